What follows belongs to an exercise in optimizing a design on an open flow for a short achievable clock period and few clock cycles; a production flow would make more cautious choices.
At most, simulation tests tie the RTL to the original design; equivalence was not proved.
The runs stand in the order in which they began. Some may have run side by side, so a run need not build on the results above it, and the first need not be the original design.
The series may have gaps, and a smaller design here may also do less where the tests do not look.
Only the layout flow was run in run 2; the RTL was not checked for function there.
No activity file was given, so power comes from the tool's default toggle rates.

--- design/flow/run.sh ---
#!/bin/bash
# synth_recipe.tcl (not shown) runs the flow's synth.tcl, then flattens the netlist and writes it again
# the make line also repeats each setting of config.mk as NAME=value (left out here)
make -C /OpenROAD-flow-scripts/flow DESIGN_CONFIG=/design/flow/config.mk WORK_HOME=/design/flow/orfs CLKGATE_MAP_FILE= SYNTH_SCRIPT=/design/flow/synth_recipe.tcl finish
--- design/flow/config.mk ---
export PLATFORM = sky130hd
export DESIGN_NAME = re_core
export DESIGN_NICKNAME = re_core
export VERILOG_FILES = /design/flow/design.v
export SDC_FILE = /design/flow/constraint.sdc
export NUM_CORES = 4
export LEC_CHECK = 0
export CAP_MARGIN = 20
export CORE_MARGIN = 2
export CORE_UTILIZATION = 40
export PLACE_DENSITY = 0.6
export SLEW_MARGIN = 20
--- design/flow/constraint.sdc ---
create_clock -name core_clock -period 12.0 [get_ports {clk}]
set_input_delay 2.4000 -clock core_clock [delete_from_list [all_inputs] [get_ports {clk}]]
set_output_delay 2.4000 -clock core_clock [all_outputs]
set_load 0.01 [all_outputs]
--- design/flow/design.v ---
module re_core (
    input  wire        clk,
    input  wire        rst,
    input  wire        dztrap,
    output reg         imem_req,
    output reg  [15:0] imem_addr,
    input  wire        imem_ack,
    input  wire        imem_err,
    input  wire [15:0] imem_rdata,
    output reg         dmem_req,
    output reg         dmem_we,
    output reg  [15:0] dmem_addr,
    output reg  [15:0] dmem_wdata,
    input  wire        dmem_ack,
    input  wire        dmem_err,
    input  wire [15:0] dmem_rdata,
    output reg         sys_req,
    output reg  [3:0]  sys_op,
    output reg  [15:0] sys_a,
    output reg  [15:0] sys_b,
    output reg  [15:0] sys_c,
    input  wire        sys_ack,
    input  wire [15:0] sys_r0,
    input  wire [15:0] sys_r1,
    output reg         exc_valid,
    output reg  [2:0]  exc_code,
    output reg  [15:0] exc_pc,
    output reg  [7:0]  exc_info,
    output wire        faulted
);
    localparam SYS_WAIT   = 4'd0;
    localparam SYS_COMMIT = 4'd1;
    localparam SYS_ABORT  = 4'd2;
    localparam SYS_SETV   = 4'd3;
    localparam SYS_ON     = 4'd4;
    localparam SYS_OFF    = 4'd5;
    localparam SYS_SIG    = 4'd6;
    localparam SYS_CLAIM  = 4'd7;
    localparam SYS_SLEEP  = 4'd8;
    localparam SYS_KICK   = 4'd9;
    localparam EXC_ILLEGAL = 3'd0;
    localparam EXC_DIVZERO = 3'd2;
    localparam EXC_FETCH   = 3'd3;
    localparam EXC_DOUBLE  = 3'd4;
    localparam EXC_TRAP    = 3'd5;
    localparam [15:0] E_RANGE = 16'h0101;
    localparam FN = 0, FZ = 1, FC = 2, FV = 3, FS = 4, FD = 5, FI = 6;
    localparam S_FETCH0 = 3'd0;
    localparam S_FETCH1 = 3'd1;
    localparam S_EXEC   = 3'd2;
    localparam S_MEM    = 3'd3;
    localparam S_SYS    = 3'd4;
    localparam S_DIV    = 3'd5;
    localparam S_FAULT  = 3'd6;
    reg [2:0]  state;
    reg [15:0] pc;
    reg [6:0]  flags;
    reg [15:0] g [0:15];
    reg [15:0] ir;
    reg [15:0] ir2;
    reg        exc;        
    reg [15:0] xpc;
    reg [6:0]  xflg;
    reg [3:0]  wb_d;
    reg [3:0]  wb_d2;
    reg        wb_gen;     
    reg [4:0]  div_cnt;
    reg [16:0] div_rem;
    reg [15:0] div_quo;
    reg [15:0] div_dvs;
    reg        div_signed;
    reg        div_qneg;
    reg        div_rneg;
    reg        div_ovf;
    assign faulted = (state == S_FAULT);
    wire [3:0] op = ir[15:12];
    wire [3:0] fd = ir[11:8];
    wire [3:0] fs = ir[7:4];
    wire [3:0] fx = ir[3:0];
    wire [7:0] imm8 = ir[7:0];
    wire [15:0] simm8 = {{8{imm8[7]}}, imm8};
    wire [15:0] ra = g[fd];
    wire [15:0] rb = g[fs];
    wire [15:0] rt = g[fx];
    function two_words(input [15:0] w);
        two_words = (w[7:0] == 8'h00) &&
                    (w[15:12] == 4'h5 || (w[15:12] == 4'h9 && w[11:9] == 3'b000));
    endfunction
    reg illegal;
    always @(*) begin
        illegal = 1'b0;
        case (op)
            4'h0: illegal = (fx >= 4'hD) && fd[0];
            4'h1: begin
                case (fx)
                    4'h3: illegal = fd[0];
                    4'h4: illegal = (fs != 4'h0);
                    4'h5: illegal = (fd != 4'h0);
                    4'h6: illegal = (fs != 4'h0);
                    4'h7: illegal = (fd != 4'h0);
                    4'h8, 4'h9: illegal = (fd != 4'h0) || (fs != 4'h0);
                    4'hA, 4'hC: illegal = 1'b1;           
                    4'hB: illegal = (fd != 4'h0) || (fs != 4'h0) || !exc;
                    4'hD, 4'hE, 4'hF: illegal = 1'b1;
                    default: illegal = 1'b0;
                endcase
            end
            4'h5: illegal = (imm8 != 8'h00);
            4'h8: illegal = (fd == 4'hF);
            4'h9: begin
                if (fd == 4'h0 || fd == 4'h1)      illegal = (imm8 != 8'h00);
                else if (fd == 4'h2 || fd == 4'h3) illegal = (fx != 4'h0);
                else                               illegal = 1'b1;
            end
            4'hB: illegal = (fx > 4'h1);
            4'hC: illegal = (fx > 4'h2) || (fs > 4'hD);
            4'hD: illegal = (fd != 4'h0);
            4'hE, 4'hF: illegal = 1'b1;
            default: illegal = 1'b0;
        endcase
    end
    reg cond_true;
    always @(*) begin
        case (fd)
            4'h0: cond_true = flags[FZ];
            4'h1: cond_true = !flags[FZ];
            4'h2: cond_true = flags[FC];
            4'h3: cond_true = !flags[FC];
            4'h4: cond_true = flags[FN];
            4'h5: cond_true = !flags[FN];
            4'h6: cond_true = flags[FV];
            4'h7: cond_true = !flags[FV];
            4'h8: cond_true = !flags[FC] && !flags[FZ];
            4'h9: cond_true = flags[FC] || flags[FZ];
            4'hA: cond_true = (flags[FN] == flags[FV]);
            4'hB: cond_true = (flags[FN] != flags[FV]);
            4'hC: cond_true = !flags[FZ] && (flags[FN] == flags[FV]);
            4'hD: cond_true = flags[FZ] || (flags[FN] != flags[FV]);
            default: cond_true = 1'b1;
        endcase
    end
    reg [15:0] as_x, as_y;
    reg        as_sub;
    reg [16:0] as_full;
    reg [15:0] as_res;
    reg [15:0] as_sat;
    reg        as_c, as_v;
    always @(*) begin
        as_x = ra;
        as_y = rb;
        as_sub = 1'b0;
        if (op == 4'h0) begin
            as_sub = fx[0] || (fx == 4'h8);
        end else if (op == 4'h1) begin
            as_x = 16'h0000;                       
            as_sub = 1'b1;
        end else begin
            as_y = simm8;                          
            as_sub = (op == 4'h3);
        end
        if (as_sub) begin
            as_full = {1'b0, as_x} - {1'b0, as_y};
            as_c = (as_x < as_y);
            as_v = (as_x[15] != as_y[15]) && (as_full[15] != as_x[15]);
        end else begin
            as_full = {1'b0, as_x} + {1'b0, as_y};
            as_c = as_full[16];
            as_v = (as_x[15] == as_y[15]) && (as_full[15] != as_x[15]);
        end
        as_res = as_full[15:0];
        as_sat = as_v ? (as_x[15] ? 16'h8000 : 16'h7FFF) : as_res;
    end
    reg [15:0] sh_res;
    reg        sh_c;
    reg        sh_keep_c;
    reg [16:0] sh_t;
    reg [4:0]  sh_k;
    always @(*) begin
        sh_res = ra;
        sh_c = 1'b0;
        sh_keep_c = 1'b0;
        sh_t = 17'd0;
        sh_k = (rb > 16'd16) ? 5'd16 : rb[4:0];
        case (fx)
            4'h9: begin                            
                sh_t = {1'b0, ra} << rb;
                sh_res = sh_t[15:0];
                sh_c = sh_t[16];
                sh_keep_c = (rb == 16'd0);
            end
            4'hA: begin                            
                sh_t = {ra, 1'b0} >> rb;
                sh_res = sh_t[16:1];
                sh_c = sh_t[0];
                sh_keep_c = (rb == 16'd0);
            end
            4'hB: begin                            
                sh_t = $signed({ra, 1'b0}) >>> sh_k;
                sh_res = sh_t[16:1];
                sh_c = sh_t[0];
                sh_keep_c = (rb == 16'd0);
            end
            default: begin                         
                sh_res = (ra >> rb[3:0]) | (ra << (5'd16 - {1'b0, rb[3:0]}));
                sh_c = sh_res[15];
                sh_keep_c = (rb[3:0] == 4'd0);
            end
        endcase
    end
    wire        mul_signed = (op == 4'h0);
    wire [31:0] mul_s = $signed(ra) * $signed(rb);
    wire [31:0] mul_u = ra * rb;
    wire [31:0] mul_p = mul_signed ? mul_s : mul_u;
    wire        dv_signed = (fx == 4'hE);
    wire        dv_aneg = dv_signed && ra[15];
    wire        dv_bneg = dv_signed && rb[15];
    wire [15:0] dv_amag = dv_aneg ? (16'h0000 - ra) : ra;
    wire [15:0] dv_bmag = dv_bneg ? (16'h0000 - rb) : rb;
    wire [16:0] div_shift = {div_rem[15:0], div_quo[15]};
    wire [16:0] div_diff = div_shift - {1'b0, div_dvs};
    wire        div_ge = !div_diff[16];
    wire [15:0] div_q_fin = div_qneg ? (16'h0000 - div_quo) : div_quo;
    wire [15:0] div_r_fin = div_rneg ? (16'h0000 - div_rem[15:0]) : div_rem[15:0];
    wire [6:0] div0_flags = {flags[FI], 1'b1, flags[FS], 1'b0, 1'b0, 1'b0,
                             dv_signed ? ra[15] : 1'b1};
    wire [15:0] pc_next1 = pc + 16'd1;
    wire [15:0] pc_next2 = pc + 16'd2;
    function [6:0] set_nz(input [6:0] f, input [15:0] r);
        begin
            set_nz = f;
            set_nz[FN] = r[15];
            set_nz[FZ] = (r == 16'h0000);
        end
    endfunction
    integer i;
    task take_exception(input [2:0] code, input [15:0] save_pc, input [7:0] info,
                        input [15:0] vector, input [6:0] save_flags);
        begin
            exc_valid <= 1'b1;
            if (exc) begin
                flags    <= save_flags;
                exc_code <= EXC_DOUBLE;
                exc_pc   <= save_pc;
                exc_info <= 8'h00;
                state    <= S_FAULT;
            end else begin
                exc_code <= code;
                exc_pc   <= save_pc;
                exc_info <= info;
                xpc      <= save_pc;
                xflg     <= save_flags;
                exc      <= 1'b1;
                flags    <= {1'b0, save_flags[5:0]};
                pc       <= vector;
                state    <= S_FETCH0;
            end
        end
    endtask
    task next_insn(input [15:0] target);
        begin
            pc    <= target;
            state <= S_FETCH0;
        end
    endtask
    task start_sys(input [3:0] code, input [15:0] a, input [15:0] b, input [15:0] c);
        begin
            sys_req <= 1'b1;
            sys_op  <= code;
            sys_a   <= a;
            sys_b   <= b;
            sys_c   <= c;
            state   <= S_SYS;
        end
    endtask
    always @(posedge clk) begin
        if (rst) begin
            state      <= S_FETCH0;
            pc         <= 16'h0000;
            flags      <= 7'h00;
            for (i = 0; i < 16; i = i + 1)
                g[i] <= 16'h0000;
            ir         <= 16'h0000;
            ir2        <= 16'h0000;
            exc        <= 1'b0;
            xpc        <= 16'h0000;
            xflg       <= 7'h00;
            wb_d       <= 4'h0;
            wb_d2      <= 4'h0;
            wb_gen     <= 1'b0;
            div_cnt    <= 5'd0;
            div_rem    <= 17'd0;
            div_quo    <= 16'h0000;
            div_dvs    <= 16'h0000;
            div_signed <= 1'b0;
            div_qneg   <= 1'b0;
            div_rneg   <= 1'b0;
            div_ovf    <= 1'b0;
            imem_req   <= 1'b0;
            imem_addr  <= 16'h0000;
            dmem_req   <= 1'b0;
            dmem_we    <= 1'b0;
            dmem_addr  <= 16'h0000;
            dmem_wdata <= 16'h0000;
            sys_req    <= 1'b0;
            sys_op     <= 4'h0;
            sys_a      <= 16'h0000;
            sys_b      <= 16'h0000;
            sys_c      <= 16'h0000;
            exc_valid  <= 1'b0;
            exc_code   <= 3'd0;
            exc_pc     <= 16'h0000;
            exc_info   <= 8'h00;
        end else begin
            exc_valid <= 1'b0;
            case (state)
                S_FETCH0: begin
                    if (!imem_req) begin
                        imem_req  <= 1'b1;
                        imem_addr <= pc;
                    end else if (imem_ack) begin
                        imem_req <= 1'b0;
                        if (imem_err) begin
                            take_exception(EXC_FETCH, pc, 8'h00, 16'h0006, flags);
                        end else begin
                            ir <= imem_rdata;
                            if (two_words(imem_rdata))
                                state <= S_FETCH1;
                            else
                                state <= S_EXEC;
                        end
                    end
                end
                S_FETCH1: begin
                    if (!imem_req) begin
                        imem_req  <= 1'b1;
                        imem_addr <= pc_next1;
                    end else if (imem_ack) begin
                        imem_req <= 1'b0;
                        if (imem_err) begin
                            take_exception(EXC_FETCH, pc, 8'h00, 16'h0006, flags);
                        end else begin
                            ir2   <= imem_rdata;
                            state <= S_EXEC;
                        end
                    end
                end
                S_EXEC: begin
                    if (illegal) begin
                        take_exception(EXC_ILLEGAL, pc, 8'h00, 16'h0006, flags);
                    end else begin
                        case (op)
                            4'h0: begin
                                case (fx)
                                    4'h0, 4'h1: begin             
                                        g[fd] <= as_res;
                                        flags[FN] <= as_res[15];
                                        flags[FZ] <= (as_res == 16'h0000);
                                        flags[FC] <= as_c;
                                        flags[FV] <= as_v;
                                    end
                                    4'h2, 4'h3: begin             
                                        g[fd] <= as_sat;
                                        flags[FN] <= as_sat[15];
                                        flags[FZ] <= (as_sat == 16'h0000);
                                        flags[FC] <= as_c;
                                        flags[FV] <= as_v;
                                        if (as_v) flags[FS] <= 1'b1;
                                    end
                                    4'h4, 4'h5, 4'h6, 4'h7: begin   
                                        case (fx)
                                            4'h4: begin g[fd] <= ra & rb; flags <= set_nz(flags, ra & rb); end
                                            4'h5: begin g[fd] <= ra | rb; flags <= set_nz(flags, ra | rb); end
                                            4'h6: begin g[fd] <= ra ^ rb; flags <= set_nz(flags, ra ^ rb); end
                                            default: begin g[fd] <= rb; flags <= set_nz(flags, rb); end
                                        endcase
                                    end
                                    4'h8: begin                   
                                        flags[FN] <= as_res[15];
                                        flags[FZ] <= (as_res == 16'h0000);
                                        flags[FC] <= as_c;
                                        flags[FV] <= as_v;
                                    end
                                    4'h9, 4'hA, 4'hB, 4'hC: begin   
                                        g[fd] <= sh_res;
                                        flags[FN] <= sh_res[15];
                                        flags[FZ] <= (sh_res == 16'h0000);
                                        flags[FV] <= 1'b0;
                                        if (!sh_keep_c) flags[FC] <= sh_c;
                                    end
                                    4'hD: begin                   
                                        g[fd]        <= mul_p[15:0];
                                        g[fd | 4'h1] <= mul_p[31:16];
                                        flags[FN] <= mul_p[31];
                                        flags[FZ] <= (mul_p == 32'd0);
                                        flags[FC] <= 1'b0;
                                        flags[FV] <= 1'b0;
                                    end
                                    default: begin                
                                        if (rb == 16'h0000) begin
                                            if (dv_signed)
                                                g[fd] <= ra[15] ? 16'h8000 : 16'h7FFF;
                                            else
                                                g[fd] <= 16'hFFFF;
                                            g[fd | 4'h1] <= ra;
                                            if (dztrap) begin
                                                take_exception(EXC_DIVZERO, pc_next1, 8'h00, 16'h0004, div0_flags);
                                            end else begin
                                                flags <= div0_flags;
                                                next_insn(pc_next1);
                                            end
                                        end else begin
                                            div_cnt    <= 5'd16;
                                            div_rem    <= 17'd0;
                                            div_quo    <= dv_amag;
                                            div_dvs    <= dv_bmag;
                                            div_signed <= dv_signed;
                                            div_qneg   <= dv_aneg ^ dv_bneg;
                                            div_rneg   <= dv_aneg;
                                            div_ovf    <= dv_signed && (ra == 16'h8000) && (rb == 16'hFFFF);
                                            state      <= S_DIV;
                                        end
                                    end
                                endcase
                                if (fx < 4'hE)
                                    next_insn(pc_next1);
                            end
                            4'h1: begin
                                case (fx)
                                    4'h0, 4'h1: begin             
                                        g[fd] <= (fx == 4'h1) ? as_sat : as_res;
                                        flags[FN] <= (fx == 4'h1) ? as_sat[15] : as_res[15];
                                        flags[FZ] <= ((fx == 4'h1) ? as_sat : as_res) == 16'h0000;
                                        flags[FC] <= as_c;
                                        flags[FV] <= as_v;
                                        if (fx == 4'h1 && as_v) flags[FS] <= 1'b1;
                                        next_insn(pc_next1);
                                    end
                                    4'h2: begin                   
                                        g[fd] <= ~rb;
                                        flags <= set_nz(flags, ~rb);
                                        next_insn(pc_next1);
                                    end
                                    4'h3: begin                   
                                        g[fd]        <= mul_p[15:0];
                                        g[fd | 4'h1] <= mul_p[31:16];
                                        flags[FN] <= mul_p[31];
                                        flags[FZ] <= (mul_p == 32'd0);
                                        flags[FC] <= 1'b0;
                                        flags[FV] <= 1'b0;
                                        next_insn(pc_next1);
                                    end
                                    4'h4: begin                   
                                        g[fd] <= {9'd0, flags};
                                        next_insn(pc_next1);
                                    end
                                    4'h5: begin                   
                                        flags <= rb[6:0];
                                        next_insn(pc_next1);
                                    end
                                    4'h6: begin                   
                                        wb_d <= fd;
                                        start_sys(SYS_CLAIM, 16'h0000, 16'h0000, 16'h0000);
                                        pc <= pc_next1;
                                    end
                                    4'h7: begin                   
                                        if (rb >= 16'h0100 && rb <= 16'h017F) begin
                                            start_sys(SYS_SIG, rb, 16'h0000, 16'h0000);
                                            pc <= pc_next1;
                                        end else begin
                                            next_insn(pc_next1);
                                        end
                                    end
                                    4'h8: begin                   
                                        start_sys(SYS_KICK, 16'h0000, 16'h0000, 16'h0000);
                                        pc <= pc_next1;
                                    end
                                    4'h9: begin                   
                                        start_sys(SYS_SLEEP, 16'h0000, 16'h0000, 16'h0000);
                                        pc <= pc_next1;
                                    end
                                    default: begin                
                                        pc  <= xpc;
                                        flags[FN] <= xflg[FN];
                                        flags[FZ] <= xflg[FZ];
                                        flags[FC] <= xflg[FC];
                                        flags[FV] <= xflg[FV];
                                        flags[FI] <= xflg[FI];
                                        flags[FS] <= xflg[FS] | flags[FS];
                                        flags[FD] <= xflg[FD] | flags[FD];
                                        exc <= 1'b0;
                                        state <= S_FETCH0;
                                    end
                                endcase
                            end
                            4'h2: begin                           
                                g[fd] <= as_res;
                                flags[FN] <= as_res[15];
                                flags[FZ] <= (as_res == 16'h0000);
                                flags[FC] <= as_c;
                                flags[FV] <= as_v;
                                next_insn(pc_next1);
                            end
                            4'h3: begin                           
                                flags[FN] <= as_res[15];
                                flags[FZ] <= (as_res == 16'h0000);
                                flags[FC] <= as_c;
                                flags[FV] <= as_v;
                                next_insn(pc_next1);
                            end
                            4'h4: begin                           
                                g[fd] <= simm8;
                                next_insn(pc_next1);
                            end
                            4'h5: begin                           
                                g[fd] <= ir2;
                                next_insn(pc_next2);
                            end
                            4'h6, 4'h7: begin                     
                                dmem_req   <= 1'b1;
                                dmem_we    <= (op == 4'h7);
                                dmem_addr  <= rb + {12'd0, fx};
                                dmem_wdata <= ra;
                                wb_d       <= fd;
                                pc         <= pc_next1;
                                state      <= S_MEM;
                            end
                            4'h8: begin                           
                                if (cond_true)
                                    next_insn(pc_next1 + simm8);
                                else
                                    next_insn(pc_next1);
                            end
                            4'h9: begin                           
                                case (fd)
                                    4'h0: next_insn(ir2);
                                    4'h1: begin
                                        g[15] <= pc_next2;
                                        next_insn(ir2);
                                    end
                                    4'h2: next_insn(rb);
                                    default: begin
                                        g[15] <= pc_next1;
                                        next_insn(rb);
                                    end
                                endcase
                            end
                            4'hA: begin                           
                                if (rb != 16'hFFFF && rb > 16'h017F) begin
                                    g[fd] <= E_RANGE;
                                    next_insn(pc_next1);
                                end else begin
                                    wb_d <= fd;
                                    start_sys(SYS_WAIT, rb, rt, 16'h0000);
                                    pc <= pc_next1;
                                end
                            end
                            4'hB: begin                           
                                if (rb[15:3] != 13'd0) begin
                                    g[fd] <= E_RANGE;
                                    next_insn(pc_next1);
                                end else begin
                                    wb_d <= fd;
                                    start_sys(fx[0] ? SYS_ABORT : SYS_COMMIT, rb, 16'h0000, 16'h0000);
                                    pc <= pc_next1;
                                end
                            end
                            4'hC: begin                           
                                if (rb >= 16'h0018) begin
                                    g[fd] <= E_RANGE;
                                    next_insn(pc_next1);
                                end else begin
                                    wb_d   <= fd;
                                    wb_d2  <= fs + 4'd1;
                                    wb_gen <= 1'b1;
                                    start_sys(SYS_SETV + fx, rb, {8'h00, g[fs + 4'd1][7:0]}, g[fs + 4'd2]);
                                    pc <= pc_next1;
                                end
                            end
                            default: begin                        
                                take_exception(EXC_TRAP, pc_next1, imm8, 16'h0004, flags);
                            end
                        endcase
                    end
                end
                S_MEM: begin
                    if (dmem_ack) begin
                        dmem_req <= 1'b0;
                        if (!dmem_we && !dmem_err)
                            g[wb_d] <= dmem_rdata;
                        state <= S_FETCH0;
                    end
                end
                S_SYS: begin
                    if (sys_ack) begin
                        sys_req <= 1'b0;
                        if (sys_op == SYS_WAIT || sys_op == SYS_COMMIT || sys_op == SYS_ABORT ||
                            sys_op == SYS_CLAIM || wb_gen)
                            g[wb_d] <= sys_r0;
                        if (wb_gen && sys_r0 == 16'h0000)
                            g[wb_d2] <= {8'h00, sys_r1[7:0]};
                        wb_gen <= 1'b0;
                        state  <= S_FETCH0;
                    end
                end
                S_DIV: begin
                    if (div_cnt != 5'd0) begin
                        div_rem <= div_ge ? div_diff : div_shift;
                        div_quo <= {div_quo[14:0], div_ge};
                        div_cnt <= div_cnt - 5'd1;
                    end else begin
                        g[fd]        <= div_q_fin;
                        g[fd | 4'h1] <= div_r_fin;
                        flags[FN] <= div_q_fin[15];
                        flags[FZ] <= (div_q_fin == 16'h0000);
                        flags[FC] <= 1'b0;
                        flags[FV] <= div_ovf;
                        next_insn(pc_next1);
                    end
                end
                default: begin
                end
            endcase
        end
    end
endmodule
==> impl_metrics.tcl, run 1 <==
set metrics [dict create \
    wl_per_cell_um 34.79 \
    seq_area_frac_synth_pct 22.09 \
    drtIter0Drc 9868 \
    antenna_found_initial 15 \
    start_util_pct 40.27 \
    cts_resized 0 \
    tightest_slew_ps 1331 \
    syn_nets 7800 \
    track_usage_pct 40.17 \
    die_w_um 395.1 \
    status "complete, no violations" \
    min_path_type "reg -> reg" \
    hpwl_mm 241.9 \
    synth_mux_area_share_pct 13.31 \
    drive_gt1_share_pct 12.87 \
    ys.flop_type "dfxtp_1" \
    io_buffers 196 \
    cts_buffers 70 \
    min_path_cells 2 \
    synth_compound_area_share_pct 20.46 \
    mostFrequentLayoutCell "nor2_1" \
    synth.avg_cell_area_um2 8.634 \
    r2r_cells 35 \
    slew_violations 0 \
    maxCapViolations 0 \
    synth-simple-area-share_pct 15.98 \
    crit_required_ps 12420 \
    finalCritPeriodShare_pct 92.11 \
    synthCells 7085 \
    grt_max_degree 82 \
    setup_viol 0 \
    synth_comb_area_leader "compound AO/OA/AOI/OAI gates" \
    place_congestion 1.049 \
    synthAdderAreaFrac_pct 17.72 \
    synth_cell_type_count 105 \
    dieHeight_um 395.1 \
    yosysWarnings 1 \
    clock_skew_ps 39.53 \
    hold_viol 0 \
    slew_headroom_pct 10.67 \
    final_cell_mix "nor2_1, nand2_1, inv_1, a21oi_1, fa_1" \
    drc 0 \
    grt_pass1_vias 59230 \
    async_reset_ff_share_pct 0 \
    grt_overflow 0 \
    rsz0062_at_grt "false" \
    cts_setup_buffers 0 \
    fin_nets 7901 \
    cts_sinks 547 \
    cts-root-buf "clkbuf_16" \
    synth-xor-area-share_pct 3.064 \
    vias 62770 \
    critPathKind "reg -> reg" \
    routed_wl_mm 322.9 \
    clk_latency_ps 710 \
    viasPerCell 6.762 \
    arrival_ps 11480 \
    cts_tree "built" \
    fin_crit_ps 11050 \
    max_freq_ghz 0.09047 \
    ctsHoldBuffers 0 \
    tns_ps 0 \
    synthesis.area_um2 61170 \
    grt_pass1_wl_mm 450.1 \
    core_um2 151900 \
    start_kind "flop" \
    die_area_um2 156100 \
    ios 205 \
    syn_to_final_growth_pct 13.11 \
    clk_pin_slew_worst_paths_ps 60 \
    crit_fanout 16 \
    ys_ff_latch 547 \
    cpMostUsedCell "fa_1" \
    num_rows 143 \
    cpPeakStageDelay_ps 900 \
    cts_max_level 3 \
    cts_buffer_depth 3 \
    slowest_stage "dfxtp_1" \
    postRouteAntennaNets 0 \
    synth_edf_count 256 \
    fillerInstances 14800 \
    endpoint_kind "flop" \
    first_pass_iters 7 \
]
[Yosys cell counts (39+ instances only)]
cell / number / share of area [%]
ha_1: 272 / 5.6
o31ai_1: 42 / 0.52
a21o_1: 49 / 0.60
a31oi_1: 48 / 0.49
o211ai_1: 75 / 0.92
fa_1: 371 / 12
or3_1: 47 / 0.48
buf_1: 65 / 0.40
nor4_1: 48 / 0.49
o21a_1: 44 / 0.54
mux4_2: 283 / 10
nand4_1: 39 / 0.40
a211oi_1: 146 / 1.8
inv_1: 601 / 3.7
a21oi_1: 484 / 4.0
nor3_1: 170 / 1.4
o22ai_1: 189 / 1.9
a22oi_1: 86 / 1.1
clkbuf_1: 403 / 2.5
a221oi_1: 54 / 0.77
o21ai_0: 305 / 2.5
nor2_1: 775 / 4.8
xnor2_1: 143 / 2.0
nand2b_1: 49 / 0.50
nand2_1: 704 / 4.3
buf_2: 49 / 0.40
mux2i_1: 155 / 2.5
nor2b_1: 47 / 0.48
edfxtp_1: 256 / 13
nand3_1: 120 / 0.98
xor2_1: 71 / 1.0
dfxtp_1: 291 / 9.5
[path summary, 6_finish.rpt]
kind / start / endpoint / slack (ps)
max reg2reg: flop / g[15][15] / 950
min reg2reg: dmem_addr[4] / dmem_addr[4] / 450
min: dmem_addr[4] / dmem_addr[4] / 450
max: flop / g[15][15] / 950
[flip-flops by register name (all words and copies together), names as in the netlist, 3 cells and up, named ones only]
signal / count
g: 256
sys_op: 4
div_dvs: 16
dmem_wdata: 16
ir: 16
pc: 16
wb_d2: 4
xflg: 7
flags: 7
wb_d: 4
exc_code: 3
state: 3
exc_pc: 16
imem_addr: 16
sys_a: 16
xpc: 16
div_cnt: 5
sys_c: 16
exc_info: 8
div_quo: 16
dmem_addr: 16
sys_b: 16
div_rem: 16
ir2: 16
[cell families after synthesis]
kind of cell             count (synthesis)
AND/OR/NAND/NOR                       2178
AO/OA/AOI/OAI                         1887
buffers and inverters                 1158
adder cells (fa/ha/maj)                644
flip-flops                             547
multiplexers                           457
XOR/XNOR                               214
[worst max-delay path: cells and delay by family, from the launching register on]
kind | cells | cell delay, ps
simple gates | 4 | 1500
fa+ha+maj | 8 | 3760
mux | 1 | 350
buf+inv | 10 | 1260
compound gates | 12 | 2980
flops | 1 | 900
[layer usage]
layer	wire, um	share of wire (%)	GRT usage (%)
met5	74	0.023	0.03079
met4	25040	7.8	24.71
met3	47450	15	15.60
met2	129200	40	55.84
met1	121200	38	52.12
[stage by stage]
stage	instance area [um2]	hold slack (ps)	cells	utilization, %	setup WS [ps]
floorplan	61170	431.9	7085	-	2107
global placement	66660	442.4	9140	43.88	1342
detailed placement	66690	443.6	9141	43.90	1279
CTS	69100	450.8	9270	45.49	1255
global route	69170	473.5	9273	45.53	610.9
finish	69190	446.9	9282	45.55	946.8
[cell type report]
class | instances | area (um2) | area share [%]
clock inverter | 37 | 481.7 | 0.6962
multi-input combinational | 5380 | 43480 | 62.84
sequential | 547 | 13540 | 19.57
clock buffer | 92 | 1927 | 2.785
inverter | 622 | 2335 | 3.374
timing repair buffer | 565 | 4862 | 7.027
antenna | 9 | 22.52 | 0.03255
tap | 2030 | 2540 | 3.671
Testbench counts, summed over its fixed seeds: cycles 115,652.
Power of run 1 is not shown: default switching activity piles up to over one toggle a cycle in this logic, so the estimate is an artifact.
==> run 2: changes to the inputs <==
==> design/flow/design.v (replaced) <==
module re_core (
    input  wire        clk,
    input  wire        rst,
    input  wire        dztrap,
    output wire        imem_req,
    output wire [15:0] imem_addr,
    input  wire        imem_ack,
    input  wire        imem_err,
    input  wire [15:0] imem_rdata,
    output reg         dmem_req,
    output reg         dmem_we,
    output reg  [15:0] dmem_addr,
    output reg  [15:0] dmem_wdata,
    input  wire        dmem_ack,
    input  wire        dmem_err,
    input  wire [15:0] dmem_rdata,
    output reg         sys_req,
    output reg  [3:0]  sys_op,
    output reg  [15:0] sys_a,
    output reg  [15:0] sys_b,
    output reg  [15:0] sys_c,
    input  wire        sys_ack,
    input  wire [15:0] sys_r0,
    input  wire [15:0] sys_r1,
    output reg         exc_valid,
    output reg  [2:0]  exc_code,
    output reg  [15:0] exc_pc,
    output reg  [7:0]  exc_info,
    output reg         faulted
);
    localparam EXC_ILLEGAL = 3'd0;
    localparam EXC_DIVZERO = 3'd2;
    localparam EXC_FETCH   = 3'd3;
    localparam EXC_DOUBLE  = 3'd4;
    localparam EXC_TRAP    = 3'd5;
    localparam [15:0] E_RANGE = 16'h0101;
    localparam FN = 0, FZ = 1, FC = 2, FV = 3, FS = 4, FD = 5, FI = 6;
    integer i;
    reg [15:0] g [0:15];
    reg [6:0]  flags;
    reg        exc;
    reg [15:0] xpc;
    reg [6:0]  xflg;
    reg        dz_q;           
    reg        started;
    reg [15:0] pend;
    reg        f_out;          
    reg [15:0] f_addr;         
    reg        f_kill;         
    reg [15:0] fpc;            
    reg [7:0]  fpc_hi_inc;     
    reg [7:0]  fpc_hi_dec;     
    reg        exp_w2;         
    reg        w2_jmp;         
    reg [2:0]  q_cnt;
    reg [15:0] q_w   [0:3];
    reg [15:0] q_pc  [0:3];
    reg [15:0] q_tg  [0:3];    
    reg [3:0]  q_ci  [0:3];    
    reg [3:0]  q_ei  [0:3];    
    reg        q_tw  [0:3];    
    reg        q_ill [0:3];    
    reg        q_err [0:3];    
    reg        q_cf  [0:3];    
    reg        q_bcc [0:3];
    wire [15:0] rw   = imem_rdata;
    wire [3:0]  r_op = rw[15:12];
    wire [3:0]  r_d  = rw[11:8];
    wire [3:0]  r_s  = rw[7:4];
    wire [3:0]  r_x  = rw[3:0];
    reg r_illw;
    always @(*) begin
        r_illw = 1'b0;
        case (r_op)
            4'h0: r_illw = (r_x >= 4'hD) && r_d[0];
            4'h1: begin
                case (r_x)
                    4'h3: r_illw = r_d[0];
                    4'h4: r_illw = (r_s != 4'h0);
                    4'h5: r_illw = (r_d != 4'h0);
                    4'h6: r_illw = (r_s != 4'h0);
                    4'h7: r_illw = (r_d != 4'h0);
                    4'h8, 4'h9, 4'hB: r_illw = (r_d != 4'h0) || (r_s != 4'h0);
                    4'hA, 4'hC, 4'hD, 4'hE, 4'hF: r_illw = 1'b1;
                    default: r_illw = 1'b0;
                endcase
            end
            4'h5: r_illw = (rw[7:0] != 8'h00);
            4'h8: r_illw = (r_d == 4'hF);
            4'h9: begin
                if (r_d == 4'h0 || r_d == 4'h1)      r_illw = (rw[7:0] != 8'h00);
                else if (r_d == 4'h2 || r_d == 4'h3) r_illw = (r_x != 4'h0);
                else                                 r_illw = 1'b1;
            end
            4'hB: r_illw = (r_x > 4'h1);
            4'hC: r_illw = (r_x > 4'h2) || (r_s > 4'hD);
            4'hD: r_illw = (r_d != 4'h0);
            4'hE, 4'hF: r_illw = 1'b1;
            default: r_illw = 1'b0;
        endcase
    end
    wire r_two  = (rw[7:0] == 8'h00) && (r_op == 4'h5 || (r_op == 4'h9 && r_d[3:1] == 3'b000));
    wire r_ok   = !exp_w2 && !imem_err && !r_illw;
    wire p_tw   = r_ok && r_two;
    wire p_ill  = !exp_w2 && !imem_err && r_illw;
    wire p_err  = imem_err;
    wire p_bcc  = r_ok && (r_op == 4'h8);
    wire p_cf   = r_ok && ((r_op == 4'h8) || (r_op == 4'h9 && r_d[1]) ||
                           (r_op == 4'h1 && r_x == 4'hB));
    wire p_trap = r_ok && (r_op == 4'hD);
    wire p_jmp  = exp_w2 && w2_jmp && !imem_err;
    wire [8:0]  tg_lo = {1'b0, fpc[7:0]} + {1'b0, rw[7:0]};
    wire [7:0]  tg_hi = (tg_lo[8] && !rw[7]) ? fpc_hi_inc :
                        (!tg_lo[8] && rw[7]) ? fpc_hi_dec : fpc[15:8];
    wire [15:0] p_tg  = {tg_hi, tg_lo[7:0]};
    wire [3:0]  p_ci  = (r_op == 4'hC) ? (r_s + 4'd1) : r_x;
    wire [3:0]  p_ei  = r_s + 4'd2;
    wire [15:0] iw = q_w[0];
    wire [3:0]  op = iw[15:12];
    wire [3:0]  fd = iw[11:8];
    wire [3:0]  fs = iw[7:4];
    wire [3:0]  fx = iw[3:0];
    wire [15:0] simm8 = {{8{iw[7]}}, iw[7:0]};
    wire [15:0] w2 = q_w[1];
    wire v0 = (q_cnt != 3'd0);
    wire v1 = (q_cnt[2] || q_cnt[1]);
    wire inst_ok = v0 && (!q_tw[0] || v1);
    wire x_err  = q_err[0] || (q_tw[0] && q_err[1]);
    wire op1    = (op == 4'h1);
    wire c_retx = !x_err && !q_ill[0] && op1 && (fx == 4'hB);
    wire x_ill  = !x_err && (q_ill[0] || (c_retx && !exc));
    wire ok     = !x_err && !q_ill[0];
    wire c_trap = ok && (op == 4'hD);
    wire x_exc  = x_err || x_ill || c_trap;
    wire c_retx_ok = c_retx && exc;
    wire c_op0    = ok && (op == 4'h0);
    wire c_addsub = (c_op0 && (fx <= 4'h3 || fx == 4'h8)) || (ok && op1 && fx <= 4'h1) ||
                    (ok && (op == 4'h2 || op == 4'h3));
    wire c_logic  = (c_op0 && fx >= 4'h4 && fx <= 4'h7) || (ok && op1 && fx == 4'h2);
    wire c_shift  = c_op0 && fx >= 4'h9 && fx <= 4'hC;
    wire c_mul    = (c_op0 && fx == 4'hD) || (ok && op1 && fx == 4'h3);
    wire c_div    = c_op0 && fx >= 4'hE;
    wire c_mff    = ok && op1 && fx == 4'h4;
    wire c_mtf    = ok && op1 && fx == 4'h5;
    wire c_claim  = ok && op1 && fx == 4'h6;
    wire c_sig    = ok && op1 && fx == 4'h7;
    wire c_kick   = ok && op1 && fx == 4'h8;
    wire c_sleep  = ok && op1 && fx == 4'h9;
    wire c_ldi    = ok && op == 4'h4;
    wire c_ldl    = ok && op == 4'h5;
    wire c_ld     = ok && op == 4'h6;
    wire c_st     = ok && op == 4'h7;
    wire c_bcc    = ok && op == 4'h8;
    wire c_call   = ok && op == 4'h9 && fd == 4'h1;
    wire c_jr     = ok && op == 4'h9 && fd[1];       
    wire c_callr  = ok && op == 4'h9 && fd == 4'h3;
    wire c_wait   = ok && op == 4'hA;
    wire c_cmab   = ok && op == 4'hB;
    wire c_ureq   = ok && op == 4'hC;
    wire c_mem    = c_ld || c_st;
    wire c_sys    = c_wait || c_cmab || c_ureq || c_claim || c_sig || c_kick || c_sleep;
    wire [3:0] ci = q_ci[0];
    wire [3:0] ei = q_ei[0];
    wire rd_d = (c_op0 && fx != 4'h7) || c_mul || (ok && (op == 4'h2 || op == 4'h3)) || c_st;
    wire rd_s = c_op0 || (ok && op1 && (fx <= 4'h3 || fx == 4'h5 || fx == 4'h7)) ||
                c_mem || c_jr || c_wait || c_cmab || c_ureq;
    wire rd_c = c_wait || c_ureq;
    wire rd_e = c_ureq;
    wire rd_f = c_bcc || c_mff || c_retx || x_exc;
    wire wr_d  = (c_op0 && fx != 4'h8) || (ok && op1 && (fx <= 4'h4 || fx == 4'h6)) ||
                 (ok && (op == 4'h2 || op == 4'h4 || op == 4'h5 || op == 4'h6)) ||
                 c_wait || c_cmab || c_ureq;
    wire wr_d1 = c_mul || c_div;
    wire wr_15 = c_call || c_callr;
    wire wr_s1 = c_ureq;
    reg        x2_v;
    reg [15:0] x2_wm;           
    reg        x2_wf;           
    wire [15:0] busy = pend | x2_wm;
    wire haz = (rd_d && busy[fd]) || (rd_s && busy[fs]) || (rd_c && busy[ci]) ||
               (rd_e && busy[ei]) || (rd_f && x2_wf) ||
               (wr_d && pend[fd]) || (wr_d1 && pend[{fd[3:1], 1'b1}]) ||
               (wr_15 && pend[15]) || (wr_s1 && pend[ci]);
    reg dq_v, sq_v;
    reg [3:0] dv_st;            
    wire div_busy = (dv_st != 4'd0);
    wire bus_busy = dmem_req || dq_v || sys_req || sq_v;
    wire fire = inst_ok && !faulted && !div_busy && !haz &&
                !(c_mem && dq_v) && !(c_sys && sq_v) &&
                !(x_exc && exc && bus_busy);
    reg cond_true;
    always @(*) begin
        case (fd)
            4'h0: cond_true = flags[FZ];
            4'h1: cond_true = !flags[FZ];
            4'h2: cond_true = flags[FC];
            4'h3: cond_true = !flags[FC];
            4'h4: cond_true = flags[FN];
            4'h5: cond_true = !flags[FN];
            4'h6: cond_true = flags[FV];
            4'h7: cond_true = !flags[FV];
            4'h8: cond_true = !flags[FC] && !flags[FZ];
            4'h9: cond_true = flags[FC] || flags[FZ];
            4'hA: cond_true = (flags[FN] == flags[FV]);
            4'hB: cond_true = (flags[FN] != flags[FV]);
            4'hC: cond_true = !flags[FZ] && (flags[FN] == flags[FV]);
            4'hD: cond_true = flags[FZ] || (flags[FN] != flags[FV]);
            default: cond_true = 1'b1;
        endcase
    end
    wire bcc_go  = q_bcc[0] && v0 && !faulted && !div_busy && !x2_wf;
    wire bcc_tk  = bcc_go && cond_true;
    reg hold;
    always @(*) begin
        hold = 1'b0;
        for (i = 0; i < 4; i = i + 1)
            if (q_cnt > i && q_cf[i]) hold = 1'b1;
    end
    wire dv_decide = (dv_st == 4'd1);
    wire issue = started && !faulted && !f_out && !dv_decide &&
                 (bcc_go || (!q_cnt[2] && !hold));
    wire [15:0] issue_addr = bcc_tk ? q_tg[0] : fpc;
    wire [15:0] ia1 = issue_addr + 16'd1;
    assign imem_req  = f_out || issue;
    assign imem_addr = f_out ? f_addr : issue_addr;
    wire [15:0] ra = g[fd];
    wire [15:0] rb = g[fs];
    wire [15:0] rc = g[ci];
    wire [15:0] re = g[ei];
    wire [15:0] pc0  = q_pc[0];
    wire [15:0] pc0p1 = pc0 + 16'd1;
    wire [15:0] pc0p2 = pc0 + 16'd2;
    wire wait_bad = (rb != 16'hFFFF) && (rb > 16'h017F);
    wire cmab_bad = (rb[15:3] != 13'd0);
    wire ureq_bad = (rb >= 16'h0018);
    wire sig_ok   = (rb >= 16'h0100) && (rb <= 16'h017F);
    wire erange   = (c_wait && wait_bad) || (c_cmab && cmab_bad) || (c_ureq && ureq_bad);
    wire        m_sg = (op == 4'h0);
    wire [16:0] m_a  = {m_sg & ra[15], ra};
    wire [17:0] m_b  = {{2{m_sg & rb[15]}}, rb};
    reg  [31:0] pp [0:9];
    reg  [2:0]  bd;
    reg  [31:0] ax;
    always @(*) begin
        ax = {{15{m_a[16]}}, m_a};
        pp[9] = 32'd0;
        for (i = 0; i < 9; i = i + 1) begin
            bd = (i == 0) ? {m_b[1:0], 1'b0} : m_b[2*i+1 -: 3];
            case (bd)
                3'b001, 3'b010: pp[i] = ax << (2*i);
                3'b011:         pp[i] = ax << (2*i+1);
                3'b100: begin   pp[i] = (~ax) << (2*i+1); pp[9] = pp[9] | (32'd1 << (2*i+1)); end
                3'b101, 3'b110: begin pp[i] = (~ax) << (2*i); pp[9] = pp[9] | (32'd1 << (2*i)); end
                default:        pp[i] = 32'd0;
            endcase
        end
    end
    wire [31:0] l1s0 = pp[0] ^ pp[1] ^ pp[2];
    wire [31:0] l1c0 = ((pp[0] & pp[1]) | (pp[0] & pp[2]) | (pp[1] & pp[2])) << 1;
    wire [31:0] l1s1 = pp[3] ^ pp[4] ^ pp[5];
    wire [31:0] l1c1 = ((pp[3] & pp[4]) | (pp[3] & pp[5]) | (pp[4] & pp[5])) << 1;
    wire [31:0] l1s2 = pp[6] ^ pp[7] ^ pp[8];
    wire [31:0] l1c2 = ((pp[6] & pp[7]) | (pp[6] & pp[8]) | (pp[7] & pp[8])) << 1;
    wire [31:0] l2s0 = l1s0 ^ l1c0 ^ l1s1;
    wire [31:0] l2c0 = ((l1s0 & l1c0) | (l1s0 & l1s1) | (l1c0 & l1s1)) << 1;
    wire [31:0] l2s1 = l1c1 ^ l1s2 ^ l1c2;
    wire [31:0] l2c1 = ((l1c1 & l1s2) | (l1c1 & l1c2) | (l1s2 & l1c2)) << 1;
    wire        m_zero = (ra == 16'h0000) || (rb == 16'h0000);
    localparam K_ADD = 3'd0, K_LOG = 3'd1, K_SH = 3'd2, K_MUL = 3'd3, K_PASS = 3'd4, K_MTF = 3'd5;
    reg [2:0]  x2_k;
    reg [15:0] x2_a, x2_b;
    reg [3:0]  x2_d;
    reg        x2_wd, x2_wd1;
    reg        x2_sub, x2_sat, x2_nowr;
    reg [1:0]  x2_lf;           
    reg [1:0]  x2_sf;           
    reg        x2_sh16, x2_shbig, x2_rorz;
    reg        x2_mz;
    reg [31:0] x2_m0, x2_m1, x2_m2, x2_m3, x2_m4;
    wire [15:0] e_y   = x2_sub ? ~x2_b : x2_b;
    wire [16:0] e_sum = {1'b0, x2_a} + {1'b0, e_y} + {16'd0, x2_sub};
    wire [15:0] e_res = e_sum[15:0];
    wire        e_c   = x2_sub ? !e_sum[16] : e_sum[16];
    wire        e_v   = (x2_a[15] == e_y[15]) && (e_res[15] != x2_a[15]);
    wire [15:0] e_addv = (x2_sat && e_v) ? (x2_a[15] ? 16'h8000 : 16'h7FFF) : e_res;
    reg [15:0] e_log;
    always @(*) begin
        case (x2_lf)
            2'd0: e_log = x2_a & x2_b;
            2'd1: e_log = x2_a | x2_b;
            2'd2: e_log = x2_a ^ x2_b;
            default: e_log = x2_b;
        endcase
    end
    reg [15:0] e_sh;
    reg        e_shc;
    reg [16:0] e_t;
    reg [4:0]  e_k;
    always @(*) begin
        e_k = x2_sh16 ? 5'd16 : {1'b0, x2_b[3:0]};
        e_t = 17'd0;
        case (x2_sf)
            2'd0: begin
                e_t = {1'b0, x2_a} << e_k;
                e_sh = e_t[15:0];  e_shc = e_t[16];
                if (x2_shbig) begin e_sh = 16'h0000; e_shc = 1'b0; end
            end
            2'd1: begin
                e_t = {x2_a, 1'b0} >> e_k;
                e_sh = e_t[16:1];  e_shc = e_t[0];
                if (x2_shbig) begin e_sh = 16'h0000; e_shc = 1'b0; end
            end
            2'd2: begin
                e_t = $signed({x2_a, 1'b0}) >>> e_k;
                e_sh = e_t[16:1];  e_shc = e_t[0];
                if (x2_shbig) begin e_sh = {16{x2_a[15]}}; e_shc = x2_a[15]; end
            end
            default: begin
                e_sh = (x2_a >> x2_b[3:0]) | (x2_a << (5'd16 - {1'b0, x2_b[3:0]}));
                e_shc = e_sh[15];
            end
        endcase
    end
    wire [31:0] l3s = x2_m0 ^ x2_m1 ^ x2_m2;
    wire [31:0] l3c = ((x2_m0 & x2_m1) | (x2_m0 & x2_m2) | (x2_m1 & x2_m2)) << 1;
    wire [31:0] l4s = l3s ^ l3c ^ x2_m3;
    wire [31:0] l4c = ((l3s & l3c) | (l3s & x2_m3) | (l3c & x2_m3)) << 1;
    wire [31:0] l5s = l4s ^ l4c ^ x2_m4;
    wire [31:0] l5c = ((l4s & l4c) | (l4s & x2_m4) | (l4c & x2_m4)) << 1;
    wire [31:0] e_prod = l5s + l5c;
    reg [15:0] e_val;
    always @(*) begin
        case (x2_k)
            K_ADD:   e_val = e_addv;
            K_LOG:   e_val = e_log;
            K_SH:    e_val = e_sh;
            K_MUL:   e_val = e_prod[15:0];
            default: e_val = x2_b;
        endcase
    end
    reg [15:0] dv_a, dv_am, dv_bm;
    reg        dv_sg, dv_bz, dv_qn, dv_rn, dv_ovf;
    reg [3:0]  dv_d;
    reg [15:0] dv_pc1;
    reg [15:0] dv_rem, dv_q;
    reg [2:0]  dv_n;
    reg [19:0] dv_m [1:15];
    wire        m_sg_div = (fx == 4'hE);
    wire [15:0] d_am = (m_sg_div && ra[15]) ? (16'h0000 - ra) : ra;
    wire [15:0] d_bm = (m_sg_div && rb[15]) ? (16'h0000 - rb) : rb;
    wire [2:0] d_nn = (dv_am[15:12] != 4'd0) ? 3'd4 : (dv_am[11:8] != 4'd0) ? 3'd3 :
                      (dv_am[7:4] != 4'd0) ? 3'd2 : (dv_am[3:0] != 4'd0) ? 3'd1 : 3'd0;
    wire [19:0] d_t = {dv_rem, dv_am[15:12]};
    reg  [20:0] d_diff [1:15];
    reg  [3:0]  d_dig;
    reg  [15:0] d_nrem;
    always @(*) begin
        d_dig = 4'd0;
        d_nrem = d_t[15:0];
        for (i = 1; i < 16; i = i + 1) begin
            d_diff[i] = {1'b0, d_t} - {1'b0, dv_m[i]};
            if (!d_diff[i][20]) begin
                d_dig = i;
                d_nrem = d_diff[i][15:0];
            end
        end
    end
    wire [15:0] d_qf = dv_qn ? (16'h0000 - dv_q) : dv_q;
    wire [15:0] d_rf = dv_rn ? (16'h0000 - dv_rem) : dv_rem;
    wire [6:0]  d0_flags = {flags[FI], 1'b1, flags[FS], 1'b0, 1'b0, 1'b0, dv_sg ? dv_a[15] : 1'b1};
    wire [19:0] bm20 = {4'd0, dv_bm};
    reg        dq_we;
    reg [15:0] dq_addr, dq_wdata;
    reg [3:0]  dq_rd;
    reg [3:0]  dm_rd;           
    reg [3:0]  sq_op;
    reg [15:0] sq_a, sq_b, sq_c;
    reg [3:0]  sq_d, sq_d2;
    reg        sq_hd, sq_gen;
    reg [3:0]  sy_d, sy_d2;
    reg        sy_hd, sy_gen;
    wire [15:0] n_daddr = rb + {12'd0, fx};
    reg  [3:0]  n_sop;
    reg         n_spush, n_shd;
    always @(*) begin
        n_spush = 1'b0;
        n_shd = 1'b0;
        n_sop = 4'd0;
        if (c_wait)  begin n_spush = !wait_bad; n_shd = 1'b1; n_sop = 4'd0; end
        if (c_cmab)  begin n_spush = !cmab_bad; n_shd = 1'b1; n_sop = fx[0] ? 4'd2 : 4'd1; end
        if (c_ureq)  begin n_spush = !ureq_bad; n_shd = 1'b1; n_sop = 4'd3 + fx; end
        if (c_sig)   begin n_spush = sig_ok;    n_sop = 4'd6; end
        if (c_claim) begin n_spush = 1'b1; n_shd = 1'b1; n_sop = 4'd7; end
        if (c_sleep) begin n_spush = 1'b1; n_sop = 4'd8; end
        if (c_kick)  begin n_spush = 1'b1; n_sop = 4'd9; end
    end
    wire [15:0] n_sb = c_ureq ? {8'h00, rc[7:0]} : rc;
    wire d_free = !dmem_req || dmem_ack;
    wire s_free = !sys_req || sys_ack;
    wire push_m = fire && c_mem;
    wire push_s = fire && c_sys && n_spush;
    wire [1:0] n_cons = !fire ? 2'd0 : (q_tw[0] ? 2'd2 : 2'd1);
    wire [2:0] q_rem  = q_cnt - {1'b0, n_cons};
    wire       arrive = f_out && imem_ack && !f_kill;
    wire dv_trap = dv_decide && dv_bz && dz_q;
    always @(posedge clk) begin
        if (rst) begin
            started  <= 1'b0;
            dz_q     <= dztrap;
            flags    <= 7'h00;
            exc      <= 1'b0;
            xpc      <= 16'h0000;
            xflg     <= 7'h00;
            for (i = 0; i < 16; i = i + 1)
                g[i] <= 16'h0000;
            pend     <= 16'h0000;
            f_out    <= 1'b0;
            f_addr   <= 16'h0000;
            f_kill   <= 1'b0;
            fpc      <= 16'h0000;
            fpc_hi_inc <= 8'h01;
            fpc_hi_dec <= 8'hFF;
            exp_w2   <= 1'b0;
            w2_jmp   <= 1'b0;
            q_cnt    <= 3'd0;
            x2_v     <= 1'b0;
            x2_wm    <= 16'h0000;
            x2_wf    <= 1'b0;
            x2_wd    <= 1'b0;
            x2_wd1   <= 1'b0;
            x2_k     <= K_PASS;
            dv_st    <= 4'd0;
            dq_v     <= 1'b0;
            sq_v     <= 1'b0;
            dmem_req <= 1'b0;
            dmem_we  <= 1'b0;
            dmem_addr <= 16'h0000;
            dmem_wdata <= 16'h0000;
            sys_req  <= 1'b0;
            sys_op   <= 4'h0;
            sys_a    <= 16'h0000;
            sys_b    <= 16'h0000;
            sys_c    <= 16'h0000;
            exc_valid <= 1'b0;
            exc_code <= 3'd0;
            exc_pc   <= 16'h0000;
            exc_info <= 8'h00;
            faulted  <= 1'b0;
        end else begin
            started   <= 1'b1;
            dz_q      <= dztrap;
            exc_valid <= 1'b0;
            if (issue) begin
                f_out  <= 1'b1;
                f_addr <= issue_addr;
                fpc    <= ia1;
                fpc_hi_inc <= ia1[15:8] + 8'd1;
                fpc_hi_dec <= ia1[15:8] - 8'd1;
            end
            if (f_out && imem_ack) begin
                f_out  <= 1'b0;
                f_kill <= 1'b0;
                if (!f_kill) begin
                    exp_w2 <= p_tw;
                    w2_jmp <= p_tw && (r_op == 4'h9);
                    if (p_err || p_ill) fpc <= 16'h0006;
                    else if (p_trap)    fpc <= 16'h0004;
                    else if (p_jmp)     fpc <= rw;
                end
            end
            for (i = 0; i < 4; i = i + 1) begin
                if (i + n_cons < 4 && i + n_cons < q_cnt) begin
                    q_w[i]   <= q_w[i + n_cons];
                    q_pc[i]  <= q_pc[i + n_cons];
                    q_tg[i]  <= q_tg[i + n_cons];
                    q_ci[i]  <= q_ci[i + n_cons];
                    q_ei[i]  <= q_ei[i + n_cons];
                    q_tw[i]  <= q_tw[i + n_cons];
                    q_ill[i] <= q_ill[i + n_cons];
                    q_err[i] <= q_err[i + n_cons];
                    q_cf[i]  <= q_cf[i + n_cons];
                    q_bcc[i] <= q_bcc[i + n_cons];
                end else if (i == q_rem) begin
                    q_w[i]   <= rw;
                    q_pc[i]  <= f_addr;
                    q_tg[i]  <= p_tg;
                    q_ci[i]  <= p_ci;
                    q_ei[i]  <= p_ei;
                    q_tw[i]  <= p_tw;
                    q_ill[i] <= p_ill;
                    q_err[i] <= p_err;
                    q_cf[i]  <= p_cf;
                    q_bcc[i] <= p_bcc;
                end
            end
            q_cnt <= q_rem + {2'd0, arrive};
            if (dmem_req && dmem_ack && !dmem_we) begin
                if (!dmem_err) g[dm_rd] <= dmem_rdata;
            end
            if (sys_req && sys_ack) begin
                if (sy_hd) g[sy_d] <= sys_r0;
                if (sy_gen && sys_r0 == 16'h0000) g[sy_d2] <= {8'h00, sys_r1[7:0]};
            end
            if (x2_v) begin
                if (x2_wd)  g[x2_d] <= e_val;
                if (x2_wd1) g[{x2_d[3:1], 1'b1}] <= e_prod[31:16];
                case (x2_k)
                    K_ADD: begin
                        flags[FN] <= e_addv[15];
                        flags[FZ] <= (e_addv == 16'h0000);
                        flags[FC] <= e_c;
                        flags[FV] <= e_v;
                        if (x2_sat && e_v) flags[FS] <= 1'b1;
                    end
                    K_LOG: begin
                        flags[FN] <= e_log[15];
                        flags[FZ] <= (e_log == 16'h0000);
                    end
                    K_SH: begin
                        flags[FN] <= e_sh[15];
                        flags[FZ] <= (e_sh == 16'h0000);
                        flags[FV] <= 1'b0;
                        if (!x2_rorz) flags[FC] <= e_shc;
                    end
                    K_MUL: begin
                        flags[FN] <= e_prod[31];
                        flags[FZ] <= x2_mz;
                        flags[FC] <= 1'b0;
                        flags[FV] <= 1'b0;
                    end
                    K_MTF: flags <= x2_b[6:0];
                    default: ;
                endcase
            end
            x2_v  <= 1'b0;
            x2_wm <= 16'h0000;
            x2_wf <= 1'b0;
            if (fire) begin
                if (x_exc) begin
                    exc_valid <= 1'b1;
                    exc_pc    <= c_trap ? pc0p1 : pc0;
                    if (exc) begin
                        exc_code <= EXC_DOUBLE;
                        exc_info <= 8'h00;
                        faulted  <= 1'b1;
                    end else begin
                        exc_code <= x_err ? EXC_FETCH : (x_ill ? EXC_ILLEGAL : EXC_TRAP);
                        exc_info <= (c_trap && !x_ill && !x_err) ? iw[7:0] : 8'h00;
                        xpc      <= c_trap ? pc0p1 : pc0;
                        xflg     <= flags;
                        exc      <= 1'b1;
                        flags[FI] <= 1'b0;
                    end
                end
                if (c_retx)
                    fpc <= exc ? xpc : 16'h0006;
                if (c_bcc && bcc_tk && !issue)
                    fpc <= q_tg[0];
                if (c_retx_ok) begin
                    flags[FN] <= xflg[FN];
                    flags[FZ] <= xflg[FZ];
                    flags[FC] <= xflg[FC];
                    flags[FV] <= xflg[FV];
                    flags[FI] <= xflg[FI];
                    flags[FS] <= xflg[FS] | flags[FS];
                    flags[FD] <= xflg[FD] | flags[FD];
                    exc       <= 1'b0;
                end
                if (c_jr)
                    fpc <= rb;
                x2_a   <= ra;
                x2_b   <= rb;
                x2_d   <= fd;
                x2_wd  <= 1'b0;
                x2_wd1 <= 1'b0;
                x2_sub <= 1'b0;
                x2_sat <= 1'b0;
                x2_k   <= K_PASS;
                x2_lf  <= fx[1:0];
                x2_sf  <= fx[1:0] - 2'd1;
                x2_sh16  <= (rb == 16'd16);
                x2_shbig <= (rb > 16'd16);
                x2_rorz  <= (fx == 4'hC) ? (rb[3:0] == 4'd0) : (rb == 16'h0000);
                x2_mz  <= m_zero;
                x2_m0  <= l2s0;
                x2_m1  <= l2c0;
                x2_m2  <= l2s1;
                x2_m3  <= l2c1;
                x2_m4  <= pp[9];
                if (c_addsub) begin
                    x2_v  <= 1'b1;
                    x2_k  <= K_ADD;
                    x2_wf <= 1'b1;
                    if (op == 4'h0) begin
                        x2_sub <= fx[0] || (fx == 4'h8);
                        x2_sat <= (fx == 4'h2 || fx == 4'h3);
                        x2_wd  <= (fx != 4'h8);
                        x2_wm  <= (fx != 4'h8) ? (16'd1 << fd) : 16'd0;
                    end else if (op == 4'h1) begin
                        x2_a   <= 16'h0000;
                        x2_sub <= 1'b1;
                        x2_sat <= fx[0];
                        x2_wd  <= 1'b1;
                        x2_wm  <= 16'd1 << fd;
                    end else begin
                        x2_b   <= simm8;
                        x2_sub <= (op == 4'h3);
                        x2_wd  <= (op == 4'h2);
                        x2_wm  <= (op == 4'h2) ? (16'd1 << fd) : 16'd0;
                    end
                end
                if (c_logic) begin
                    x2_v  <= 1'b1;
                    x2_k  <= K_LOG;
                    x2_wf <= 1'b1;
                    x2_wd <= 1'b1;
                    x2_wm <= 16'd1 << fd;
                    if (op1) begin
                        x2_b  <= ~rb;
                        x2_lf <= 2'd3;
                    end
                end
                if (c_shift) begin
                    x2_v  <= 1'b1;
                    x2_k  <= K_SH;
                    x2_wf <= 1'b1;
                    x2_wd <= 1'b1;
                    x2_wm <= 16'd1 << fd;
                end
                if (c_mul) begin
                    x2_v   <= 1'b1;
                    x2_k   <= K_MUL;
                    x2_wf  <= 1'b1;
                    x2_wd  <= 1'b1;
                    x2_wd1 <= 1'b1;
                    x2_wm  <= 16'd3 << {fd[3:1], 1'b0};
                end
                if (c_mff) begin
                    x2_v  <= 1'b1;
                    x2_b  <= {9'd0, flags};
                    x2_wd <= 1'b1;
                    x2_wm <= 16'd1 << fd;
                end
                if (c_mtf) begin
                    x2_v  <= 1'b1;
                    x2_k  <= K_MTF;
                    x2_wf <= 1'b1;
                end
                if (c_ldi) begin
                    x2_v  <= 1'b1;
                    x2_b  <= simm8;
                    x2_wd <= 1'b1;
                    x2_wm <= 16'd1 << fd;
                end
                if (c_ldl) begin
                    x2_v  <= 1'b1;
                    x2_b  <= w2;
                    x2_wd <= 1'b1;
                    x2_wm <= 16'd1 << fd;
                end
                if (c_call || c_callr) begin
                    x2_v  <= 1'b1;
                    x2_b  <= c_call ? pc0p2 : pc0p1;
                    x2_d  <= 4'd15;
                    x2_wd <= 1'b1;
                    x2_wm <= 16'h8000;
                end
                if (erange) begin
                    x2_v  <= 1'b1;
                    x2_b  <= E_RANGE;
                    x2_wd <= 1'b1;
                    x2_wm <= 16'd1 << fd;
                end
            end
            if (dq_v) begin
                if (d_free) begin
                    dmem_we    <= dq_we;
                    dmem_addr  <= dq_addr;
                    dmem_wdata <= dq_wdata;
                    dm_rd      <= dq_rd;
                    dq_v       <= 1'b0;
                end
            end else if (push_m) begin
                if (d_free) begin
                    dmem_req   <= 1'b1;
                    dmem_we    <= c_st;
                    dmem_addr  <= n_daddr;
                    dmem_wdata <= ra;
                    dm_rd      <= fd;
                end else begin
                    dq_v     <= 1'b1;
                    dq_we    <= c_st;
                    dq_addr  <= n_daddr;
                    dq_wdata <= ra;
                    dq_rd    <= fd;
                end
            end else if (dmem_ack) begin
                dmem_req <= 1'b0;
            end
            if (sq_v) begin
                if (s_free) begin
                    sys_op <= sq_op;
                    sys_a  <= sq_a;
                    sys_b  <= sq_b;
                    sys_c  <= sq_c;
                    sy_d   <= sq_d;
                    sy_d2  <= sq_d2;
                    sy_hd  <= sq_hd;
                    sy_gen <= sq_gen;
                    sq_v   <= 1'b0;
                end
            end else if (push_s) begin
                if (s_free) begin
                    sys_req <= 1'b1;
                    sys_op  <= n_sop;
                    sys_a   <= rb;
                    sys_b   <= n_sb;
                    sys_c   <= re;
                    sy_d    <= fd;
                    sy_d2   <= ci;
                    sy_hd   <= n_shd;
                    sy_gen  <= c_ureq;
                end else begin
                    sq_v   <= 1'b1;
                    sq_op  <= n_sop;
                    sq_a   <= rb;
                    sq_b   <= n_sb;
                    sq_c   <= re;
                    sq_d   <= fd;
                    sq_d2  <= ci;
                    sq_hd  <= n_shd;
                    sq_gen <= c_ureq;
                end
            end else if (sys_ack) begin
                sys_req <= 1'b0;
            end
            begin : pend_upd
                reg [15:0] p;
                p = pend;
                if (dmem_req && dmem_ack && !dmem_we) p[dm_rd] = 1'b0;
                if (sys_req && sys_ack) begin
                    if (sy_hd)  p[sy_d]  = 1'b0;
                    if (sy_gen) p[sy_d2] = 1'b0;
                end
                if (push_m && c_ld) p[fd] = 1'b1;
                if (push_s && n_shd) p[fd] = 1'b1;
                if (push_s && c_ureq) p[ci] = 1'b1;
                pend <= p;
            end
            if (fire && c_div) begin
                dv_st  <= 4'd1;
                dv_a   <= ra;
                dv_am  <= d_am;
                dv_bm  <= d_bm;
                dv_sg  <= m_sg_div;
                dv_bz  <= (rb == 16'h0000);
                dv_qn  <= m_sg_div && (ra[15] ^ rb[15]);
                dv_rn  <= m_sg_div && ra[15];
                dv_ovf <= m_sg_div && (ra == 16'h8000) && (rb == 16'hFFFF);
                dv_d   <= fd;
                dv_pc1 <= pc0p1;
            end
            case (dv_st)
                4'd1: begin
                    if (dv_bz) begin
                        if (!(dz_q && exc && bus_busy)) begin
                            g[dv_d] <= dv_sg ? (dv_a[15] ? 16'h8000 : 16'h7FFF) : 16'hFFFF;
                            g[{dv_d[3:1], 1'b1}] <= dv_a;
                            flags <= d0_flags;
                            dv_st <= 4'd0;
                            if (dz_q) begin
                                exc_valid <= 1'b1;
                                exc_pc    <= dv_pc1;
                                exc_info  <= 8'h00;
                                if (exc) begin
                                    exc_code <= EXC_DOUBLE;
                                    faulted  <= 1'b1;
                                end else begin
                                    exc_code <= EXC_DIVZERO;
                                    xpc      <= dv_pc1;
                                    xflg     <= d0_flags;
                                    exc      <= 1'b1;
                                    flags    <= {1'b0, d0_flags[5:0]};
                                    fpc      <= 16'h0004;
                                end
                                q_cnt  <= 3'd0;
                                exp_w2 <= 1'b0;
                                if (f_out && !imem_ack) f_kill <= 1'b1;
                            end
                        end
                    end else begin
                        dv_m[1]  <= bm20;
                        dv_m[2]  <= bm20 << 1;
                        dv_m[3]  <= bm20 + (bm20 << 1);
                        dv_m[4]  <= bm20 << 2;
                        dv_m[5]  <= bm20 + (bm20 << 2);
                        dv_m[6]  <= (bm20 + (bm20 << 1)) << 1;
                        dv_m[7]  <= (bm20 << 3) - bm20;
                        dv_m[8]  <= bm20 << 3;
                        dv_m[9]  <= (bm20 << 3) + bm20;
                        dv_m[10] <= (bm20 + (bm20 << 2)) << 1;
                        dv_m[11] <= (bm20 << 3) + (bm20 << 1) + bm20;
                        dv_m[12] <= (bm20 + (bm20 << 1)) << 2;
                        dv_m[13] <= (bm20 << 3) + (bm20 << 2) + bm20;
                        dv_m[14] <= ((bm20 << 3) - bm20) << 1;
                        dv_m[15] <= (bm20 << 4) - bm20;
                        dv_rem <= 16'h0000;
                        dv_q   <= 16'h0000;
                        dv_n   <= d_nn;
                        case (d_nn)
                            3'd3: dv_am <= dv_am << 4;
                            3'd2: dv_am <= dv_am << 8;
                            3'd1: dv_am <= dv_am << 12;
                            default: ;
                        endcase
                        dv_st <= (d_nn == 3'd0) ? 4'd3 : 4'd2;
                    end
                end
                4'd2: begin
                    dv_rem <= d_nrem;
                    dv_q   <= {dv_q[11:0], d_dig};
                    dv_am  <= dv_am << 4;
                    dv_n   <= dv_n - 3'd1;
                    if (dv_n == 3'd1) dv_st <= 4'd3;
                end
                4'd3: begin
                    g[dv_d] <= d_qf;
                    g[{dv_d[3:1], 1'b1}] <= d_rf;
                    flags[FN] <= d_qf[15];
                    flags[FZ] <= (d_qf == 16'h0000);
                    flags[FC] <= 1'b0;
                    flags[FV] <= dv_ovf;
                    dv_st <= 4'd0;
                end
                default: ;
            endcase
        end
    end
endmodule
==> impl_metrics.tcl, run 2 <==
set metrics [dict create \
    status "complete, no violations" \
    largest_register_ffs 256 \
    wl_per_cell_um 36.22 \
    cts_buffers 169 \
    grt_overflow 0 \
    grt_max_degree 102 \
    antenna_found_initial 59 \
    vias 104900 \
    synthesis.area_um2 109300 \
    tns_ps 0 \
    ys.flop_type "edfxtp_1" \
    cts_max_level 4 \
    cts_setup_buffers 0 \
    viasPerCell 6.730 \
    track_usage_pct 39.38 \
    maxCapViolations 0 \
    synth_cell_type_count 99 \
    seq_area_frac_synth_pct 32.71 \
    ios 205 \
    largestRegisters "g: 256 flops, dv_m: 136 flops" \
    syn_nets 12830 \
    min_from "fpc_hi_inc[1]" \
    instances_no_fill 15580 \
    max_freq_ghz 0.1266 \
    clk_latency_ps 910 \
    core_um2 271200 \
    clock_skew_ps 89.33 \
    slew_headroom_pct 15.30 \
    final_cell_mix "a21oi_1, nor2_1, nand2_1, edfxtp_1, o21ai_0" \
    critPathKind "reg -> reg" \
    cts_buffer_depth 4 \
    ctsHoldBuffers 0 \
    io_buffers 196 \
    r2r_cells 18 \
    yosysTopAreaCellShare_pct 27.88 \
    worst_r2r_startpoint "q_w[0][0]" \
    largest_register "g" \
    slew_violations 0 \
    postRouteAntennaNets 0 \
    drtIter0Drc 14920 \
    syn_to_final_growth_pct 11.28 \
    grt_pass1_wl_mm 781.3 \
    yosysWarnings 14 \
    ys_ff_latch 1279 \
    crit_fanout 49 \
    cts-root-buf "clkbuf_16" \
    yosysTopAreaCell "edfxtp_1" \
    r2r-end "q_w[0][4]" \
    first_pass_iters 9 \
    synthTopCellsByArea "edfxtp_1, mux4_2, ha_1, a21oi_1, dfxtp_1" \
    min_path_cells 2 \
    num_rows 191 \
    clk_pin_slew_worst_paths_ps 70 \
    setup_viol 0 \
    crit_required_ps 12500 \
    cts_sinks 1279 \
    drive_gt1_share_pct 11.42 \
    holdPathEnd "fpc_hi_inc[1]" \
    min_path_type "reg -> reg" \
    arrival_ps 8400 \
    cts_resized 0 \
    fin_nets 12670 \
    async_reset_ff_share_pct 0 \
    tightest_slew_ps 1260 \
    endpoint_kind "flop" \
    synthTopCellsByCount "nor2_1, a21oi_1, nand2_1" \
    synthCells 12020 \
    rsz0062_at_grt "false" \
    fillerInstances 25980 \
    start_util_pct 40.31 \
    reg2reg_slack_ps 4100 \
    grt_pass1_vias 99300 \
    routed_wl_mm 564.4 \
    hpwl_mm 416.2 \
    synth.avg_cell_area_um2 9.100 \
    synth_edf_count 1015 \
    fin_crit_ps 7901 \
    cts_tree "built" \
    die_area_um2 277500 \
    post-place-cells 15260 \
    dieHeight_um 526.8 \
    finalCritPeriodShare_pct 65.84 \
    start_kind "flop" \
    drc 0 \
    place_congestion 1.034 \
    hold_viol 0 \
    mostFrequentLayoutCell "a21oi_1" \
    die_w_um 526.8 \
    yosysMostFrequentCell "nor2_1" \
]
==> run 2: changes by cell type in the layout (fill, tap and decap cells not counted), sizes merged, moves of 133 or more <==
cell and delta:
edfxtp +759, a21oi +701, o21ai +465, nor2 +410
nand2 +392, ha +286, xnor2 +235, fa -187
a22oi +166, a211oi +154, xor2 +135, clkbuf +133
==> run 2: metrics by stage <==
stage | util [%] | hold slack, ps | setup slack, ps | instance area (um2)
2_1_floorplan | - | 431.5 | 2518 | 109300
3_3_place_gp | 42.71 | 441.8 | 4192 | 115800
3_5_place_dp | 42.75 | 444.7 | 4121 | 115900
4_1_cts | 44.83 | 452.8 | 4092 | 121600
5_1_grt | 44.84 | 475.8 | 3766 | 121600
6_report | 44.86 | 451.0 | 4099 | 121700
==> run 2: per-layer routing <==
layer | vias up | global-route usage [%] | share of wire [%]
met5 | - | 0 | 0.041
met4 | 34 | 23.83 | 7.2
met3 | 1384 | 9.431 | 10
met2 | 6540 | 60.07 | 44
met1 | 52130 | 50.45 | 39
li1 | 44790 | - | -
==> run 2: worst max-delay path, cell delays in order (launching register included) <==
cell	delay [ps]
edfxtp_1	920
inv_1	350
ha_1	410
nand2_1	490
nand4_1	270
a2111oi_2	410
buf_4	260
nand2_4	330
nor2_4	780
inv_1	130
ha_1	390
nor2_1	130
a211oi_1	90
a21oi_4	150
buf_4	540
a31oi_2	150
buf_4	260
inv_2	620
buf_4	620
==> run 2: cell type report <==
cell class | count | area (um2) | share of cell area (%)
well taps | 3570 | 4467 | 3.671
diodes | 17 | 42.54 | 0.03496
inverters | 523 | 1968 | 1.618
multi-input cells | 9281 | 68710 | 56.47
clock buffers | 226 | 4742 | 3.898
flip-flops and latches | 1279 | 35800 | 29.42
repair buffers | 605 | 5046 | 4.147
clock inverters | 83 | 894.6 | 0.7353
==> run 2: how the worst max path moves through the flow <==
stage | to | from | slack (ps) | cells past startpoint
after floorplan | dv_m[11][10] | rst | 2520 | 5
after global placement | q_pc[1][9] | q_w[0][0] | 4190 | 15
after detailed placement | q_pc[1][9] | q_tw[0] | 4120 | 18
after CTS | q_pc[1][6] | q_w[0][0] | 4090 | 15
after global routing | q_cf[0] | q_w[0][0] | 3770 | 21
final | q_w[0][4] | q_w[0][0] | 4100 | 18
==> run 2: kinds of logic after synthesis <==
kind of cell	after synthesis	share of synthesized area, %
compound gates	3822	22.50
simple gates	3436	14.11
buf+inv	1455	5.111
flops	1279	32.71
fa+ha+maj	743	9.763
mux	695	11.13
xor+xnor	584	4.678
other cells	1	0.003430
Power of run 2 is not shown: the default activity estimate is doubtful for this run.
==> run 3: changes to the inputs <==
--- a/design/flow/design.v
+++ b/design/flow/design.v
@@ -38,12 +38,33 @@
     integer i;
     reg [15:0] g [0:15];
     reg [6:0]  flags;
+    reg [15:0] cvec;           
     reg        exc;
     reg [15:0] xpc;
     reg [6:0]  xflg;
     reg        dz_q;           
     reg        started;
     reg [15:0] pend;
+    function [15:0] conds(input [6:0] f);
+        begin
+            conds[0]  = f[FZ];
+            conds[1]  = !f[FZ];
+            conds[2]  = f[FC];
+            conds[3]  = !f[FC];
+            conds[4]  = f[FN];
+            conds[5]  = !f[FN];
+            conds[6]  = f[FV];
+            conds[7]  = !f[FV];
+            conds[8]  = !f[FC] && !f[FZ];
+            conds[9]  = f[FC] || f[FZ];
+            conds[10] = (f[FN] == f[FV]);
+            conds[11] = (f[FN] != f[FV]);
+            conds[12] = !f[FZ] && (f[FN] == f[FV]);
+            conds[13] = f[FZ] || (f[FN] != f[FV]);
+            conds[14] = 1'b1;
+            conds[15] = 1'b1;
+        end
+    endfunction
     reg        f_out;          
     reg [15:0] f_addr;         
     reg        f_kill;         
@@ -52,63 +73,126 @@
     reg [7:0]  fpc_hi_dec;     
     reg        exp_w2;         
     reg        w2_jmp;         
+    reg        hold;           
+    reg        brdy;           
+    reg        cur_v;
+    reg [15:0] cur_a;
+    reg        cur_ph;         
+    reg        cur_bus;        
+    reg        l_hit;
+    reg [15:0] l_data;
+    reg        l_rdir;
+    reg [15:0] cd [0:63];
+    reg [9:0]  ct [0:63];
+    reg        cr [0:63];      
+    reg [63:0] cvv;
+    function [5:0] cidx(input [15:0] a);
+        cidx = a[5:0] ^ {a[9:7], 3'b000} ^ {4'b0000, a[11:10]};
+    endfunction
+    function ill_fn(input [15:0] w);
+        begin
+            ill_fn = 1'b0;
+            case (w[15:12])
+                4'h0: ill_fn = (w[3:0] >= 4'hD) && w[8];
+                4'h1: begin
+                    case (w[3:0])
+                        4'h3: ill_fn = w[8];
+                        4'h4: ill_fn = (w[7:4] != 4'h0);
+                        4'h5: ill_fn = (w[11:8] != 4'h0);
+                        4'h6: ill_fn = (w[7:4] != 4'h0);
+                        4'h7: ill_fn = (w[11:8] != 4'h0);
+                        4'h8, 4'h9, 4'hB: ill_fn = (w[11:4] != 8'h00);
+                        4'hA, 4'hC, 4'hD, 4'hE, 4'hF: ill_fn = 1'b1;
+                        default: ill_fn = 1'b0;
+                    endcase
+                end
+                4'h5: ill_fn = (w[7:0] != 8'h00);
+                4'h8: ill_fn = (w[11:8] == 4'hF);
+                4'h9: begin
+                    if (w[11:9] == 3'b000)      ill_fn = (w[7:0] != 8'h00);
+                    else if (w[11:9] == 3'b001) ill_fn = (w[3:0] != 4'h0);
+                    else                        ill_fn = 1'b1;
+                end
+                4'hB: ill_fn = (w[3:0] > 4'h1);
+                4'hC: ill_fn = (w[3:0] > 4'h2) || (w[7:4] > 4'hD);
+                4'hD: ill_fn = (w[11:8] != 4'h0);
+                4'hE, 4'hF: ill_fn = 1'b1;
+                default: ill_fn = 1'b0;
+            endcase
+        end
+    endfunction
+    function rdir_fn(input [15:0] w);
+        rdir_fn = ill_fn(w) || (w[15:12] == 4'h8) || (w[15:12] == 4'hD) ||
+                  (w[15:12] == 4'h9 && w[10:9] != 2'b00) ||
+                  (w[15:12] == 4'h1 && w[3:0] == 4'hB);
+    endfunction
     reg [2:0]  q_cnt;
     reg [15:0] q_w   [0:3];
     reg [15:0] q_pc  [0:3];
     reg [15:0] q_tg  [0:3];    
     reg [3:0]  q_ci  [0:3];    
     reg [3:0]  q_ei  [0:3];    
-    reg        q_tw  [0:3];    
-    reg        q_ill [0:3];    
-    reg        q_err [0:3];    
-    reg        q_cf  [0:3];    
-    reg        q_bcc [0:3];
-    wire [15:0] rw   = imem_rdata;
+    reg [20:0] q_pd  [0:3];    
+    localparam P_TW = 0, P_ILL = 1, P_ERR = 2, P_CF = 3, P_BCC = 4, P_EXC = 5,
+               P_RDD = 6, P_RDS = 7, P_RDC = 8, P_RDE = 9, P_RDF = 10,
+               P_WRD = 11, P_WRD1 = 12, P_WR15 = 13, P_WRS1 = 14,
+               P_MEM = 15, P_SYS = 16, P_DIV = 17, P_WF = 18, P_JR = 19, P_RETX = 20;
+    wire        src_c = !cur_ph && l_hit;      
+    wire [15:0] rw    = src_c ? l_data : imem_rdata;
+    wire        r_err = !src_c && imem_err;
     wire [3:0]  r_op = rw[15:12];
     wire [3:0]  r_d  = rw[11:8];
     wire [3:0]  r_s  = rw[7:4];
     wire [3:0]  r_x  = rw[3:0];
-    reg r_illw;
-    always @(*) begin
-        r_illw = 1'b0;
-        case (r_op)
-            4'h0: r_illw = (r_x >= 4'hD) && r_d[0];
-            4'h1: begin
-                case (r_x)
-                    4'h3: r_illw = r_d[0];
-                    4'h4: r_illw = (r_s != 4'h0);
-                    4'h5: r_illw = (r_d != 4'h0);
-                    4'h6: r_illw = (r_s != 4'h0);
-                    4'h7: r_illw = (r_d != 4'h0);
-                    4'h8, 4'h9, 4'hB: r_illw = (r_d != 4'h0) || (r_s != 4'h0);
-                    4'hA, 4'hC, 4'hD, 4'hE, 4'hF: r_illw = 1'b1;
-                    default: r_illw = 1'b0;
-                endcase
-            end
-            4'h5: r_illw = (rw[7:0] != 8'h00);
-            4'h8: r_illw = (r_d == 4'hF);
-            4'h9: begin
-                if (r_d == 4'h0 || r_d == 4'h1)      r_illw = (rw[7:0] != 8'h00);
-                else if (r_d == 4'h2 || r_d == 4'h3) r_illw = (r_x != 4'h0);
-                else                                 r_illw = 1'b1;
-            end
-            4'hB: r_illw = (r_x > 4'h1);
-            4'hC: r_illw = (r_x > 4'h2) || (r_s > 4'hD);
-            4'hD: r_illw = (r_d != 4'h0);
-            4'hE, 4'hF: r_illw = 1'b1;
-            default: r_illw = 1'b0;
-        endcase
-    end
+    wire r_illw = ill_fn(rw);
     wire r_two  = (rw[7:0] == 8'h00) && (r_op == 4'h5 || (r_op == 4'h9 && r_d[3:1] == 3'b000));
-    wire r_ok   = !exp_w2 && !imem_err && !r_illw;
+    wire r_ok   = !exp_w2 && !r_err && !r_illw;
     wire p_tw   = r_ok && r_two;
-    wire p_ill  = !exp_w2 && !imem_err && r_illw;
-    wire p_err  = imem_err;
-    wire p_bcc  = r_ok && (r_op == 4'h8);
-    wire p_cf   = r_ok && ((r_op == 4'h8) || (r_op == 4'h9 && r_d[1]) ||
-                           (r_op == 4'h1 && r_x == 4'hB));
+    wire p_ill  = !exp_w2 && !r_err && r_illw;
+    wire p_err  = r_err;
     wire p_trap = r_ok && (r_op == 4'hD);
-    wire p_jmp  = exp_w2 && w2_jmp && !imem_err;
+    wire p_jmp  = exp_w2 && w2_jmp && !r_err;
+    wire p_retx = r_ok && (r_op == 4'h1) && (r_x == 4'hB);
+    wire p_jr   = r_ok && (r_op == 4'h9) && r_d[1];
+    wire p_bcc  = r_ok && (r_op == 4'h8);
+    wire p_cf   = p_bcc || p_jr || p_retx;
+    reg [20:0] p_pd;
+    always @(*) begin
+        p_pd = 21'd0;
+        p_pd[P_TW]   = p_tw;
+        p_pd[P_ILL]  = p_ill;
+        p_pd[P_ERR]  = p_err;
+        p_pd[P_CF]   = p_cf;
+        p_pd[P_BCC]  = p_bcc;
+        p_pd[P_EXC]  = p_ill || p_err || p_trap;
+        p_pd[P_JR]   = p_jr;
+        p_pd[P_RETX] = p_retx;
+        if (r_ok) begin
+            p_pd[P_RDD] = (r_op == 4'h0 && r_x != 4'h7) || (r_op == 4'h1 && r_x == 4'h3) ||
+                          r_op == 4'h2 || r_op == 4'h3 || r_op == 4'h7;
+            p_pd[P_RDS] = r_op == 4'h0 ||
+                          (r_op == 4'h1 && (r_x <= 4'h3 || r_x == 4'h5 || r_x == 4'h7)) ||
+                          r_op == 4'h6 || r_op == 4'h7 || (r_op == 4'h9 && r_d[1]) ||
+                          r_op == 4'hA || r_op == 4'hB || r_op == 4'hC;
+            p_pd[P_RDC] = r_op == 4'hA || r_op == 4'hC;
+            p_pd[P_RDE] = r_op == 4'hC;
+            p_pd[P_RDF] = (r_op == 4'h1 && (r_x == 4'h4 || r_x == 4'hB)) || r_op == 4'h8 ||
+                          r_op == 4'hD;
+            p_pd[P_WRD] = (r_op == 4'h0 && r_x != 4'h8) || (r_op == 4'h1 && (r_x <= 4'h4 || r_x == 4'h6)) ||
+                          r_op == 4'h2 || r_op == 4'h4 || r_op == 4'h5 || r_op == 4'h6 ||
+                          r_op == 4'hA || r_op == 4'hB || r_op == 4'hC;
+            p_pd[P_WRD1] = (r_op == 4'h0 && r_x >= 4'hD) || (r_op == 4'h1 && r_x == 4'h3);
+            p_pd[P_WR15] = r_op == 4'h9 && r_d[0];
+            p_pd[P_WRS1] = r_op == 4'hC;
+            p_pd[P_MEM]  = r_op == 4'h6 || r_op == 4'h7;
+            p_pd[P_SYS]  = (r_op == 4'h1 && r_x >= 4'h6 && r_x <= 4'h9) ||
+                           r_op == 4'hA || r_op == 4'hB || r_op == 4'hC;
+            p_pd[P_DIV]  = r_op == 4'h0 && r_x >= 4'hE;
+            p_pd[P_WF]   = (r_op == 4'h0 && r_x <= 4'hD) || (r_op == 4'h1 && (r_x <= 4'h3 || r_x == 4'h5)) ||
+                           r_op == 4'h2 || r_op == 4'h3;
+        end
+        if (p_trap) p_pd[P_RDF] = 1'b1;
+    end
     wire [8:0]  tg_lo = {1'b0, fpc[7:0]} + {1'b0, rw[7:0]};
     wire [7:0]  tg_hi = (tg_lo[8] && !rw[7]) ? fpc_hi_inc :
                         (!tg_lo[8] && rw[7]) ? fpc_hi_dec : fpc[15:8];
@@ -122,16 +206,17 @@
     wire [3:0]  fx = iw[3:0];
     wire [15:0] simm8 = {{8{iw[7]}}, iw[7:0]};
     wire [15:0] w2 = q_w[1];
+    wire [20:0] pd = q_pd[0];
     wire v0 = (q_cnt != 3'd0);
     wire v1 = (q_cnt[2] || q_cnt[1]);
-    wire inst_ok = v0 && (!q_tw[0] || v1);
-    wire x_err  = q_err[0] || (q_tw[0] && q_err[1]);
+    wire inst_ok = v0 && (!pd[P_TW] || v1);
+    wire x_err  = pd[P_ERR] || (pd[P_TW] && q_pd[1][P_ERR]);
     wire op1    = (op == 4'h1);
-    wire c_retx = !x_err && !q_ill[0] && op1 && (fx == 4'hB);
-    wire x_ill  = !x_err && (q_ill[0] || (c_retx && !exc));
-    wire ok     = !x_err && !q_ill[0];
+    wire c_retx = pd[P_RETX];
+    wire x_ill  = pd[P_ILL] || (c_retx && !exc);
+    wire ok     = !x_err && !pd[P_ILL];
     wire c_trap = ok && (op == 4'hD);
-    wire x_exc  = x_err || x_ill || c_trap;
+    wire x_exc  = pd[P_EXC] || (pd[P_TW] && q_pd[1][P_ERR]) || (c_retx && !exc);
     wire c_retx_ok = c_retx && exc;
     wire c_op0    = ok && (op == 4'h0);
     wire c_addsub = (c_op0 && (fx <= 4'h3 || fx == 4'h8)) || (ok && op1 && fx <= 4'h1) ||
@@ -150,79 +235,57 @@
     wire c_ldl    = ok && op == 4'h5;
     wire c_ld     = ok && op == 4'h6;
     wire c_st     = ok && op == 4'h7;
-    wire c_bcc    = ok && op == 4'h8;
+    wire c_bcc    = pd[P_BCC];
     wire c_call   = ok && op == 4'h9 && fd == 4'h1;
-    wire c_jr     = ok && op == 4'h9 && fd[1];       
-    wire c_callr  = ok && op == 4'h9 && fd == 4'h3;
+    wire c_jr     = pd[P_JR];                       
+    wire c_callr  = c_jr && fd[0];
     wire c_wait   = ok && op == 4'hA;
     wire c_cmab   = ok && op == 4'hB;
     wire c_ureq   = ok && op == 4'hC;
-    wire c_mem    = c_ld || c_st;
-    wire c_sys    = c_wait || c_cmab || c_ureq || c_claim || c_sig || c_kick || c_sleep;
     wire [3:0] ci = q_ci[0];
     wire [3:0] ei = q_ei[0];
-    wire rd_d = (c_op0 && fx != 4'h7) || c_mul || (ok && (op == 4'h2 || op == 4'h3)) || c_st;
-    wire rd_s = c_op0 || (ok && op1 && (fx <= 4'h3 || fx == 4'h5 || fx == 4'h7)) ||
-                c_mem || c_jr || c_wait || c_cmab || c_ureq;
-    wire rd_c = c_wait || c_ureq;
-    wire rd_e = c_ureq;
-    wire rd_f = c_bcc || c_mff || c_retx || x_exc;
-    wire wr_d  = (c_op0 && fx != 4'h8) || (ok && op1 && (fx <= 4'h4 || fx == 4'h6)) ||
-                 (ok && (op == 4'h2 || op == 4'h4 || op == 4'h5 || op == 4'h6)) ||
-                 c_wait || c_cmab || c_ureq;
-    wire wr_d1 = c_mul || c_div;
-    wire wr_15 = c_call || c_callr;
-    wire wr_s1 = c_ureq;
     reg        x2_v;
     reg [15:0] x2_wm;           
     reg        x2_wf;           
     wire [15:0] busy = pend | x2_wm;
-    wire haz = (rd_d && busy[fd]) || (rd_s && busy[fs]) || (rd_c && busy[ci]) ||
-               (rd_e && busy[ei]) || (rd_f && x2_wf) ||
-               (wr_d && pend[fd]) || (wr_d1 && pend[{fd[3:1], 1'b1}]) ||
-               (wr_15 && pend[15]) || (wr_s1 && pend[ci]);
+    wire haz = (pd[P_RDD] && busy[fd]) || (pd[P_RDS] && busy[fs]) || (pd[P_RDC] && busy[ci]) ||
+               (pd[P_RDE] && busy[ei]) || ((pd[P_RDF] || x_exc) && x2_wf) ||
+               (pd[P_WRD] && pend[fd]) || (pd[P_WRD1] && pend[{fd[3:1], 1'b1}]) ||
+               (pd[P_WR15] && pend[15]) || (pd[P_WRS1] && pend[ci]);
     reg dq_v, sq_v;
-    reg [3:0] dv_st;            
-    wire div_busy = (dv_st != 4'd0);
+    reg [1:0] dv_st;            
+    wire div_busy = (dv_st != 2'd0);
     wire bus_busy = dmem_req || dq_v || sys_req || sq_v;
-    wire fire = inst_ok && !faulted && !div_busy && !haz &&
-                !(c_mem && dq_v) && !(c_sys && sq_v) &&
-                !(x_exc && exc && bus_busy);
-    reg cond_true;
-    always @(*) begin
-        case (fd)
-            4'h0: cond_true = flags[FZ];
-            4'h1: cond_true = !flags[FZ];
-            4'h2: cond_true = flags[FC];
-            4'h3: cond_true = !flags[FC];
-            4'h4: cond_true = flags[FN];
-            4'h5: cond_true = !flags[FN];
-            4'h6: cond_true = flags[FV];
-            4'h7: cond_true = !flags[FV];
-            4'h8: cond_true = !flags[FC] && !flags[FZ];
-            4'h9: cond_true = flags[FC] || flags[FZ];
-            4'hA: cond_true = (flags[FN] == flags[FV]);
-            4'hB: cond_true = (flags[FN] != flags[FV]);
-            4'hC: cond_true = !flags[FZ] && (flags[FN] == flags[FV]);
-            4'hD: cond_true = flags[FZ] || (flags[FN] != flags[FV]);
-            default: cond_true = 1'b1;
-        endcase
-    end
-    wire bcc_go  = q_bcc[0] && v0 && !faulted && !div_busy && !x2_wf;
-    wire bcc_tk  = bcc_go && cond_true;
-    reg hold;
-    always @(*) begin
-        hold = 1'b0;
-        for (i = 0; i < 4; i = i + 1)
-            if (q_cnt > i && q_cf[i]) hold = 1'b1;
-    end
-    wire dv_decide = (dv_st == 4'd1);
-    wire issue = started && !faulted && !f_out && !dv_decide &&
-                 (bcc_go || (!q_cnt[2] && !hold));
+    wire fire_gen = inst_ok && !faulted && !div_busy && !haz &&
+                    !(pd[P_MEM] && dq_v) && !(pd[P_SYS] && sq_v) &&
+                    !(x_exc && exc && bus_busy);
+    wire fire = pd[P_BCC] ? brdy : fire_gen;
+    wire bcc_tk = brdy && cvec[fd];
+    wire dv_decide = (dv_st == 2'd1);
+    wire c_hit  = cur_v && src_c;
+    wire c_ack  = cur_v && cur_bus && imem_ack;
+    wire cmpl   = c_hit || c_ack;
+    wire rdir_c = exp_w2 ? w2_jmp : l_rdir;
+    wire rdir_b = imem_err || (exp_w2 ? w2_jmp : rdir_fn(imem_rdata));
+    wire p_rdir = src_c ? rdir_c : rdir_b;
+    wire room    = ({1'b0, q_cnt} + {3'd0, cur_v}) <= 4'd3;
+    wire ok_base = started && !faulted && !dv_decide && !hold && room;
+    wire issue_reg = brdy || (ok_base && (!cur_v || (c_hit && !rdir_c)));
+    wire issue     = brdy || (ok_base && (!cur_v || (cmpl && !p_rdir)));
     wire [15:0] issue_addr = bcc_tk ? q_tg[0] : fpc;
+    wire launch_cur = !f_out && cur_v && !cur_bus && (cur_ph || !l_hit);
+    wire launch_new = !f_out && issue_reg;
     wire [15:0] ia1 = issue_addr + 16'd1;
-    assign imem_req  = f_out || issue;
-    assign imem_addr = f_out ? f_addr : issue_addr;
+    reg        imem_req_r;
+    reg        bsel_r;
+    reg [15:0] base_r;
+    assign imem_req  = imem_req_r;
+    assign imem_addr = bsel_r ? q_tg[0] : base_r;
+    wire [5:0]  ci1 = cidx(fpc);
+    wire [5:0]  ci2 = cidx(q_tg[0]);
+    wire        lh1 = cvv[ci1] && (ct[ci1] == fpc[15:6]);
+    wire        lh2 = cvv[ci2] && (ct[ci2] == q_tg[0][15:6]);
+    wire [5:0]  cfi = cidx(f_addr);
     wire [15:0] ra = g[fd];
     wire [15:0] rb = g[fs];
     wire [15:0] rc = g[ci];
@@ -265,18 +328,20 @@
     wire [31:0] l2c0 = ((l1s0 & l1c0) | (l1s0 & l1s1) | (l1c0 & l1s1)) << 1;
     wire [31:0] l2s1 = l1c1 ^ l1s2 ^ l1c2;
     wire [31:0] l2c1 = ((l1c1 & l1s2) | (l1c1 & l1c2) | (l1s2 & l1c2)) << 1;
+    wire [31:0] l3s0 = l2s0 ^ l2c0 ^ l2s1;
+    wire [31:0] l3c0 = ((l2s0 & l2c0) | (l2s0 & l2s1) | (l2c0 & l2s1)) << 1;
     wire        m_zero = (ra == 16'h0000) || (rb == 16'h0000);
     localparam K_ADD = 3'd0, K_LOG = 3'd1, K_SH = 3'd2, K_MUL = 3'd3, K_PASS = 3'd4, K_MTF = 3'd5;
     reg [2:0]  x2_k;
     reg [15:0] x2_a, x2_b;
     reg [3:0]  x2_d;
     reg        x2_wd, x2_wd1;
-    reg        x2_sub, x2_sat, x2_nowr;
+    reg        x2_sub, x2_sat;
     reg [1:0]  x2_lf;           
     reg [1:0]  x2_sf;           
-    reg        x2_sh16, x2_shbig, x2_rorz;
+    reg        x2_sh16, x2_shbig, x2_keepc;
     reg        x2_mz;
-    reg [31:0] x2_m0, x2_m1, x2_m2, x2_m3, x2_m4;
+    reg [31:0] x2_m0, x2_m1, x2_m2, x2_m3;
     wire [15:0] e_y   = x2_sub ? ~x2_b : x2_b;
     wire [16:0] e_sum = {1'b0, x2_a} + {1'b0, e_y} + {16'd0, x2_sub};
     wire [15:0] e_res = e_sum[15:0];
@@ -321,12 +386,10 @@
             end
         endcase
     end
-    wire [31:0] l3s = x2_m0 ^ x2_m1 ^ x2_m2;
-    wire [31:0] l3c = ((x2_m0 & x2_m1) | (x2_m0 & x2_m2) | (x2_m1 & x2_m2)) << 1;
-    wire [31:0] l4s = l3s ^ l3c ^ x2_m3;
-    wire [31:0] l4c = ((l3s & l3c) | (l3s & x2_m3) | (l3c & x2_m3)) << 1;
-    wire [31:0] l5s = l4s ^ l4c ^ x2_m4;
-    wire [31:0] l5c = ((l4s & l4c) | (l4s & x2_m4) | (l4c & x2_m4)) << 1;
+    wire [31:0] l4s = x2_m0 ^ x2_m1 ^ x2_m2;
+    wire [31:0] l4c = ((x2_m0 & x2_m1) | (x2_m0 & x2_m2) | (x2_m1 & x2_m2)) << 1;
+    wire [31:0] l5s = l4s ^ l4c ^ x2_m3;
+    wire [31:0] l5c = ((l4s & l4c) | (l4s & x2_m3) | (l4c & x2_m3)) << 1;
     wire [31:0] e_prod = l5s + l5c;
     reg [15:0] e_val;
     always @(*) begin
@@ -369,6 +432,60 @@
     wire [15:0] d_rf = dv_rn ? (16'h0000 - dv_rem) : dv_rem;
     wire [6:0]  d0_flags = {flags[FI], 1'b1, flags[FS], 1'b0, 1'b0, 1'b0, dv_sg ? dv_a[15] : 1'b1};
     wire [19:0] bm20 = {4'd0, dv_bm};
+    wire dv_zdo   = dv_decide && dv_bz && !(dz_q && exc && bus_busy);
+    wire dv_trap  = dv_zdo && dz_q;
+    reg [6:0] flags_n;
+    always @(*) begin
+        flags_n = flags;
+        if (x2_v) begin
+            case (x2_k)
+                K_ADD: begin
+                    flags_n[FN] = e_addv[15];
+                    flags_n[FZ] = (e_addv == 16'h0000);
+                    flags_n[FC] = e_c;
+                    flags_n[FV] = e_v;
+                    if (x2_sat && e_v) flags_n[FS] = 1'b1;
+                end
+                K_LOG: begin
+                    flags_n[FN] = e_log[15];
+                    flags_n[FZ] = (e_log == 16'h0000);
+                end
+                K_SH: begin
+                    flags_n[FN] = e_sh[15];
+                    flags_n[FZ] = (e_sh == 16'h0000);
+                    flags_n[FV] = 1'b0;
+                    if (!x2_keepc) flags_n[FC] = e_shc;
+                end
+                K_MUL: begin
+                    flags_n[FN] = e_prod[31];
+                    flags_n[FZ] = x2_mz;
+                    flags_n[FC] = 1'b0;
+                    flags_n[FV] = 1'b0;
+                end
+                K_MTF: flags_n = x2_b[6:0];
+                default: ;
+            endcase
+        end
+        if (fire && x_exc && !exc)
+            flags_n[FI] = 1'b0;
+        if (fire && c_retx_ok) begin
+            flags_n[FN] = xflg[FN];
+            flags_n[FZ] = xflg[FZ];
+            flags_n[FC] = xflg[FC];
+            flags_n[FV] = xflg[FV];
+            flags_n[FI] = xflg[FI];
+            flags_n[FS] = xflg[FS] | flags[FS];
+            flags_n[FD] = xflg[FD] | flags[FD];
+        end
+        if (dv_zdo)
+            flags_n = (dz_q && !exc) ? {1'b0, d0_flags[5:0]} : d0_flags;
+        if (dv_st == 2'd3) begin
+            flags_n[FN] = d_qf[15];
+            flags_n[FZ] = (d_qf == 16'h0000);
+            flags_n[FC] = 1'b0;
+            flags_n[FV] = dv_ovf;
+        end
+    end
     reg        dq_we;
     reg [15:0] dq_addr, dq_wdata;
     reg [3:0]  dq_rd;
@@ -397,17 +514,94 @@
     wire [15:0] n_sb = c_ureq ? {8'h00, rc[7:0]} : rc;
     wire d_free = !dmem_req || dmem_ack;
     wire s_free = !sys_req || sys_ack;
-    wire push_m = fire && c_mem;
-    wire push_s = fire && c_sys && n_spush;
-    wire [1:0] n_cons = !fire ? 2'd0 : (q_tw[0] ? 2'd2 : 2'd1);
+    wire push_m = fire && pd[P_MEM];
+    wire push_s = fire && pd[P_SYS] && n_spush;
+    wire [1:0] n_cons = !fire ? 2'd0 : (pd[P_TW] ? 2'd2 : 2'd1);
     wire [2:0] q_rem  = q_cnt - {1'b0, n_cons};
-    wire       arrive = f_out && imem_ack && !f_kill;
-    wire dv_trap = dv_decide && dv_bz && dz_q;
+    wire       arrive = cmpl;
+    wire [2:0] q_cnt_n = dv_trap ? 3'd0 : (q_rem + {2'd0, arrive});
+    reg [15:0] nq_w  [0:3];
+    reg [15:0] nq_pc [0:3];
+    reg [15:0] nq_tg [0:3];
+    reg [3:0]  nq_ci [0:3];
+    reg [3:0]  nq_ei [0:3];
+    reg [20:0] nq_pd [0:3];
+    always @(*) begin
+        for (i = 0; i < 4; i = i + 1) begin
+            if (i < q_cnt) begin
+                nq_w[i] = q_w[i]; nq_pc[i] = q_pc[i]; nq_tg[i] = q_tg[i];
+                nq_ci[i] = q_ci[i]; nq_ei[i] = q_ei[i]; nq_pd[i] = q_pd[i];
+            end else begin
+                nq_w[i] = rw; nq_pc[i] = cur_a; nq_tg[i] = p_tg;
+                nq_ci[i] = p_ci; nq_ei[i] = p_ei; nq_pd[i] = p_pd;
+            end
+            if (fire) begin
+                if (!pd[P_TW]) begin
+                    if (i < 3 && i + 1 < q_cnt) begin
+                        nq_w[i] = q_w[i+1]; nq_pc[i] = q_pc[i+1]; nq_tg[i] = q_tg[i+1];
+                        nq_ci[i] = q_ci[i+1]; nq_ei[i] = q_ei[i+1]; nq_pd[i] = q_pd[i+1];
+                    end else begin
+                        nq_w[i] = rw; nq_pc[i] = cur_a; nq_tg[i] = p_tg;
+                        nq_ci[i] = p_ci; nq_ei[i] = p_ei; nq_pd[i] = p_pd;
+                    end
+                end else begin
+                    if (i < 2 && i + 2 < q_cnt) begin
+                        nq_w[i] = q_w[i+2]; nq_pc[i] = q_pc[i+2]; nq_tg[i] = q_tg[i+2];
+                        nq_ci[i] = q_ci[i+2]; nq_ei[i] = q_ei[i+2]; nq_pd[i] = q_pd[i+2];
+                    end else begin
+                        nq_w[i] = rw; nq_pc[i] = cur_a; nq_tg[i] = p_tg;
+                        nq_ci[i] = p_ci; nq_ei[i] = p_ei; nq_pd[i] = p_pd;
+                    end
+                end
+            end
+        end
+    end
+    wire x2_wf_n   = fire && pd[P_WF];
+    wire cur_v_n   = !dv_trap && (issue || (cur_v && !cmpl));
+    wire f_out_n   = (f_out && !imem_ack) || launch_cur || launch_new;
+    wire divb_n    = (dv_st != 2'd0) || (fire && c_div);
+    wire faulted_n = faulted || (fire && x_exc && exc) || dv_decide;
+    wire brdy_n    = nq_pd[0][P_BCC] && (q_cnt_n != 3'd0) && !x2_wf_n && !cur_v_n &&
+                     !f_out_n && !divb_n && !faulted_n;
+    wire [15:0] f_addr_n = launch_cur ? cur_a : (launch_new ? issue_addr : f_addr);
+    wire        f_kill_n = (dv_trap && f_out && !imem_ack) ? 1'b1 :
+                           (cmpl && cur_bus && !imem_ack) ? 1'b1 :
+                           (f_out && imem_ack) ? 1'b0 : f_kill;
+    wire [15:0] cur_a_n  = issue ? issue_addr : cur_a;
+    wire        cur_ph_n = issue ? 1'b0 : (cur_v ? 1'b1 : cur_ph);
+    wire        cur_bus_n = dv_trap ? 1'b0 : issue ? launch_new : launch_cur ? 1'b1 :
+                            cmpl ? 1'b0 : cur_bus;
+    wire [15:0] fpc_n    = (dv_trap && !exc) ? 16'h0004 :
+                           (fire && c_jr) ? rb :
+                           (fire && c_retx) ? (exc ? xpc : 16'h0006) :
+                           issue ? ia1 :
+                           (cmpl && (p_err || p_ill)) ? 16'h0006 :
+                           (cmpl && p_trap) ? 16'h0004 :
+                           (cmpl && p_jmp) ? rw : fpc;
+    wire        hold_n   = dv_trap ? 1'b0 : (fire && pd[P_CF]) ? 1'b0 :
+                           (cmpl && p_cf) ? 1'b1 : hold;
+    wire        exp_w2_n = dv_trap ? 1'b0 : cmpl ? p_tw : exp_w2;
+    wire        w2_jmp_n = cmpl ? (p_tw && (r_op == 4'h9)) : w2_jmp;
+    wire        flt_n    = faulted || (fire && x_exc && exc) || (dv_trap && exc);
+    wire        dvdec_n  = (fire && c_div) || (dv_decide && dv_bz && !dv_zdo);
+    wire        l_hit_n  = bcc_tk ? lh2 : lh1;
+    wire        l_rdir_n = bcc_tk ? cr[ci2] : cr[ci1];
+    wire        room_n   = ({1'b0, q_cnt_n} + {3'd0, cur_v_n}) <= 4'd3;
+    wire        okb_n    = !flt_n && !dvdec_n && !hold_n && room_n;
+    wire        chit_n   = cur_v_n && !cur_ph_n && l_hit_n;
+    wire        rdirc_n  = exp_w2_n ? w2_jmp_n : l_rdir_n;
+    wire        lc_n     = !f_out_n && cur_v_n && !cur_bus_n && (cur_ph_n || !l_hit_n);
+    wire        ln_n     = !f_out_n && (brdy_n || (okb_n && (!cur_v_n || (chit_n && !rdirc_n))));
+    wire        req_n    = f_out_n || lc_n || ln_n;
+    wire [15:0] base_n   = f_out_n ? f_addr_n : (lc_n ? cur_a_n : fpc_n);
+    wire [15:0] cvec_n   = conds(flags_n);
+    wire        bsel_n   = brdy_n && cvec_n[nq_w[0][11:8]];
     always @(posedge clk) begin
         if (rst) begin
             started  <= 1'b0;
             dz_q     <= dztrap;
             flags    <= 7'h00;
+            cvec     <= conds(7'h00);
             exc      <= 1'b0;
             xpc      <= 16'h0000;
             xflg     <= 7'h00;
@@ -417,11 +611,20 @@
             f_out    <= 1'b0;
             f_addr   <= 16'h0000;
             f_kill   <= 1'b0;
+            cur_v    <= 1'b0;
+            cur_ph   <= 1'b0;
+            cur_bus  <= 1'b0;
+            cvv      <= 64'd0;
             fpc      <= 16'h0000;
             fpc_hi_inc <= 8'h01;
             fpc_hi_dec <= 8'hFF;
             exp_w2   <= 1'b0;
             w2_jmp   <= 1'b0;
+            hold     <= 1'b0;
+            brdy     <= 1'b0;
+            imem_req_r <= 1'b0;
+            bsel_r   <= 1'b0;
+            base_r   <= 16'h0000;
             q_cnt    <= 3'd0;
             x2_v     <= 1'b0;
             x2_wm    <= 16'h0000;
@@ -429,7 +632,7 @@
             x2_wd    <= 1'b0;
             x2_wd1   <= 1'b0;
             x2_k     <= K_PASS;
-            dv_st    <= 4'd0;
+            dv_st    <= 2'd0;
             dq_v     <= 1'b0;
             sq_v     <= 1'b0;
             dmem_req <= 1'b0;
@@ -450,50 +653,45 @@
             started   <= 1'b1;
             dz_q      <= dztrap;
             exc_valid <= 1'b0;
+            flags     <= flags_n;
+            cvec      <= conds(flags_n);
+            brdy      <= brdy_n;
+            imem_req_r <= req_n;
+            bsel_r  <= bsel_n;
+            base_r  <= base_n;
+            l_hit   <= l_hit_n;
+            l_data  <= bcc_tk ? cd[ci2] : cd[ci1];
+            l_rdir  <= l_rdir_n;
+            f_out   <= f_out_n;
+            f_addr  <= f_addr_n;
+            f_kill  <= f_kill_n;
+            cur_v   <= cur_v_n;
+            cur_a   <= cur_a_n;
+            cur_ph  <= cur_ph_n;
+            cur_bus <= cur_bus_n;
+            fpc     <= fpc_n;
+            hold    <= hold_n;
+            exp_w2  <= exp_w2_n;
+            w2_jmp  <= w2_jmp_n;
             if (issue) begin
-                f_out  <= 1'b1;
-                f_addr <= issue_addr;
-                fpc    <= ia1;
                 fpc_hi_inc <= ia1[15:8] + 8'd1;
                 fpc_hi_dec <= ia1[15:8] - 8'd1;
             end
-            if (f_out && imem_ack) begin
-                f_out  <= 1'b0;
-                f_kill <= 1'b0;
-                if (!f_kill) begin
-                    exp_w2 <= p_tw;
-                    w2_jmp <= p_tw && (r_op == 4'h9);
-                    if (p_err || p_ill) fpc <= 16'h0006;
-                    else if (p_trap)    fpc <= 16'h0004;
-                    else if (p_jmp)     fpc <= rw;
-                end
+            if (f_out && imem_ack && !imem_err) begin
+                cd[cfi]  <= imem_rdata;
+                ct[cfi]  <= f_addr[15:6];
+                cr[cfi]  <= rdir_fn(imem_rdata);
+                cvv[cfi] <= 1'b1;
             end
             for (i = 0; i < 4; i = i + 1) begin
-                if (i + n_cons < 4 && i + n_cons < q_cnt) begin
-                    q_w[i]   <= q_w[i + n_cons];
-                    q_pc[i]  <= q_pc[i + n_cons];
-                    q_tg[i]  <= q_tg[i + n_cons];
-                    q_ci[i]  <= q_ci[i + n_cons];
-                    q_ei[i]  <= q_ei[i + n_cons];
-                    q_tw[i]  <= q_tw[i + n_cons];
-                    q_ill[i] <= q_ill[i + n_cons];
-                    q_err[i] <= q_err[i + n_cons];
-                    q_cf[i]  <= q_cf[i + n_cons];
-                    q_bcc[i] <= q_bcc[i + n_cons];
-                end else if (i == q_rem) begin
-                    q_w[i]   <= rw;
-                    q_pc[i]  <= f_addr;
-                    q_tg[i]  <= p_tg;
-                    q_ci[i]  <= p_ci;
-                    q_ei[i]  <= p_ei;
-                    q_tw[i]  <= p_tw;
-                    q_ill[i] <= p_ill;
-                    q_err[i] <= p_err;
-                    q_cf[i]  <= p_cf;
-                    q_bcc[i] <= p_bcc;
-                end
+                q_w[i]  <= nq_w[i];
+                q_pc[i] <= nq_pc[i];
+                q_tg[i] <= nq_tg[i];
+                q_ci[i] <= nq_ci[i];
+                q_ei[i] <= nq_ei[i];
+                q_pd[i] <= nq_pd[i];
             end
-            q_cnt <= q_rem + {2'd0, arrive};
+            q_cnt <= q_cnt_n;
             if (dmem_req && dmem_ack && !dmem_we) begin
                 if (!dmem_err) g[dm_rd] <= dmem_rdata;
             end
@@ -504,37 +702,28 @@
             if (x2_v) begin
                 if (x2_wd)  g[x2_d] <= e_val;
                 if (x2_wd1) g[{x2_d[3:1], 1'b1}] <= e_prod[31:16];
-                case (x2_k)
-                    K_ADD: begin
-                        flags[FN] <= e_addv[15];
-                        flags[FZ] <= (e_addv == 16'h0000);
-                        flags[FC] <= e_c;
-                        flags[FV] <= e_v;
-                        if (x2_sat && e_v) flags[FS] <= 1'b1;
-                    end
-                    K_LOG: begin
-                        flags[FN] <= e_log[15];
-                        flags[FZ] <= (e_log == 16'h0000);
-                    end
-                    K_SH: begin
-                        flags[FN] <= e_sh[15];
-                        flags[FZ] <= (e_sh == 16'h0000);
-                        flags[FV] <= 1'b0;
-                        if (!x2_rorz) flags[FC] <= e_shc;
-                    end
-                    K_MUL: begin
-                        flags[FN] <= e_prod[31];
-                        flags[FZ] <= x2_mz;
-                        flags[FC] <= 1'b0;
-                        flags[FV] <= 1'b0;
-                    end
-                    K_MTF: flags <= x2_b[6:0];
-                    default: ;
-                endcase
             end
             x2_v  <= 1'b0;
             x2_wm <= 16'h0000;
-            x2_wf <= 1'b0;
+            x2_wf <= x2_wf_n;
+            x2_a   <= ra;
+            x2_b   <= rb;
+            x2_d   <= fd;
+            x2_wd  <= 1'b0;
+            x2_wd1 <= 1'b0;
+            x2_sub <= 1'b0;
+            x2_sat <= 1'b0;
+            x2_k   <= K_PASS;
+            x2_lf  <= fx[1:0];
+            x2_sf  <= fx[1:0] - 2'd1;
+            x2_sh16  <= (rb == 16'd16);
+            x2_shbig <= (rb > 16'd16);
+            x2_keepc <= (fx == 4'hC) ? (rb[3:0] == 4'd0) : (rb == 16'h0000);
+            x2_mz  <= m_zero;
+            x2_m0  <= l3s0;
+            x2_m1  <= l3c0;
+            x2_m2  <= l2c1;
+            x2_m3  <= pp[9];
             if (fire) begin
                 if (x_exc) begin
                     exc_valid <= 1'b1;
@@ -549,48 +738,13 @@
                         xpc      <= c_trap ? pc0p1 : pc0;
                         xflg     <= flags;
                         exc      <= 1'b1;
-                        flags[FI] <= 1'b0;
                     end
                 end
-                if (c_retx)
-                    fpc <= exc ? xpc : 16'h0006;
-                if (c_bcc && bcc_tk && !issue)
-                    fpc <= q_tg[0];
-                if (c_retx_ok) begin
-                    flags[FN] <= xflg[FN];
-                    flags[FZ] <= xflg[FZ];
-                    flags[FC] <= xflg[FC];
-                    flags[FV] <= xflg[FV];
-                    flags[FI] <= xflg[FI];
-                    flags[FS] <= xflg[FS] | flags[FS];
-                    flags[FD] <= xflg[FD] | flags[FD];
-                    exc       <= 1'b0;
-                end
-                if (c_jr)
-                    fpc <= rb;
-                x2_a   <= ra;
-                x2_b   <= rb;
-                x2_d   <= fd;
-                x2_wd  <= 1'b0;
-                x2_wd1 <= 1'b0;
-                x2_sub <= 1'b0;
-                x2_sat <= 1'b0;
-                x2_k   <= K_PASS;
-                x2_lf  <= fx[1:0];
-                x2_sf  <= fx[1:0] - 2'd1;
-                x2_sh16  <= (rb == 16'd16);
-                x2_shbig <= (rb > 16'd16);
-                x2_rorz  <= (fx == 4'hC) ? (rb[3:0] == 4'd0) : (rb == 16'h0000);
-                x2_mz  <= m_zero;
-                x2_m0  <= l2s0;
-                x2_m1  <= l2c0;
-                x2_m2  <= l2s1;
-                x2_m3  <= l2c1;
-                x2_m4  <= pp[9];
+                if (c_retx_ok)
+                    exc <= 1'b0;
                 if (c_addsub) begin
                     x2_v  <= 1'b1;
                     x2_k  <= K_ADD;
-                    x2_wf <= 1'b1;
                     if (op == 4'h0) begin
                         x2_sub <= fx[0] || (fx == 4'h8);
                         x2_sat <= (fx == 4'h2 || fx == 4'h3);
@@ -612,7 +766,6 @@
                 if (c_logic) begin
                     x2_v  <= 1'b1;
                     x2_k  <= K_LOG;
-                    x2_wf <= 1'b1;
                     x2_wd <= 1'b1;
                     x2_wm <= 16'd1 << fd;
                     if (op1) begin
@@ -623,14 +776,12 @@
                 if (c_shift) begin
                     x2_v  <= 1'b1;
                     x2_k  <= K_SH;
-                    x2_wf <= 1'b1;
                     x2_wd <= 1'b1;
                     x2_wm <= 16'd1 << fd;
                 end
                 if (c_mul) begin
                     x2_v   <= 1'b1;
                     x2_k   <= K_MUL;
-                    x2_wf  <= 1'b1;
                     x2_wd  <= 1'b1;
                     x2_wd1 <= 1'b1;
                     x2_wm  <= 16'd3 << {fd[3:1], 1'b0};
@@ -644,7 +795,6 @@
                 if (c_mtf) begin
                     x2_v  <= 1'b1;
                     x2_k  <= K_MTF;
-                    x2_wf <= 1'b1;
                 end
                 if (c_ldi) begin
                     x2_v  <= 1'b1;
@@ -748,7 +898,7 @@
                 pend <= p;
             end
             if (fire && c_div) begin
-                dv_st  <= 4'd1;
+                dv_st  <= 2'd1;
                 dv_a   <= ra;
                 dv_am  <= d_am;
                 dv_bm  <= d_bm;
@@ -761,13 +911,12 @@
                 dv_pc1 <= pc0p1;
             end
             case (dv_st)
-                4'd1: begin
+                2'd1: begin
                     if (dv_bz) begin
-                        if (!(dz_q && exc && bus_busy)) begin
+                        if (dv_zdo) begin
                             g[dv_d] <= dv_sg ? (dv_a[15] ? 16'h8000 : 16'h7FFF) : 16'hFFFF;
                             g[{dv_d[3:1], 1'b1}] <= dv_a;
-                            flags <= d0_flags;
-                            dv_st <= 4'd0;
+                            dv_st <= 2'd0;
                             if (dz_q) begin
                                 exc_valid <= 1'b1;
                                 exc_pc    <= dv_pc1;
@@ -780,12 +929,7 @@
                                     xpc      <= dv_pc1;
                                     xflg     <= d0_flags;
                                     exc      <= 1'b1;
-                                    flags    <= {1'b0, d0_flags[5:0]};
-                                    fpc      <= 16'h0004;
                                 end
-                                q_cnt  <= 3'd0;
-                                exp_w2 <= 1'b0;
-                                if (f_out && !imem_ack) f_kill <= 1'b1;
                             end
                         end
                     end else begin
@@ -813,24 +957,20 @@
                             3'd1: dv_am <= dv_am << 12;
                             default: ;
                         endcase
-                        dv_st <= (d_nn == 3'd0) ? 4'd3 : 4'd2;
+                        dv_st <= (d_nn == 3'd0) ? 2'd3 : 2'd2;
                     end
                 end
-                4'd2: begin
+                2'd2: begin
                     dv_rem <= d_nrem;
                     dv_q   <= {dv_q[11:0], d_dig};
                     dv_am  <= dv_am << 4;
                     dv_n   <= dv_n - 3'd1;
-                    if (dv_n == 3'd1) dv_st <= 4'd3;
+                    if (dv_n == 3'd1) dv_st <= 2'd3;
                 end
-                4'd3: begin
+                2'd3: begin
                     g[dv_d] <= d_qf;
                     g[{dv_d[3:1], 1'b1}] <= d_rf;
-                    flags[FN] <= d_qf[15];
-                    flags[FZ] <= (d_qf == 16'h0000);
-                    flags[FC] <= 1'b0;
-                    flags[FV] <= dv_ovf;
-                    dv_st <= 4'd0;
+                    dv_st <= 2'd0;
                 end
                 default: ;
             endcase
--- a/design/flow/config.mk
+++ b/design/flow/config.mk
@@ -9,4 +9,5 @@
 export CORE_MARGIN = 2
 export CORE_UTILIZATION = 40
 export PLACE_DENSITY = 0.6
+export SETUP_SLACK_MARGIN = 5
 export SLEW_MARGIN = 20
==> impl_metrics.tcl, run 3 <==
set metrics [dict create \
    status "complete, no violations" \
    setup_viol 0 \
    synthesis.area_um2 199600 \
    largest_register_ffs 1024 \
    die_w_um 710.4 \
    fillerInstances 45630 \
    postRouteAntennaNets 0 \
    syn_to_final_growth_pct 11.52 \
    ff_latch_area_um2 91920 \
    slew_violations 0 \
    crit_fanout 17 \
    cts_sinks 3178 \
    largestRegisters "cd: 1024 flops, ct: 640 flops, g: 256 flops" \
    start_util_pct 40.15 \
    synth.avg_cell_area_um2 11.73 \
    clk_pin_slew_worst_paths_ps 60 \
    grt_pass1_wl_mm 1163 \
    use_met1_pct 40.92 \
    grt_pass1_vias 150100 \
    cts-root-buf "clkbuf_16" \
    start_kind "input port" \
    dieHeight_um 710.4 \
    grt_use_met2_pct 48.65 \
    ys.flop_type "edfxtp_1" \
    vias 159500 \
    mostFrequentLayoutCell "edfxtp_1" \
    async_reset_ff_share_pct 0 \
    fin_nets 17690 \
    multi_input_area_um2 101500 \
    synthTopCellsByArea "edfxtp_1, mux4_2, dfxtp_1, ha_1, a21oi_1" \
    synth-xor-area-share_pct 2.728 \
    synthTopCellsByCount "edfxtp_1, nand2_1, nor2_1" \
    rsz0062_at_grt "false" \
    tns_ps 0 \
    synthAdderAreaFrac_pct 5.335 \
    yosysTopAreaCell "edfxtp_1" \
    grt_max_degree 160 \
    io_buffers 196 \
    slew_headroom_pct 12.05 \
    grtUsageMet3_pct 9.577 \
    first_pass_iters 9 \
    core_um2 497100 \
    tightest_slew_ps 1319 \
    clock_skew_ps 90.47 \
    cts_max_level 5 \
    hold_viol 0 \
    synth_compound_area_share_pct 13.67 \
    dpl_cell_area_um2 210400 \
    cts_buffer_depth 4 \
    yosysWarnings 16 \
    grt_overflow 0 \
    yosysTopAreaCellShare_pct 42.43 \
    num_rows 259 \
    track_usage_pct 32.34 \
    arrival_ps 7690 \
    synth_mux_area_share_pct 18.75 \
    wl_per_cell_um 35.20 \
    cts_buffers 358 \
    ios 205 \
    final_area_um2 222600 \
    syn_nets 17830 \
    viasPerCell 6.683 \
    final_cell_mix "edfxtp_1, nand2_1, mux4_2, nor2_1, a21oi_1" \
    yosysMostFrequentCell "edfxtp_1" \
    seq_area_frac_synth_pct 46.02 \
    routed_wl_mm 840.3 \
    endpoint_kind "flop" \
    cts_tree "built" \
    largest_register "cd" \
    synthCells 17010 \
    maxCapViolations 0 \
    critPathKind "in -> reg" \
    grt_most_used_layer "met2" \
    finalCritPeriodShare_pct 59.24 \
    synth_edf_count 2820 \
    max_freq_ghz 0.1407 \
    ys_ff_latch 3178 \
    place_congestion 1.025 \
    drc 0 \
    crit_required_ps 12580 \
    min_path_type "reg -> reg" \
    fin_crit_ps 7109 \
    synth_cell_type_count 109 \
    synth-simple-area-share_pct 9.702 \
    hpwl_mm 566.4 \
    clk_latency_ps 1070 \
    holdWs_ps 458.0 \
    die_area_um2 504600 \
    antenna_found_initial 44 \
    drive_gt1_share_pct 17.47 \
    drtIter0Drc 25280 \
    synth_comb_area_leader "multiplexers" \
    ctsHoldBuffers 0 \
]
run 3: changes by cell type in the layout (fill, tap and decap cells not counted), moves of 79 or more:
cell / change
edfxtp_1: +1805
mux4_2: +987
nand2_1: +475
mux2i_1: +206
o211ai_1: +191
clkbuf_16: +187
nor2_1: +187
buf_4: +173
nand3_1: +139
o21ai_0: +137
o22ai_1: +129
a221oi_1: -87
dfxtp_1: +82
a211oi_1: -79
run 3: path summary, 6_finish.rpt:
check             slack, ps            end  depth (start not counted)           from
setup / recovery       4890       g[9][15]                         10      sys_r0[4]
hold / removal          460  dmem_addr[11]                          2  dmem_addr[11]
setup reg to reg       5130     imem_req_r                         19       q_cnt[2]
hold reg to reg         460  dmem_addr[11]                          2  dmem_addr[11]
run 3: logic make-up (layout without fill, tap and decap cells):
logic type | count (synthesis) | in the layout
simple gates | 4368 | 4369
compound gates | 4262 | 4262
flops | 3178 | 3178
mux | 1955 | 1955
buf+inv | 1895 | 2062
fa+ha+maj | 741 | 741
xor+xnor | 614 | 614
other cells | 1 | 35
run 3: cell type report:
type | count | area share (%)
multi-input cells | 11940 | 45.60
flip-flops and latches | 3178 | 41.30
clock buffers | 453 | 4.305
well taps | 6655 | 3.741
repair buffers | 799 | 2.988
inverters | 604 | 1.024
clock inverters | 206 | 1.010
diodes | 34 | 0.03823
run 3: timing repair:
action / 4_1_cts / 5_1_grt
resized for setup: 7 / 13
pin swaps: 0 / 1
setup endpoints to repair: 43 / 47
gates cloned: 1 / 1
setup buffers: 2 / 5
run 3: per-stage QoR:
stage / util [%] / cells / setup WS (ps)
2_1_floorplan: - / 17010 / 5382
3_3_place_gp: 42.31 / 23160 / 4133
3_5_place_dp: 42.32 / 23160 / 4036
4_1_cts: 44.71 / 23820 / 5037
5_1_grt: 44.76 / 23850 / 5052
6_report: 44.77 / 23870 / 4891
run 3: routing by layer:
metal | vias to the layer above | share of wire (%)
met5 | - | 0.041
met4 | 22 | 7.8
met3 | 2621 | 13
met2 | 11490 | 43
met1 | 79690 | 36
li1 | 65700 | -
run 3: critical path, cell delays in order:
cell	delay, ps
clkdlybuf4s50_1	1030
nor4_1	550
nand4_1	250
nor4_1	450
and2_1	700
nand2_2	440
nand2_2	420
o22ai_1	110
o21ai_0	650
o21ai_0	640
Testbench counts for the RTL of run 3, summed over its fixed seeds: cycles 52,365.
Power of run 3 is not shown: the default activity estimate is doubtful for this run.
==> run 4: changes to the inputs <==
==> design/flow/flow/run.sh (new file) <==
#!/bin/bash
set -o pipefail
bash standard.sh SETUP_SLACK_MARGIN=6.5 SKIP_INCREMENTAL_REPAIR=1 SKIP_LAST_GASP=1 finish > standard_flow.log 2>&1
==> design/flow/standard.sh (new file) <==
#!/bin/bash
# synth_recipe.tcl (not shown) runs the flow's synth.tcl, then flattens the netlist and writes it again
# the make line also repeats each setting of config.mk as NAME=value (left out here)
make -C /OpenROAD-flow-scripts/flow DESIGN_CONFIG=/design/flow/config.mk WORK_HOME=/design/flow/orfs CLKGATE_MAP_FILE= SYNTH_SCRIPT=/design/flow/synth_recipe.tcl "${@:-finish}"
--- a/design/flow/config.mk
+++ b/design/flow/config.mk
@@ -9,5 +9,4 @@
 export CORE_MARGIN = 2
 export CORE_UTILIZATION = 40
 export PLACE_DENSITY = 0.6
-export SETUP_SLACK_MARGIN = 5
 export SLEW_MARGIN = 20
removed: design/flow/run.sh
==> impl_metrics.tcl, run 4 <==
set metrics [dict create \
    core_um2 497100 \
    yosysWarnings 16 \
    grt_max_degree 133 \
    hpwl_mm 547.0 \
    ios 205 \
    worst_r2r_startpoint "x2_m0[13]" \
    cts_setup_buffers 79 \
    cp-endpoint "g[1][13]" \
    grt_pass1_vias 150100 \
    antenna_found_initial 64 \
    postRouteAntennaNets 0 \
    cts_buffers 359 \
    r2r_cells 18 \
    arrival_ps 6630 \
    status "failed layout checks" \
    max_freq_ghz 0.1666 \
    synth_edf_count 2820 \
    first_pass_iters 11 \
    seq_area_frac_synth_pct 46.02 \
    clk_latency_ps 1070 \
    clock_skew_ps 91.80 \
    slew_violations 11 \
    synth_cell_type_count 109 \
    clk_pin_slew_worst_paths_ps 60 \
    drive_gt1_share_pct 18.28 \
    largest_register_ffs 1024 \
    maxCapViolations 4 \
    start_util_pct 40.15 \
    ys.flop_type "edfxtp_1" \
    largestRegisters "cd: 1024 flops, ct: 640 flops, g: 256 flops" \
    crit_required_ps 12630 \
    dieHeight_um 710.4 \
    cts_resized 190 \
    so.violations "capacitance limit, slew limit" \
    wl_per_cell_um 34.61 \
    grt_pass1_wl_mm 1150 \
    grt_overflow 0 \
    cts_max_level 5 \
    drtIter0Drc 24290 \
    finalCritPeriodShare_pct 50.02 \
    cts_buffer_depth 4 \
    reg2reg_slack_ps 6000 \
    ys_ff_latch 3178 \
    async_reset_ff_share_pct 0 \
    min_path_type "reg -> reg" \
    tns_ps 0 \
    cp-startpoint "x2_m0[13]" \
    mostFrequentLayoutCell "edfxtp_1" \
    crit_fanout 8 \
    hold_viol 0 \
    fin_nets 17740 \
    cts_sinks 3178 \
    min_path_cells 2 \
    largest_register "cd" \
    place_congestion 1.047 \
    yosysMostFrequentCell "edfxtp_1" \
    io_buffers 196 \
    critPathKind "reg -> reg" \
    die_w_um 710.4 \
    num_rows 259 \
    vias 159600 \
    synth.avg_cell_area_um2 11.73 \
    routed_wl_mm 828.2 \
    final_cell_mix "edfxtp_1, nand2_1, mux4_2, nor2_1, a21oi_1" \
    syn_nets 17830 \
    synthesis.area_um2 199600 \
    cts_tree "built" \
    fin_crit_ps 6002 \
    die_area_um2 504600 \
    synthCells 17010 \
    setup_viol 0 \
    start_kind "flop" \
    synthTopCellsByCount "edfxtp_1, nand2_1, nor2_1" \
    syn_to_final_growth_pct 12.39 \
    r2r-end "g[1][13]" \
    ctsHoldBuffers 0 \
    track_usage_pct 31.93 \
    endpoint_kind "flop" \
    tightest_slew_ps 1656 \
    cts-root-buf "clkbuf_16" \
    slew_headroom_pct -11.33 \
    synthTopCellsByArea "edfxtp_1, mux4_2, dfxtp_1, ha_1, a21oi_1" \
    viasPerCell 6.668 \
    yosysTopAreaCell "edfxtp_1" \
    yosysTopAreaCellShare_pct 42.43 \
    drc 0 \
]
[run 4: kinds of logic (layout without fill, tap and decap cells)]
kind of cell               count (synthesis)  in the layout  share of synthesized area [%]
other                                      1             49                       0.001879
DFF                                     3178           3178                          46.02
xor gates and xnor gates                 614            614                          2.728
adders and majority gates                741            741                          5.335
muxes                                   1955           1955                          18.75
AOI/OAI and AO/OA                       4262           4263                          13.67
buffers and inverters                   1895           2101                          3.795
and+or+nand+nor                         4368           4373                          9.702
[run 4: through the flow]
step / hold slack (ps) / worst slack (ps) / instances / utilization, % / instance area (um2)
after global placement: 443.4 / 4414 / 23130 / 42.29 / 210300
final: 454.8 / 5998 / 23930 / 45.12 / 224300
after floorplan: 424.4 / 5643 / 17010 / - / 200200
after CTS: 456.8 / 6482 / 23880 / 45.10 / 224200
after detailed placement: 448.6 / 4471 / 23130 / 42.30 / 210300
after global routing: 477.3 / 5925 / 23890 / 45.11 / 224200
[run 4: worst min path at each step]
stage | from | end | slack, ps
after floorplan | q_ci[0][2] | sq_d2[2] | 420
after global placement | dmem_addr[10] | dmem_addr[10] | 440
after detailed placement | dmem_addr[6] | dmem_addr[6] | 450
after CTS | dmem_addr[6] | dmem_addr[6] | 460
after global routing | xflg[1] | xflg[1] | 480
final | dmem_addr[6] | dmem_addr[6] | 450
[run 4: worst max-delay path: stages, from the launching register on]
cell      delay [ps]
edfxtp_1         400
fa_1             540
inv_1             50
fa_1             470
inv_1             40
ha_1             380
o21a_1           220
o21a_1           160
o21ai_0          320
a22oi_1          110
a21boi_0         490
o21bai_1         260
a221o_1          340
a21oi_1          260
o21ai_0          160
xor2_1           190
buf_4            290
nor2_1            70
a211oi_1         860
[run 4: routing by layer]
layer | vias to the layer above | global-route usage, % | part of all wire, %
met4 | 30 | 20.48 | 7.9
met1 | 79780 | 40.72 | 36
met3 | 2623 | 9.994 | 13
met2 | 11320 | 47.03 | 43
met5 | - | 0.009520 | 0.023
li1 | 65800 | - | -
[run 4: layout make-up]
cell class | instances | area [um2]
fillers | 45290 | 272800
multi-input cells | 11950 | 102000
flip-flops and latches | 3178 | 91900
clock buffers | 450 | 9811
well taps | 6655 | 8327
repair buffers | 836 | 7579
inverters | 604 | 2301
clock inverters | 211 | 2236
diodes | 48 | 120.1
Power of run 4 is not shown: the default activity estimate is doubtful for this run.
==> run 5: changes to the inputs <==
--- a/design/flow/design.v
+++ b/design/flow/design.v
@@ -75,6 +75,8 @@
     reg        w2_jmp;         
     reg        hold;           
     reg        brdy;           
+    reg        jrdy;           
+    reg        rrdy;           
     reg        cur_v;
     reg [15:0] cur_a;
     reg        cur_ph;         
@@ -139,66 +141,94 @@
                P_MEM = 15, P_SYS = 16, P_DIV = 17, P_WF = 18, P_JR = 19, P_RETX = 20;
     wire        src_c = !cur_ph && l_hit;      
     wire [15:0] rw    = src_c ? l_data : imem_rdata;
-    wire        r_err = !src_c && imem_err;
-    wire [3:0]  r_op = rw[15:12];
-    wire [3:0]  r_d  = rw[11:8];
-    wire [3:0]  r_s  = rw[7:4];
-    wire [3:0]  r_x  = rw[3:0];
-    wire r_illw = ill_fn(rw);
-    wire r_two  = (rw[7:0] == 8'h00) && (r_op == 4'h5 || (r_op == 4'h9 && r_d[3:1] == 3'b000));
-    wire r_ok   = !exp_w2 && !r_err && !r_illw;
-    wire p_tw   = r_ok && r_two;
-    wire p_ill  = !exp_w2 && !r_err && r_illw;
-    wire p_err  = r_err;
-    wire p_trap = r_ok && (r_op == 4'hD);
-    wire p_jmp  = exp_w2 && w2_jmp && !r_err;
-    wire p_retx = r_ok && (r_op == 4'h1) && (r_x == 4'hB);
-    wire p_jr   = r_ok && (r_op == 4'h9) && r_d[1];
-    wire p_bcc  = r_ok && (r_op == 4'h8);
-    wire p_cf   = p_bcc || p_jr || p_retx;
-    reg [20:0] p_pd;
-    always @(*) begin
-        p_pd = 21'd0;
-        p_pd[P_TW]   = p_tw;
-        p_pd[P_ILL]  = p_ill;
-        p_pd[P_ERR]  = p_err;
-        p_pd[P_CF]   = p_cf;
-        p_pd[P_BCC]  = p_bcc;
-        p_pd[P_EXC]  = p_ill || p_err || p_trap;
-        p_pd[P_JR]   = p_jr;
-        p_pd[P_RETX] = p_retx;
-        if (r_ok) begin
-            p_pd[P_RDD] = (r_op == 4'h0 && r_x != 4'h7) || (r_op == 4'h1 && r_x == 4'h3) ||
-                          r_op == 4'h2 || r_op == 4'h3 || r_op == 4'h7;
-            p_pd[P_RDS] = r_op == 4'h0 ||
-                          (r_op == 4'h1 && (r_x <= 4'h3 || r_x == 4'h5 || r_x == 4'h7)) ||
-                          r_op == 4'h6 || r_op == 4'h7 || (r_op == 4'h9 && r_d[1]) ||
-                          r_op == 4'hA || r_op == 4'hB || r_op == 4'hC;
-            p_pd[P_RDC] = r_op == 4'hA || r_op == 4'hC;
-            p_pd[P_RDE] = r_op == 4'hC;
-            p_pd[P_RDF] = (r_op == 4'h1 && (r_x == 4'h4 || r_x == 4'hB)) || r_op == 4'h8 ||
-                          r_op == 4'hD;
-            p_pd[P_WRD] = (r_op == 4'h0 && r_x != 4'h8) || (r_op == 4'h1 && (r_x <= 4'h4 || r_x == 4'h6)) ||
-                          r_op == 4'h2 || r_op == 4'h4 || r_op == 4'h5 || r_op == 4'h6 ||
-                          r_op == 4'hA || r_op == 4'hB || r_op == 4'hC;
-            p_pd[P_WRD1] = (r_op == 4'h0 && r_x >= 4'hD) || (r_op == 4'h1 && r_x == 4'h3);
-            p_pd[P_WR15] = r_op == 4'h9 && r_d[0];
-            p_pd[P_WRS1] = r_op == 4'hC;
-            p_pd[P_MEM]  = r_op == 4'h6 || r_op == 4'h7;
-            p_pd[P_SYS]  = (r_op == 4'h1 && r_x >= 4'h6 && r_x <= 4'h9) ||
-                           r_op == 4'hA || r_op == 4'hB || r_op == 4'hC;
-            p_pd[P_DIV]  = r_op == 4'h0 && r_x >= 4'hE;
-            p_pd[P_WF]   = (r_op == 4'h0 && r_x <= 4'hD) || (r_op == 4'h1 && (r_x <= 4'h3 || r_x == 4'h5)) ||
-                           r_op == 4'h2 || r_op == 4'h3;
+    wire [3:0]  r_op  = rw[15:12];
+    localparam V_TG = 0, V_CI = 16, V_EI = 20, V_PD = 24, V_TW = 45, V_ILL = 46, V_ERR = 47,
+               V_TRAP = 48, V_JMP = 49, V_CF = 50, V_RETX = 51, V_JR = 52, V_RDIR = 53, V_J9 = 54;
+    function [54:0] predec(input [15:0] w, input e, input xw2, input xj,
+                           input [15:0] fp, input [7:0] hinc, input [7:0] hdec);
+        reg [3:0]  o, d, sx, x;
+        reg        il, two, okk, tw, ill, trap, jmp, retx, jr, bcc, cf;
+        reg [20:0] pdv;
+        reg [8:0]  tlo;
+        reg [7:0]  thi;
+        begin
+            o = w[15:12]; d = w[11:8]; sx = w[7:4]; x = w[3:0];
+            il   = ill_fn(w);
+            two  = (w[7:0] == 8'h00) && (o == 4'h5 || (o == 4'h9 && d[3:1] == 3'b000));
+            okk  = !xw2 && !e && !il;
+            tw   = okk && two;
+            ill  = !xw2 && !e && il;
+            trap = !xw2 && !e && (o == 4'hD) && (d == 4'h0);
+            jmp  = xw2 && xj && !e;
+            retx = !xw2 && !e && (o == 4'h1) && (x == 4'hB) && (w[11:4] == 8'h00);
+            jr   = !xw2 && !e && (o == 4'h9) && (d[3:1] == 3'b001) && (x == 4'h0);
+            bcc  = okk && (o == 4'h8);
+            cf   = bcc || jr || retx || ill || e;
+            pdv = 21'd0;
+            pdv[P_TW]   = tw;
+            pdv[P_ILL]  = ill;
+            pdv[P_ERR]  = e;
+            pdv[P_CF]   = cf;
+            pdv[P_BCC]  = bcc;
+            pdv[P_EXC]  = ill || e || trap;
+            pdv[P_JR]   = jr;
+            pdv[P_RETX] = retx;
+            if (okk) begin
+                pdv[P_RDD] = (o == 4'h0 && x != 4'h7) || (o == 4'h1 && x == 4'h3) ||
+                             o == 4'h2 || o == 4'h3 || o == 4'h7;
+                pdv[P_RDS] = o == 4'h0 ||
+                             (o == 4'h1 && (x <= 4'h3 || x == 4'h5 || x == 4'h7)) ||
+                             o == 4'h6 || o == 4'h7 || (o == 4'h9 && d[1]) ||
+                             o == 4'hA || o == 4'hB || o == 4'hC;
+                pdv[P_RDC] = o == 4'hA || o == 4'hC;
+                pdv[P_RDE] = o == 4'hC;
+                pdv[P_RDF] = (o == 4'h1 && (x == 4'h4 || x == 4'hB)) || o == 4'h8 || o == 4'hD;
+                pdv[P_WRD] = (o == 4'h0 && x != 4'h8) || (o == 4'h1 && (x <= 4'h4 || x == 4'h6)) ||
+                             o == 4'h2 || o == 4'h4 || o == 4'h5 || o == 4'h6 ||
+                             o == 4'hA || o == 4'hB || o == 4'hC;
+                pdv[P_WRD1] = (o == 4'h0 && x >= 4'hD) || (o == 4'h1 && x == 4'h3);
+                pdv[P_WR15] = o == 4'h9 && d[0];
+                pdv[P_WRS1] = o == 4'hC;
+                pdv[P_MEM]  = o == 4'h6 || o == 4'h7;
+                pdv[P_SYS]  = (o == 4'h1 && x >= 4'h6 && x <= 4'h9) || o == 4'hA || o == 4'hB || o == 4'hC;
+                pdv[P_DIV]  = o == 4'h0 && x >= 4'hE;
+                pdv[P_WF]   = (o == 4'h0 && x <= 4'hD) || (o == 4'h1 && (x <= 4'h3 || x == 4'h5)) ||
+                              o == 4'h2 || o == 4'h3;
+            end
+            if (trap) pdv[P_RDF] = 1'b1;
+            tlo = {1'b0, fp[7:0]} + {1'b0, w[7:0]};
+            thi = (tlo[8] && !w[7]) ? hinc : (!tlo[8] && w[7]) ? hdec : fp[15:8];
+            predec[V_TG +: 16] = {thi, tlo[7:0]};
+            predec[V_CI +: 4]  = (o == 4'hC) ? (sx + 4'd1) : x;
+            predec[V_EI +: 4]  = sx + 4'd2;
+            predec[V_PD +: 21] = pdv;
+            predec[V_TW]   = tw;
+            predec[V_ILL]  = ill;
+            predec[V_ERR]  = e;
+            predec[V_TRAP] = trap;
+            predec[V_JMP]  = jmp;
+            predec[V_CF]   = cf;
+            predec[V_RETX] = retx;
+            predec[V_JR]   = jr;
+            predec[V_RDIR] = e || (xw2 ? xj : rdir_fn(w));
+            predec[V_J9]   = tw && (o == 4'h9);
         end
-        if (p_trap) p_pd[P_RDF] = 1'b1;
-    end
-    wire [8:0]  tg_lo = {1'b0, fpc[7:0]} + {1'b0, rw[7:0]};
-    wire [7:0]  tg_hi = (tg_lo[8] && !rw[7]) ? fpc_hi_inc :
-                        (!tg_lo[8] && rw[7]) ? fpc_hi_dec : fpc[15:8];
-    wire [15:0] p_tg  = {tg_hi, tg_lo[7:0]};
-    wire [3:0]  p_ci  = (r_op == 4'hC) ? (r_s + 4'd1) : r_x;
-    wire [3:0]  p_ei  = r_s + 4'd2;
+    endfunction
+    wire [54:0] pv_b = predec(imem_rdata, imem_err, exp_w2, w2_jmp, fpc, fpc_hi_inc, fpc_hi_dec);
+    wire [54:0] pv_c = predec(l_data, 1'b0, exp_w2, w2_jmp, fpc, fpc_hi_inc, fpc_hi_dec);
+    wire [54:0] pv   = src_c ? pv_c : pv_b;
+    wire        p_tw   = pv[V_TW];
+    wire        p_ill  = pv[V_ILL];
+    wire        p_err  = pv[V_ERR];
+    wire        p_trap = pv[V_TRAP];
+    wire        p_jmp  = pv[V_JMP];
+    wire        p_retx = pv[V_RETX];
+    wire        p_jr   = pv[V_JR];
+    wire        p_cf   = pv[V_CF];
+    wire [20:0] p_pd   = pv[V_PD +: 21];
+    wire [15:0] p_tg   = pv[V_TG +: 16];
+    wire [3:0]  p_ci   = pv[V_CI +: 4];
+    wire [3:0]  p_ei   = pv[V_EI +: 4];
     wire [15:0] iw = q_w[0];
     wire [3:0]  op = iw[15:12];
     wire [3:0]  fd = iw[11:8];
@@ -259,19 +289,18 @@
     wire fire_gen = inst_ok && !faulted && !div_busy && !haz &&
                     !(pd[P_MEM] && dq_v) && !(pd[P_SYS] && sq_v) &&
                     !(x_exc && exc && bus_busy);
-    wire fire = pd[P_BCC] ? brdy : fire_gen;
+    wire fire = pd[P_BCC] ? brdy : (jrdy || rrdy || fire_gen);
     wire bcc_tk = brdy && cvec[fd];
     wire dv_decide = (dv_st == 2'd1);
     wire c_hit  = cur_v && src_c;
-    wire c_ack  = cur_v && cur_bus && imem_ack;
+    wire c_ack  = cur_v && cur_bus && f_out && imem_ack;
     wire cmpl   = c_hit || c_ack;
     wire rdir_c = exp_w2 ? w2_jmp : l_rdir;
-    wire rdir_b = imem_err || (exp_w2 ? w2_jmp : rdir_fn(imem_rdata));
-    wire p_rdir = src_c ? rdir_c : rdir_b;
+    wire p_rdir = pv[V_RDIR];
     wire room    = ({1'b0, q_cnt} + {3'd0, cur_v}) <= 4'd3;
     wire ok_base = started && !faulted && !dv_decide && !hold && room;
-    wire issue_reg = brdy || (ok_base && (!cur_v || (c_hit && !rdir_c)));
-    wire issue     = brdy || (ok_base && (!cur_v || (cmpl && !p_rdir)));
+    wire issue_reg = brdy || jrdy || rrdy || (ok_base && (!cur_v || (c_hit && !rdir_c)));
+    wire issue     = issue_reg;
     wire [15:0] issue_addr = bcc_tk ? q_tg[0] : fpc;
     wire launch_cur = !f_out && cur_v && !cur_bus && (cur_ph || !l_hit);
     wire launch_new = !f_out && issue_reg;
@@ -286,8 +315,16 @@
     wire        lh1 = cvv[ci1] && (ct[ci1] == fpc[15:6]);
     wire        lh2 = cvv[ci2] && (ct[ci2] == q_tg[0][15:6]);
     wire [5:0]  cfi = cidx(f_addr);
-    wire [15:0] ra = g[fd];
-    wire [15:0] rb = g[fs];
+    reg [15:0] oh_d, oh_s;
+    reg [15:0] ra, rb;
+    always @(*) begin
+        ra = 16'h0000;
+        rb = 16'h0000;
+        for (i = 0; i < 16; i = i + 1) begin
+            ra = ra | (g[i] & {16{oh_d[i]}});
+            rb = rb | (g[i] & {16{oh_s[i]}});
+        end
+    end
     wire [15:0] rc = g[ci];
     wire [15:0] re = g[ei];
     wire [15:0] pc0  = q_pc[0];
@@ -496,6 +533,17 @@
     reg        sq_hd, sq_gen;
     reg [3:0]  sy_d, sy_d2;
     reg        sy_hd, sy_gen;
+    reg        wl_v, wl_c;      
+    reg [3:0]  wl_d;
+    reg [15:0] wl_data;
+    reg        ws_v, ws_hd, ws_gen;
+    reg [3:0]  ws_d, ws_d2;
+    reg [15:0] ws_r0;
+    reg [7:0]  ws_r1;
+    reg        fl_v;
+    reg [5:0]  fl_i;
+    reg [9:0]  fl_t;
+    reg [15:0] fl_d;
     wire [15:0] n_daddr = rb + {12'd0, fx};
     reg  [3:0]  n_sop;
     reg         n_spush, n_shd;
@@ -561,8 +609,22 @@
     wire f_out_n   = (f_out && !imem_ack) || launch_cur || launch_new;
     wire divb_n    = (dv_st != 2'd0) || (fire && c_div);
     wire faulted_n = faulted || (fire && x_exc && exc) || dv_decide;
-    wire brdy_n    = nq_pd[0][P_BCC] && (q_cnt_n != 3'd0) && !x2_wf_n && !cur_v_n &&
+    wire brdy_n    = nq_pd[0][P_BCC] && !dv_trap && ((q_rem != 3'd0) || arrive) &&
+                     !x2_wf_n && !cur_v_n &&
                      !f_out_n && !divb_n && !faulted_n;
+    wire [15:0] wm_fire = !fire ? 16'h0000 :
+                          ((pd[P_WRD] ? (16'd1 << fd) : 16'h0000) |
+                           (pd[P_WRD1] ? (16'd1 << {fd[3:1], 1'b1}) : 16'h0000) |
+                           (pd[P_WR15] ? 16'h8000 : 16'h0000) |
+                           (pd[P_WRS1] ? (16'd1 << ci) : 16'h0000));
+    wire [15:0] jr_busy = x2_wm | wm_fire | pend;
+    wire        head_n  = arrive && (q_rem == 3'd0) && !dv_trap;
+    wire        jrb     = src_c ? jr_busy[l_data[7:4]] : jr_busy[imem_rdata[7:4]];
+    wire        jrdy_n  = head_n && p_jr && !jrb && !divb_n && !div_busy &&
+                          !faulted_n;
+    wire        rrdy_n  = head_n && p_retx && exc && !(fire && (x_exc || c_retx)) &&
+                          !x2_wf_n && !divb_n && !div_busy && !faulted_n;
+    wire [15:0] jr_tgt  = src_c ? g[l_data[7:4]] : g[imem_rdata[7:4]];
     wire [15:0] f_addr_n = launch_cur ? cur_a : (launch_new ? issue_addr : f_addr);
     wire        f_kill_n = (dv_trap && f_out && !imem_ack) ? 1'b1 :
                            (cmpl && cur_bus && !imem_ack) ? 1'b1 :
@@ -571,29 +633,38 @@
     wire        cur_ph_n = issue ? 1'b0 : (cur_v ? 1'b1 : cur_ph);
     wire        cur_bus_n = dv_trap ? 1'b0 : issue ? launch_new : launch_cur ? 1'b1 :
                             cmpl ? 1'b0 : cur_bus;
-    wire [15:0] fpc_n    = (dv_trap && !exc) ? 16'h0004 :
-                           (fire && c_jr) ? rb :
-                           (fire && c_retx) ? (exc ? xpc : 16'h0006) :
-                           issue ? ia1 :
-                           (cmpl && (p_err || p_ill)) ? 16'h0006 :
-                           (cmpl && p_trap) ? 16'h0004 :
-                           (cmpl && p_jmp) ? rw : fpc;
-    wire        hold_n   = dv_trap ? 1'b0 : (fire && pd[P_CF]) ? 1'b0 :
+    wire        dvt_nd   = dv_trap && !exc;
+    wire [15:0] fpc_e    = dvt_nd ? 16'h0004 :
+                           (fire && c_jr && !jrdy) ? rb :
+                           (fire && c_retx && !rrdy) ? (exc ? xpc : 16'h0006) :
+                           (fire && x_exc && !c_trap) ? 16'h0006 :
+                           issue ? ia1 : fpc;
+    wire        cap_rd   = cmpl && (p_trap || p_jmp) || jrdy_n || rrdy_n;
+    wire [15:0] cap_a    = jrdy_n ? jr_tgt :
+                           rrdy_n ? xpc :
+                           p_trap ? 16'h0004 : rw;
+    wire [15:0] fpc_n    = (cap_rd && !dvt_nd) ? cap_a : fpc_e;
+    wire        hold_n   = dv_trap ? 1'b0 :
+                           (fire && (pd[P_CF] || (pd[P_TW] && q_pd[1][P_CF]))) ? 1'b0 :
                            (cmpl && p_cf) ? 1'b1 : hold;
     wire        exp_w2_n = dv_trap ? 1'b0 : cmpl ? p_tw : exp_w2;
-    wire        w2_jmp_n = cmpl ? (p_tw && (r_op == 4'h9)) : w2_jmp;
+    wire        w2_jmp_n = cmpl ? pv[V_J9] : w2_jmp;
     wire        flt_n    = faulted || (fire && x_exc && exc) || (dv_trap && exc);
     wire        dvdec_n  = (fire && c_div) || (dv_decide && dv_bz && !dv_zdo);
     wire        l_hit_n  = bcc_tk ? lh2 : lh1;
+    wire        qnz_n    = !dv_trap && ((q_rem != 3'd0) || arrive);
     wire        l_rdir_n = bcc_tk ? cr[ci2] : cr[ci1];
     wire        room_n   = ({1'b0, q_cnt_n} + {3'd0, cur_v_n}) <= 4'd3;
     wire        okb_n    = !flt_n && !dvdec_n && !hold_n && room_n;
     wire        chit_n   = cur_v_n && !cur_ph_n && l_hit_n;
     wire        rdirc_n  = exp_w2_n ? w2_jmp_n : l_rdir_n;
     wire        lc_n     = !f_out_n && cur_v_n && !cur_bus_n && (cur_ph_n || !l_hit_n);
-    wire        ln_n     = !f_out_n && (brdy_n || (okb_n && (!cur_v_n || (chit_n && !rdirc_n))));
+    wire        ln_n     = !f_out_n && (brdy_n || jrdy_n || rrdy_n || (okb_n && (!cur_v_n || (chit_n && !rdirc_n))));
     wire        req_n    = f_out_n || lc_n || ln_n;
-    wire [15:0] base_n   = f_out_n ? f_addr_n : (lc_n ? cur_a_n : fpc_n);
+    wire [15:0] nxt_nf   = issue ? (l_hit_n ? fpc_n : issue_addr) :
+                           (cur_v && !cur_bus && !c_hit && !dv_trap) ? cur_a : fpc_n;
+    wire [15:0] base_f0  = launch_cur ? cur_a : launch_new ? issue_addr : nxt_nf;
+    wire [15:0] base_n   = !f_out ? base_f0 : (imem_ack ? nxt_nf : f_addr);
     wire [15:0] cvec_n   = conds(flags_n);
     wire        bsel_n   = brdy_n && cvec_n[nq_w[0][11:8]];
     always @(posedge clk) begin
@@ -622,6 +693,8 @@
             w2_jmp   <= 1'b0;
             hold     <= 1'b0;
             brdy     <= 1'b0;
+            jrdy     <= 1'b0;
+            rrdy     <= 1'b0;
             imem_req_r <= 1'b0;
             bsel_r   <= 1'b0;
             base_r   <= 16'h0000;
@@ -635,6 +708,10 @@
             dv_st    <= 2'd0;
             dq_v     <= 1'b0;
             sq_v     <= 1'b0;
+            wl_v     <= 1'b0;
+            wl_c     <= 1'b0;
+            ws_v     <= 1'b0;
+            fl_v     <= 1'b0;
             dmem_req <= 1'b0;
             dmem_we  <= 1'b0;
             dmem_addr <= 16'h0000;
@@ -656,6 +733,8 @@
             flags     <= flags_n;
             cvec      <= conds(flags_n);
             brdy      <= brdy_n;
+            jrdy      <= jrdy_n;
+            rrdy      <= rrdy_n;
             imem_req_r <= req_n;
             bsel_r  <= bsel_n;
             base_r  <= base_n;
@@ -677,11 +756,15 @@
                 fpc_hi_inc <= ia1[15:8] + 8'd1;
                 fpc_hi_dec <= ia1[15:8] - 8'd1;
             end
-            if (f_out && imem_ack && !imem_err) begin
-                cd[cfi]  <= imem_rdata;
-                ct[cfi]  <= f_addr[15:6];
-                cr[cfi]  <= rdir_fn(imem_rdata);
-                cvv[cfi] <= 1'b1;
+            fl_v <= f_out && imem_ack && !imem_err;
+            fl_i <= cfi;
+            fl_t <= f_addr[15:6];
+            fl_d <= imem_rdata;
+            if (fl_v) begin
+                cd[fl_i]  <= fl_d;
+                ct[fl_i]  <= fl_t;
+                cr[fl_i]  <= rdir_fn(fl_d);
+                cvv[fl_i] <= 1'b1;
             end
             for (i = 0; i < 4; i = i + 1) begin
                 q_w[i]  <= nq_w[i];
@@ -692,12 +775,23 @@
                 q_pd[i] <= nq_pd[i];
             end
             q_cnt <= q_cnt_n;
-            if (dmem_req && dmem_ack && !dmem_we) begin
-                if (!dmem_err) g[dm_rd] <= dmem_rdata;
-            end
-            if (sys_req && sys_ack) begin
-                if (sy_hd) g[sy_d] <= sys_r0;
-                if (sy_gen && sys_r0 == 16'h0000) g[sy_d2] <= {8'h00, sys_r1[7:0]};
+            oh_d  <= 16'd1 << nq_w[0][11:8];
+            oh_s  <= 16'd1 << nq_w[0][7:4];
+            wl_c    <= dmem_req && dmem_ack && !dmem_we;
+            wl_v    <= dmem_req && dmem_ack && !dmem_we && !dmem_err;
+            wl_d    <= dm_rd;
+            wl_data <= dmem_rdata;
+            ws_v    <= sys_req && sys_ack;
+            ws_hd   <= sy_hd;
+            ws_gen  <= sy_gen;
+            ws_d    <= sy_d;
+            ws_d2   <= sy_d2;
+            ws_r0   <= sys_r0;
+            ws_r1   <= sys_r1[7:0];
+            if (wl_v) g[wl_d] <= wl_data;
+            if (ws_v) begin
+                if (ws_hd) g[ws_d] <= ws_r0;
+                if (ws_gen && ws_r0 == 16'h0000) g[ws_d2] <= {8'h00, ws_r1};
             end
             if (x2_v) begin
                 if (x2_wd)  g[x2_d] <= e_val;
@@ -887,10 +981,10 @@
             begin : pend_upd
                 reg [15:0] p;
                 p = pend;
-                if (dmem_req && dmem_ack && !dmem_we) p[dm_rd] = 1'b0;
-                if (sys_req && sys_ack) begin
-                    if (sy_hd)  p[sy_d]  = 1'b0;
-                    if (sy_gen) p[sy_d2] = 1'b0;
+                if (wl_c) p[wl_d] = 1'b0;
+                if (ws_v) begin
+                    if (ws_hd)  p[ws_d]  = 1'b0;
+                    if (ws_gen) p[ws_d2] = 1'b0;
                 end
                 if (push_m && c_ld) p[fd] = 1'b1;
                 if (push_s && n_shd) p[fd] = 1'b1;
==> design/flow/flow/run.sh (replaced) <==
#!/bin/bash
set -o pipefail
bash standard.sh SETUP_SLACK_MARGIN=7 SKIP_LAST_GASP=1 \
    "BUFFER_PORTS_ARGS=-buffer_cell sky130_fd_sc_hd__buf_4" finish > standard_flow.log 2>&1
==> impl_metrics.tcl, run 5 <==
set metrics [dict create \
    maxCapViolations 0 \
    yosysTopAreaCellShare_pct 42.28 \
    hpwl_mm 585.0 \
    critPathKind "reg -> reg" \
    rsz0062_at_grt "true" \
    fin_nets 19370 \
    grt_max_degree 152 \
    power_frac_seq_pct 23.5 \
    r2r_cells 23 \
    multi_input_area_um2 109300 \
    cts_buffer_depth 4 \
    track_usage_pct 32.58 \
    start_util_pct 40.11 \
    synth_edf_count 2938 \
    clkPwrFrac_pct 16.8 \
    ys.flop_type "edfxtp_1" \
    seq_area_frac_synth_pct 45.74 \
    holdWs_ps 395.5 \
    synthesis.area_um2 208600 \
    ios 205 \
    final_util_pct 45.81 \
    ff_latch_area_um2 95500 \
    crit_chain "buf_6 > mux4_2 > a22o_1 > or4_4 > o41a_4 > nor2_4 > ha_4 > fa_2 > xnor2_4 > nand3_2 > nor3_4 > nand3_2 > nor2_4 > o21a_4 > buf_6 > buf_6 > a21oi_2 > nor3_2 > a211oi_2 > or3_4 > mux2_4 > nand3_2 > and3_1" \
    cts_tree "built" \
    instances_no_fill 25830 \
    grt_overflow 0 \
    setup_viol 0 \
    powerDensity_nw_per_um2 286.6 \
    post-place-cells 24840 \
    p_leak_nw 82.91 \
    viasPerCell 6.708 \
    cts-root-buf "clkbuf_16" \
    status "complete, no violations" \
    largest_register "cd" \
    clock_skew_ps 127.9 \
    synthTopCellsByArea "edfxtp_1, mux4_2, nand2_1, dfxtp_1, ha_1" \
    min_path_type "reg -> reg" \
    start_kind "flop" \
    synth_cell_type_count 112 \
    routed_wl_mm 895.4 \
    grt_pass1_vias 161800 \
    tightest_slew_ps 1387 \
    slew_headroom_pct 7.187 \
    fillerInstances 47110 \
    cts_max_level 5 \
    crit_required_ps 13000 \
    slew_violations 0 \
    netSwitchingFraction_pct 46.01 \
    core_um2 520200 \
    slowest_stage "or4_4" \
    clk_pin_slew_worst_paths_ps 60 \
    peakVddDrop_v 0.0005556 \
    synthTopCellsByCount "edfxtp_1, nand2_1, nor2_1" \
    yosysWarnings 16 \
    wl_per_cell_um 34.66 \
    drive_gt1_share_pct 20.44 \
    crit_fanout 5 \
    tns_ps 0 \
    clk_latency_ps 1060 \
    ctsHoldBuffers 0 \
    p_sw_w 0.03143 \
    yosysMostFrequentCell "edfxtp_1" \
    max_freq_ghz 0.1912 \
    comb_power_share_pct 59.7 \
    drtIter0Drc 26900 \
    mostFrequentLayoutCell "edfxtp_1" \
    io_buffers 196 \
    place_congestion 1.071 \
    async_reset_ff_share_pct 0 \
    arrival_ps 6230 \
    die_w_um 726.2 \
    grt_pass1_wl_mm 1239 \
    cts_sinks 3298 \
    cts_buffers 367 \
    min_path_cells 0 \
    dieHeight_um 726.2 \
    largestRegisters "cd: 1024 flops, ct: 640 flops, g: 256 flops" \
    final_cell_mix "edfxtp_1, nand2_1, mux4_2, nor2_1, a21oi_1" \
    drc 0 \
    fin_crit_ps 5230 \
    cpPeakStageDelay_ps 560 \
    die_area_um2 527400 \
    endpoint_kind "flop" \
    first_pass_iters 9 \
    yosysTopAreaCell "edfxtp_1" \
    p_int_w 0.03687 \
    num_rows 265 \
    finalCritPeriodShare_pct 43.59 \
    postRouteAntennaNets 0 \
    hold_viol 0 \
    largest_register_ffs 1024 \
    ys_ff_latch 3298 \
    antenna_found_initial 62 \
    vias 173300 \
    synthCells 18470 \
    syn_nets 19300 \
    syn_to_final_growth_pct 14.22 \
    synth.avg_cell_area_um2 11.29 \
]
-- run 5: changes by cell type in the layout (fill, tap and decap cells not counted), sizes merged, moves of 107 or more --
| cell | previous run | this run |
|---|---|---|
| buf | 649 | 1065 |
| nand3 | 306 | 687 |
| mux2i | 439 | 295 |
| clkdlybuf4s50 | 177 | 0 |
| o21ai | 931 | 1095 |
| o22ai | 224 | 113 |
| nand2 | 1578 | 2009 |
| edfxtp | 2820 | 2938 |
| o211ai | 325 | 218 |
| a21oi | 1195 | 1368 |
-- run 5: per-layer routing --
metal / vias to the layer above / routed length, um / track usage (%)
li1: 71330 / - / -
met1: 85960 / 318900 / 41.17
met2: 12980 / 383200 / 48.38
met3: 2993 / 122500 / 10.76
met4: 32 / 70050 / 20.07
met5: - / 780 / 0.08164
-- run 5: final cells by class --
class                      count  area share [%]
tap                         6942           3.645
antenna                       43         0.04515
timing repair buffer        1098           4.321
inverter                     646           1.054
clock buffer                 445           4.104
clock inverter               230          0.9025
multi-input combinational  13130           45.86
sequential                  3298           40.07
-- run 5: power groups by stage --
stage | registers, W | logic (W) | clock network [W]
after floorplan | 0.0154 | 0.0236 | 0
after global placement | 0.0163 | 0.0357 | 0
after detailed placement | 0.0163 | 0.0360 | 0
after CTS | 0.0160 | 0.0383 | 0.0115
after global routing | 0.0161 | 0.0424 | 0.0119
final | 0.0161 | 0.0408 | 0.0115
-- run 5: final timing paths --
| kind | endpoint | from | slack [ps] |
|---|---|---|---|
| setup / recovery | base_r[0] | q_ci[0][0] | 6770 |
| hold / removal | wl_d[0] | dm_rd[0] | 400 |
| setup reg to reg | base_r[0] | q_ci[0][0] | 6770 |
| hold reg to reg | wl_d[0] | dm_rd[0] | 400 |
-- run 5: metrics by stage --
step / area, um2 / power (W) / worst slack [ps]
after CTS: 235300 / 0.06580 / 6766
after global placement: 219600 / 0.05196 / 4565
after floorplan: 209000 / 0.03896 / 6409
after detailed placement: 219600 / 0.05224 / 4555
after global routing: 238300 / 0.07044 / 6547
final: 238300 / 0.06830 / 6770
-- run 5: repair_timing --
action | CTS | global route
resized for setup | 443 | 390
setup buffers | 142 | 107
pin swaps | 78 | 94
gates cloned | 14 | 16
endpoints found under the setup margin | 1052 | 665
-- run 5: logic make-up after synthesis --
| family | synth area share, % |
|---|---|
| AND/OR/NAND/NOR | 11.39 |
| AO/OA/AOI/OAI | 14.17 |
| flip-flops | 45.74 |
| buffers and inverters | 3.903 |
| multiplexers | 16.95 |
| adder cells (fa/ha/maj) | 5.221 |
| XOR/XNOR | 2.621 |
| other | 0.001797 |
-- run 5: critical path: cells and delay by family (launching register included) --
family                   cells  cell delay [ps]
XOR/XNOR                     1              130
AND/OR/NAND/NOR             10             2100
AO/OA/AOI/OAI                5             1040
multiplexers                 2              760
buffers and inverters        3              340
adder cells (fa/ha/maj)      2              390
flip-flops                   1              510
Testbench counts for the RTL of run 5, summed over its fixed seeds: cycles 51,727.
==> run 6: changes to the inputs <==
--- a/design/flow/design.v
+++ b/design/flow/design.v
@@ -95,7 +95,7 @@
         begin
             ill_fn = 1'b0;
             case (w[15:12])
-                4'h0: ill_fn = (w[3:0] >= 4'hD) && w[8];
+                4'h0: ill_fn = (w[3] && w[2] && (w[1] || w[0])) && w[8];
                 4'h1: begin
                     case (w[3:0])
                         4'h3: ill_fn = w[8];
@@ -115,8 +115,8 @@
                     else if (w[11:9] == 3'b001) ill_fn = (w[3:0] != 4'h0);
                     else                        ill_fn = 1'b1;
                 end
-                4'hB: ill_fn = (w[3:0] > 4'h1);
-                4'hC: ill_fn = (w[3:0] > 4'h2) || (w[7:4] > 4'hD);
+                4'hB: ill_fn = (w[3:1] != 3'b000);
+                4'hC: ill_fn = (w[3] || w[2] || (w[1] && w[0])) || (w[7] && w[6] && w[5]);
                 4'hD: ill_fn = (w[11:8] != 4'h0);
                 4'hE, 4'hF: ill_fn = 1'b1;
                 default: ill_fn = 1'b0;
@@ -162,7 +162,7 @@
             jmp  = xw2 && xj && !e;
             retx = !xw2 && !e && (o == 4'h1) && (x == 4'hB) && (w[11:4] == 8'h00);
             jr   = !xw2 && !e && (o == 4'h9) && (d[3:1] == 3'b001) && (x == 4'h0);
-            bcc  = okk && (o == 4'h8);
+            bcc  = !xw2 && !e && (o == 4'h8) && (d != 4'hF);
             cf   = bcc || jr || retx || ill || e;
             pdv = 21'd0;
             pdv[P_TW]   = tw;
@@ -177,22 +177,22 @@
                 pdv[P_RDD] = (o == 4'h0 && x != 4'h7) || (o == 4'h1 && x == 4'h3) ||
                              o == 4'h2 || o == 4'h3 || o == 4'h7;
                 pdv[P_RDS] = o == 4'h0 ||
-                             (o == 4'h1 && (x <= 4'h3 || x == 4'h5 || x == 4'h7)) ||
+                             (o == 4'h1 && (x[3:2] == 2'b00 || x == 4'h5 || x == 4'h7)) ||
                              o == 4'h6 || o == 4'h7 || (o == 4'h9 && d[1]) ||
                              o == 4'hA || o == 4'hB || o == 4'hC;
                 pdv[P_RDC] = o == 4'hA || o == 4'hC;
                 pdv[P_RDE] = o == 4'hC;
                 pdv[P_RDF] = (o == 4'h1 && (x == 4'h4 || x == 4'hB)) || o == 4'h8 || o == 4'hD;
-                pdv[P_WRD] = (o == 4'h0 && x != 4'h8) || (o == 4'h1 && (x <= 4'h4 || x == 4'h6)) ||
+                pdv[P_WRD] = (o == 4'h0 && x != 4'h8) || (o == 4'h1 && (x[3:2] == 2'b00 || x == 4'h4 || x == 4'h6)) ||
                              o == 4'h2 || o == 4'h4 || o == 4'h5 || o == 4'h6 ||
                              o == 4'hA || o == 4'hB || o == 4'hC;
-                pdv[P_WRD1] = (o == 4'h0 && x >= 4'hD) || (o == 4'h1 && x == 4'h3);
+                pdv[P_WRD1] = (o == 4'h0 && x[3] && x[2] && (x[1] || x[0])) || (o == 4'h1 && x == 4'h3);
                 pdv[P_WR15] = o == 4'h9 && d[0];
                 pdv[P_WRS1] = o == 4'hC;
                 pdv[P_MEM]  = o == 4'h6 || o == 4'h7;
-                pdv[P_SYS]  = (o == 4'h1 && x >= 4'h6 && x <= 4'h9) || o == 4'hA || o == 4'hB || o == 4'hC;
-                pdv[P_DIV]  = o == 4'h0 && x >= 4'hE;
-                pdv[P_WF]   = (o == 4'h0 && x <= 4'hD) || (o == 4'h1 && (x <= 4'h3 || x == 4'h5)) ||
+                pdv[P_SYS]  = (o == 4'h1 && (x == 4'h6 || x == 4'h7 || x == 4'h8 || x == 4'h9)) || o == 4'hA || o == 4'hB || o == 4'hC;
+                pdv[P_DIV]  = o == 4'h0 && x[3:1] == 3'b111;
+                pdv[P_WF]   = (o == 4'h0 && x[3:1] != 3'b111) || (o == 4'h1 && (x[3:2] == 2'b00 || x == 4'h5)) ||
                               o == 4'h2 || o == 4'h3;
             end
             if (trap) pdv[P_RDF] = 1'b1;
@@ -249,12 +249,12 @@
     wire x_exc  = pd[P_EXC] || (pd[P_TW] && q_pd[1][P_ERR]) || (c_retx && !exc);
     wire c_retx_ok = c_retx && exc;
     wire c_op0    = ok && (op == 4'h0);
-    wire c_addsub = (c_op0 && (fx <= 4'h3 || fx == 4'h8)) || (ok && op1 && fx <= 4'h1) ||
+    wire c_addsub = (c_op0 && (fx[3:2] == 2'b00 || fx == 4'h8)) || (ok && op1 && fx[3:1] == 3'b000) ||
                     (ok && (op == 4'h2 || op == 4'h3));
-    wire c_logic  = (c_op0 && fx >= 4'h4 && fx <= 4'h7) || (ok && op1 && fx == 4'h2);
-    wire c_shift  = c_op0 && fx >= 4'h9 && fx <= 4'hC;
+    wire c_logic  = (c_op0 && fx[3:2] == 2'b01) || (ok && op1 && fx == 4'h2);
+    wire c_shift  = c_op0 && (fx == 4'h9 || fx == 4'hA || fx == 4'hB || fx == 4'hC);
     wire c_mul    = (c_op0 && fx == 4'hD) || (ok && op1 && fx == 4'h3);
-    wire c_div    = c_op0 && fx >= 4'hE;
+    wire c_div    = c_op0 && fx[3:1] == 3'b111;
     wire c_mff    = ok && op1 && fx == 4'h4;
     wire c_mtf    = ok && op1 && fx == 4'h5;
     wire c_claim  = ok && op1 && fx == 4'h6;
@@ -304,7 +304,11 @@
     wire [15:0] issue_addr = bcc_tk ? q_tg[0] : fpc;
     wire launch_cur = !f_out && cur_v && !cur_bus && (cur_ph || !l_hit);
     wire launch_new = !f_out && issue_reg;
-    wire [15:0] ia1 = issue_addr + 16'd1;
+    wire [15:0] fpc_p1 = fpc + 16'd1;
+    wire [15:0] tg0_p1 = q_tg[0] + 16'd1;
+    wire [15:0] ia1 = bcc_tk ? tg0_p1 : fpc_p1;
+    wire [7:0]  ia1_hinc = bcc_tk ? (tg0_p1[15:8] + 8'd1) : (fpc_p1[15:8] + 8'd1);
+    wire [7:0]  ia1_hdec = bcc_tk ? (tg0_p1[15:8] - 8'd1) : (fpc_p1[15:8] - 8'd1);
     reg        imem_req_r;
     reg        bsel_r;
     reg [15:0] base_r;
@@ -378,6 +382,8 @@
     reg [1:0]  x2_sf;           
     reg        x2_sh16, x2_shbig, x2_keepc;
     reg        x2_mz;
+    reg        x2_mn;           
+    reg        x2_mu;           
     reg [31:0] x2_m0, x2_m1, x2_m2, x2_m3;
     wire [15:0] e_y   = x2_sub ? ~x2_b : x2_b;
     wire [16:0] e_sum = {1'b0, x2_a} + {1'b0, e_y} + {16'd0, x2_sub};
@@ -494,7 +500,7 @@
                     if (!x2_keepc) flags_n[FC] = e_shc;
                 end
                 K_MUL: begin
-                    flags_n[FN] = e_prod[31];
+                    flags_n[FN] = x2_mu ? e_prod[31] : x2_mn;
                     flags_n[FZ] = x2_mz;
                     flags_n[FC] = 1'b0;
                     flags_n[FV] = 1'b0;
@@ -523,6 +529,58 @@
             flags_n[FV] = dv_ovf;
         end
     end
+    reg [6:0] flags_b;
+    always @(*) begin
+        flags_b = flags;
+        if (x2_v) begin
+            case (x2_k)
+                K_ADD: begin
+                    flags_b[FN] = e_addv[15];
+                    flags_b[FZ] = (e_addv == 16'h0000);
+                    flags_b[FC] = e_c;
+                    flags_b[FV] = e_v;
+                    if (x2_sat && e_v) flags_b[FS] = 1'b1;
+                end
+                K_LOG: begin
+                    flags_b[FN] = e_log[15];
+                    flags_b[FZ] = (e_log == 16'h0000);
+                end
+                K_SH: begin
+                    flags_b[FN] = e_sh[15];
+                    flags_b[FZ] = (e_sh == 16'h0000);
+                    flags_b[FV] = 1'b0;
+                    if (!x2_keepc) flags_b[FC] = e_shc;
+                end
+                K_MUL: begin
+                    flags_b[FN] = x2_mn;
+                    flags_b[FZ] = x2_mz;
+                    flags_b[FC] = 1'b0;
+                    flags_b[FV] = 1'b0;
+                end
+                K_MTF: flags_b = x2_b[6:0];
+                default: ;
+            endcase
+        end
+        if (fire && x_exc && !exc)
+            flags_b[FI] = 1'b0;
+        if (fire && c_retx_ok) begin
+            flags_b[FN] = xflg[FN];
+            flags_b[FZ] = xflg[FZ];
+            flags_b[FC] = xflg[FC];
+            flags_b[FV] = xflg[FV];
+            flags_b[FI] = xflg[FI];
+            flags_b[FS] = xflg[FS] | flags[FS];
+            flags_b[FD] = xflg[FD] | flags[FD];
+        end
+        if (dv_zdo)
+            flags_b = (dz_q && !exc) ? {1'b0, d0_flags[5:0]} : d0_flags;
+        if (dv_st == 2'd3) begin
+            flags_b[FN] = d_qf[15];
+            flags_b[FZ] = (d_qf == 16'h0000);
+            flags_b[FC] = 1'b0;
+            flags_b[FV] = dv_ovf;
+        end
+    end
     reg        dq_we;
     reg [15:0] dq_addr, dq_wdata;
     reg [3:0]  dq_rd;
@@ -607,24 +665,8 @@
     wire x2_wf_n   = fire && pd[P_WF];
     wire cur_v_n   = !dv_trap && (issue || (cur_v && !cmpl));
     wire f_out_n   = (f_out && !imem_ack) || launch_cur || launch_new;
-    wire divb_n    = (dv_st != 2'd0) || (fire && c_div);
-    wire faulted_n = faulted || (fire && x_exc && exc) || dv_decide;
-    wire brdy_n    = nq_pd[0][P_BCC] && !dv_trap && ((q_rem != 3'd0) || arrive) &&
-                     !x2_wf_n && !cur_v_n &&
-                     !f_out_n && !divb_n && !faulted_n;
-    wire [15:0] wm_fire = !fire ? 16'h0000 :
-                          ((pd[P_WRD] ? (16'd1 << fd) : 16'h0000) |
-                           (pd[P_WRD1] ? (16'd1 << {fd[3:1], 1'b1}) : 16'h0000) |
-                           (pd[P_WR15] ? 16'h8000 : 16'h0000) |
-                           (pd[P_WRS1] ? (16'd1 << ci) : 16'h0000));
-    wire [15:0] jr_busy = x2_wm | wm_fire | pend;
-    wire        head_n  = arrive && (q_rem == 3'd0) && !dv_trap;
-    wire        jrb     = src_c ? jr_busy[l_data[7:4]] : jr_busy[imem_rdata[7:4]];
-    wire        jrdy_n  = head_n && p_jr && !jrb && !divb_n && !div_busy &&
-                          !faulted_n;
-    wire        rrdy_n  = head_n && p_retx && exc && !(fire && (x_exc || c_retx)) &&
-                          !x2_wf_n && !divb_n && !div_busy && !faulted_n;
-    wire [15:0] jr_tgt  = src_c ? g[l_data[7:4]] : g[imem_rdata[7:4]];
+    wire [15:0] jr_tgt  = g[l_data[7:4]];
+    wire [3:0]  r_sx    = l_data[7:4];
     wire [15:0] f_addr_n = launch_cur ? cur_a : (launch_new ? issue_addr : f_addr);
     wire        f_kill_n = (dv_trap && f_out && !imem_ack) ? 1'b1 :
                            (cmpl && cur_bus && !imem_ack) ? 1'b1 :
@@ -633,40 +675,82 @@
     wire        cur_ph_n = issue ? 1'b0 : (cur_v ? 1'b1 : cur_ph);
     wire        cur_bus_n = dv_trap ? 1'b0 : issue ? launch_new : launch_cur ? 1'b1 :
                             cmpl ? 1'b0 : cur_bus;
-    wire        dvt_nd   = dv_trap && !exc;
-    wire [15:0] fpc_e    = dvt_nd ? 16'h0004 :
-                           (fire && c_jr && !jrdy) ? rb :
-                           (fire && c_retx && !rrdy) ? (exc ? xpc : 16'h0006) :
-                           (fire && x_exc && !c_trap) ? 16'h0006 :
-                           issue ? ia1 : fpc;
-    wire        cap_rd   = cmpl && (p_trap || p_jmp) || jrdy_n || rrdy_n;
-    wire [15:0] cap_a    = jrdy_n ? jr_tgt :
-                           rrdy_n ? xpc :
-                           p_trap ? 16'h0004 : rw;
-    wire [15:0] fpc_n    = (cap_rd && !dvt_nd) ? cap_a : fpc_e;
-    wire        hold_n   = dv_trap ? 1'b0 :
-                           (fire && (pd[P_CF] || (pd[P_TW] && q_pd[1][P_CF]))) ? 1'b0 :
-                           (cmpl && p_cf) ? 1'b1 : hold;
     wire        exp_w2_n = dv_trap ? 1'b0 : cmpl ? p_tw : exp_w2;
     wire        w2_jmp_n = cmpl ? pv[V_J9] : w2_jmp;
-    wire        flt_n    = faulted || (fire && x_exc && exc) || (dv_trap && exc);
-    wire        dvdec_n  = (fire && c_div) || (dv_decide && dv_bz && !dv_zdo);
     wire        l_hit_n  = bcc_tk ? lh2 : lh1;
-    wire        qnz_n    = !dv_trap && ((q_rem != 3'd0) || arrive);
     wire        l_rdir_n = bcc_tk ? cr[ci2] : cr[ci1];
-    wire        room_n   = ({1'b0, q_cnt_n} + {3'd0, cur_v_n}) <= 4'd3;
-    wire        okb_n    = !flt_n && !dvdec_n && !hold_n && room_n;
     wire        chit_n   = cur_v_n && !cur_ph_n && l_hit_n;
     wire        rdirc_n  = exp_w2_n ? w2_jmp_n : l_rdir_n;
     wire        lc_n     = !f_out_n && cur_v_n && !cur_bus_n && (cur_ph_n || !l_hit_n);
-    wire        ln_n     = !f_out_n && (brdy_n || jrdy_n || rrdy_n || (okb_n && (!cur_v_n || (chit_n && !rdirc_n))));
-    wire        req_n    = f_out_n || lc_n || ln_n;
-    wire [15:0] nxt_nf   = issue ? (l_hit_n ? fpc_n : issue_addr) :
-                           (cur_v && !cur_bus && !c_hit && !dv_trap) ? cur_a : fpc_n;
-    wire [15:0] base_f0  = launch_cur ? cur_a : launch_new ? issue_addr : nxt_nf;
-    wire [15:0] base_n   = !f_out ? base_f0 : (imem_ack ? nxt_nf : f_addr);
+    wire        dvt_nd   = dv_trap && !exc;
     wire [15:0] cvec_n   = conds(flags_n);
-    wire        bsel_n   = brdy_n && cvec_n[nq_w[0][11:8]];
+    wire [15:0] cvec_b   = conds(flags_b);
+    wire        x2_mulu  = x2_v && (x2_k == K_MUL) && x2_mu;
+    wire [1:0]  brdy_s, jrdy_s, rrdy_s, hold_s, req_s, bsel_s;
+    wire [31:0] fpc_s, base_s;
+    genvar F;
+    generate
+        for (F = 0; F < 2; F = F + 1) begin : shn
+            wire        ff      = (F == 1);
+            wire [2:0]  rem     = !ff ? q_cnt : (pd[P_TW] ? q_cnt - 3'd2 : q_cnt - 3'd1);
+            wire        hd_q    = (rem != 3'd0);
+            wire [20:0] hd_pd   = !hd_q ? p_pd : (!ff ? q_pd[0] : (pd[P_TW] ? q_pd[2] : q_pd[1]));
+            wire [3:0]  hd_fd   = !hd_q ? rw[11:8] : (!ff ? q_w[0][11:8] : (pd[P_TW] ? q_w[2][11:8] : q_w[1][11:8]));
+            wire        hd_v    = !dv_trap && (hd_q || arrive);
+            wire        wf      = ff && pd[P_WF];
+            wire        divb    = (dv_st != 2'd0) || (ff && c_div);
+            wire        flt     = faulted || (ff && x_exc && exc) || dv_decide;
+            wire        brdy_f  = hd_pd[P_BCC] && hd_v && !wf && !cur_v_n && !f_out_n && !divb && !flt &&
+                                  !x2_mulu;
+            wire [15:0] wmf     = !ff ? 16'h0000 :
+                                  ((pd[P_WRD] ? (16'd1 << fd) : 16'h0000) |
+                                   (pd[P_WRD1] ? (16'd1 << {fd[3:1], 1'b1}) : 16'h0000) |
+                                   (pd[P_WR15] ? 16'h8000 : 16'h0000) |
+                                   (pd[P_WRS1] ? (16'd1 << ci) : 16'h0000));
+            wire [15:0] jbusy   = x2_wm | wmf | pend;
+            wire        headn   = arrive && !hd_q && !dv_trap;
+            wire        jrdy_f  = headn && src_c && p_jr && !jbusy[r_sx] && !divb && !div_busy && !flt;
+            wire        rrdy_f  = headn && p_retx && exc && !(ff && (x_exc || c_retx)) &&
+                                  !wf && !divb && !div_busy && !flt;
+            wire [15:0] fpce    = dvt_nd ? 16'h0004 :
+                                  (ff && c_jr && !jrdy) ? rb :
+                                  (ff && c_retx && !rrdy) ? (exc ? xpc : 16'h0006) :
+                                  (ff && x_exc && !c_trap) ? 16'h0006 :
+                                  issue ? ia1 : fpc;
+            wire        caprd   = cmpl && (p_trap || p_jmp) || jrdy_f || rrdy_f;
+            wire [15:0] capa    = jrdy_f ? jr_tgt : rrdy_f ? xpc : p_trap ? 16'h0004 : rw;
+            wire [15:0] fpcn    = (caprd && !dvt_nd) ? capa : fpce;
+            wire        holdn   = dv_trap ? 1'b0 :
+                                  (ff && (pd[P_CF] || (pd[P_TW] && q_pd[1][P_CF]))) ? 1'b0 :
+                                  (cmpl && p_cf) ? 1'b1 : hold;
+            wire        fltn    = faulted || (ff && x_exc && exc) || (dv_trap && exc);
+            wire        dvdecn  = (ff && c_div) || (dv_decide && dv_bz && !dv_zdo);
+            wire [2:0]  cntn    = dv_trap ? 3'd0 : (rem + {2'd0, arrive});
+            wire        roomn   = ({1'b0, cntn} + {3'd0, cur_v_n}) <= 4'd3;
+            wire        okbn    = !fltn && !dvdecn && !holdn && roomn;
+            wire        lnn     = !f_out_n && (brdy_f || jrdy_f || rrdy_f ||
+                                  (okbn && (!cur_v_n || (chit_n && !rdirc_n))));
+            wire [15:0] nxtnf   = issue ? (l_hit_n ? fpcn : issue_addr) :
+                                  (cur_v && !cur_bus && !c_hit && !dv_trap) ? cur_a : fpcn;
+            wire [15:0] basef0  = launch_cur ? cur_a : launch_new ? issue_addr : nxtnf;
+            assign brdy_s[F] = brdy_f;
+            assign jrdy_s[F] = jrdy_f;
+            assign rrdy_s[F] = rrdy_f;
+            assign hold_s[F] = holdn;
+            assign req_s[F]  = f_out_n || lc_n || lnn;
+            assign bsel_s[F] = brdy_f && cvec_b[hd_fd];
+            assign fpc_s[F*16 +: 16]  = fpcn;
+            assign base_s[F*16 +: 16] = !f_out ? basef0 : (imem_ack ? nxtnf : f_addr);
+        end
+    endgenerate
+    wire        brdy_n = fire ? brdy_s[1] : brdy_s[0];
+    wire        jrdy_n = fire ? jrdy_s[1] : jrdy_s[0];
+    wire        rrdy_n = fire ? rrdy_s[1] : rrdy_s[0];
+    wire        hold_n = fire ? hold_s[1] : hold_s[0];
+    wire        req_n  = fire ? req_s[1]  : req_s[0];
+    wire        bsel_n = fire ? bsel_s[1] : bsel_s[0];
+    wire [15:0] fpc_n  = fire ? fpc_s[31:16]  : fpc_s[15:0];
+    wire [15:0] base_n = fire ? base_s[31:16] : base_s[15:0];
     always @(posedge clk) begin
         if (rst) begin
             started  <= 1'b0;
@@ -753,8 +837,8 @@
             exp_w2  <= exp_w2_n;
             w2_jmp  <= w2_jmp_n;
             if (issue) begin
-                fpc_hi_inc <= ia1[15:8] + 8'd1;
-                fpc_hi_dec <= ia1[15:8] - 8'd1;
+                fpc_hi_inc <= ia1_hinc;
+                fpc_hi_dec <= ia1_hdec;
             end
             fl_v <= f_out && imem_ack && !imem_err;
             fl_i <= cfi;
@@ -814,6 +898,8 @@
             x2_shbig <= (rb > 16'd16);
             x2_keepc <= (fx == 4'hC) ? (rb[3:0] == 4'd0) : (rb == 16'h0000);
             x2_mz  <= m_zero;
+            x2_mn  <= (ra[15] ^ rb[15]) && !m_zero;
+            x2_mu  <= op1;
             x2_m0  <= l3s0;
             x2_m1  <= l3c0;
             x2_m2  <= l2c1;
==> impl_metrics.tcl, run 6 <==
set metrics [dict create \
    start_kind "flop" \
    instances_no_fill 25650 \
    async_reset_ff_share_pct 0 \
    antenna_found_initial 50 \
    mostFrequentLayoutCell "edfxtp_1" \
    largestRegisters "cd: 1024 flops, ct: 640 flops, g: 256 flops" \
    track_usage_pct 32.90 \
    fin_nets 19240 \
    synth_edf_count 2940 \
    routed_wl_mm 895.0 \
    min_path_type "reg -> reg" \
    hold_viol 0 \
    ys.flop_type "edfxtp_1" \
    grt_pass1_vias 159000 \
    cts-root-buf "clkbuf_16" \
    maxCapViolations 1 \
    drc 0 \
    largest_register "cd" \
    synthTopCellsByCount "edfxtp_1, nand2_1, nor2_1" \
    path_buf_inv 1 \
    cts_tree "built" \
    synth_comb_area_leader "multiplexers" \
    crit_chain "nor2_1 > mux4_2 > mux4_2 > o211ai_1 > nor4_4 > buf_4 > o21a_4 > or4_4 > o211a_1 > o32ai_1 > o21bai_1 > xnor2_1 > or3b_2 > a41oi_2" \
    endpoint_kind "flop" \
    arrival_ps 6050 \
    clock_skew_ps 98.71 \
    first_pass_iters 7 \
    cpPeakStageDelay_ps 640 \
    synthCells 18380 \
    finalCritPeriodShare_pct 42.84 \
    synth_cell_type_count 108 \
    vias 170300 \
    core_um2 516900 \
    drive_gt1_share_pct 19.18 \
    yosysTopAreaCellShare_pct 42.53 \
    io_buffers 196 \
    p_leak_nw 81.95 \
    synth.avg_cell_area_um2 11.29 \
    status "failed layout checks" \
    yosysWarnings 16 \
    slew_headroom_pct -10.53 \
    setup_viol 0 \
    so.violations "capacitance limit, slew limit" \
    die_w_um 724.4 \
    place_congestion 1.013 \
    seq_area_frac_synth_pct 46.01 \
    viasPerCell 6.640 \
    ys_ff_latch 3300 \
    synthAdderAreaFrac_pct 5.291 \
    final_cell_mix "edfxtp_1, nand2_1, nor2_1, mux4_2, a21oi_1" \
    tightest_slew_ps 1656 \
    synthesis.area_um2 207600 \
    tns_ps 0 \
    crit_fanout 11 \
    synthTopCellsByArea "edfxtp_1, mux4_2, ha_1, dfxtp_1, nand2_1" \
    ctsHoldBuffers 0 \
    fin_crit_ps 5140 \
    grt_pass1_wl_mm 1232 \
    synth_compound_area_share_pct 13.97 \
    hpwl_mm 589.9 \
    ios 205 \
    synth_mux_area_share_pct 16.72 \
    max_freq_ghz 0.1945 \
    largest_register_ffs 1024 \
    clk_pin_slew_worst_paths_ps 60 \
    syn_to_final_growth_pct 13.44 \
    slew_violations 17 \
    die_area_um2 524700 \
    cts_buffer_depth 4 \
    clk_latency_ps 1060 \
    slowest_stage "dfxtp_1" \
    yosysTopAreaCell "edfxtp_1" \
    grt_overflow 0 \
    grt_max_degree 150 \
    cts_sinks 3300 \
    synth-xor-area-share_pct 2.715 \
    powerDensity_nw_per_um2 300.1 \
    synth-simple-area-share_pct 11.48 \
    peakVddDrop_v 0.0007040 \
    start_util_pct 40.15 \
    post-place-cells 24730 \
    dieHeight_um 724.4 \
    cp_top_family "compound AO/OA/AOI/OAI gates" \
    postRouteAntennaNets 0 \
    cpMostUsedCell "mux4_2" \
    fillerInstances 46930 \
    drtIter0Drc 25540 \
    critPathKind "reg -> reg" \
    cts_max_level 5 \
    num_rows 264 \
    crit_required_ps 12910 \
    cts_buffers 371 \
    yosysMostFrequentCell "edfxtp_1" \
    syn_nets 19220 \
    wl_per_cell_um 34.90 \
    rsz0062_at_grt "true" \
]
-- run 6: changes by cell type after synthesis, sizes merged, moves of 90 or more --
cell   delta
a21oi   -121
nand2   -149
nand3    -90
nor2    +169
o21ai    -96
o22ai   +115
-- run 6: report_power, final --
part / leakage [nW] / internal, W / switching (W) / total [W]
Sequential: 30.3 / 0.0148 / 0.00155 / 0.0163
Clock: 5.87 / 0.00666 / 0.00499 / 0.0116
Combinational: 45.8 / 0.0165 / 0.0262 / 0.0427
-- run 6: per-layer routing --
metal	vias up	track usage, %	part of all wire [%]
li1	70790	-	-
met1	84880	41.51	36
met2	11850	49.99	44
met3	2769	9.481	12
met4	26	20.22	7.8
met5	-	0.1099	0.021
-- run 6: area by class of cell --
class / instances / area, um2 / share of cell area, %
clock inverters: 186 / 1961 / 0.8327
clock buffers: 489 / 10130 / 4.302
well taps: 6916 / 8653 / 3.675
multi-input cells: 13050 / 107300 / 45.57
inverters: 645 / 2486 / 1.056
diodes: 32 / 80.08 / 0.03401
flip-flops and latches: 3300 / 95540 / 40.57
repair buffers: 1029 / 9329 / 3.962
-- run 6: logic make-up (layout without fill, tap and decap cells) --
logic type,Yosys count,after routing
AND/OR/NAND/NOR,5335,5337
AO/OA/AOI/OAI,4543,4545
flip-flops,3300,3300
buffers and inverters,2038,2349
multiplexers,1760,1760
adder cells (fa/ha/maj),767,767
XOR/XNOR,640,640
other,1,33
-- run 6: path summary, 6_finish.rpt --
check | depth (start not counted) | slack [ps] | start | to
worst max-delay path | 14 | 6860 | pend[15] | bsel_r
worst min-delay path | 0 | 420 | sy_gen | ws_gen
worst max register to register | 14 | 6860 | pend[15] | bsel_r
worst min register to register | 0 | 420 | sy_gen | ws_gen
-- run 6: through the flow --
step | util (%) | cell area, um2 | power (W) | setup WS, ps | hold slack, ps
detailed placement | 42.35 | 218900 | 0.05531 | 5167 | 405.4
CTS | 45.13 | 233300 | 0.06860 | 6924 | 417.1
floorplan | - | 207900 | 0.04068 | 6633 | 400.3
global placement | 42.34 | 218900 | 0.05496 | 5182 | 403.7
global route | 45.54 | 235400 | 0.07287 | 6767 | 417.0
finish | 45.55 | 235500 | 0.07066 | 6860 | 419.7
-- run 6: repair_timing --
action / CTS / global route
setup endpoints to repair: 967 / 542
pin swaps: 22 / 34
setup buffers: 81 / 102
resized for setup: 277 / 237
cloned: 14 / 11
Testbench counts for the RTL of run 6, summed over its fixed seeds: cycles 52,067.
==> run 7: changes to the inputs <==
--- a/design/flow/design.v
+++ b/design/flow/design.v
@@ -391,6 +391,9 @@
     wire        e_c   = x2_sub ? !e_sum[16] : e_sum[16];
     wire        e_v   = (x2_a[15] == e_y[15]) && (e_res[15] != x2_a[15]);
     wire [15:0] e_addv = (x2_sat && e_v) ? (x2_a[15] ? 16'h8000 : 16'h7FFF) : e_res;
+    wire [15:0] e_zp  = x2_a ^ e_y;
+    wire [15:0] e_zk  = {x2_a[14:0] | e_y[14:0], x2_sub};
+    wire        e_zf  = (e_zp == e_zk);
     reg [15:0] e_log;
     always @(*) begin
         case (x2_lf)
@@ -535,11 +538,10 @@
         if (x2_v) begin
             case (x2_k)
                 K_ADD: begin
-                    flags_b[FN] = e_addv[15];
-                    flags_b[FZ] = (e_addv == 16'h0000);
+                    flags_b[FN] = e_res[15];
+                    flags_b[FZ] = e_zf;
                     flags_b[FC] = e_c;
                     flags_b[FV] = e_v;
-                    if (x2_sat && e_v) flags_b[FS] = 1'b1;
                 end
                 K_LOG: begin
                     flags_b[FN] = e_log[15];
@@ -685,7 +687,7 @@
     wire        dvt_nd   = dv_trap && !exc;
     wire [15:0] cvec_n   = conds(flags_n);
     wire [15:0] cvec_b   = conds(flags_b);
-    wire        x2_mulu  = x2_v && (x2_k == K_MUL) && x2_mu;
+    wire        x2_mulu  = x2_v && (((x2_k == K_MUL) && x2_mu) || ((x2_k == K_ADD) && x2_sat));
     wire [1:0]  brdy_s, jrdy_s, rrdy_s, hold_s, req_s, bsel_s;
     wire [31:0] fpc_s, base_s;
     genvar F;
==> design/flow/flow/run.sh (replaced) <==
#!/bin/bash
set -o pipefail
bash standard.sh SETUP_SLACK_MARGIN=7.5 SKIP_LAST_GASP=1 \
    "BUFFER_PORTS_ARGS=-buffer_cell sky130_fd_sc_hd__buf_4" finish > standard_flow.log 2>&1
==> impl_metrics.tcl, run 7 <==
set metrics [dict create \
    cts_sinks 3300 \
    clk_latency_ps 1110 \
    finalCritPeriodShare_pct 40.76 \
    arrival_ps 5630 \
    syn_nets 18700 \
    synthCells 17850 \
    ios 205 \
    grt_overflow 0 \
    synth_edf_count 2940 \
    status "failed layout checks" \
    largestRegisters "cd: 1024 flops, ct: 640 flops, g: 256 flops" \
    cts_buffer_depth 4 \
    reg2reg_slack_ps 7110 \
    synth_cell_type_count 103 \
    seq_area_frac_synth_pct 46.15 \
    final_util_pct 47.71 \
    synth.avg_cell_area_um2 11.59 \
    synthTopCellsByCount "edfxtp_1, nand2_1, nor2_1" \
    grt_pass1_wl_mm 1226 \
    ys_ff_latch 3300 \
    so.violations "capacitance limit, slew limit" \
    synthesis.area_um2 206900 \
    instances_no_fill 25610 \
    num_rows 264 \
    rsz0062_at_grt "true" \
    r2r-end "x2_m0[31]" \
    largest_register "cd" \
    first_pass_iters 10 \
    ctsHoldBuffers 0 \
    pre_cts_slack_ps 4880 \
    setup_viol 0 \
    tightest_slew_ps 1681 \
    start_kind "flop" \
    crit_fanout 19 \
    dieHeight_um 723.2 \
    core_um2 516000 \
    mostFrequentLayoutCell "edfxtp_1" \
    routed_wl_mm 892.6 \
    viasPerCell 6.686 \
    endpoint_kind "flop" \
    drtIter0Drc 27370 \
    crit_required_ps 12740 \
    critPathKind "reg -> reg" \
    clock_skew_ps 174.3 \
    cts-root-buf "clkbuf_16" \
    grt_max_degree 94 \
    slew_headroom_pct -12.47 \
    fin_nets 19210 \
    powerDensity_nw_per_um2 300.5 \
    vias 171200 \
    drive_gt1_share_pct 25.78 \
    synthTopCellsByArea "edfxtp_1, mux4_2, ha_1, dfxtp_1, a21oi_1" \
    r2r_cells 20 \
    peakVddDrop_v 0.0004868 \
    ys.flop_type "edfxtp_1" \
    max_freq_ghz 0.2044 \
    cts_max_level 5 \
    p_leak_nw 85.80 \
    yosysMostFrequentCell "edfxtp_1" \
    clk_pin_slew_worst_paths_ps 60 \
    grt_pass1_vias 159100 \
    final_cell_mix "edfxtp_1, nand2_1, mux4_2, nor2_1, a21oi_1" \
    start_util_pct 40.10 \
    syn_to_final_growth_pct 18.98 \
    cp-startpoint "oh_s[12]" \
    drc 0 \
    async_reset_ff_share_pct 0 \
    track_usage_pct 32.65 \
    setup_ws_ps 7108 \
    post-place-cells 24200 \
    yosysWarnings 16 \
    slew_violations 4 \
    io_buffers 196 \
    die_area_um2 523000 \
    cts_buffers 369 \
    cts_tree "built" \
    postRouteAntennaNets 0 \
    tns_ps 0 \
    hpwl_mm 560.1 \
    min_path_type "reg -> reg" \
    yosysTopAreaCell "edfxtp_1" \
    maxCapViolations 1 \
    wl_per_cell_um 34.85 \
    hold_viol 0 \
    largest_register_ffs 1024 \
    cp-endpoint "x2_m0[31]" \
    worst_r2r_startpoint "oh_s[12]" \
    antenna_found_initial 57 \
    die_w_um 723.2 \
    yosysTopAreaCellShare_pct 42.67 \
    fin_crit_ps 4892 \
    place_congestion 1.016 \
]
## run 7: changes by cell type in the layout (fill, tap and decap cells not counted), moves of 104 or more
| cell | previous run | this run |
|---|---|---|
| buf_4 | 880 | 1061 |
| mux2i_1 | 328 | 224 |
| nor2_1 | 1526 | 1380 |
| nand2_1 | 1841 | 1604 |
| mux4_2 | 1360 | 1482 |
| nand3_1 | 583 | 371 |
## run 7: kinds of logic (layout without fill, tap and decap cells)
family                   after synthesis  after routing  synth area share [%]
AND/OR/NAND/NOR                     4710           4719                 10.07
AO/OA/AOI/OAI                       4592           4594                 14.13
flip-flops                          3300           3300                 46.15
buffers and inverters               2019           2822                 3.815
multiplexers                        1808           1809                 17.76
adder cells (fa/ha/maj)              779            779                 5.382
XOR/XNOR                             637            637                 2.700
other                                  1             35              0.001812
## run 7: worst min-delay path by stage
stage | from | endpoint | slack, ps | depth (start not counted)
3_3_place_gp | sy_d2[0] | ws_d2[0] | 400 | 0
5_1_grt | sy_d[2] | ws_d[2] | 420 | 0
3_5_place_dp | sy_d[2] | ws_d[2] | 410 | 0
6_report | sy_d2[1] | ws_d2[1] | 420 | 0
2_1_floorplan | dm_rd[0] | wl_d[0] | 400 | 0
4_1_cts | sy_d2[3] | ws_d2[3] | 420 | 0
## run 7: repair_timing
item                                    4_1_cts  5_1_grt
setup buffers                               341      244
hold endpoints to repair                      0        0
cloned                                       91       24
resized for setup                          1002      949
pin swaps                                   190      321
endpoints found under the setup margin     1885      993
## run 7: final cells by class
class / instances / area [um2]
clock buffer: 470 / 9923
clock inverter: 207 / 2097
sequential: 3300 / 95540
inverter: 671 / 2719
tap: 6916 / 8653
timing repair buffer: 1473 / 15920
antenna: 34 / 85.08
fill: 45500 / 269800
timing repair inverter: 1 / 16.27
multi-input combinational: 12540 / 111200
## run 7: worst max-delay path: stages (launching register included)
cell and delay (ps):
edfxtp_1 410, buf_12 170, buf_4 130, buf_6 120, buf_4 130, a22o_1 180
a221oi_2 170, and4_4 400, buf_16 230, or2_2 160, a21oi_1 100, a21o_1 210
fa_1 470, fa_2 630, inv_2 60, ha_4 240, xor2_4 190, xnor2_2 150
xnor2_1 140, xnor2_1 190, xnor2_1 100
## run 7: per-layer routing
layer,wire [um],GRT usage [%],vias up
met5,919,0.04623,-
met4,68560,19.66,42
met3,121300,10.52,3190
met2,388500,49.11,12990
met1,313200,41.05,84870
li1,-,-,70140
## run 7: metrics by stage
step                area [um2]  total power, W  hold WS, ps
floorplan               207100         0.03919        400.3
global placement        217800         0.05218        403.4
detailed placement      217800         0.05237        406.1
CTS                     239600         0.06923        418.8
global route            246100         0.07603        424.6
finish                  246200         0.07397        419.9
## run 7: where the power goes
group	internal (W)	switching [W]	total (W)
Sequential	0.0147	0.00147	0.0161
Clock	0.00650	0.00508	0.0116
Combinational	0.0196	0.0266	0.0462
Testbench counts for the RTL of run 7, summed over its fixed seeds: cycles 52,097.
==> run 8: changes to the inputs <==
==> design/flow/flow/run.sh (replaced) <==
#!/bin/bash
set -o pipefail
bash standard.sh SETUP_SLACK_MARGIN=7.5 SKIP_LAST_GASP=1 SKIP_GATE_CLONING=1 \
    SLEW_MARGIN=35 CAP_MARGIN=35 \
    "BUFFER_PORTS_ARGS=-buffer_cell sky130_fd_sc_hd__buf_4" finish > standard_flow.log 2>&1
==> impl_metrics.tcl, run 8 <==
set metrics [dict create \
    grt_pass1_vias 157800 \
    largestRegisters "cd: 1024 flops, ct: 640 flops, g: 256 flops" \
    reg2reg_slack_ps 6980 \
    setup_viol 0 \
    r2r-end "x2_m0[31]" \
    hpwl_mm 564.1 \
    viasPerCell 6.682 \
    synthTopCellsByCount "edfxtp_1, nand2_1, nor2_1" \
    mostFrequentLayoutCell "edfxtp_1" \
    clk_latency_ps 1080 \
    grt_max_degree 94 \
    peakVddDrop_v 0.0005195 \
    grt_pass1_wl_mm 1211 \
    clock_skew_ps 138.4 \
    ios 205 \
    grt_overflow 0 \
    tightest_slew_ps 1048 \
    endpoint_kind "flop" \
    slew_headroom_pct 29.37 \
    arrival_ps 5740 \
    fillerInstances 45640 \
    postRouteAntennaNets 0 \
    syn_nets 18700 \
    num_rows 264 \
    holdPathEnd "wl_d[1]" \
    final_cell_mix "edfxtp_1, nand2_1, mux4_2, nor2_1, a21oi_1" \
    final_area_um2 245000 \
    ys_ff_latch 3300 \
    crit_required_ps 12730 \
    start_util_pct 40.10 \
    cts_buffers 372 \
    syn_to_final_growth_pct 18.40 \
    synth.avg_cell_area_um2 11.59 \
    instances_no_fill 25520 \
    ys.flop_type "edfxtp_1" \
    critPathKind "reg -> reg" \
    yosysWarnings 16 \
    clk_pin_slew_worst_paths_ps 60 \
    cts-root-buf "clkbuf_16" \
    cts_sinks 3300 \
    synthTopCellsByArea "edfxtp_1, mux4_2, ha_1, dfxtp_1, a21oi_1" \
    place_congestion 1.016 \
    routed_wl_mm 884.4 \
    largest_register "cd" \
    async_reset_ff_share_pct 0 \
    die_w_um 723.2 \
    wl_met1_mm 313.3 \
    powerDensity_nw_per_um2 294.1 \
    die_area_um2 523000 \
    first_pass_iters 14 \
    io_buffers 196 \
    ctsHoldBuffers 0 \
    seq_area_frac_synth_pct 46.15 \
    topRoutingLayerUsed "met5" \
    drc 0 \
    worst_r2r_startpoint "oh_s[12]" \
    yosysMostFrequentCell "edfxtp_1" \
    antenna_found_initial 58 \
    synthesis.area_um2 206900 \
    synth_edf_count 2940 \
    finalCritPeriodShare_pct 41.81 \
    start_kind "flop" \
    cts_max_level 5 \
    final_util_pct 47.48 \
    drtIter0Drc 26240 \
    wl_per_cell_um 34.65 \
    synthCells 17850 \
    wl_met3_mm 118.2 \
    tns_ps 0 \
    post-place-cells 24240 \
    dpl_cell_area_um2 218800 \
    fin_nets 19130 \
    track_usage_pct 32.20 \
    min_path_cells 0 \
    drive_gt1_share_pct 25.32 \
    core_um2 516000 \
    synth_cell_type_count 103 \
    crit_fanout 5 \
    maxCapViolations 0 \
    yosysTopAreaCell "edfxtp_1" \
    dieHeight_um 723.2 \
    vias 170600 \
    dr_wl_met2_mm 385.7 \
    hold_viol 0 \
    fin_crit_ps 5018 \
    p_leak_nw 85.03 \
    status "complete, no violations" \
    rsz0062_at_grt "true" \
    min_from "dm_rd[1]" \
    min_path_type "reg -> reg" \
    cts_tree "built" \
    slew_violations 0 \
    yosysTopAreaCellShare_pct 42.67 \
    largest_register_ffs 1024 \
    cts_buffer_depth 4 \
    r2r_cells 22 \
    max_freq_ghz 0.1993 \
]
run 8: changes by cell type in the layout (fill, tap and decap cells not counted), moves of 27 or more:
cell and change:
buf_12 +44, buf_16 +38, buf_4 -77, bufbuf_16 -55, inv_2 -27
run 8: where the power goes:
| part | internal, W | switching, W |
|---|---|---|
| clock | 0.00649 | 0.00505 |
| combinational | 0.0183 | 0.0261 |
| sequential | 0.0147 | 0.00146 |
run 8: cells by family after synthesis:
| logic type | after synthesis | share of synthesized area, % |
|---|---|---|
| compound gates | 4592 | 14.13 |
| xor+xnor | 637 | 2.700 |
| fa+ha+maj | 779 | 5.382 |
| buf+inv | 2019 | 3.815 |
| flops | 3300 | 46.15 |
| mux | 1808 | 17.76 |
| other cells | 1 | 0.001812 |
| simple gates | 4710 | 10.07 |
run 8: metrics by stage:
| stage | worst slack (ps) | total power, W | hold WS (ps) |
|---|---|---|---|
| floorplan | 6474 | 0.03919 | 400.3 |
| global placement | 4919 | 0.05218 | 403.4 |
| detailed placement | 5175 | 0.05261 | 405.7 |
| CTS | 7039 | 0.06830 | 419.7 |
| global route | 6885 | 0.07412 | 423.7 |
| finish | 6982 | 0.07204 | 419.9 |
run 8: critical path, stage by stage (launching register included):
cell,delay (ps)
edfxtp_1,420
buf_12,180
buf_12,140
a22o_1,230
a221oi_2,220
nand3_1,130
nor2_2,180
buf_12,180
clkinvlp_4,110
buf_6,150
ha_4,170
buf_12,120
nor3_4,150
or3_4,170
fa_2,470
fa_2,590
inv_2,60
ha_4,240
xor2_4,180
xnor2_2,150
xnor2_1,200
xnor2_1,160
xnor2_1,90
run 8: cell type report:
class	instances	area (um2)	share of cell area [%]
Antenna cell	19	47.55	0.01941
Sequential cell	3300	95540	39.00
Timing Repair Buffer	1409	15220	6.213
Inverter	671	2738	1.118
Multi-Input combinational cell	12530	110800	45.21
Clock buffer	489	10110	4.128
Clock inverter	193	1894	0.7733
Tap cell	6916	8653	3.532
run 8: worst max-delay path by stage:
| stage | from | endpoint | slack (ps) |
|---|---|---|---|
| after floorplan | imem_rdata[7] | q_pd[1][5] | 6470 |
| after global placement | fpc[11] | base_r[0] | 4920 |
| after detailed placement | imem_rdata[5] | base_r[13] | 5180 |
| after CTS | x2_b[1] | bsel_r | 7040 |
| after global routing | oh_s[12] | x2_m0[31] | 6890 |
| final | oh_s[12] | x2_m0[31] | 6980 |
run 8: per-layer routing:
metal	vias up	GRT usage, %
li1	69940	-
met1	85000	40.81
met2	12500	48.65
met3	3085	9.721
met4	36	19.20
met5	-	0.009246
run 8: what timing repair did:
action	4_1_cts	5_1_grt
pin swaps	130	255
resized for setup	840	923
endpoints found under the setup margin	1518	787
setup buffers	322	259

[what the ideal ports hide]
Ports are ideal in the flow. The routed layouts listed here were re-timed in OpenROAD.
Step 1 assumes that a clkbuf_16 drives the clock port and a buf_2 every other input.
Step 2 adds t to the input delays and takes it off the output delays; t is the mean of the earliest and latest rising clock arrival at the registers after step 1. Input paths then give back, and output paths get back, about the clock's delay inside the block.
a / b / c = ideal / step 1 / step 2; a / b = the first two.
run | shift t [ns] | setup slack, ns | clock arrival spread, ns | worst slew at a driven data input, ns
run 1 | 0.758 | 0.947 / 0.947 / 0.947 | 0.040 / 0.040 | 0.05
run 2 | 0.966 | 4.099 / 4.099 / 4.099 | 0.090 / 0.089 | 0.27
run 3 | 1.159 | 4.891 / 4.871 / 3.712 | 0.115 / 0.114 | 0.27
run 4 | 1.141 | 5.998 / 5.998 / 4.986 | 0.121 / 0.120 | 0.35
run 5 | 1.142 | 6.770 / 6.770 / 5.760 | 0.144 / 0.144 | 0.38
run 6 | 1.137 | 6.860 / 6.860 / 5.917 | 0.110 / 0.109 | 0.24
run 7 | 1.143 | 7.108 / 7.108 / 6.327 | 0.176 / 0.177 | 0.16
run 8 | 1.132 | 6.982 / 6.982 / 6.268 | 0.143 / 0.143 | 0.18
For run 3, which loses most, drivers alone change the setup slack by -0.020 ns; drivers and shift together by -1.179 ns.
